From an optimization exercise on the open Yosys and OpenROAD flow, aimed at small area, a short achievable clock period and few clock cycles; shortcuts taken in it are not production practice.
The RTL was checked by simulation tests, not by an equivalence proof against the original design.
The runs stand in the order in which they began. Some may have run side by side, so a run need not build on the results above it, and the first need not be the original design.
The series may have gaps, and a smaller design here may also do less where the tests do not look.
Power figures rest on the tool's default switching activity, not on a simulated workload.

[flow/constraint.sdc]
create_clock -name core_clock -period 10.0 [get_ports {clk}]
set_input_delay 2.0000 -clock core_clock [delete_from_list [all_inputs] [get_ports {clk}]]
set_output_delay 2.0000 -clock core_clock [all_outputs]
set_load 0.01 [all_outputs]
[flow/design.v]
module sha256_core (
    input  wire         clk,
    input  wire         rst,         
    input  wire         msg_valid,
    output wire         msg_ready,
    input  wire         msg_first,
    input  wire [31:0]  msg_word,
    output reg          done,
    output wire [255:0] digest
);
    localparam [1:0] S_LOAD  = 2'd0,
                     S_ROUND = 2'd1,
                     S_FINAL = 2'd2;
    reg  [1:0]  state;
    reg  [3:0]  word_cnt;
    reg  [5:0]  round;
    reg  [31:0] w [0:15];
    reg  [31:0] a, b, c, d, e, f, g, h;
    reg  [31:0] h0, h1, h2, h3, h4, h5, h6, h7;
    assign msg_ready = (state == S_LOAD);
    assign digest    = {h0, h1, h2, h3, h4, h5, h6, h7};
    function [31:0] rotr(input [31:0] x, input integer n);
        rotr = (x >> n) | (x << (32 - n));
    endfunction
    reg [31:0] k_t;
    always @(*) begin
        case (round)
            6'd0:  k_t = 32'h428a2f98; 6'd1:  k_t = 32'h71374491;
            6'd2:  k_t = 32'hb5c0fbcf; 6'd3:  k_t = 32'he9b5dba5;
            6'd4:  k_t = 32'h3956c25b; 6'd5:  k_t = 32'h59f111f1;
            6'd6:  k_t = 32'h923f82a4; 6'd7:  k_t = 32'hab1c5ed5;
            6'd8:  k_t = 32'hd807aa98; 6'd9:  k_t = 32'h12835b01;
            6'd10: k_t = 32'h243185be; 6'd11: k_t = 32'h550c7dc3;
            6'd12: k_t = 32'h72be5d74; 6'd13: k_t = 32'h80deb1fe;
            6'd14: k_t = 32'h9bdc06a7; 6'd15: k_t = 32'hc19bf174;
            6'd16: k_t = 32'he49b69c1; 6'd17: k_t = 32'hefbe4786;
            6'd18: k_t = 32'h0fc19dc6; 6'd19: k_t = 32'h240ca1cc;
            6'd20: k_t = 32'h2de92c6f; 6'd21: k_t = 32'h4a7484aa;
            6'd22: k_t = 32'h5cb0a9dc; 6'd23: k_t = 32'h76f988da;
            6'd24: k_t = 32'h983e5152; 6'd25: k_t = 32'ha831c66d;
            6'd26: k_t = 32'hb00327c8; 6'd27: k_t = 32'hbf597fc7;
            6'd28: k_t = 32'hc6e00bf3; 6'd29: k_t = 32'hd5a79147;
            6'd30: k_t = 32'h06ca6351; 6'd31: k_t = 32'h14292967;
            6'd32: k_t = 32'h27b70a85; 6'd33: k_t = 32'h2e1b2138;
            6'd34: k_t = 32'h4d2c6dfc; 6'd35: k_t = 32'h53380d13;
            6'd36: k_t = 32'h650a7354; 6'd37: k_t = 32'h766a0abb;
            6'd38: k_t = 32'h81c2c92e; 6'd39: k_t = 32'h92722c85;
            6'd40: k_t = 32'ha2bfe8a1; 6'd41: k_t = 32'ha81a664b;
            6'd42: k_t = 32'hc24b8b70; 6'd43: k_t = 32'hc76c51a3;
            6'd44: k_t = 32'hd192e819; 6'd45: k_t = 32'hd6990624;
            6'd46: k_t = 32'hf40e3585; 6'd47: k_t = 32'h106aa070;
            6'd48: k_t = 32'h19a4c116; 6'd49: k_t = 32'h1e376c08;
            6'd50: k_t = 32'h2748774c; 6'd51: k_t = 32'h34b0bcb5;
            6'd52: k_t = 32'h391c0cb3; 6'd53: k_t = 32'h4ed8aa4a;
            6'd54: k_t = 32'h5b9cca4f; 6'd55: k_t = 32'h682e6ff3;
            6'd56: k_t = 32'h748f82ee; 6'd57: k_t = 32'h78a5636f;
            6'd58: k_t = 32'h84c87814; 6'd59: k_t = 32'h8cc70208;
            6'd60: k_t = 32'h90befffa; 6'd61: k_t = 32'ha4506ceb;
            6'd62: k_t = 32'hbef9a3f7; default: k_t = 32'hc67178f2;
        endcase
    end
    wire [31:0] big_s1 = rotr(e, 6) ^ rotr(e, 11) ^ rotr(e, 25);
    wire [31:0] big_s0 = rotr(a, 2) ^ rotr(a, 13) ^ rotr(a, 22);
    wire [31:0] ch     = (e & f) ^ (~e & g);
    wire [31:0] maj    = (a & b) ^ (a & c) ^ (b & c);
    wire [31:0] t1     = h + big_s1 + ch + k_t + w[0];
    wire [31:0] t2     = big_s0 + maj;
    wire [31:0] sml_s0 = rotr(w[1], 7)  ^ rotr(w[1], 18)  ^ (w[1] >> 3);
    wire [31:0] sml_s1 = rotr(w[14], 17) ^ rotr(w[14], 19) ^ (w[14] >> 10);
    wire [31:0] w_next = sml_s1 + w[9] + sml_s0 + w[0];
    wire accept = msg_valid && msg_ready;
    integer i;
    always @(posedge clk) begin
        if (rst) begin
            state    <= S_LOAD;
            word_cnt <= 4'd0;
            round    <= 6'd0;
            done     <= 1'b0;
        end else begin
            done <= 1'b0;
            case (state)
                S_LOAD: begin
                    if (accept) begin
                        for (i = 0; i < 15; i = i + 1)
                            w[i] <= w[i + 1];
                        w[15] <= msg_word;
                        if (word_cnt == 4'd0 && msg_first) begin
                            h0 <= 32'h6a09e667; h1 <= 32'hbb67ae85;
                            h2 <= 32'h3c6ef372; h3 <= 32'ha54ff53a;
                            h4 <= 32'h510e527f; h5 <= 32'h9b05688c;
                            h6 <= 32'h1f83d9ab; h7 <= 32'h5be0cd19;
                        end
                        word_cnt <= word_cnt + 4'd1;
                        if (word_cnt == 4'd15) begin
                            a <= h0; b <= h1; c <= h2; d <= h3;
                            e <= h4; f <= h5; g <= h6; h <= h7;
                            round <= 6'd0;
                            state <= S_ROUND;
                        end
                    end
                end
                S_ROUND: begin
                    h <= g;
                    g <= f;
                    f <= e;
                    e <= d + t1;
                    d <= c;
                    c <= b;
                    b <= a;
                    a <= t1 + t2;
                    for (i = 0; i < 15; i = i + 1)
                        w[i] <= w[i + 1];
                    w[15] <= w_next;
                    round <= round + 6'd1;
                    if (round == 6'd63)
                        state <= S_FINAL;
                end
                default: begin
                    h0 <= h0 + a; h1 <= h1 + b; h2 <= h2 + c; h3 <= h3 + d;
                    h4 <= h4 + e; h5 <= h5 + f; h6 <= h6 + g; h7 <= h7 + h;
                    done  <= 1'b1;
                    state <= S_LOAD;
                end
            endcase
        end
    end
endmodule
[flow/run.sh]
#!/bin/bash
# synth_recipe.tcl (not shown) runs the flow's synth.tcl, then flattens the netlist and writes it again
# the make line also repeats each setting of config.mk as NAME=value (left out here)
make -C /OpenROAD-flow-scripts/flow DESIGN_CONFIG=/design/flow/config.mk WORK_HOME=/design/flow/orfs CLKGATE_MAP_FILE= SYNTH_SCRIPT=/design/flow/synth_recipe.tcl finish
[flow/config.mk]
export PLATFORM = sky130hd
export DESIGN_NAME = sha256_core
export DESIGN_NICKNAME = sha256_core
export VERILOG_FILES = /design/flow/design.v
export SDC_FILE = /design/flow/constraint.sdc
export NUM_CORES = 4
export LEC_CHECK = 0
export CAP_MARGIN = 20
export CORE_MARGIN = 2
export CORE_UTILIZATION = 40
export SLEW_MARGIN = 20
==> implementation parameters, run 1 <==
Parameter                              Value

Outcome
  Result of the run    complete, no violations

Route
  Vias    47400
  Remaining DRCs    0
  Detailed router's first-iteration violation count    5760
  Avg Vias per Cell    5.61
  Number of detailed-routing iterations run before antenna repair    6
  Drt total wl    214000 um
  Antenna-violating nets left    0
  Per-cell routed wire length    25.4 um

Placement
  Number of buffers added on ports    293
  Final RePlAce weighted congestion    0.960
  Placed wire-length estimate after detailed placement    160000 um
  Worst Setup Slack post-DPL    1.66 ns

Clock tree
  Clk sink count    1069
  CTS Root Buffer Type    clkbuf_16
  Hold_buf cts    0
  Number of cells upsized or downsized after cts    0
  Source-to-sink clock delay at the later pin of the worst-skew pair    0.79 ns
  Maximum buffer depth of the clock tree    3
  CTS Buf Count    118
  Htree depth    3
  Buffer count from post-CTS setup fixing    0
  Clock transition at the registers of the reported paths    0.06 ns
  TritonCTS clock tree    built

GRT
  Maximum number of pins on one net before global-route repair    213
  Wire length of the first global-routing pass    310000 um
  Initial antenna violation count    12
  Combined global-route utilization of all metal layers    25.6%
  Number of global-route vias before repair    45000
  Congestion Overflow GR    0

Synthesis
  Nets in the synthesized netlist    6598
  Main combinational cell family by area after synthesis    adder cells
  Main area contributors after synthesis    edfxtp_1, ha_1, fa_1
  Adder-Cell Fraction of Synth Area    14.0%
  Area fraction in compound gates after synthesis    13.1%
  Synth Cell Area    0.0646 mm^2
  Async SR Flop Fraction    0%
  Synth Flop Type    edfxtp_1
  Sequential element share of the synthesized area    49.0%
  Post-synthesis simple-gate area fraction    11.8%
  #FFs+latches synth    1069
  EDFF count, synth    1024
  Multiplexer area fraction after synthesis    0.879%
  Share of the synthesized netlist area taken by xor and xnor gates    7.44%
  Largest area contributor in the netlist    edfxtp_1
  Number of instances in the synthesized netlist    5976
  Warnings from Yosys    2
  Area fraction of the dominant cell type after synthesis    47.6%
  Average instance area after synthesis    10.8 um^2
  Yosys cell types    98

Power and ir drop
  Leak Pwr    27.2 nW
  Sw Pwr    2.92 mW
  Comb pwr share    13.1%
  Switch share    26.5%
  Share of total power in the clock network    40.8%
  Sequential group share of total power    46.1%
  Post-layout total power    11.0 mW
  Internal Dissipation    8.12 mW
  Maximum vdd ir drop    142 uV
  Total power per unit cell area    150 mW/mm^2

Worst setup path
  Reg2reg start    e[12]
  Data required time of the worst path    10.46 ns
  Launch point of the worst path    e[12]
  Worst reg2reg endpoint    a[31]
  Critical path's largest stage delay    0.57 ns
  Arrival time worst endpoint    8.98 ns
  Kind of end point of the critical path    flip-flop
  Reg2Reg Depth    30
  Kind of critical path    reg2reg
  Worst path most repeated cell    fa_1
  Slack of the worst reg-to-reg path    1.48 ns
  CP Max Fanout    6
  Critical path endpoint    a[31]
  Startpoint type of the worst setup path    flip-flop
  Critical path's slowest cell    edfxtp_1

Final layout
  Flip-flop count of the largest register after layout    512
  Final-layout fill cell count    14900
  Share of post-route cells with drive strength above 1    5.05%
  Final layout net count    6810
  Final antenna diode count    0
  Area growth from synthesis to layout    14.0%
  Biggest register    w

STA
  Fin Clk Skew    0.0947 ns
  Remaining max-slew budget at the tightest pin    25.0%
  Worst-case setup margin in the final layout    1.48 ns
  Slew at the pin with the worst max-slew slack    1.12 ns
  Period Utilization, post-route    85.2%
  Unrepaired setup endpoints after global routing    no
  Max Fclk    117 MHz
  Final Max Tran Viols    0
  Crit path time final    8.52 ns
  Final hold violation count    0
  Final setup violating endpoints    0

Worst hold path
  Tightest Hold Check Type    reg2reg
  HP Start    w[4][18]

Run
  Max-Cap Viols    0

Floorplanning
  Core Box Area    0.161 mm^2
  Number of top-level pins    294
  Starting density of the core    40.2%
  Die width    406 um
  Number of standard-cell rows in the floorplan    147
  Overall die area    0.165 mm^2
  Vert. Die Dim    406 um
## power by group through the flow
stage / logic, mW / registers (mW) / clock network [mW]
finish: 1.45 / 5.09 / 4.51
global route: 1.59 / 5.09 / 4.77
CTS: 1.43 / 5.08 / 4.60
detailed placement: 1.42 / 5.18 / 0
global placement: 1.41 / 5.18 / 0
floorplan: 1.02 / 5.19 / 0
## worst max-delay path: cells and delay by family (launching register included)
kind	cells	cell delay (ns)
flops	1	0.57
fa+ha+maj	7	2.89
simple gates	3	0.45
compound gates	14	3.12
xor+xnor	4	1.05
buf+inv	2	0.14
## worst min-delay path by stage
stage / end / slack, ns / depth (start not counted)
2_1_floorplan: w[10][0] / 0.40 / 0
3_3_place_gp: w[14][4] / 0.40 / 0
3_5_place_dp: w[10][22] / 0.40 / 0
4_1_cts: w[3][18] / 0.37 / 0
5_1_grt: w[3][18] / 0.38 / 0
6_report: w[3][18] / 0.37 / 0
## cell type report
| class | count | area, um^2 | share of cell area (%) |
|---|---|---|---|
| clock inverters | 79 | 928 | 1.26 |
| inverters | 382 | 1440 | 1.95 |
| clock buffers | 136 | 3090 | 4.20 |
| flip-flops and latches | 1069 | 31700 | 43.0 |
| multi-input cells | 4286 | 30600 | 41.5 |
| well taps | 2160 | 2700 | 3.67 |
| repair buffers | 331 | 3270 | 4.44 |
## per-layer routing
metal | global-route usage [%] | vias up | share of wire (%)
met5 | 0 | - | 0.0047
met4 | 8.39 | 2 | 3.5
met3 | 3.68 | 323 | 7.7
met2 | 38.8 | 2082 | 44
met1 | 37.4 | 23300 | 45
li1 | - | 21600 | -
## layout by cell type (no fill, tap or decap), types with 36 or more instances in the layout
cell	instances
edfxtp_1	1024
a21o_1	148
o21bai_1	43
clkdlybuf4s50_1	293
a21oi_1	341
xnor2_1	365
o21a_1	53
nor2_1	332
o21ai_0	346
fa_1	195
nor2b_1	40
dfxtp_1	45
inv_1	377
a31oi_1	46
xor2_1	180
nor3_1	94
a211oi_1	51
and3_1	36
clkbuf_16	121
nand2b_1	68
ha_1	391
o31ai_1	39
nand3_1	60
nand2_1	961
## synth_stat cells (all sizes together) (61+ instances only)
cell	number
inv	381
a21o	148
fa	195
nand2	963
nor3	97
xor2	182
o21ai	369
nand2b	69
edfxtp	1024
nor2	336
a21oi	341
xnor2	365
nand3	61
ha	391
clkbuf	193
## cells by family after synthesis
group / after synthesis
flip-flops: 1069
AO/OA/AOI/OAI: 1325
buffers and inverters: 621
multiplexers: 53
adder cells (fa/ha/maj): 609
XOR/XNOR: 547
AND/OR/NAND/NOR: 1752
## per-stage QoR
step,hold slack (ns),setup TNS [ns],area (um^2),std cells,util [%]
finish,0.368,0,73700,8443,45.9
global route,0.382,0,73700,8443,45.9
CTS,0.365,0,73700,8443,45.9
detailed placement,0.405,0,69600,8228,43.4
global placement,0.401,0,69600,8228,43.4
floorplan,0.400,-4392.42,64600,5976,-
Testbench counts, summed over its fixed seeds: cycles 31,112.
==> inputs of run 2 (changes only) <==
==> flow/design.v (replaced) <==
module sha256_core (
    input  wire         clk,
    input  wire         rst,         
    input  wire         msg_valid,
    output wire         msg_ready,
    input  wire         msg_first,
    input  wire [31:0]  msg_word,
    output reg          done,
    output wire [255:0] digest
);
    localparam [255:0] IV = {32'h6a09e667, 32'hbb67ae85, 32'h3c6ef372, 32'ha54ff53a,
                             32'h510e527f, 32'h9b05688c, 32'h1f83d9ab, 32'h5be0cd19};
    reg  [3:0]  wcnt;     
    reg         wfull;    
    reg         pend;     
    reg         fin;      
    reg  [5:0]  rnd;      
    reg         ivsel;    
    reg  [31:0] w [0:15];
    reg  [31:0] a, b, c, d, e, f, g, h;
    reg  [31:0] h0, h1, h2, h3, h4, h5, h6, h7;
    assign msg_ready = ~wfull;
    assign digest    = {h0, h1, h2, h3, h4, h5, h6, h7};
    wire accept = msg_valid & ~wfull;
    wire go     = pend | wfull;              
    wire ld_iv  = accept & (wcnt == 4'd0) & msg_first;
    wire ff     = fin | (wfull & (rnd[5:2] == 4'hf) & (rnd[1:0] != 2'd0));
    function [31:0] rotr(input [31:0] x, input integer n);
        rotr = (x >> n) | (x << (32 - n));
    endfunction
    reg [31:0] k_t;
    always @(*) begin
        case (rnd)
            6'd0:  k_t = 32'h428a2f98; 6'd1:  k_t = 32'h71374491;
            6'd2:  k_t = 32'hb5c0fbcf; 6'd3:  k_t = 32'he9b5dba5;
            6'd4:  k_t = 32'h3956c25b; 6'd5:  k_t = 32'h59f111f1;
            6'd6:  k_t = 32'h923f82a4; 6'd7:  k_t = 32'hab1c5ed5;
            6'd8:  k_t = 32'hd807aa98; 6'd9:  k_t = 32'h12835b01;
            6'd10: k_t = 32'h243185be; 6'd11: k_t = 32'h550c7dc3;
            6'd12: k_t = 32'h72be5d74; 6'd13: k_t = 32'h80deb1fe;
            6'd14: k_t = 32'h9bdc06a7; 6'd15: k_t = 32'hc19bf174;
            6'd16: k_t = 32'he49b69c1; 6'd17: k_t = 32'hefbe4786;
            6'd18: k_t = 32'h0fc19dc6; 6'd19: k_t = 32'h240ca1cc;
            6'd20: k_t = 32'h2de92c6f; 6'd21: k_t = 32'h4a7484aa;
            6'd22: k_t = 32'h5cb0a9dc; 6'd23: k_t = 32'h76f988da;
            6'd24: k_t = 32'h983e5152; 6'd25: k_t = 32'ha831c66d;
            6'd26: k_t = 32'hb00327c8; 6'd27: k_t = 32'hbf597fc7;
            6'd28: k_t = 32'hc6e00bf3; 6'd29: k_t = 32'hd5a79147;
            6'd30: k_t = 32'h06ca6351; 6'd31: k_t = 32'h14292967;
            6'd32: k_t = 32'h27b70a85; 6'd33: k_t = 32'h2e1b2138;
            6'd34: k_t = 32'h4d2c6dfc; 6'd35: k_t = 32'h53380d13;
            6'd36: k_t = 32'h650a7354; 6'd37: k_t = 32'h766a0abb;
            6'd38: k_t = 32'h81c2c92e; 6'd39: k_t = 32'h92722c85;
            6'd40: k_t = 32'ha2bfe8a1; 6'd41: k_t = 32'ha81a664b;
            6'd42: k_t = 32'hc24b8b70; 6'd43: k_t = 32'hc76c51a3;
            6'd44: k_t = 32'hd192e819; 6'd45: k_t = 32'hd6990624;
            6'd46: k_t = 32'hf40e3585; 6'd47: k_t = 32'h106aa070;
            6'd48: k_t = 32'h19a4c116; 6'd49: k_t = 32'h1e376c08;
            6'd50: k_t = 32'h2748774c; 6'd51: k_t = 32'h34b0bcb5;
            6'd52: k_t = 32'h391c0cb3; 6'd53: k_t = 32'h4ed8aa4a;
            6'd54: k_t = 32'h5b9cca4f; 6'd55: k_t = 32'h682e6ff3;
            6'd56: k_t = 32'h748f82ee; 6'd57: k_t = 32'h78a5636f;
            6'd58: k_t = 32'h84c87814; 6'd59: k_t = 32'h8cc70208;
            6'd60: k_t = 32'h90befffa; 6'd61: k_t = 32'ha4506ceb;
            6'd62: k_t = 32'hbef9a3f7; default: k_t = 32'hc67178f2;
        endcase
    end
    wire [31:0] big_s1 = rotr(e, 6) ^ rotr(e, 11) ^ rotr(e, 25);
    wire [31:0] big_s0 = rotr(a, 2) ^ rotr(a, 13) ^ rotr(a, 22);
    wire [31:0] ch     = g ^ (e & (f ^ g));
    wire [31:0] maj    = (a & b) | (c & (a | b));
    wire [31:0] t1     = h + k_t + w[15] + big_s1 + ch;
    wire [31:0] t2     = big_s0 + maj;
    wire [31:0] sml_s0 = rotr(w[1], 7)  ^ rotr(w[1], 18)  ^ (w[1] >> 3);
    wire [31:0] sml_s1 = rotr(w[14], 17) ^ rotr(w[14], 19) ^ (w[14] >> 10);
    wire [31:0] w_next = sml_s1 + w[9] + sml_s0 + w[0];
    reg  [31:0] iv_a, iv_e;
    always @(*) begin
        case (rnd[1:0])
            2'd1:    begin iv_a = IV[159:128]; iv_e = IV[31:0];   end
            2'd2:    begin iv_a = IV[191:160]; iv_e = IV[63:32];  end
            2'd3:    begin iv_a = IV[223:192]; iv_e = IV[95:64];  end
            default: begin iv_a = IV[255:224]; iv_e = IV[127:96]; end
        endcase
    end
    wire [31:0] ff_a = (ivsel ? iv_a : h3) + a;
    wire [31:0] ff_e = (ivsel ? iv_e : h7) + e;
    integer i;
    always @(posedge clk) begin
        if (rst) begin
            wcnt  <= 4'd0;
            wfull <= 1'b0;
            pend  <= 1'b0;
            fin   <= 1'b0;
            rnd   <= 6'd0;
            done  <= 1'b0;
        end else begin
            pend <= accept;
            done <= fin;
            fin  <= wfull & (rnd == 6'd63);
            if (accept) begin
                wcnt <= wcnt + 4'd1;
                if (wcnt == 4'd15)
                    wfull <= 1'b1;
            end
            if (go) begin
                rnd <= rnd + 6'd1;
                if (rnd == 6'd63)
                    wfull <= 1'b0;
            end
        end
    end
    always @(posedge clk) begin
        if (accept && wcnt == 4'd0)
            ivsel <= msg_first;
        if (accept || wfull) begin
            for (i = 0; i < 15; i = i + 1)
                w[i] <= w[i + 1];
            w[15] <= wfull ? w_next : msg_word;
        end
        if (ff) begin
            h0 <= ff_a; h1 <= h0; h2 <= h1; h3 <= h2;
            h4 <= ff_e; h5 <= h4; h6 <= h5; h7 <= h6;
        end
        if (ld_iv) begin
            a <= IV[255:224]; b <= IV[223:192]; c <= IV[191:160]; d <= IV[159:128];
            e <= IV[127:96];  f <= IV[95:64];   g <= IV[63:32];   h <= IV[31:0];
        end else if (fin) begin
            a <= ff_a; b <= h0; c <= h1; d <= h2;
            e <= ff_e; f <= h4; g <= h5; h <= h6;
        end else if (go) begin
            h <= g;
            g <= f;
            f <= e;
            e <= d + t1;
            d <= c;
            c <= b;
            b <= a;
            a <= t1 + t2;
        end
    end
endmodule
==> run 2 against run 1 <==
Still clean on timing, DRC and antenna. Fmax decreased by 1.1%. Count of clock-buffer cells in the layout up 4. Synthesized cell count down 13%. Cell count decreased by 13%. Sequential share of layout area rose by 2.4 points. Routed wire length shrank 15%. Critical path depth grew 1. Highest routed layer is now met4.
==> implementation parameters, run 2 <==
Parameter                              Value

STA
  Final hold violation count    0 (unchanged)
  Period Utilization, post-route    86.1% (+0.95 points)
  Max Fclk    116 MHz (-1.1%)
  Remaining max-slew budget at the tightest pin    18.4% (-6.6 points)
  Fin Clk Skew    0.0471 ns (-0.0475 ns)
  Final Max Tran Viols    0 (unchanged)
  Slew at the pin with the worst max-slew slack    1.22 ns (+0.103 ns)
  Unrepaired setup endpoints after global routing    no
  Final setup violating endpoints    0 (unchanged)
  Total negative slack for setup checks    0 ns (unchanged)
  Crit path time final    8.61 ns (+0.0949 ns)

Worst setup path
  Worst reg2reg endpoint    a[30]
  Kind of end point of the critical path    flip-flop
  Critical path's slowest cell    a221oi_1
  Kind of cell with the highest combined delay on the critical path    compound AO/OA/AOI/OAI gates
  Slack of the worst reg-to-reg path    1.39 ns (-0.09 ns)
  Critical path's largest stage delay    0.60 ns (+0.03 ns)
  Reg2Reg Depth    31 (+3.3%)
  Critical path endpoint    a[30]
  Kind of critical path    reg2reg
  Critical path depth in cells    31 (+3.3%)
  Data required time of the worst path    10.62 ns (+0.16 ns)
  Arrival time worst endpoint    9.23 ns (+0.25 ns)
  Startpoint type of the worst setup path    flip-flop
  Launch point of the worst path    e[27]
  CP Max Fanout    7 (+1)
  Worst path most repeated cell    inv_1
  Worst path bufs/invs    5 (+3)
  Reg2reg start    e[27]

Floorplanning
  Number of standard-cell rows in the floorplan    137 (-6.8%)
  Starting density of the core    40.2% (-0.079 points)
  Number of top-level pins    294 (unchanged)
  Vert. Die Dim    378 um (-7.0%)
  Overall die area    0.143 mm^2 (-13%)
  Core Box Area    0.139 mm^2 (-13%)
  Die width    378 um (-7.0%)

Synthesis
  EDFF count, synth    769 (-25%)
  Warnings from Yosys    2 (unchanged)
  #FFs+latches synth    1071 (+0.19%)
  Number of instances in the synthesized netlist    5189 (-13%)
  Area fraction of the dominant cell type after synthesis    41.4% (-6.2 points)
  Most used standard cell by instance count after synthesis    edfxtp_1
  Synth Cell Area    0.0558 mm^2 (-14%)
  Main area contributors after synthesis    edfxtp_1, dfxtp_1, fa_1
  Sequential element share of the synthesized area    52.2% (+3.2 points)
  Top cell types by occurrence after synthesis    edfxtp_1, nand2_1, a21oi_1
  Average instance area after synthesis    10.8 um^2 (-0.49%)
  Synth Flop Type    edfxtp_1
  Yosys cell types    82 (-16%)
  Largest area contributor in the netlist    edfxtp_1
  Async SR Flop Fraction    0% (unchanged)
  Nets in the synthesized netlist    5625 (-15%)

Clock tree
  CTS Buf Count    113 (-4.2%)
  Number of cells upsized or downsized after cts    0 (unchanged)
  Hold_buf cts    0 (unchanged)
  Source-to-sink clock delay at the later pin of the worst-skew pair    0.76 ns (-0.03 ns)
  Clock transition at the registers of the reported paths    0.06 ns (about the same)
  CTS Root Buffer Type    clkbuf_16
  Buffer count from post-CTS setup fixing    0 (unchanged)
  Htree depth    3 (unchanged)
  Maximum buffer depth of the clock tree    3 (unchanged)
  Clk sink count    1071 (+0.19%)
  TritonCTS clock tree    built

Worst hold path
  HP Start    w[12][10]
  Tightest Hold Check Type    reg2reg

Placement
  Placed wire-length estimate after detailed placement    133000 um (-17%)
  Final RePlAce weighted congestion    0.967 (+0.76%)
  Number of buffers added on ports    293 (unchanged)

Run
  Max-Cap Viols    0 (unchanged)

GRT
  Congestion Overflow GR    0 (unchanged)
  Maximum number of pins on one net before global-route repair    203 (-4.7%)
  Wire length of the first global-routing pass    264000 um (-15%)
  Combined global-route utilization of all metal layers    25.3% (-0.28 points)
  Number of global-route vias before repair    38100 (-15%)
  Initial antenna violation count    5 (-7)

Route
  Drt total wl    183000 um (-15%)
  Antenna-violating nets left    0 (unchanged)
  Remaining DRCs    0 (unchanged)
  Vias    40100 (-15%)
  Per-cell routed wire length    24.9 um (-1.8%)
  Detailed router's first-iteration violation count    4463 (-23%)
  Number of detailed-routing iterations run before antenna repair    6 (unchanged)
  Avg Vias per Cell    5.46 (-2.6%)

Final layout
  Most frequent cells in the layout    edfxtp_1, nand2_1, a21oi_1, inv_1, o21ai_0
  Share of post-route cells with drive strength above 1    5.91% (+0.86 points)
  Flip-flop count of the largest register after layout    512 (unchanged)
  Final layout net count    5785 (-15%)
  Area growth from synthesis to layout    15.1%
  Most common cell after layout, fill and taps aside    edfxtp_1
  Biggest register    w

Outcome
  Result of the run    complete, no violations
run 2: cell count changes after synthesis, sizes merged, moves of 67 or more:
| cell | change |
|---|---|
| edfxtp | -255 |
| clkbuf | +67 |
| nand3 | +72 |
| ha | -180 |
| nand2 | -268 |
| xor2 | -74 |
| a21oi | +95 |
| dfxtp | +257 |
run 2: worst reg2reg max path: cells and delay by family, from the launching register on:
kind / cells / cell delay [ns]
AO/OA/AOI/OAI: 16 / 4.33
XOR/XNOR: 4 / 0.60
adder cells (fa/ha/maj): 6 / 2.64
buffers and inverters: 5 / 0.31
flip-flops: 1 / 0.59
run 2: cell type report:
class                           count  area, um^2
Fill cell                       12900       74800
Clock buffer                      140        3000
Multi-Input combinational cell   3471       24300
Tap cell                         1876        2350
Antenna cell                        6        15.0
Clock inverter                     75         793
Inverter                          354        1340
Timing Repair Buffer              338        3320
Sequential cell                  1071       29100
run 2: worst min path at each step:
stage	slack, ns	endpoint	cells past startpoint
3_5_place_dp	0.40	w[10][21]	0
6_report	0.40	w[11][10]	0
3_3_place_gp	0.40	w[5][26]	0
4_1_cts	0.39	w[7][4]	0
2_1_floorplan	0.40	w[10][0]	0
5_1_grt	0.41	w[5][3]	0
run 2: kinds of logic after synthesis:
kind of cell / Yosys count / share of synthesized area (%)
AOI/OAI and AO/OA: 1181 / 12.8
xor gates and xnor gates: 425 / 6.67
adders and majority gates: 422 / 11.9
buffers and inverters: 647 / 4.36
DFF: 1071 / 52.2
muxes: 83 / 1.66
and+or+nand+nor: 1360 / 10.4
run 2: stage by stage:
step                      std cells  hold WS [ns]  setup WS (ns)  area, um^2  utilization (%)
after global placement         7110         0.400           1.66       60400             43.5
after floorplan                5189         0.400           1.22       55800                -
after CTS                      7325         0.390           1.57       64200             46.2
final                          7331         0.401           1.39       64300             46.2
after global routing           7329         0.411          0.917       64200             46.2
after detailed placement       7110         0.405           1.60       60400             43.5
run 2: metal layers:
layer,global-route usage (%),vias to the layer above,routed length [um]
met3,4.33,254,13000
met4,9.00,0,7060
met1,35.0,19800,79000
li1,-,18400,-
met5,0,-,0
met2,39.8,1577,83600
Testbench counts for the RTL of run 2, summed over its fixed seeds: cycles 24,976.
Power of run 2 is left out: the tool's default activity adds up to more than one toggle a clock period on the data nets, which glitch-free logic cannot reach.
==> inputs of run 3 (changes only) <==
--- a/flow/design.v
+++ b/flow/design.v
@@ -29,47 +29,60 @@
         rotr = (x >> n) | (x << (32 - n));
     endfunction
-    reg [31:0] k_t;
+    reg  [31:0] k_t, k_nx;
+    wire [5:0]  rnd_nx = rst ? 6'd0 : go ? rnd + 6'd1 : rnd;
+    always @(posedge clk)
+        k_t <= k_nx;
     always @(*) begin
-        case (rnd)
-            6'd0:  k_t = 32'h428a2f98; 6'd1:  k_t = 32'h71374491;
-            6'd2:  k_t = 32'hb5c0fbcf; 6'd3:  k_t = 32'he9b5dba5;
-            6'd4:  k_t = 32'h3956c25b; 6'd5:  k_t = 32'h59f111f1;
-            6'd6:  k_t = 32'h923f82a4; 6'd7:  k_t = 32'hab1c5ed5;
-            6'd8:  k_t = 32'hd807aa98; 6'd9:  k_t = 32'h12835b01;
-            6'd10: k_t = 32'h243185be; 6'd11: k_t = 32'h550c7dc3;
-            6'd12: k_t = 32'h72be5d74; 6'd13: k_t = 32'h80deb1fe;
-            6'd14: k_t = 32'h9bdc06a7; 6'd15: k_t = 32'hc19bf174;
-            6'd16: k_t = 32'he49b69c1; 6'd17: k_t = 32'hefbe4786;
-            6'd18: k_t = 32'h0fc19dc6; 6'd19: k_t = 32'h240ca1cc;
-            6'd20: k_t = 32'h2de92c6f; 6'd21: k_t = 32'h4a7484aa;
-            6'd22: k_t = 32'h5cb0a9dc; 6'd23: k_t = 32'h76f988da;
-            6'd24: k_t = 32'h983e5152; 6'd25: k_t = 32'ha831c66d;
-            6'd26: k_t = 32'hb00327c8; 6'd27: k_t = 32'hbf597fc7;
-            6'd28: k_t = 32'hc6e00bf3; 6'd29: k_t = 32'hd5a79147;
-            6'd30: k_t = 32'h06ca6351; 6'd31: k_t = 32'h14292967;
-            6'd32: k_t = 32'h27b70a85; 6'd33: k_t = 32'h2e1b2138;
-            6'd34: k_t = 32'h4d2c6dfc; 6'd35: k_t = 32'h53380d13;
-            6'd36: k_t = 32'h650a7354; 6'd37: k_t = 32'h766a0abb;
-            6'd38: k_t = 32'h81c2c92e; 6'd39: k_t = 32'h92722c85;
-            6'd40: k_t = 32'ha2bfe8a1; 6'd41: k_t = 32'ha81a664b;
-            6'd42: k_t = 32'hc24b8b70; 6'd43: k_t = 32'hc76c51a3;
-            6'd44: k_t = 32'hd192e819; 6'd45: k_t = 32'hd6990624;
-            6'd46: k_t = 32'hf40e3585; 6'd47: k_t = 32'h106aa070;
-            6'd48: k_t = 32'h19a4c116; 6'd49: k_t = 32'h1e376c08;
-            6'd50: k_t = 32'h2748774c; 6'd51: k_t = 32'h34b0bcb5;
-            6'd52: k_t = 32'h391c0cb3; 6'd53: k_t = 32'h4ed8aa4a;
-            6'd54: k_t = 32'h5b9cca4f; 6'd55: k_t = 32'h682e6ff3;
-            6'd56: k_t = 32'h748f82ee; 6'd57: k_t = 32'h78a5636f;
-            6'd58: k_t = 32'h84c87814; 6'd59: k_t = 32'h8cc70208;
-            6'd60: k_t = 32'h90befffa; 6'd61: k_t = 32'ha4506ceb;
-            6'd62: k_t = 32'hbef9a3f7; default: k_t = 32'hc67178f2;
+        case (rnd_nx)
+            6'd0:  k_nx = 32'h428a2f98; 6'd1:  k_nx = 32'h71374491;
+            6'd2:  k_nx = 32'hb5c0fbcf; 6'd3:  k_nx = 32'he9b5dba5;
+            6'd4:  k_nx = 32'h3956c25b; 6'd5:  k_nx = 32'h59f111f1;
+            6'd6:  k_nx = 32'h923f82a4; 6'd7:  k_nx = 32'hab1c5ed5;
+            6'd8:  k_nx = 32'hd807aa98; 6'd9:  k_nx = 32'h12835b01;
+            6'd10: k_nx = 32'h243185be; 6'd11: k_nx = 32'h550c7dc3;
+            6'd12: k_nx = 32'h72be5d74; 6'd13: k_nx = 32'h80deb1fe;
+            6'd14: k_nx = 32'h9bdc06a7; 6'd15: k_nx = 32'hc19bf174;
+            6'd16: k_nx = 32'he49b69c1; 6'd17: k_nx = 32'hefbe4786;
+            6'd18: k_nx = 32'h0fc19dc6; 6'd19: k_nx = 32'h240ca1cc;
+            6'd20: k_nx = 32'h2de92c6f; 6'd21: k_nx = 32'h4a7484aa;
+            6'd22: k_nx = 32'h5cb0a9dc; 6'd23: k_nx = 32'h76f988da;
+            6'd24: k_nx = 32'h983e5152; 6'd25: k_nx = 32'ha831c66d;
+            6'd26: k_nx = 32'hb00327c8; 6'd27: k_nx = 32'hbf597fc7;
+            6'd28: k_nx = 32'hc6e00bf3; 6'd29: k_nx = 32'hd5a79147;
+            6'd30: k_nx = 32'h06ca6351; 6'd31: k_nx = 32'h14292967;
+            6'd32: k_nx = 32'h27b70a85; 6'd33: k_nx = 32'h2e1b2138;
+            6'd34: k_nx = 32'h4d2c6dfc; 6'd35: k_nx = 32'h53380d13;
+            6'd36: k_nx = 32'h650a7354; 6'd37: k_nx = 32'h766a0abb;
+            6'd38: k_nx = 32'h81c2c92e; 6'd39: k_nx = 32'h92722c85;
+            6'd40: k_nx = 32'ha2bfe8a1; 6'd41: k_nx = 32'ha81a664b;
+            6'd42: k_nx = 32'hc24b8b70; 6'd43: k_nx = 32'hc76c51a3;
+            6'd44: k_nx = 32'hd192e819; 6'd45: k_nx = 32'hd6990624;
+            6'd46: k_nx = 32'hf40e3585; 6'd47: k_nx = 32'h106aa070;
+            6'd48: k_nx = 32'h19a4c116; 6'd49: k_nx = 32'h1e376c08;
+            6'd50: k_nx = 32'h2748774c; 6'd51: k_nx = 32'h34b0bcb5;
+            6'd52: k_nx = 32'h391c0cb3; 6'd53: k_nx = 32'h4ed8aa4a;
+            6'd54: k_nx = 32'h5b9cca4f; 6'd55: k_nx = 32'h682e6ff3;
+            6'd56: k_nx = 32'h748f82ee; 6'd57: k_nx = 32'h78a5636f;
+            6'd58: k_nx = 32'h84c87814; 6'd59: k_nx = 32'h8cc70208;
+            6'd60: k_nx = 32'h90befffa; 6'd61: k_nx = 32'ha4506ceb;
+            6'd62: k_nx = 32'hbef9a3f7; default: k_nx = 32'hc67178f2;
         endcase
     end
+    function [63:0] csa(input [31:0] x, input [31:0] y, input [31:0] z);
+        csa = {x ^ y ^ z, ((x & y) | (x & z) | (y & z)) << 1};
+    endfunction
     wire [31:0] big_s1 = rotr(e, 6) ^ rotr(e, 11) ^ rotr(e, 25);
     wire [31:0] big_s0 = rotr(a, 2) ^ rotr(a, 13) ^ rotr(a, 22);
     wire [31:0] ch     = g ^ (e & (f ^ g));
     wire [31:0] maj    = (a & b) | (c & (a | b));
-    wire [31:0] t1     = h + k_t + w[15] + big_s1 + ch;
-    wire [31:0] t2     = big_s0 + maj;
+    wire [63:0] hwk = csa(h, w[15], k_t);
+    wire [63:0] u   = csa(hwk[63:32], hwk[31:0], big_s1);
+    wire [63:0] x   = csa(ch, big_s0, maj);
+    wire [63:0] ea  = csa(u[63:32], u[31:0], ch);
+    wire [63:0] eb  = csa(ea[63:32], ea[31:0], d);
+    wire [63:0] aa  = csa(u[63:32], u[31:0], x[63:32]);
+    wire [63:0] ab  = csa(aa[63:32], aa[31:0], x[31:0]);
+    wire [31:0] e_new = eb[63:32] + eb[31:0];
+    wire [31:0] a_new = ab[63:32] + ab[31:0];
     wire [31:0] sml_s0 = rotr(w[1], 7)  ^ rotr(w[1], 18)  ^ (w[1] >> 3);
     wire [31:0] sml_s1 = rotr(w[14], 17) ^ rotr(w[14], 19) ^ (w[14] >> 10);
@@ -133,9 +146,9 @@
             g <= f;
             f <= e;
-            e <= d + t1;
+            e <= e_new;
             d <= c;
             c <= b;
             b <= a;
-            a <= t1 + t2;
+            a <= a_new;
         end
     end
--- a/flow/config.mk
+++ b/flow/config.mk
@@ -6,6 +6,8 @@
 export NUM_CORES = 4
 export LEC_CHECK = 0
+export ABC_AREA = 1
 export CAP_MARGIN = 20
 export CORE_MARGIN = 2
 export CORE_UTILIZATION = 40
+export SETUP_SLACK_MARGIN = 5
 export SLEW_MARGIN = 20
==> run 3 against run 2 <==
Still clean. Critical path depth down 9. Count of clock-buffer cells in the layout increased by 24. Cell area is 5.2% higher. Worst hold slack gained 0.0042 ns. Die area rose by 4.8%. Flip-flop and latch count did not move. Synthesized cell count is 17% higher. Fmax increased by 75%. Cell count is 13% higher. Worst setup slack improved by 3.7 ns. Largest cell class unchanged.
==> implementation parameters, run 3 <==
Parameter                              Value

Final layout
  Final-layout fill cell count    13800 (+7.5%)
  Area growth from synthesis to layout    15.5%
  Share of post-route cells with drive strength above 1    6.05% (+0.14 points)
  Final antenna diode count    0 (-6)
  Flip-flop count of the largest register after layout    512 (unchanged)
  Most common cell after layout, fill and taps aside    nand2_1
  Sequential standard cell area    0.0292 mm^2 (+0.20%)
  Final layout net count    6791 (+17%)
  Final design instance area without fill    0.0676 mm^2 (+5.2%)
  Biggest register    w
  Area used by multi-input combinational logic    0.0254 mm^2 (+4.4%)
  Most frequent cells in the layout    nand2_1, inv_1, edfxtp_1, nor2_1, clkdlybuf4s50_1

Run
  Max-Cap Viols    0 (unchanged)

Synthesis
  EDFF count, synth    769 (unchanged)
  Yosys cell types    56 (-32%)
  Largest area contributor in the netlist    edfxtp_1
  Synth Flop Type    edfxtp_1
  Number of instances in the synthesized netlist    6055 (+17%)
  Area fraction of the dominant cell type after synthesis    39.5% (-1.9 points)
  Top cell types by occurrence after synthesis    nand2_1, inv_1, edfxtp_1
  Average instance area after synthesis    9.67 um^2 (-10%)
  #FFs+latches synth    1071 (unchanged)
  Sequential element share of the synthesized area    49.8% (-2.4 points)
  Warnings from Yosys    2 (unchanged)
  Async SR Flop Fraction    0% (unchanged)
  Main area contributors after synthesis    edfxtp_1, dfxtp_1, fa_1
  Most used standard cell by instance count after synthesis    nand2_1
  Synth Cell Area    0.0585 mm^2 (+4.8%)
  Nets in the synthesized netlist    6550 (+16%)

Worst setup path
  Kind of end point of the critical path    flip-flop
  Reg2Reg Depth    22 (-29%)
  Critical path cell sequence    fa_1 > inv_1 > fa_2 > inv_2 > fa_1 > inv_1 > fa_1 > inv_1 > ha_2 > inv_1 > fa_1 > inv_2 > nand3_1 > nand2_2 > nand2_2 > nand2_4 > nand2_1 > nand2_2 > a21oi_1 > or2_2 > nand3_2 > nand3b_1
  Critical path's slowest cell    fa_2
  Critical path's largest stage delay    0.57 ns (-0.03 ns)
  Kind of critical path    reg2reg
  CP Max Fanout    4 (-3)
  Data required time of the worst path    10.61 ns (about the same)
  Arrival time worst endpoint    5.54 ns (-3.69 ns)
  Startpoint type of the worst setup path    flip-flop

Outcome
  Result of the run    complete, no violations

STA
  Remaining max-slew budget at the tightest pin    24.0% (+5.6 points)
  Slew at the pin with the worst max-slew slack    1.14 ns (-0.0837 ns)
  Final setup violating endpoints    0 (unchanged)
  Crit path time final    4.93 ns (-3.69 ns)
  Final worst hold slack    0.405 ns (+0.00417 ns)
  Fin Clk Skew    0.0445 ns (-0.00268 ns)
  Final hold violation count    0 (unchanged)
  Max Fclk    203 MHz (+75%)
  Period Utilization, post-route    49.3% (-37 points)
  Unrepaired setup endpoints after global routing    yes
  Final Max Tran Viols    0 (unchanged)
  Total negative slack for setup checks    0 ns (unchanged)

GRT
  Met3 Resource Use GR    4.84% (+0.50 points)
  Initial antenna violation count    2 (-3)
  Layer with the highest usage    met2
  Number of global-route vias before repair    43700 (+15%)
  Met1 Use GR    42.1% (+7.1 points)
  Met2 demand-to-capacity share in global routing    46.1% (+6.3 points)
  Combined global-route utilization of all metal layers    29.7% (+4.4 points)
  Congestion Overflow GR    0 (unchanged)
  Maximum number of pins on one net before global-route repair    183 (-9.9%)
  Wire length of the first global-routing pass    319000 um (+21%)

Floorplanning
  Core Box Area    0.145 mm^2 (+4.6%)
  Overall die area    0.149 mm^2 (+4.8%)
  Starting density of the core    40.3% (+0.10 points)
  Number of standard-cell rows in the floorplan    140 (+2.2%)
  Die width    387 um (+2.4%)
  Vert. Die Dim    387 um (+2.4%)
  Number of top-level pins    294 (unchanged)

Clock tree
  Htree depth    3 (unchanged)
  Clk sink count    1071 (unchanged)
  CTS Root Buffer Type    clkbuf_16
  Clock transition at the registers of the reported paths    0.06 ns (about the same)
  TritonCTS clock tree    built
  CTS Buf Count    115 (+1.8%)
  Maximum buffer depth of the clock tree    3 (unchanged)
  Source-to-sink clock delay at the later pin of the worst-skew pair    0.77 ns (about the same)

Worst hold path
  Hold-critical path depth    0 (unchanged)
  Tightest Hold Check Type    reg2reg

Placement
  Final RePlAce weighted congestion    1.00 (+3.6%)
  DP Area    0.0635 mm^2 (+5.0%)
  Number of buffers added on ports    293 (unchanged)
  Placed wire-length estimate after detailed placement    176000 um (+32%)

Route
  Remaining DRCs    0 (unchanged)
  Vias    45200 (+13%)
  Per-cell routed wire length    27.2 um (+9.3%)
  Avg Vias per Cell    5.44 (-0.39%)
  Drt total wl    226000 um (+24%)
  Antenna-violating nets left    0 (unchanged)
  Detailed router's first-iteration violation count    5149 (+15%)
  Number of detailed-routing iterations run before antenna repair    6 (unchanged)
==> run 3: cell types whose count changed after synthesis, sizes merged, moves of 57 or more <==
cell / before / now
o2111ai: 7 / 64
xnor2: 317 / 143
xor2: 108 / 168
nor2: 309 / 391
clkbuf: 260 / 189
inv: 353 / 912
fa: 189 / 278
nand2: 695 / 1265
a21oi: 436 / 255
a21o: 86 / 11
nand3: 133 / 297
==> run 3: critical path, delay by kind of cell, from the launching register on <==
kind	cells	cell delay (ns)
DFF	1	0.55
adders and majority gates	6	2.63
and+or+nand+nor	9	1.10
AOI/OAI and AO/OA	1	0.09
buffers and inverters	6	0.39
==> run 3: repair_timing <==
action	CTS	global route
endpoints found under the setup margin	26	62
setup buffers	0	5
gates cloned	0	0
gates resized for setup	31	86
pin swaps	0	5
hold buffers	0	0
==> run 3: logic make-up after synthesis <==
logic type                 Yosys count  synth area share, %
DFF                               1071                 49.8
muxes                                1               0.0192
buffers and inverters             1136                 7.39
and+or+nand+nor                   2149                 15.3
xor gates and xnor gates           311                 4.65
adders and majority gates          465                 13.5
AOI/OAI and AO/OA                  922                 9.39
==> run 3: worst paths after layout <==
path	start	to	slack [ns]
hold reg to reg	w[10][20]	w[9][20]	0.41
setup / recovery	w[15][1]	e[19]	5.07
setup reg to reg	w[15][1]	e[19]	5.07
hold / removal	w[10][20]	w[9][20]	0.41
==> run 3: cell type report <==
class                      count  area share (%)
sequential                  1071            43.2
multi-input combinational   3848            37.5
inverter                     913            5.09
timing repair buffer         347            5.02
clock buffer                 164            4.77
tap                         1917            3.55
clock inverter                52           0.818
==> run 3: routing by layer <==
layer / share of wire, % / up-vias
met5: 0 / -
met1: 43 / 22400
li1: - / 20500
met2: 45 / 2074
met4: 3.8 / 0
met3: 7.7 / 323
==> run 3: per-stage QoR <==
step                utilization, %  setup WS [ns]  cells
floorplan                        -          0.781   6055
global placement              43.7           4.32   8089
detailed placement            43.7           4.34   8091
CTS                           46.3           4.90   8307
global route                  46.5           4.91   8312
finish                        46.5           5.07   8312
Testbench counts for the RTL of run 3, summed over its fixed seeds: cycles 24,976.
Power of run 3 is left out for the same reason.
==> inputs of run 4 (changes only) <==
--- a/flow/design.v
+++ b/flow/design.v
@@ -69,4 +69,20 @@
         endcase
     end
+    function [31:0] add32(input [31:0] x, input [31:0] y);
+        reg [31:0] gg, pp, p0;
+        integer l, j;
+        begin
+            gg = x & y;
+            pp = x ^ y;
+            p0 = pp;
+            for (l = 0; l < 5; l = l + 1)
+                for (j = 0; j < 32; j = j + 1)
+                    if ((j >> l) & 1) begin
+                        gg[j] = gg[j] | (pp[j] & gg[((j >> l) << l) - 1]);
+                        pp[j] = pp[j] & pp[((j >> l) << l) - 1];
+                    end
+            add32 = p0 ^ {gg[30:0], 1'b0};
+        end
+    endfunction
     function [63:0] csa(input [31:0] x, input [31:0] y, input [31:0] z);
         csa = {x ^ y ^ z, ((x & y) | (x & z) | (y & z)) << 1};
@@ -83,9 +99,11 @@
     wire [63:0] aa  = csa(u[63:32], u[31:0], x[63:32]);
     wire [63:0] ab  = csa(aa[63:32], aa[31:0], x[31:0]);
-    wire [31:0] e_new = eb[63:32] + eb[31:0];
-    wire [31:0] a_new = ab[63:32] + ab[31:0];
+    wire [31:0] e_new = add32(eb[63:32], eb[31:0]);
+    wire [31:0] a_new = add32(ab[63:32], ab[31:0]);
     wire [31:0] sml_s0 = rotr(w[1], 7)  ^ rotr(w[1], 18)  ^ (w[1] >> 3);
     wire [31:0] sml_s1 = rotr(w[14], 17) ^ rotr(w[14], 19) ^ (w[14] >> 10);
-    wire [31:0] w_next = sml_s1 + w[9] + sml_s0 + w[0];
+    wire [63:0] wa     = csa(sml_s1, w[9], sml_s0);
+    wire [63:0] wb     = csa(wa[63:32], wa[31:0], w[0]);
+    wire [31:0] w_next = add32(wb[63:32], wb[31:0]);
     reg  [31:0] iv_a, iv_e;
     always @(*) begin
@@ -97,6 +115,6 @@
         endcase
     end
-    wire [31:0] ff_a = (ivsel ? iv_a : h3) + a;
-    wire [31:0] ff_e = (ivsel ? iv_e : h7) + e;
+    wire [31:0] ff_a = add32(ivsel ? iv_a : h3, a);
+    wire [31:0] ff_e = add32(ivsel ? iv_e : h7, e);
     integer i;
     always @(posedge clk) begin
==> run 4 against run 3 <==
Synthesized area decreased by 3.3%. Routed wire length decreased by 18%. Synthesized cell count decreased by 7.2%. Count of clock-buffer cells in the layout decreased by 18. Flip-flop and latch count unchanged. Global-route usage decreased by 4.2 points. Non-clock buffer count decreased by 22. Cell area decreased by 3.3%. Highest routed layer is now met5. Critical endpoint is now g[9]. Fmax increased by 0.40%. Worst setup slack improved by 0.019 ns. Core utilization decreased by 0.17 points.
==> implementation parameters, run 4 <==
Parameter                              Value

Placement
  Placed wire-length estimate after detailed placement    139000 um (-21%)
  Number of buffers added on ports    293 (unchanged)
  Final RePlAce weighted congestion    0.934 (-6.8%)
  DP Area    0.0613 mm^2 (-3.4%)

Route
  Antenna-violating nets left    0 (unchanged)
  Number of detailed-routing iterations run before antenna repair    6 (unchanged)
  Avg Vias per Cell    5.27 (-3.3%)
  Vias    41200 (-9.0%)
  Drt total wl    187000 um (-18%)
  Remaining DRCs    0 (unchanged)
  Per-cell routed wire length    23.9 um (-12%)
  Detailed router's first-iteration violation count    4233 (-18%)

Clock tree
  CTS Root Buffer Type    clkbuf_16
  Hold_buf cts    0 (unchanged)
  TritonCTS clock tree    built
  Maximum buffer depth of the clock tree    3 (unchanged)
  Clock transition at the registers of the reported paths    0.06 ns (about the same)
  Clk sink count    1071 (unchanged)
  Source-to-sink clock delay at the later pin of the worst-skew pair    0.77 ns (about the same)
  Htree depth    3 (unchanged)
  CTS Buf Count    114 (-0.87%)

Worst setup path
  Reg2reg start    a[20]
  Kind of critical path    in2reg
  Critical path endpoint    g[9]
  Reg2Reg Depth    18 (-18%)
  Worst reg2reg endpoint    a[17]
  Data required time of the worst path    10.63 ns (+0.02 ns)
  Slack of the worst reg-to-reg path    5.12 ns (+0.05 ns)
  Arrival time worst endpoint    5.54 ns (about the same)
  CP Max Fanout    196 (+192)
  Startpoint type of the worst setup path    primary input
  Kind of end point of the critical path    flip-flop
  Launch point of the worst path    msg_valid

Synthesis
  Area fraction of the dominant cell type after synthesis    40.8% (+1.3 points)
  Warnings from Yosys    2 (unchanged)
  Largest area contributor in the netlist    edfxtp_1
  Sequential element share of the synthesized area    51.5% (+1.7 points)
  Yosys cell types    54 (-3.6%)
  Most used standard cell by instance count after synthesis    nand2_1
  Nets in the synthesized netlist    6130 (-6.4%)
  #FFs+latches synth    1071 (unchanged)
  Synth Flop Type    edfxtp_1
  Top cell types by occurrence after synthesis    nand2_1, inv_1, edfxtp_1
  EDFF count, synth    769 (unchanged)
  Synth Cell Area    0.0566 mm^2 (-3.3%)
  Main area contributors after synthesis    edfxtp_1, dfxtp_1, fa_1
  Average instance area after synthesis    10.1 um^2 (+4.3%)
  Async SR Flop Fraction    0% (unchanged)
  Number of instances in the synthesized netlist    5618 (-7.2%)

Final layout
  Most frequent cells in the layout    nand2_1, inv_1, edfxtp_1, nand3_1, fa_1
  Final layout net count    6341 (-6.6%)
  Share of post-route cells with drive strength above 1    5.11% (-0.94 points)
  Sequential standard cell area    0.0292 mm^2 (about the same)
  Area growth from synthesis to layout    15.4% (about the same)
  Area used by multi-input combinational logic    0.0233 mm^2 (-8.3%)
  Most common cell after layout, fill and taps aside    nand2_1
  Final-layout fill cell count    13200 (-4.5%)
  Flip-flop count of the largest register after layout    512 (unchanged)
  Final cell utilization of the core    46.3% (-0.17 points)
  Final design instance area without fill    0.0653 mm^2 (-3.3%)
  Biggest register    w

STA
  Remaining max-slew budget at the tightest pin    17.7% (-6.3 points)
  Final hold violation count    0 (unchanged)
  Fin Clk Skew    0.0532 ns (+0.00870 ns)
  Period Utilization, post-route    49.1% (-0.19 points)
  Crit path time final    4.91 ns (-0.0194 ns)
  Total negative slack for setup checks    0 ns (unchanged)
  Final Max Tran Viols    0 (unchanged)
  Max Fclk    204 MHz (+0.40%)
  Final setup violating endpoints    0 (unchanged)
  Unrepaired setup endpoints after global routing    yes
  Slew at the pin with the worst max-slew slack    1.23 ns (+0.0941 ns)

Worst hold path
  HP Start    w[13][27]
  Tightest Hold Check Type    reg2reg

Floorplanning
  Number of top-level pins    294 (unchanged)
  Starting density of the core    40.1% (-0.12 points)
  Overall die area    0.145 mm^2 (-3.2%)
  Core Box Area    0.141 mm^2 (-3.0%)
  Vert. Die Dim    380 um (-1.6%)
  Die width    380 um (-1.6%)
  Number of standard-cell rows in the floorplan    138 (-1.4%)

GRT
  Congestion Overflow GR    0 (unchanged)
  Maximum number of pins on one net before global-route repair    197 (+7.7%)
  Initial antenna violation count    6 (+4)
  Number of global-route vias before repair    40100 (-8.2%)
  Wire length of the first global-routing pass    270000 um (-15%)
  Combined global-route utilization of all metal layers    25.5% (-4.2 points)

Outcome
  Result of the run    complete, no violations

Run
  Max-Cap Viols    0 (unchanged)
run 4: cell type report:
class                   count  share of cell area [%]
flip-flops and latches   1071                    44.7
multi-input cells        3415                    35.6
inverters                 902                    5.21
repair buffers            325                    4.93
clock buffers             146                    4.64
well taps                1890                    3.62
clock inverters            70                    1.32
diodes                      2                 0.00766
run 4: worst min-delay path by stage:
stage	endpoint	slack [ns]	cells past startpoint
2_1_floorplan	w[10][0]	0.40	0
3_3_place_gp	w[11][1]	0.40	0
3_5_place_dp	w[10][21]	0.40	0
4_1_cts	w[12][27]	0.39	0
5_1_grt	w[12][27]	0.42	0
6_report	w[12][27]	0.39	0
run 4: what timing repair did:
action                                  CTS  global route
pin swaps                                 0             1
setup buffers                             0             1
resized for setup                        12            39
endpoints found under the setup margin    9            20
run 4: kinds of logic (layout without fill, tap and decap cells):
| family | after synthesis | count (layout) | synth area share (%) |
|---|---|---|---|
| XOR/XNOR | 291 | 291 | 4.50 |
| adder cells (fa/ha/maj) | 479 | 479 | 14.5 |
| AO/OA/AOI/OAI | 661 | 661 | 7.25 |
| AND/OR/NAND/NOR | 1984 | 1984 | 14.6 |
| flip-flops | 1071 | 1071 | 51.5 |
| other | 0 | 2 | 0 |
| buffers and inverters | 1132 | 1443 | 7.69 |
run 4: layer usage:
layer / share of wire, % / wire length, um / vias to the layer above / track usage [%]
met4: 4.3 / 8010 / 2 / 9.86
met1: 41 / 76900 / 20300 / 34.2
met3: 8.7 / 16200 / 332 / 5.52
met2: 46 / 85600 / 1772 / 40.3
li1: - / - / 18800 / -
met5: 0.0064 / 12 / - / 0
run 4: critical path, cell delays in order:
cell and delay (ns):
clkdlybuf4s50_1 0.56, inv_1 0.17, nor2_1 0.37, inv_1 0.17, nor3_1 0.41, nand2_4 0.52
buf_12 0.45, inv_1 0.45, a31o_2 0.16, inv_1 0.03
run 4: metrics by stage:
stage                     setup WS [ns]  hold WS [ns]  std cells
after floorplan                    4.76         0.400       5618
after global placement             4.59         0.400       7602
after detailed placement           4.56         0.405       7602
after CTS                          4.93         0.388       7818
after global routing               4.86         0.415       7820
final                              5.09         0.393       7821
Testbench counts for the RTL of run 4, summed over its fixed seeds: cycles 24,976.
Power of run 4 is left out for the same reason.
==> inputs of run 5 (changes only) <==
--- a/flow/design.v
+++ b/flow/design.v
@@ -69,20 +69,4 @@
         endcase
     end
-    function [31:0] add32(input [31:0] x, input [31:0] y);
-        reg [31:0] gg, pp, p0;
-        integer l, j;
-        begin
-            gg = x & y;
-            pp = x ^ y;
-            p0 = pp;
-            for (l = 0; l < 5; l = l + 1)
-                for (j = 0; j < 32; j = j + 1)
-                    if ((j >> l) & 1) begin
-                        gg[j] = gg[j] | (pp[j] & gg[((j >> l) << l) - 1]);
-                        pp[j] = pp[j] & pp[((j >> l) << l) - 1];
-                    end
-            add32 = p0 ^ {gg[30:0], 1'b0};
-        end
-    endfunction
     function [63:0] csa(input [31:0] x, input [31:0] y, input [31:0] z);
         csa = {x ^ y ^ z, ((x & y) | (x & z) | (y & z)) << 1};
@@ -99,11 +83,9 @@
     wire [63:0] aa  = csa(u[63:32], u[31:0], x[63:32]);
     wire [63:0] ab  = csa(aa[63:32], aa[31:0], x[31:0]);
-    wire [31:0] e_new = add32(eb[63:32], eb[31:0]);
-    wire [31:0] a_new = add32(ab[63:32], ab[31:0]);
+    wire [31:0] e_new = eb[63:32] + eb[31:0];
+    wire [31:0] a_new = ab[63:32] + ab[31:0];
     wire [31:0] sml_s0 = rotr(w[1], 7)  ^ rotr(w[1], 18)  ^ (w[1] >> 3);
     wire [31:0] sml_s1 = rotr(w[14], 17) ^ rotr(w[14], 19) ^ (w[14] >> 10);
-    wire [63:0] wa     = csa(sml_s1, w[9], sml_s0);
-    wire [63:0] wb     = csa(wa[63:32], wa[31:0], w[0]);
-    wire [31:0] w_next = add32(wb[63:32], wb[31:0]);
+    wire [31:0] w_next = sml_s1 + w[9] + sml_s0 + w[0];
     reg  [31:0] iv_a, iv_e;
     always @(*) begin
@@ -115,6 +97,6 @@
         endcase
     end
-    wire [31:0] ff_a = add32(ivsel ? iv_a : h3, a);
-    wire [31:0] ff_e = add32(ivsel ? iv_e : h7, e);
+    wire [31:0] ff_a = (ivsel ? iv_a : h3) + a;
+    wire [31:0] ff_e = (ivsel ? iv_e : h7) + e;
     integer i;
     always @(posedge clk) begin
==> flow/flow/run.sh (new file) <==
#!/bin/bash
# Standard ORFS layout, with the ports buffered by the smallest buffer
# instead of the default choice. make's output goes to make.log here; ORFS
# keeps each step's log under orfs/logs.
set -euo pipefail
bash standard.sh "BUFFER_PORTS_ARGS=-buffer_cell sky130_fd_sc_hd__buf_1" finish > make.log 2>&1
==> flow/standard.sh (new file) <==
#!/bin/bash
# synth_recipe.tcl (not shown) runs the flow's synth.tcl, then flattens the netlist and writes it again
# the make line also repeats each setting of config.mk as NAME=value (left out here)
make -C /OpenROAD-flow-scripts/flow DESIGN_CONFIG=/design/flow/config.mk WORK_HOME=/design/flow/orfs CLKGATE_MAP_FILE= SYNTH_SCRIPT=/design/flow/synth_recipe.tcl "${@:-finish}"
--- a/flow/config.mk
+++ b/flow/config.mk
@@ -10,4 +10,5 @@
 export CORE_MARGIN = 2
 export CORE_UTILIZATION = 40
+export CTS_BUF_LIST = sky130_fd_sc_hd__clkbuf_8
 export SETUP_SLACK_MARGIN = 5
 export SLEW_MARGIN = 20
removed: flow/run.sh
==> run 5 against run 4 <==
Sequential share of layout area decreased by 0.12 points. Clock skew increased by 0.0017 ns. Synthesized cell count increased by 7.8%. Flip-flop and latch count unchanged. Fmax decreased by 3.3%. Synthesized area increased by 3.4%. Still clean on timing, DRC and antenna. Largest cell class unchanged. Worst setup slack got worse by 0.17 ns. Core utilization decreased by 1.3 points. Cell area increased by 0.27%. Register-to-register slack got worse by 0.19 ns. Critical endpoint is now a[31]. Count of clock-buffer cells in the layout increased by 52. Die area increased by 3.3%.
==> implementation parameters, run 5 <==
Parameter                              Value

Placement
  Placed wire-length estimate after detailed placement    178000 um (+28%)
  Final RePlAce weighted congestion    1.01 (+8.1%)
  DP Area    0.0617 mm^2 (+0.60%)
  Number of buffers added on ports    293 (unchanged)
  Worst Setup Slack post-DPL    4.53 ns (-0.0245 ns)

Outcome
  Result of the run    complete, no violations

Route
  Remaining DRCs    0 (unchanged)
  Avg Vias per Cell    5.46 (+3.7%)
  Detailed router's first-iteration violation count    5685 (+34%)
  Vias    46200 (+12%)
  Antenna-violating nets left    0 (unchanged)
  Per-cell routed wire length    27.0 um (+13%)
  Number of detailed-routing iterations run before antenna repair    6 (unchanged)
  Drt total wl    229000 um (+22%)

Clock tree
  Hold_buf cts    0 (unchanged)
  Htree depth    4 (+1)
  Clock transition at the registers of the reported paths    0.06 ns (about the same)
  Clk sink count    1071 (unchanged)
  CTS Buf Count    182 (+60%)
  CTS Root Buffer Type    clkbuf_8
  TritonCTS clock tree    built
  Source-to-sink clock delay at the later pin of the worst-skew pair    0.95 ns (+0.18 ns)
  Maximum buffer depth of the clock tree    3 (unchanged)

Synthesis
  Synth Flop Type    edfxtp_1
  Area fraction of the dominant cell type after synthesis    39.5% (-1.3 points)
  Top cell types by occurrence after synthesis    nand2_1, inv_1, edfxtp_1
  Synth Cell Area    0.0585 mm^2 (+3.4%)
  EDFF count, synth    769 (unchanged)
  Warnings from Yosys    2 (unchanged)
  Sequential element share of the synthesized area    49.8% (-1.7 points)
  Average instance area after synthesis    9.67 um^2 (-4.1%)
  #FFs+latches synth    1071 (unchanged)
  Largest area contributor in the netlist    edfxtp_1
  Main area contributors after synthesis    edfxtp_1, dfxtp_1, fa_1
  Async SR Flop Fraction    0% (unchanged)
  Nets in the synthesized netlist    6550 (+6.9%)
  Number of instances in the synthesized netlist    6055 (+7.8%)
  Most used standard cell by instance count after synthesis    nand2_1
  Yosys cell types    56 (+3.7%)

STA
  Slew at the pin with the worst max-slew slack    1.18 ns (-0.0514 ns)
  Final Max Tran Viols    0 (unchanged)
  Worst-case setup margin in the final layout    4.93 ns (-0.167 ns)
  Unrepaired setup endpoints after global routing    yes
  Final hold violation count    0 (unchanged)
  Total negative slack for setup checks    0 ns (unchanged)
  Remaining max-slew budget at the tightest pin    21.2% (+3.4 points)
  Crit path time final    5.07 ns (+0.167 ns)
  Final setup violating endpoints    0 (unchanged)
  Fin Clk Skew    0.0549 ns (+0.00171 ns)
  Max Fclk    197 MHz (-3.3%)
  Period Utilization, post-route    50.7% (+1.7 points)

GRT
  Wire length of the first global-routing pass    320000 um (+19%)
  Number of global-route vias before repair    44200 (+10%)
  Initial antenna violation count    9 (+3)
  Congestion Overflow GR    0 (unchanged)
  Combined global-route utilization of all metal layers    29.9% (+4.4 points)
  Maximum number of pins on one net before global-route repair    182 (-7.6%)

Worst hold path
  Hold-critical path depth    0 (unchanged)
  Tightest Hold Check Type    reg2reg

Floorplanning
  Number of standard-cell rows in the floorplan    140 (+1.4%)
  Core Box Area    0.145 mm^2 (+3.1%)
  Overall die area    0.149 mm^2 (+3.3%)
  Vert. Die Dim    387 um (+1.7%)
  Starting density of the core    40.3% (+0.12 points)
  Die width    387 um (+1.7%)
  Number of top-level pins    294 (unchanged)

Worst setup path
  Startpoint type of the worst setup path    flip-flop
  Arrival time worst endpoint    5.95 ns (+0.41 ns)
  CP Max Fanout    8 (-96%)
  Data required time of the worst path    10.87 ns (+0.24 ns)
  Kind of critical path    reg2reg
  Kind of end point of the critical path    flip-flop
  Reg2Reg Depth    14 (-4)

Run
  Max-Cap Viols    0 (unchanged)

Final layout
  Final-layout fill cell count    14200 (+7.4%)
  Biggest register    w
  Final layout net count    6862 (+8.2%)
  Final design instance area without fill    0.0655 mm^2 (+0.27%)
  Flip-flop count of the largest register after layout    512 (unchanged)
  Most common cell after layout, fill and taps aside    nand2_1
  Area growth from synthesis to layout    11.9%
  Most frequent cells in the layout    nand2_1, inv_1, edfxtp_1, nor2_1, nand3_1
  Share of post-route cells with drive strength above 1    6.76% (+1.7 points)
run 5: cell types whose count changed in the layout (fill, tap and decap cells not counted), sizes merged, moves of 35 or more:
cell / previous run / this run
nand4: 19 / 62
inv: 906 / 994
nor2: 221 / 391
buf: 32 / 351
clkdlybuf4s50: 293 / 0
nor3: 18 / 53
nand3: 349 / 297
clkbuf: 146 / 198
a21oi: 157 / 255
o21ai: 238 / 343
run 5: per-stage QoR:
| stage | cells | hold WS [ns] | util, % |
|---|---|---|---|
| 6_report | 8453 | 0.401 | 45.1 |
| 5_1_grt | 8447 | 0.395 | 45.0 |
| 4_1_cts | 8433 | 0.393 | 44.9 |
| 3_5_place_dp | 8093 | 0.405 | 42.4 |
| 3_3_place_gp | 8093 | 0.401 | 42.4 |
| 2_1_floorplan | 6055 | 0.400 | - |
run 5: kinds of logic (layout without fill, tap and decap cells):
| group | count (synthesis) | count (layout) | share of synthesized area (%) |
|---|---|---|---|
| AND/OR/NAND/NOR | 2149 | 2149 | 15.3 |
| other | 0 | 13 | 0 |
| adder cells (fa/ha/maj) | 465 | 465 | 13.5 |
| XOR/XNOR | 311 | 311 | 4.65 |
| multiplexers | 1 | 1 | 0.0192 |
| flip-flops | 1071 | 1071 | 49.8 |
| buffers and inverters | 1136 | 1604 | 7.39 |
| AO/OA/AOI/OAI | 922 | 922 | 9.39 |
run 5: area by class of cell:
class                      instances  area (um^2)  area share [%]
clock inverter                   142          843            1.29
tap                             1917         2400            3.66
multi-input combinational       3848        25300            38.6
sequential                      1071        29200            44.6
clock buffer                     198         2730            4.16
timing repair buffer             351         1590            2.43
antenna                           13         32.5          0.0497
inverter                         913         3440            5.24
run 5: path summary, 6_finish.rpt:
| check | endpoint | startpoint | slack [ns] |
|---|---|---|---|
| hold / removal | w[6][15] | w[7][15] | 0.40 |
| hold reg to reg | w[6][15] | w[7][15] | 0.40 |
| setup reg to reg | a[31] | e[27] | 4.93 |
| setup / recovery | a[31] | e[27] | 4.93 |
run 5: layer usage:
metal  part of all wire, %  global-route usage (%)  wire length, um  vias to the layer above
li1                      -                       -                -                    20700
met1                    43                    41.8            97300                    22700
met2                    44                    45.0           100000                     2388
met3                   9.1                    5.85            20900                      399
met4                   4.5                    12.9            10200                        2
met5                0.0052                       0               12                        -
run 5: what timing repair did:
| item | CTS | global route |
|---|---|---|
| setup endpoints to repair | 29 | 42 |
| gates resized for setup | 33 | 53 |
| setup buffers | 0 | 7 |
| pin swaps | 0 | 7 |
run 5: critical path, cell delays in order (launching register included):
cell	delay (ns)
dfxtp_2	0.38
o21ai_0	0.88
fa_1	0.59
fa_1	0.45
fa_1	0.47
ha_1	0.39
inv_1	0.16
o21bai_1	0.15
a21boi_0	0.58
nand2_1	0.12
a21oi_1	0.16
nand2_1	0.26
nand3_1	0.17
nand3_1	0.08
a21oi_1	0.16
Testbench counts for the RTL of run 5, summed over its fixed seeds: cycles 24,976.
Power of run 5 is left out for the same reason.
==> inputs of run 6 (changes only) <==
--- a/flow/design.v
+++ b/flow/design.v
@@ -69,4 +69,20 @@
         endcase
     end
+    function [31:0] add32(input [31:0] x, input [31:0] y);
+        reg [31:0] gg, pp, p0;
+        integer l, j;
+        begin
+            gg = x & y;
+            pp = x ^ y;
+            p0 = pp;
+            for (l = 0; l < 5; l = l + 1)
+                for (j = 0; j < 32; j = j + 1)
+                    if ((j >> l) & 1) begin
+                        gg[j] = gg[j] | (pp[j] & gg[((j >> l) << l) - 1]);
+                        pp[j] = pp[j] & pp[((j >> l) << l) - 1];
+                    end
+            add32 = p0 ^ {gg[30:0], 1'b0};
+        end
+    endfunction
     function [63:0] csa(input [31:0] x, input [31:0] y, input [31:0] z);
         csa = {x ^ y ^ z, ((x & y) | (x & z) | (y & z)) << 1};
@@ -83,9 +99,11 @@
     wire [63:0] aa  = csa(u[63:32], u[31:0], x[63:32]);
     wire [63:0] ab  = csa(aa[63:32], aa[31:0], x[31:0]);
-    wire [31:0] e_new = eb[63:32] + eb[31:0];
-    wire [31:0] a_new = ab[63:32] + ab[31:0];
+    wire [31:0] e_new = add32(eb[63:32], eb[31:0]);
+    wire [31:0] a_new = add32(ab[63:32], ab[31:0]);
     wire [31:0] sml_s0 = rotr(w[1], 7)  ^ rotr(w[1], 18)  ^ (w[1] >> 3);
     wire [31:0] sml_s1 = rotr(w[14], 17) ^ rotr(w[14], 19) ^ (w[14] >> 10);
-    wire [31:0] w_next = sml_s1 + w[9] + sml_s0 + w[0];
+    wire [63:0] wa     = csa(sml_s1, w[9], sml_s0);
+    wire [63:0] wb     = csa(wa[63:32], wa[31:0], w[0]);
+    wire [31:0] w_next = add32(wb[63:32], wb[31:0]);
     reg  [31:0] iv_a, iv_e;
     always @(*) begin
@@ -97,6 +115,6 @@
         endcase
     end
-    wire [31:0] ff_a = (ivsel ? iv_a : h3) + a;
-    wire [31:0] ff_e = (ivsel ? iv_e : h7) + e;
+    wire [31:0] ff_a = add32(ivsel ? iv_a : h3, a);
+    wire [31:0] ff_e = add32(ivsel ? iv_e : h7, e);
     integer i;
     always @(posedge clk) begin
==> flow/flow/run.sh (replaced) <==
#!/bin/bash
set -euo pipefail
bash standard.sh "BUFFER_PORTS_ARGS=-buffer_cell sky130_fd_sc_hd__buf_1" \
    SETUP_SLACK_MARGIN=5.6 finish > make.log 2>&1
--- a/flow/config.mk
+++ b/flow/config.mk
@@ -9,6 +9,6 @@
 export CAP_MARGIN = 20
 export CORE_MARGIN = 2
-export CORE_UTILIZATION = 40
-export CTS_BUF_LIST = sky130_fd_sc_hd__clkbuf_8
-export SETUP_SLACK_MARGIN = 5
+export CORE_UTILIZATION = 65
+export CTS_CLUSTER_DIAMETER = 80
+export CTS_CLUSTER_SIZE = 20
 export SLEW_MARGIN = 20
==> run 6 against run 5 <==
Count of clock-buffer cells in the layout is 107 lower. Worst setup slack got worse by 0.65 ns. Synthesized cell count decreased by 7.2%. Cell count fell by 17%. Die area fell by 40%. Cell area down 4.1%. Register-to-register slack worse by 0.65 ns. Synthesized area is 3.3% lower. Still clean on timing, DRC and antenna. Flip-flop and latch count did not move. Core utilization is 28 points higher. Sequential share of layout area increased by 2.0 points. Non-clock buffer count increased by 49.
==> implementation parameters, run 6 <==
Parameter                              Value

Outcome
  Result of the run    complete, no violations

Route
  Detailed router's first-iteration violation count    6764 (+19%)
  Remaining DRCs    0 (unchanged)
  Drt total wl    205000 um (-10%)
  Number of detailed-routing iterations run before antenna repair    11 (+5)
  Antenna-violating nets left    0 (unchanged)
  Per-cell routed wire length    29.1 um (+7.7%)
  Vias    44600 (-3.5%)
  Avg Vias per Cell    6.32 (+16%)

Floorplanning
  Number of top-level pins    294 (unchanged)
  Number of standard-cell rows in the floorplan    108 (-23%)
  Starting density of the core    65.5% (+25 points)
  Core Box Area    0.0865 mm^2 (-41%)
  Die width    299 um (-23%)
  Vert. Die Dim    299 um (-23%)
  Overall die area    0.0895 mm^2 (-40%)

Final layout
  Final layout net count    6370 (-7.2%)
  Share of post-route cells with drive strength above 1    9.24% (+2.5 points)
  Area growth from synthesis to layout    10.9%
  Final Instance Count excl. Fillers    7054 (-17%)
  Final design instance area without fill    0.0628 mm^2 (-4.1%)
  Most common cell after layout, fill and taps aside    nand2_1
  Most frequent cells in the layout    nand2_1, inv_1, edfxtp_1, nand3_1, buf_1
  Final-layout fill cell count    5877 (-59%)
  Flip-flop count of the largest register after layout    512 (unchanged)
  Biggest register    w

Clock tree
  CTS Root Buffer Type    clkbuf_16
  Htree depth    3 (-1)
  Clk sink count    1071 (unchanged)
  Clock transition at the registers of the reported paths    0.10 ns (+0.04 ns)
  Hold_buf cts    0 (unchanged)
  TritonCTS clock tree    built
  Source-to-sink clock delay at the later pin of the worst-skew pair    0.70 ns (-0.25 ns)
  CTS Buf Count    68 (-63%)
  Maximum buffer depth of the clock tree    3 (unchanged)

Worst setup path
  Critical path's largest stage delay    0.84 ns (-0.04 ns)
  Critical path's slowest cell    fa_2
  Arrival time worst endpoint    6.13 ns (+0.18 ns)
  Critical path depth in cells    13 (-1)
  Reg2Reg Depth    13 (-1)
  Startpoint type of the worst setup path    flip-flop
  Kind of end point of the critical path    flip-flop
  Kind of critical path    reg2reg
  CP Max Fanout    3 (-5)
  Kind of cell with the highest combined delay on the critical path    adder cells
  Worst path bufs/invs    3 (+2)
  Critical path cell sequence    buf_4 > xnor2_4 > xor2_2 > inv_1 > fa_1 > fa_2 > ha_2 > nand3_4 > nand3_2 > inv_1 > fa_1 > xor2_1 > o21ai_0
  Data required time of the worst path    10.41 ns (-0.46 ns)

STA
  Crit path time final    5.72 ns (+0.650 ns)
  Fin Clk Skew    0.0307 ns (-0.0242 ns)
  Final hold violation count    0 (unchanged)
  Period Utilization, post-route    57.2% (+6.5 points)
  Remaining max-slew budget at the tightest pin    15.2% (-5.9 points)
  Max Fclk    175 MHz (-11%)
  Final setup violating endpoints    0 (unchanged)
  Unrepaired setup endpoints after global routing    yes
  Total negative slack for setup checks    0 ns (unchanged)
  Slew at the pin with the worst max-slew slack    1.27 ns (+0.0892 ns)
  Final Max Tran Viols    0 (unchanged)

GRT
  Initial antenna violation count    4 (-5)
  Number of global-route vias before repair    42100 (-4.8%)
  Wire length of the first global-routing pass    279000 um (-13%)
  Congestion Overflow GR    0 (unchanged)
  Maximum number of pins on one net before global-route repair    208 (+14%)
  Combined global-route utilization of all metal layers    43.4% (+14 points)

Run
  Max-Cap Viols    0 (unchanged)

Worst hold path
  Hold-critical path depth    0 (unchanged)
  Tightest Hold Check Type    reg2reg

Placement
  Number of placed instances with taps included    6870 (-15%)
  Number of buffers added on ports    293 (unchanged)
  DP Area    0.0586 mm^2 (-5.0%)
  Final RePlAce weighted congestion    1.02 (+1.2%)
  Placed wire-length estimate after detailed placement    137000 um (-23%)

Synthesis
  Warnings from Yosys    2 (unchanged)
  Async SR Flop Fraction    0% (unchanged)
  Yosys cell types    54 (-3.6%)
  Top cell types by occurrence after synthesis    nand2_1, inv_1, edfxtp_1
  Area fraction of the dominant cell type after synthesis    40.8% (+1.3 points)
  Number of instances in the synthesized netlist    5618 (-7.2%)
  Synth Cell Area    0.0566 mm^2 (-3.3%)
  Synth Flop Type    edfxtp_1
  #FFs+latches synth    1071 (unchanged)
  Sequential element share of the synthesized area    51.5% (+1.7 points)
  Nets in the synthesized netlist    6130 (-6.4%)
  Average instance area after synthesis    10.1 um^2 (+4.3%)
  EDFF count, synth    769 (unchanged)
  Largest area contributor in the netlist    edfxtp_1
  Most used standard cell by instance count after synthesis    nand2_1
  Main area contributors after synthesis    edfxtp_1, dfxtp_1, fa_1
==> run 6: cell types whose count changed after synthesis, moves of 30 or more <==
cell,previous run,this run
nor2_1,380,213
nor3_1,51,17
o211ai_1,93,63
nand2_1,1262,1296
nand4_1,61,19
a21oi_1,254,157
o21ai_0,313,216
nand3_1,297,346
==> run 6: layer usage <==
layer  wire, um  part of all wire, %  global-route usage, %  up-vias
met5         27                0.013                      0        -
met4      21400                   10                   34.8        4
met3      24900                   12                   9.97     1016
met2      90800                   44                   66.4     3528
met1      68400                   33                   53.3    21300
li1           -                    -                      -    18800
==> run 6: per-stage QoR <==
| stage | util, % | hold WS [ns] | worst slack [ns] |
|---|---|---|---|
| 2_1_floorplan | - | 0.400 | 4.76 |
| 3_3_place_gp | 67.7 | 0.400 | 4.70 |
| 3_5_place_dp | 67.7 | 0.405 | 4.64 |
| 4_1_cts | 70.9 | 0.418 | 5.46 |
| 5_1_grt | 72.6 | 0.425 | 4.34 |
| 6_report | 72.6 | 0.413 | 4.28 |
==> run 6: worst paths after layout <==
path              startpoint  endpoint  slack [ns]
setup / recovery    w[1][19]  w[15][5]        4.28
hold / removal      w[2][11]  w[1][11]        0.41
setup reg to reg    w[1][19]  w[15][5]        4.28
hold reg to reg     w[2][11]  w[1][11]        0.41
==> run 6: layout make-up <==
cell class	count	area (um^2)	share of cell area, %
clock inverters	17	215	0.343
repair buffers	400	2050	3.26
inverters	902	3410	5.43
multi-input cells	3415	24600	39.1
diodes	3	7.51	0.0120
clock buffers	91	1840	2.93
well taps	1155	1450	2.30
flip-flops and latches	1071	29300	46.6
==> run 6: kinds of logic (layout without fill, tap and decap cells) <==
logic type               after synthesis  count (layout)  synth area share [%]
AND/OR/NAND/NOR                     1984            1984                  14.6
AO/OA/AOI/OAI                        661             661                  7.25
XOR/XNOR                             291             291                  4.50
flip-flops                          1071            1071                  51.5
other                                  0               3                     0
buffers and inverters               1132            1410                  7.69
adder cells (fa/ha/maj)              479             479                  14.5
==> run 6: what timing repair did <==
item / 4_1_cts / 5_1_grt
hold endpoints to repair: 0 / 0
pin swaps: 12 / 61
gates resized for setup: 148 / 259
endpoints found under the setup margin: 307 / 77
setup buffers: 34 / 38
gates cloned: 0 / 1
Testbench counts for the RTL of run 6, summed over its fixed seeds: cycles 24,976.
Power of run 6 is left out for the same reason.
==> inputs of run 7 (changes only) <==
--- a/flow/config.mk
+++ b/flow/config.mk
@@ -9,5 +9,5 @@
 export CAP_MARGIN = 20
 export CORE_MARGIN = 2
-export CORE_UTILIZATION = 65
+export CORE_UTILIZATION = 40
 export CTS_CLUSTER_DIAMETER = 80
 export CTS_CLUSTER_SIZE = 20
==> run 7 against run 6 <==
Global-route usage decreased by 18 points. Flip-flop and latch count is the same. Cell area grew 1.5%. Critical endpoint is now a[17]. Sequential share of layout area shrank 0.66 points. Worst setup slack improved by 1.3 ns. Routed wire length decreased by 9.6%. Highest routed layer unchanged. Critical path type unchanged. Clock skew grew 0.011 ns.
==> implementation parameters, run 7 <==
Parameter                              Value

Synthesis
  Warnings from Yosys    2 (unchanged)
  Main area contributors after synthesis    edfxtp_1, dfxtp_1, fa_1
  Share of the synthesized netlist area taken by xor and xnor gates    4.50% (unchanged)
  Post-synthesis simple-gate area fraction    14.6% (unchanged)
  Top cell types by occurrence after synthesis    nand2_1, inv_1, edfxtp_1
  Yosys cell types    54 (unchanged)
  Synth Flop Type    edfxtp_1
  Multiplexer area fraction after synthesis    0% (unchanged)
  Nets in the synthesized netlist    6130 (unchanged)
  EDFF count, synth    769 (unchanged)
  #FFs+latches synth    1071 (unchanged)
  Async SR Flop Fraction    0% (unchanged)
  Synth Cell Area    0.0566 mm^2 (unchanged)
  Area fraction in compound gates after synthesis    7.25% (unchanged)
  Main combinational cell family by area after synthesis    simple AND/OR/NAND/NOR gates
  Most used standard cell by instance count after synthesis    nand2_1
  Number of instances in the synthesized netlist    5618 (unchanged)
  Largest area contributor in the netlist    edfxtp_1
  Area fraction of the dominant cell type after synthesis    40.8% (unchanged)
  Adder-Cell Fraction of Synth Area    14.5% (unchanged)
  Average instance area after synthesis    10.1 um^2 (unchanged)
  Sequential element share of the synthesized area    51.5% (unchanged)

Route
  Avg Vias per Cell    5.33 (-16%)
  Per-cell routed wire length    23.8 um (-18%)
  Number of detailed-routing iterations run before antenna repair    6 (-5)
  Vias    41500 (-6.9%)
  Detailed router's first-iteration violation count    4586 (-32%)
  Remaining DRCs    0 (unchanged)
  Drt total wl    186000 um (-9.6%)
  Antenna-violating nets left    0 (unchanged)

Placement
  Final RePlAce weighted congestion    0.975 (-4.5%)
  Placed wire-length estimate after detailed placement    138000 um (+0.89%)
  Number of placed instances with taps included    7605 (+11%)
  Worst Setup Slack post-DPL    4.12 ns (-0.518 ns)
  Number of buffers added on ports    293 (unchanged)
  DP Area    0.0595 mm^2 (+1.6%)

Clock tree
  CTS Buf Count    76 (+12%)
  Htree depth    3 (unchanged)
  Clk sink count    1071 (unchanged)
  CTS Root Buffer Type    clkbuf_16
  Maximum buffer depth of the clock tree    3 (unchanged)
  Source-to-sink clock delay at the later pin of the worst-skew pair    0.73 ns (+0.03 ns)
  Clock transition at the registers of the reported paths    0.09 ns (about the same)
  TritonCTS clock tree    built

STA
  Final hold violation count    0 (unchanged)
  Period Utilization, post-route    44.3% (-13 points)
  Crit path time final    4.43 ns (-1.29 ns)
  Worst-case setup margin in the final layout    5.57 ns (+1.29 ns)
  Final setup violating endpoints    0 (unchanged)
  Remaining max-slew budget at the tightest pin    20.7% (+5.5 points)
  Total negative slack for setup checks    0 ns (unchanged)
  Final Max Tran Viols    0 (unchanged)
  Fin Clk Skew    0.0422 ns (+0.0114 ns)
  Max Fclk    226 MHz (+29%)
  Slew at the pin with the worst max-slew slack    1.19 ns (-0.0824 ns)
  Unrepaired setup endpoints after global routing    yes

Final layout
  Final layout net count    6363 (-0.11%)
  Area used by multi-input combinational logic    0.0242 mm^2 (-1.4%)
  Final design instance area without fill    0.0637 mm^2 (+1.5%)
  Sequential standard cell area    0.0293 mm^2 (about the same)
  Final Instance Count excl. Fillers    7793 (+10%)
  Flip-flop count of the largest register after layout    512 (unchanged)
  Final-layout fill cell count    13400 (+130%)
  Most common cell after layout, fill and taps aside    nand2_1
  Biggest register    w
  Most frequent cells in the layout    nand2_1, inv_1, edfxtp_1, nand3_1, buf_1
  Share of post-route cells with drive strength above 1    8.35% (-0.89 points)
  Area growth from synthesis to layout    12.6%

Worst setup path
  Kind of end point of the critical path    flip-flop
  Data required time of the worst path    10.65 ns (+0.24 ns)
  CP Max Fanout    4 (+1)
  Worst path bufs/invs    2 (-1)
  Kind of critical path    reg2reg
  Arrival time worst endpoint    5.08 ns (-1.05 ns)
  Kind of cell with the highest combined delay on the critical path    adder cells
  Critical path's largest stage delay    0.60 ns (-0.24 ns)
  Critical path cell sequence    fa_1 > fa_1 > inv_2 > fa_1 > inv_1 > fa_1 > ha_4 > nand2_4 > nand2_4 > nand2_1 > nand2_1 > a21oi_2 > nand2_4 > fa_2 > xnor2_1 > o21ai_1 > o21ai_1 > a21oi_1
  Startpoint type of the worst setup path    flip-flop
  Critical path's slowest cell    fa_1
  Worst path most repeated cell    fa_1

Outcome
  Result of the run    complete, no violations

GRT
  Combined global-route utilization of all metal layers    25.1% (-18 points)
  Wire length of the first global-routing pass    265000 um (-5.1%)
  Maximum number of pins on one net before global-route repair    194 (-6.7%)
  Congestion Overflow GR    0 (unchanged)
  Initial antenna violation count    7 (+3)
  Number of global-route vias before repair    39100 (-7.2%)

Worst hold path
  Tightest Hold Check Type    reg2reg

Floorplanning
  Starting density of the core    40.1% (-25 points)
  Die width    380 um (+27%)
  Number of top-level pins    294 (unchanged)
  Core Box Area    0.141 mm^2 (+63%)
  Number of standard-cell rows in the floorplan    138 (+28%)
  Overall die area    0.145 mm^2 (+62%)
  Vert. Die Dim    380 um (+27%)

Run
  Max-Cap Viols    0 (unchanged)
run 7: layout make-up:
type | count | area share (%)
sequential | 1071 | 45.9
multi-input combinational | 3415 | 38.0
inverter | 902 | 5.33
tap | 1890 | 3.71
clock buffer | 98 | 3.21
timing repair buffer | 385 | 3.04
clock inverter | 31 | 0.781
antenna | 1 | 0.00393
run 7: kinds of logic (layout without fill, tap and decap cells):
logic type,count (synthesis),in the layout
buf+inv,1132,1416
other cells,0,1
simple gates,1984,1984
fa+ha+maj,479,479
compound gates,661,661
xor+xnor,291,291
flops,1071,1071
run 7: worst reg2reg max path, stage by stage (launching register included):
cell and delay, ns:
edfxtp_1 0.51, fa_1 0.52, fa_1 0.60, inv_2 0.07, fa_1 0.48, inv_1 0.05, fa_1 0.56, ha_4 0.24
nand2_4 0.07, nand2_4 0.05, nand2_1 0.05, nand2_1 0.06, a21oi_2 0.15, nand2_4 0.08, fa_2 0.34, xnor2_1 0.13
o21ai_1 0.14, o21ai_1 0.11, a21oi_1 0.17
run 7: path summary, 6_finish.rpt:
check,startpoint,endpoint,slack (ns),cells past startpoint
min,w[10][10],w[9][10],0.41,0
max,w[15][12],a[17],5.57,18
min reg2reg,w[10][10],w[9][10],0.41,0
max reg2reg,w[15][12],a[17],5.57,18
run 7: stage by stage:
step	hold WS, ns	util (%)
floorplan	0.400	-
global placement	0.400	42.2
detailed placement	0.405	42.2
CTS	0.410	44.6
global route	0.423	45.2
finish	0.409	45.2
run 7: per-layer routing:
layer | vias up | global-route usage (%) | part of all wire (%)
met2 | 1826 | 39.1 | 46
met3 | 298 | 4.27 | 8.6
met5 | - | 0 | 0.0059
met4 | 2 | 9.46 | 4.1
met1 | 20600 | 35.0 | 42
li1 | 18800 | - | -
run 7: what timing repair did:
item | CTS | global route
hold buffers | 0 | 0
setup endpoints to repair | 239 | 93
resized for setup | 194 | 148
cloned | 1 | 0
pin swaps | 43 | 41
setup buffers | 30 | 27
Power of run 7 is left out for the same reason.
==> inputs of run 8 (changes only) <==
==> flow/flow/run.sh (replaced) <==
#!/bin/bash
set -euo pipefail
bash standard.sh "BUFFER_PORTS_ARGS=-buffer_cell sky130_fd_sc_hd__buf_1" \
    SETUP_SLACK_MARGIN=6 finish > make.log 2>&1
==> run 8 against run 7 <==
Still clean on timing, DRC and antenna. Critical path depth down 4. Synthesized area unchanged. Via count up 0.76%. Core utilization up 1.2 points. Cell count up 0.62%. Cell area up 2.6%. Count of clock-buffer cells in the layout unchanged. Flip-flop and latch count unchanged. Fmax down 0.16%. Non-clock buffer count up 47. Clock skew down 0.0018 ns. Synthesized cell count unchanged. Critical path type unchanged. Critical endpoint is now e[16]. Highest routed layer unchanged.
==> implementation parameters, run 8 <==
Parameter                              Value

Outcome
  Result of the run    complete, no violations

Route
  Drt total wl    189000 um (+1.7%)
  Detailed router's first-iteration violation count    4826 (+5.2%)
  Avg Vias per Cell    5.33 (+0.14%)
  Antenna-violating nets left    0 (unchanged)
  Vias    41800 (+0.76%)
  Number of detailed-routing iterations run before antenna repair    6 (unchanged)
  Per-cell routed wire length    24.1 um (+1.1%)
  Remaining DRCs    0 (unchanged)

Placement
  Worst Setup Slack post-DPL    4.12 ns (unchanged)
  Placed wire-length estimate after detailed placement    138000 um (unchanged)
  Number of buffers added on ports    293 (unchanged)
  Final RePlAce weighted congestion    0.975 (unchanged)
  DP Area    0.0595 mm^2 (unchanged)

Clock tree
  Maximum buffer depth of the clock tree    3 (unchanged)
  Clk sink count    1071 (unchanged)
  Hold_buf cts    0 (unchanged)
  Clock transition at the registers of the reported paths    0.09 ns (about the same)
  CTS Buf Count    76 (unchanged)
  CTS Root Buffer Type    clkbuf_16
  Source-to-sink clock delay at the later pin of the worst-skew pair    0.72 ns (about the same)
  TritonCTS clock tree    built
  Htree depth    3 (unchanged)

GRT
  Wire length of the first global-routing pass    268000 um (+1.1%)
  Layer with the highest usage    met2
  Met2 demand-to-capacity share in global routing    39.4% (+0.34 points)
  Met1 Use GR    35.2% (+0.26 points)
  Number of global-route vias before repair    39600 (+1.3%)
  Met3 Resource Use GR    4.46% (+0.19 points)
  Combined global-route utilization of all metal layers    25.4% (+0.30 points)
  Maximum number of pins on one net before global-route repair    194 (unchanged)
  Initial antenna violation count    8 (+1)
  Congestion Overflow GR    0 (unchanged)

Worst setup path
  Arrival time worst endpoint    5.04 ns (-0.04 ns)
  Worst path most repeated cell    fa_1
  Kind of critical path    reg2reg
  Critical path's slowest cell    fa_1
  Kind of end point of the critical path    flip-flop
  Critical path's largest stage delay    0.59 ns (about the same)
  CP Max Fanout    5 (+1)
  Critical path cell sequence    fa_1 > fa_1 > inv_2 > fa_1 > fa_1 > inv_1 > ha_2 > a21oi_1 > nand2_2 > nor2_4 > nand2_4 > fa_2 > nand2_1 > a311oi_1
  Startpoint type of the worst setup path    flip-flop
  Data required time of the worst path    10.60 ns (-0.05 ns)

STA
  Remaining max-slew budget at the tightest pin    27.5% (+6.8 points)
  Unrepaired setup endpoints after global routing    yes
  Total negative slack for setup checks    0 ns (unchanged)
  Final hold violation count    0 (unchanged)
  Max Fclk    225 MHz (-0.16%)
  Slew at the pin with the worst max-slew slack    1.09 ns (-0.102 ns)
  Crit path time final    4.44 ns (+0.00729 ns)
  Fin Clk Skew    0.0404 ns (-0.00180 ns)
  Period Utilization, post-route    44.4% (+0.073 points)
  Final setup violating endpoints    0 (unchanged)
  Worst-case setup margin in the final layout    5.56 ns (-0.00729 ns)
  Final Max Tran Viols    0 (unchanged)

Final layout
  Flip-flop count of the largest register after layout    512 (unchanged)
  Share of post-route cells with drive strength above 1    12.5% (+4.1 points)
  Biggest register    w
  Final layout net count    6411 (+0.75%)
  Most common cell after layout, fill and taps aside    nand2_1
  Final design instance area without fill    0.0654 mm^2 (+2.6%)
  Final cell utilization of the core    46.4% (+1.2 points)
  Area growth from synthesis to layout    15.6%
  Most frequent cells in the layout    nand2_1, inv_1, edfxtp_1, buf_1, nand3_1

Synthesis
  Warnings from Yosys    2 (unchanged)
  Async SR Flop Fraction    0% (unchanged)
  Synth Cell Area    0.0566 mm^2 (unchanged)
  Average instance area after synthesis    10.1 um^2 (unchanged)
  #FFs+latches synth    1071 (unchanged)
  Largest area contributor in the netlist    edfxtp_1
  EDFF count, synth    769 (unchanged)
  Main area contributors after synthesis    edfxtp_1, dfxtp_1, fa_1
  Yosys cell types    54 (unchanged)
  Synth Flop Type    edfxtp_1
  Most used standard cell by instance count after synthesis    nand2_1
  Top cell types by occurrence after synthesis    nand2_1, inv_1, edfxtp_1
  Sequential element share of the synthesized area    51.5% (unchanged)
  Number of instances in the synthesized netlist    5618 (unchanged)
  Nets in the synthesized netlist    6130 (unchanged)
  Area fraction of the dominant cell type after synthesis    40.8% (unchanged)

Floorplanning
  Core Box Area    0.141 mm^2 (unchanged)
  Die width    380 um (unchanged)
  Number of standard-cell rows in the floorplan    138 (unchanged)
  Vert. Die Dim    380 um (unchanged)
  Overall die area    0.145 mm^2 (unchanged)
  Number of top-level pins    294 (unchanged)
  Starting density of the core    40.1% (unchanged)

Run
  Max-Cap Viols    0 (unchanged)

Worst hold path
  Tightest Hold Check Type    reg2reg
run 8: cell count changes in the layout (fill, tap and decap cells not counted), moves of 16 or more:
cell	delta
nand3_1	-51
nand2_1	-50
nand3_2	+43
nand2_2	+29
buf_4	+25
nand2_4	+21
a21oi_1	-19
nor2_1	-17
o21ai_0	-16
o21ai_1	+16
run 8: final cells by class:
type	count	area, um^2
clock buffer	98	2050
timing repair buffer	432	2480
inverter	902	3400
fill	13200	75600
sequential	1071	29300
clock inverter	31	498
antenna	1	2.50
tap	1890	2360
multi-input combinational	3416	25300
run 8: layer usage:
layer / vias to the layer above / part of all wire (%)
met1: 20800 / 42
met2: 1794 / 46
met5: - / 0.014
met4: 4 / 4.6
li1: 18900 / -
met3: 341 / 8.3
run 8: what timing repair did:
item                                    CTS  global route
endpoints found under the hold margin     0             0
cloned                                    4             1
endpoints found under the setup margin  331           108
setup buffers                            57            43
resized for setup                       351           281
pin swaps                                99           114
run 8: stage by stage:
step,cells,hold slack [ns]
after CTS,7795,0.410
after floorplan,5618,0.400
after global routing,7841,0.423
after global placement,7605,0.400
after detailed placement,7605,0.405
final,7841,0.411
run 8: kinds of logic (layout without fill, tap and decap cells):
| family | Yosys count | count (layout) | synth area share (%) |
|---|---|---|---|
| compound gates | 661 | 661 | 7.25 |
| xor+xnor | 291 | 291 | 4.50 |
| fa+ha+maj | 479 | 479 | 14.5 |
| buf+inv | 1132 | 1463 | 7.69 |
| flops | 1071 | 1071 | 51.5 |
| other cells | 0 | 1 | 0 |
| simple gates | 1984 | 1985 | 14.6 |
run 8: critical path, delay by kind of cell (launching register included):
kind,cells,cell delay (ns)
buffers and inverters,2,0.17
and+or+nand+nor,4,0.35
AOI/OAI and AO/OA,2,0.47
DFF,1,0.53
adders and majority gates,6,2.78
run 8: path summary, 6_finish.rpt:
kind / startpoint / end / slack (ns) / cells after the start
setup / recovery: w[15][15] / e[16] / 5.56 / 14
hold / removal: w[10][10] / w[9][10] / 0.41 / 0
setup reg to reg: w[15][15] / e[16] / 5.56 / 14
hold reg to reg: w[10][10] / w[9][10] / 0.41 / 0
Power of run 8 is left out for the same reason.
==> inputs of run 9 (changes only) <==
==> flow/flow/run.sh (replaced) <==
#!/bin/bash
set -euo pipefail
bash standard.sh "BUFFER_PORTS_ARGS=-buffer_cell sky130_fd_sc_hd__buf_1" \
    SETUP_SLACK_MARGIN=5.6 finish > make.log 2>&1
--- a/flow/config.mk
+++ b/flow/config.mk
@@ -9,5 +9,5 @@
 export CAP_MARGIN = 20
 export CORE_MARGIN = 2
-export CORE_UTILIZATION = 40
+export CORE_UTILIZATION = 30
 export CTS_CLUSTER_DIAMETER = 80
 export CTS_CLUSTER_SIZE = 20
==> run 9 against run 8 <==
Critical path depth grew 5. Still clean on timing, DRC and antenna. Die area grew 33%. Largest cell class unchanged. Synthesized cell count is the same.
==> implementation parameters, run 9 <==
Parameter                              Value

Worst hold path
  Tightest Hold Check Type    reg2reg

Floorplanning
  Die width    438 um (+15%)
  Number of standard-cell rows in the floorplan    159 (+15%)
  Overall die area    0.192 mm^2 (+33%)
  Number of top-level pins    294 (unchanged)
  Core Box Area    0.188 mm^2 (+33%)
  Starting density of the core    30.2% (-10 points)
  Vert. Die Dim    438 um (+15%)

Clock tree
  CTS Buf Count    77 (+1.3%)
  Source-to-sink clock delay at the later pin of the worst-skew pair    0.76 ns (+0.04 ns)
  Maximum buffer depth of the clock tree    3 (unchanged)
  CTS Root Buffer Type    clkbuf_16
  Clk sink count    1071 (unchanged)
  Htree depth    3 (unchanged)
  TritonCTS clock tree    built
  Hold_buf cts    0 (unchanged)
  Clock transition at the registers of the reported paths    0.08 ns (about the same)

Final layout
  Final layout net count    6361 (-0.78%)
  Area used by multi-input combinational logic    0.0245 mm^2 (-3.3%)
  Area growth from synthesis to layout    14.4%
  Sequential standard cell area    0.0293 mm^2 (about the same)
  Biggest register    w
  Final-layout fill cell count    18800 (+42%)
  Share of post-route cells with drive strength above 1    9.57% (-2.9 points)
  Most frequent cells in the layout    nand2_1, inv_1, edfxtp_1, nand3_1, buf_1
  Flip-flop count of the largest register after layout    512 (unchanged)
  Most common cell after layout, fill and taps aside    nand2_1

Worst setup path
  Critical path cell sequence    inv_1 > o21ai_0 > o21ai_0 > fa_1 > fa_1 > inv_1 > fa_1 > ha_4 > nand2_1 > nor2_4 > nand2_1 > nor2_1 > nand2_4 > nand2_2 > nand2_2 > nand2_1 > nand2_1 > nand3_2 > nand3b_1
  Critical path's slowest cell    fa_1
  Kind of critical path    reg2reg
  CP Max Fanout    5 (unchanged)
  Kind of end point of the critical path    flip-flop
  Startpoint type of the worst setup path    flip-flop
  Critical path's largest stage delay    0.60 ns (about the same)
  Data required time of the worst path    10.59 ns (about the same)
  Arrival time worst endpoint    5.09 ns (+0.05 ns)
  Worst path most repeated cell    nand2_1

Synthesis
  Main area contributors after synthesis    edfxtp_1, dfxtp_1, fa_1
  Largest area contributor in the netlist    edfxtp_1
  Top cell types by occurrence after synthesis    nand2_1, inv_1, edfxtp_1
  Yosys cell types    54 (unchanged)
  Post-synthesis simple-gate area fraction    14.6% (unchanged)
  Number of instances in the synthesized netlist    5618 (unchanged)
  #FFs+latches synth    1071 (unchanged)
  Area fraction of the dominant cell type after synthesis    40.8% (unchanged)
  Multiplexer area fraction after synthesis    0% (unchanged)
  Async SR Flop Fraction    0% (unchanged)
  Most used standard cell by instance count after synthesis    nand2_1
  Sequential element share of the synthesized area    51.5% (unchanged)
  Average instance area after synthesis    10.1 um^2 (unchanged)
  Synth Cell Area    0.0566 mm^2 (unchanged)
  Adder-Cell Fraction of Synth Area    14.5% (unchanged)
  Warnings from Yosys    2 (unchanged)
  EDFF count, synth    769 (unchanged)
  Share of the synthesized netlist area taken by xor and xnor gates    4.50% (unchanged)
  Main combinational cell family by area after synthesis    simple AND/OR/NAND/NOR gates
  Nets in the synthesized netlist    6130 (unchanged)
  Area fraction in compound gates after synthesis    7.25% (unchanged)
  Synth Flop Type    edfxtp_1

STA
  Final setup violating endpoints    0 (unchanged)
  Worst-case setup margin in the final layout    5.50 ns (-0.0564 ns)
  Remaining max-slew budget at the tightest pin    14.4% (-13 points)
  Fin Clk Skew    0.0653 ns (+0.0249 ns)
  Unrepaired setup endpoints after global routing    yes
  Slew at the pin with the worst max-slew slack    1.28 ns (+0.197 ns)
  Final hold violation count    0 (unchanged)
  Max Fclk    222 MHz (-1.3%)
  Crit path time final    4.50 ns (+0.0564 ns)
  Final worst hold slack    0.389 ns (-0.0218 ns)
  Final Max Tran Viols    0 (unchanged)
  Total negative slack for setup checks    0 ns (unchanged)
  Period Utilization, post-route    45.0% (+0.56 points)

Placement
  Worst Setup Slack post-DPL    4.28 ns (+0.158 ns)
  Placed wire-length estimate after detailed placement    147000 um (+6.5%)
  Final RePlAce weighted congestion    0.904 (-7.3%)
  Number of buffers added on ports    293 (unchanged)

Route
  Remaining DRCs    0 (unchanged)
  Avg Vias per Cell    4.90 (-8.0%)
  Antenna-violating nets left    0 (unchanged)
  Number of detailed-routing iterations run before antenna repair    6 (unchanged)
  Detailed router's first-iteration violation count    3862 (-20%)
  Vias    41200 (-1.5%)
  Drt total wl    198000 um (+4.6%)
  Per-cell routed wire length    23.5 um (-2.3%)

Outcome
  Result of the run    complete, no violations

GRT
  Number of global-route vias before repair    40000 (+1.1%)
  Wire length of the first global-routing pass    279000 um (+4.0%)
  Initial antenna violation count    4 (-4)
  Combined global-route utilization of all metal layers    20.0% (-5.4 points)
  Congestion Overflow GR    0 (unchanged)
  Maximum number of pins on one net before global-route repair    186 (-4.1%)

Run
  Max-Cap Viols    0 (unchanged)
[run 9: cell types whose count changed in the layout (fill, tap and decap cells not counted), sizes merged]
| cell | change |
|---|---|
| buf | -50 |
| bufbuf | -1 |
| bufinv | -3 |
| clkbuf | +4 |
| clkinv | -3 |
| clkinvlp | +1 |
| diode | +2 |
| inv | +6 |
| nand2 | -1 |
[run 9: logic make-up after synthesis]
kind of cell | after synthesis
simple gates | 1984
buf+inv | 1132
flops | 1071
compound gates | 661
fa+ha+maj | 479
xor+xnor | 291
[run 9: path summary, 6_finish.rpt]
kind              endpoint    start  slack, ns  depth (start not counted)
hold reg to reg    w[2][1]  w[3][1]       0.39                          0
setup / recovery     a[29]    a[19]       5.50                         19
setup reg to reg     a[29]    a[19]       5.50                         19
hold / removal     w[2][1]  w[3][1]       0.39                          0
[run 9: cell type report]
class                      count  share of cell area (%)
antenna                        3                  0.0116
clock buffer                 101                    3.26
clock inverter                32                   0.578
inverter                     902                    5.25
multi-input combinational   3415                    37.9
sequential                  1071                    45.2
tap                         2495                    4.82
timing repair buffer         382                    3.01
[run 9: repair_timing]
item,in CTS,in global routing
setup endpoints to repair,123,71
resized for setup,182,254
gates cloned,0,2
setup buffers,28,26
pin swaps,40,96
[run 9: per-layer routing]
metal / vias up / track usage [%] / share of wire [%]
met5: - / 0 / 0.0061
met4: 2 / 12.1 / 7.1
met3: 393 / 2.45 / 5.5
met2: 1480 / 33.3 / 48
met1: 20500 / 24.8 / 39
li1: 18800 / - / -
[run 9: critical path: cells and delay by family, from the launching register on]
| family | cells | cell delay [ns] |
|---|---|---|
| simple gates | 11 | 1.26 |
| fa+ha+maj | 4 | 1.94 |
| compound gates | 2 | 0.41 |
| flops | 1 | 0.54 |
| buf+inv | 2 | 0.20 |
[run 9: through the flow]
stage	cell area (um^2)	std cells	utilization (%)
finish	64700	8401	34.5
global placement	60200	8208	32.1
floorplan	56700	5618	-
global route	64700	8398	34.5
detailed placement	60200	8209	32.1
CTS	63500	8370	33.8
Power of run 9 is left out for the same reason.
==> inputs of run 10 (changes only) <==
--- a/flow/design.v
+++ b/flow/design.v
@@ -17,4 +17,8 @@
     reg  [5:0]  rnd;      
     reg         ivsel;    
+    reg         ok;       
+    reg         rpl;      
+    reg  [1:0]  rpc;      
+    reg         rp;       
     reg  [31:0] w [0:15];
     reg  [31:0] a, b, c, d, e, f, g, h;
@@ -23,12 +27,16 @@
     assign digest    = {h0, h1, h2, h3, h4, h5, h6, h7};
     wire accept = msg_valid & ~wfull;
-    wire go     = pend | wfull;              
-    wire ld_iv  = accept & (wcnt == 4'd0) & msg_first;
-    wire ff     = fin | (wfull & (rnd[5:2] == 4'hf) & (rnd[1:0] != 2'd0));
+    wire go     = (pend | wfull) & ~rpl;     
+    wire rp_end = rpl & (rpc == 2'd3);
+    wire ld_iv  = (accept & (wcnt == 4'd0) & msg_first) | (rp_end & ivsel);
+    wire ld_h   = fin | rpl;                 
+    wire ff     = ld_h | (go & (rnd[5:2] == 4'hf) & (rnd[1:0] != 2'd0));
+    wire rot    = (rpl & (rpc == 2'd0)) | (rp & go);    
+    wire ok_nx  = ld_iv | fin | rp_end | (go & ok);
     function [31:0] rotr(input [31:0] x, input integer n);
         rotr = (x >> n) | (x << (32 - n));
     endfunction
     reg  [31:0] k_t, k_nx;
-    wire [5:0]  rnd_nx = rst ? 6'd0 : go ? rnd + 6'd1 : rnd;
+    wire [5:0]  rnd_nx = (rst | rpl) ? 6'd0 : go ? rnd + 6'd1 : rnd;
     always @(posedge clk)
         k_t <= k_nx;
@@ -115,6 +123,6 @@
         endcase
     end
-    wire [31:0] ff_a = add32(ivsel ? iv_a : h3, a);
-    wire [31:0] ff_e = add32(ivsel ? iv_e : h7, e);
+    wire [31:0] ff_a = add32((ivsel & ~rpl) ? iv_a : h3, rpl ? 32'd0 : a);
+    wire [31:0] ff_e = add32((ivsel & ~rpl) ? iv_e : h7, rpl ? 32'd0 : e);
     integer i;
     always @(posedge clk) begin
@@ -126,15 +134,32 @@
             rnd   <= 6'd0;
             done  <= 1'b0;
+            ok    <= 1'b0;
+            rpl   <= 1'b0;
+            rpc   <= 2'd0;
+            rp    <= 1'b0;
         end else begin
             pend <= accept;
             done <= fin;
-            fin  <= wfull & (rnd == 6'd63);
+            fin  <= go & wfull & (rnd == 6'd63);
+            ok   <= ok_nx;
+            rnd  <= rnd_nx;
             if (accept) begin
                 wcnt <= wcnt + 4'd1;
-                if (wcnt == 4'd15)
+                if (wcnt == 4'd15) begin
                     wfull <= 1'b1;
+                    if (!ok_nx)
+                        rpl <= 1'b1;
+                end
+            end
+            if (rpl) begin
+                rpc <= rpc + 2'd1;
+                if (rpc == 2'd3) begin
+                    rpl <= 1'b0;
+                    rp  <= 1'b1;
+                end
             end
             if (go) begin
-                rnd <= rnd + 6'd1;
+                if (rnd == 6'd14)
+                    rp <= 1'b0;
                 if (rnd == 6'd63)
                     wfull <= 1'b0;
@@ -145,8 +170,8 @@
         if (accept && wcnt == 4'd0)
             ivsel <= msg_first;
-        if (accept || wfull) begin
+        if (accept || (wfull && !rpl) || rot) begin
             for (i = 0; i < 15; i = i + 1)
                 w[i] <= w[i + 1];
-            w[15] <= wfull ? w_next : msg_word;
+            w[15] <= rot ? w[0] : wfull ? w_next : msg_word;
         end
         if (ff) begin
@@ -157,8 +182,8 @@
             a <= IV[255:224]; b <= IV[223:192]; c <= IV[191:160]; d <= IV[159:128];
             e <= IV[127:96];  f <= IV[95:64];   g <= IV[63:32];   h <= IV[31:0];
-        end else if (fin) begin
+        end else if (ld_h) begin
             a <= ff_a; b <= h0; c <= h1; d <= h2;
             e <= ff_e; f <= h4; g <= h5; h <= h6;
-        end else if (go) begin
+        end else begin
             h <= g;
             g <= f;
--- a/flow/config.mk
+++ b/flow/config.mk
@@ -9,5 +9,5 @@
 export CAP_MARGIN = 20
 export CORE_MARGIN = 2
-export CORE_UTILIZATION = 30
+export CORE_UTILIZATION = 40
 export CTS_CLUSTER_DIAMETER = 80
 export CTS_CLUSTER_SIZE = 20
==> run 10 against run 9 <==
Synthesized cell count down 5.5%. Sequential share of layout area up 1.9 points. Die area down 27%. Fmax about the same. Register-to-register slack about the same. Synthesized area down 2.7%. Worst setup slack worse by 0.0036 ns. Critical path type unchanged. Non-clock buffer count down 13. Clock skew down 0.022 ns. Count of clock-buffer cells in the layout up 2. Cell area down 3.9%.
==> implementation parameters, run 10 <==
Parameter                              Value

Outcome
  Result of the run    complete, no violations

Synthesis
  Number of instances in the synthesized netlist    5310 (-5.5%)
  Top cell types by occurrence after synthesis    nand2_1, edfxtp_1, inv_1
  Area fraction of the dominant cell type after synthesis    41.9% (+1.1 points)
  Main area contributors after synthesis    edfxtp_1, dfxtp_1, fa_1
  Warnings from Yosys    2 (unchanged)
  EDFF count, synth    769 (unchanged)
  Average instance area after synthesis    10.4 um^2 (+3.0%)
  Largest area contributor in the netlist    edfxtp_1
  Synth Cell Area    0.0551 mm^2 (-2.7%)
  Async SR Flop Fraction    0% (unchanged)
  #FFs+latches synth    1076 (+0.47%)
  Synth Flop Type    edfxtp_1
  Most used standard cell by instance count after synthesis    nand2_1
  Sequential element share of the synthesized area    53.1% (+1.6 points)
  Yosys cell types    55 (+1.9%)
  Nets in the synthesized netlist    5818 (-5.1%)

Floorplanning
  Die width    375 um (-14%)
  Vert. Die Dim    375 um (-14%)
  Overall die area    0.141 mm^2 (-27%)
  Number of standard-cell rows in the floorplan    136 (-14%)
  Number of top-level pins    294 (unchanged)
  Starting density of the core    40.2% (+10 points)
  Core Box Area    0.137 mm^2 (-27%)

STA
  Remaining max-slew budget at the tightest pin    27.5% (+13 points)
  Max Fclk    222 MHz (about the same)
  Period Utilization, post-route    45.0% (about the same)
  Final hold violation count    0 (unchanged)
  Total negative slack for setup checks    0 ns (unchanged)
  Slew at the pin with the worst max-slew slack    1.09 ns (-0.197 ns)
  Crit path time final    4.50 ns (+0.00359 ns)
  Final Max Tran Viols    0 (unchanged)
  Fin Clk Skew    0.0429 ns (-0.0224 ns)
  Final setup violating endpoints    0 (unchanged)
  Unrepaired setup endpoints after global routing    yes

Worst setup path
  CP Max Fanout    3 (-2)
  Worst reg2reg endpoint    e[16]
  Reg2reg start    w[15][9]
  Startpoint type of the worst setup path    flip-flop
  Kind of critical path    reg2reg
  Arrival time worst endpoint    5.15 ns (+0.06 ns)
  Data required time of the worst path    10.65 ns (+0.06 ns)
  Reg2Reg Depth    13 (-6)
  Kind of end point of the critical path    flip-flop
  Slack of the worst reg-to-reg path    5.50 ns (about the same)

GRT
  Congestion Overflow GR    0 (unchanged)
  Number of global-route vias before repair    37900 (-5.2%)
  Maximum number of pins on one net before global-route repair    172 (-7.5%)
  Initial antenna violation count    6 (+2)
  Combined global-route utilization of all metal layers    24.8% (+4.8 points)
  Wire length of the first global-routing pass    255000 um (-8.6%)

Final layout
  Biggest register    w
  Most common cell after layout, fill and taps aside    nand2_1
  Final layout net count    6076 (-4.5%)
  Final cell utilization of the core    45.4% (+11 points)
  Share of post-route cells with drive strength above 1    8.63% (-0.94 points)
  Area growth from synthesis to layout    12.9%
  Flip-flop count of the largest register after layout    512 (unchanged)
  Most frequent cells in the layout    nand2_1, edfxtp_1, inv_1, nand3_1, nor2_1
  Final design instance area without fill    0.0622 mm^2 (-3.9%)

Placement
  Placed wire-length estimate after detailed placement    134000 um (-9.3%)
  DP Area    0.0581 mm^2 (-3.6%)
  Number of buffers added on ports    293 (unchanged)
  Final RePlAce weighted congestion    0.961 (+6.3%)

Route
  Antenna-violating nets left    0 (unchanged)
  Per-cell routed wire length    24.1 um (+2.3%)
  Detailed router's first-iteration violation count    4074 (+5.5%)
  Remaining DRCs    0 (unchanged)
  Vias    39200 (-4.8%)
  Number of detailed-routing iterations run before antenna repair    8 (+2)
  Avg Vias per Cell    5.29 (+7.8%)
  Drt total wl    179000 um (-9.7%)

Clock tree
  CTS Buf Count    76 (-1.3%)
  Clock transition at the registers of the reported paths    0.10 ns (+0.02 ns)
  Hold_buf cts    0 (unchanged)
  Maximum buffer depth of the clock tree    3 (unchanged)
  Source-to-sink clock delay at the later pin of the worst-skew pair    0.73 ns (-0.03 ns)
  Clk sink count    1076 (+0.47%)
  Htree depth    3 (unchanged)
  TritonCTS clock tree    built
  CTS Root Buffer Type    clkbuf_16

Run
  Max-Cap Viols    0 (unchanged)

Worst hold path
  Hold-critical path depth    0 (unchanged)
  HP Start    w[11][19]
  Hold-critical path endpoint    w[10][19]
  Tightest Hold Check Type    reg2reg
## run 10: cell count changes after synthesis, moves of 75 or more
cell	previous run	this run
o21ai_0	216	138
o2111ai_1	82	3
inv_1	884	711
nor2_1	213	325
a21oi_1	157	232
nand2_1	1296	1118
## run 10: cell type report
type / count / area, um^2
fill: 12900 / 74900
antenna: 4 / 10.0
clock inverter: 29 / 469
multi-input combinational: 3314 / 23500
clock buffer: 103 / 2100
tap: 1794 / 2240
inverter: 731 / 2780
timing repair buffer: 369 / 1830
sequential: 1076 / 29300
## run 10: repair_timing
item                                    in CTS  in global routing
setup buffers                               11                 29
endpoints found under the setup margin     579                296
gates resized for setup                    138                183
gates cloned                                 1                  4
pin swaps                                   21                 50
## run 10: logic make-up (layout without fill, tap and decap cells)
| kind of cell | count (synthesis) | after routing | share of synthesized area (%) |
|---|---|---|---|
| AND/OR/NAND/NOR | 1923 | 1926 | 14.5 |
| AO/OA/AOI/OAI | 611 | 611 | 6.50 |
| XOR/XNOR | 286 | 286 | 4.55 |
| adder cells (fa/ha/maj) | 490 | 490 | 15.1 |
| flip-flops | 1076 | 1076 | 53.1 |
| multiplexers | 1 | 1 | 0.0182 |
| buffers and inverters | 923 | 1232 | 6.38 |
| other | 0 | 4 | 0 |
## run 10: worst max-delay path by stage
stage,start,to,slack (ns),cells past startpoint
floorplan,msg_valid,w[0][0],2.47,4
global placement,rpl,e[27],3.77,20
detailed placement,rpl,e[27],4.18,21
CTS,w[15][13],e[16],5.55,14
global route,w[15][9],a[26],5.37,19
finish,w[15][9],e[16],5.50,13
## run 10: worst max-delay path, stage by stage (launching register included)
cell and delay [ns]:
edfxtp_1 0.56, fa_1 0.58, fa_2 0.63, buf_6 0.11, fa_1 0.43, fa_2 0.56, ha_4 0.22, a21oi_4 0.17
o21ai_2 0.11, a21oi_2 0.21, nand2_4 0.13, fa_2 0.54, nand2_1 0.05, a21oi_1 0.15
## run 10: metrics by stage
step,hold WS [ns],instances,setup slack (ns)
floorplan,0.400,5310,2.47
global placement,0.400,7238,3.77
detailed placement,0.405,7239,4.18
CTS,0.408,7383,5.55
global route,0.418,7417,5.37
finish,0.403,7420,5.50
## run 10: metal layers
layer | GRT usage [%] | wire [um] | vias to the layer above | part of all wire (%)
met1 | 34.0 | 74500 | 19400 | 42
li1 | - | - | 17900 | -
met3 | 4.83 | 15400 | 283 | 8.6
met2 | 39.2 | 81700 | 1680 | 46
met5 | 0 | 0 | - | 0
met4 | 8.88 | 7150 | 0 | 4.0
Testbench counts for the RTL of run 10, summed over its fixed seeds: cycles 24,976.
Power of run 10 is left out for the same reason.
==> inputs of run 11 (changes only) <==
==> flow/flow/run.sh (replaced) <==
#!/bin/bash
set -euo pipefail
bash standard.sh "BUFFER_PORTS_ARGS=-buffer_cell sky130_fd_sc_hd__buf_1" \
    SETUP_SLACK_MARGIN=5.5 finish > make.log 2>&1
--- a/flow/config.mk
+++ b/flow/config.mk
@@ -9,5 +9,5 @@
 export CAP_MARGIN = 20
 export CORE_MARGIN = 2
-export CORE_UTILIZATION = 40
+export CORE_UTILIZATION = 35
 export CTS_CLUSTER_DIAMETER = 80
 export CTS_CLUSTER_SIZE = 20
==> run 11 against run 10 <==
Flip-flop and latch count did not move. Critical path type unchanged. Core utilization fell by 5.5 points. Still clean on timing, DRC and antenna. Routed wire length rose by 1.7%. Worst hold slack got worse by 0.0098 ns.
==> implementation parameters, run 11 <==
Parameter                              Value

Outcome
  Result of the run    complete, no violations

Synthesis
  Synth Flop Type    edfxtp_1
  Warnings from Yosys    2 (unchanged)
  Largest area contributor in the netlist    edfxtp_1
  Area fraction of the dominant cell type after synthesis    41.9% (unchanged)
  Async SR Flop Fraction    0% (unchanged)
  Adder-Cell Fraction of Synth Area    15.1% (unchanged)
  Sequential element share of the synthesized area    53.1% (unchanged)
  #FFs+latches synth    1076 (unchanged)
  Post-synthesis simple-gate area fraction    14.5% (unchanged)
  EDFF count, synth    769 (unchanged)
  Main area contributors after synthesis    edfxtp_1, dfxtp_1, fa_1
  Synth Cell Area    0.0551 mm^2 (unchanged)
  Number of instances in the synthesized netlist    5310 (unchanged)
  Top cell types by occurrence after synthesis    nand2_1, edfxtp_1, inv_1
  Yosys cell types    55 (unchanged)
  Share of the synthesized netlist area taken by xor and xnor gates    4.55% (unchanged)
  Average instance area after synthesis    10.4 um^2 (unchanged)
  Multiplexer area fraction after synthesis    0.0182% (unchanged)
  Area fraction in compound gates after synthesis    6.50% (unchanged)
  Nets in the synthesized netlist    5818 (unchanged)
  Most used standard cell by instance count after synthesis    nand2_1
  Main combinational cell family by area after synthesis    adder cells

Final layout
  Area growth from synthesis to layout    13.1%
  Share of post-route cells with drive strength above 1    8.69% (+0.068 points)
  Flip-flop count of the largest register after layout    512 (unchanged)
  Biggest register    w
  Final layout net count    6078 (+0.033%)
  Most common cell after layout, fill and taps aside    nand2_1
  Most frequent cells in the layout    nand2_1, edfxtp_1, inv_1, nand3_1, nor2_1

Floorplanning
  Core Box Area    0.156 mm^2 (+14%)
  Number of standard-cell rows in the floorplan    145 (+6.6%)
  Vert. Die Dim    401 um (+6.8%)
  Die width    401 um (+6.8%)
  Starting density of the core    35.3% (-4.9 points)
  Number of top-level pins    294 (unchanged)
  Overall die area    0.161 mm^2 (+14%)

Clock tree
  Hold_buf cts    0 (unchanged)
  Clock transition at the registers of the reported paths    0.09 ns (about the same)
  Source-to-sink clock delay at the later pin of the worst-skew pair    0.74 ns (about the same)
  CTS Root Buffer Type    clkbuf_16
  Maximum buffer depth of the clock tree    3 (unchanged)
  Htree depth    3 (unchanged)
  CTS Buf Count    75 (-1.3%)
  Clk sink count    1076 (unchanged)
  TritonCTS clock tree    built

Worst hold path
  Tightest Hold Check Type    reg2reg

STA
  Fin Clk Skew    0.0637 ns (+0.0209 ns)
  Crit path time final    4.46 ns (-0.0385 ns)
  Final Max Tran Viols    0 (unchanged)
  Final hold violation count    0 (unchanged)
  Slew at the pin with the worst max-slew slack    1.08 ns (-0.00776 ns)
  Unrepaired setup endpoints after global routing    yes
  Period Utilization, post-route    44.6% (-0.39 points)
  Max Fclk    224 MHz (+0.86%)
  Final setup violating endpoints    0 (unchanged)
  Final worst hold slack    0.394 ns (-0.00978 ns)
  Total negative slack for setup checks    0 ns (unchanged)
  Remaining max-slew budget at the tightest pin    28.0% (+0.52 points)

GRT
  Met2 demand-to-capacity share in global routing    34.3% (-4.9 points)
  Met3 Resource Use GR    3.94% (-0.89 points)
  Wire length of the first global-routing pass    259000 um (+1.5%)
  Number of global-route vias before repair    37900 (+0.011%)
  Initial antenna violation count    5 (-1)
  Combined global-route utilization of all metal layers    22.0% (-2.8 points)
  Met1 Use GR    30.1% (-3.9 points)
  Maximum number of pins on one net before global-route repair    203 (+18%)
  Congestion Overflow GR    0 (unchanged)
  Layer with the highest usage    met2

Worst setup path
  Critical path's largest stage delay    0.56 ns (-0.07 ns)
  Worst path bufs/invs    2 (+1)
  Kind of end point of the critical path    flip-flop
  Startpoint type of the worst setup path    flip-flop
  CP Max Fanout    5 (+2)
  Reg2Reg Depth    14 (+1)
  Arrival time worst endpoint    5.11 ns (-0.04 ns)
  Reg2reg start    w[15][13]
  Data required time of the worst path    10.64 ns (about the same)
  Kind of critical path    reg2reg
  Kind of cell with the highest combined delay on the critical path    adder cells
  Worst path most repeated cell    fa_1
  Critical path endpoint    a[17]
  Slack of the worst reg-to-reg path    5.54 ns (+0.04 ns)
  Critical path cell sequence    fa_1 > fa_1 > inv_1 > fa_1 > inv_1 > fa_1 > ha_1 > nand2_1 > nor2_2 > a21oi_4 > nand2_8 > fa_1 > xnor2_1 > a211oi_1
  Critical path's slowest cell    fa_1
  Critical path depth in cells    14 (+1)
  Worst reg2reg endpoint    a[17]
  Launch point of the worst path    w[15][13]

Route
  Per-cell routed wire length    23.7 um (-1.8%)
  Drt total wl    182000 um (+1.7%)
  Detailed router's first-iteration violation count    4094 (+0.49%)
  Vias    39600 (+1.1%)
  Remaining DRCs    0 (unchanged)
  Antenna-violating nets left    0 (unchanged)
  Avg Vias per Cell    5.16 (-2.4%)
  Number of detailed-routing iterations run before antenna repair    8 (unchanged)

Placement
  Placed wire-length estimate after detailed placement    137000 um (+2.7%)
  Number of buffers added on ports    293 (unchanged)
  Final RePlAce weighted congestion    0.944 (-1.8%)

Run
  Max-Cap Viols    0 (unchanged)
[run 11: cell types whose count changed in the layout (fill, tap and decap cells not counted), sizes merged]
cell | previous run | this run
clkinv | 10 | 6
clkbuf | 106 | 110
buf | 366 | 370
clkinvlp | 2 | 0
nor2 | 333 | 334
diode | 4 | 1
nand3 | 384 | 383
bufinv | 3 | 0
inv | 745 | 748
[run 11: cells by family (layout without fill, tap and decap cells)]
family / Yosys count / count (layout)
AOI/OAI and AO/OA: 611 / 611
xor gates and xnor gates: 286 / 286
adders and majority gates: 490 / 490
buffers and inverters: 923 / 1234
DFF: 1076 / 1076
muxes: 1 / 1
other: 0 / 1
and+or+nand+nor: 1923 / 1926
[run 11: worst register-to-register path, stage by stage, from the launching register on]
cell      delay (ns)
edfxtp_1        0.45
fa_1            0.56
fa_1            0.56
inv_1           0.10
fa_1            0.48
inv_1           0.05
fa_1            0.43
ha_1            0.35
nand2_1         0.20
nor2_2          0.08
a21oi_4         0.24
nand2_8         0.10
fa_1            0.44
xnor2_1         0.14
a211oi_1        0.21
[run 11: metal layers]
metal	routed length [um]	vias to the layer above
met5	27	-
met1	76400	19700
met4	8490	4
li1	-	17900
met2	81700	1731
met3	15100	309
[run 11: stage by stage]
step	utilization (%)	worst slack, ns	cell area (um^2)	cells
6_report	39.9	5.54	62300	7683
5_1_grt	39.9	5.40	62300	7683
4_1_cts	39.2	5.46	61300	7648
3_5_place_dp	37.4	3.82	58400	7499
3_3_place_gp	37.4	3.96	58400	7499
2_1_floorplan	-	2.47	55200	5310
[run 11: worst min path at each step]
stage,start,to,slack (ns),cells after the start
2_1_floorplan,w[11][0],w[10][0],0.40,0
3_3_place_gp,w[13][13],w[12][13],0.40,0
3_5_place_dp,w[11][10],w[10][10],0.40,0
4_1_cts,w[2][3],w[1][3],0.40,0
5_1_grt,w[2][3],w[1][3],0.40,0
6_report,w[2][3],w[1][3],0.39,0
[run 11: repair_timing]
action | CTS | global route
setup buffers | 18 | 31
gates cloned | 0 | 3
endpoints found under the setup margin | 598 | 567
pin swaps | 9 | 44
resized for setup | 148 | 191
[run 11: final cells by class]
type                    instances  area [um^2]
inverters                     731         2780
flip-flops and latches       1076        29400
clock inverters                23          318
multi-input cells            3314        23400
clock buffers                 108         2060
well taps                    2058         2570
diodes                          1         2.50
fillers                     15200        93900
repair buffers                372         1830
Power of run 11 is left out for the same reason.
==> inputs of run 12 (changes only) <==
--- a/flow/design.v
+++ b/flow/design.v
@@ -19,18 +19,18 @@
     reg         ok;       
     reg         rpl;      
-    reg  [1:0]  rpc;      
+    reg  [4:0]  rpc;      
+    reg  [3:0]  mis;      
     reg         rp;       
     reg  [31:0] w [0:15];
     reg  [31:0] a, b, c, d, e, f, g, h;
     reg  [31:0] h0, h1, h2, h3, h4, h5, h6, h7;
-    assign msg_ready = ~wfull;
+    assign msg_ready = ~wfull & (mis == 4'd0);
     assign digest    = {h0, h1, h2, h3, h4, h5, h6, h7};
-    wire accept = msg_valid & ~wfull;
+    wire accept = msg_valid & msg_ready;
     wire go     = (pend | wfull) & ~rpl;     
-    wire rp_end = rpl & (rpc == 2'd3);
+    wire rp_end = rpl & (rpc == 5'd16);
     wire ld_iv  = (accept & (wcnt == 4'd0) & msg_first) | (rp_end & ivsel);
-    wire ld_h   = fin | rpl;                 
+    wire ld_h   = fin | (rpl & (rpc >= 5'd13));    
     wire ff     = ld_h | (go & (rnd[5:2] == 4'hf) & (rnd[1:0] != 2'd0));
-    wire rot    = (rpl & (rpc == 2'd0)) | (rp & go);    
     wire ok_nx  = ld_iv | fin | rp_end | (go & ok);
     function [31:0] rotr(input [31:0] x, input integer n);
@@ -136,5 +136,6 @@
             ok    <= 1'b0;
             rpl   <= 1'b0;
-            rpc   <= 2'd0;
+            rpc   <= 5'd0;
+            mis   <= 4'd0;
             rp    <= 1'b0;
         end else begin
@@ -152,7 +153,12 @@
                 end
             end
+            if (!accept && !wfull && wcnt != 4'd0)
+                mis <= mis + 4'd1;
+            else
+                mis <= 4'd0;
             if (rpl) begin
-                rpc <= rpc + 2'd1;
-                if (rpc == 2'd3) begin
+                rpc <= rpc + 5'd1;
+                if (rpc == 5'd16) begin
+                    rpc <= 5'd0;
                     rpl <= 1'b0;
                     rp  <= 1'b1;
@@ -170,9 +176,7 @@
         if (accept && wcnt == 4'd0)
             ivsel <= msg_first;
-        if (accept || (wfull && !rpl) || rot) begin
-            for (i = 0; i < 15; i = i + 1)
-                w[i] <= w[i + 1];
-            w[15] <= rot ? w[0] : wfull ? w_next : msg_word;
-        end
+        for (i = 0; i < 15; i = i + 1)
+            w[i] <= w[i + 1];
+        w[15] <= accept ? msg_word : (wfull & ~rpl & ~rp) ? w_next : w[0];
         if (ff) begin
             h0 <= ff_a; h1 <= h0; h2 <= h1; h3 <= h2;
==> run 12 against run 11 <==
Count of clock-buffer cells in the layout shrank 13. Global-route usage grew 0.51 points. Worst setup slack gained 0.018 ns. Non-clock buffer count shrank 37. Fmax grew 0.40%. Die area shrank 8.4%. Worst hold slack lost 0.083 ns. Critical endpoint unchanged. Synthesized area shrank 8.5%. Cell area shrank 9.3%. First-iteration DRC count shrank 15%. Via count shrank 5.3%. Flip-flop and latch count grew 7.
==> implementation parameters, run 12 <==
Parameter                              Value

Synthesis
  Nets in the synthesized netlist    5859 (+0.70%)
  Area fraction of the dominant cell type after synthesis    32.8% (-9.1 points)
  Area fraction in compound gates after synthesis    7.44% (+0.94 points)
  Post-synthesis simple-gate area fraction    15.6% (+1.2 points)
  Number of instances in the synthesized netlist    5348 (+0.72%)
  Synth Flop Type    dfxtp_1
  Async SR Flop Fraction    0% (unchanged)
  Synth Cell Area    0.0504 mm^2 (-8.5%)
  Share of the synthesized netlist area taken by xor and xnor gates    5.12% (+0.58 points)
  Most used standard cell by instance count after synthesis    nand2_1
  Yosys cell types    50 (-9.1%)
  Average instance area after synthesis    9.43 um^2 (-9.1%)
  Main combinational cell family by area after synthesis    adder cells
  Largest area contributor in the netlist    dfxtp_1
  Multiplexer area fraction after synthesis    0% (-0.018 points)
  Adder-Cell Fraction of Synth Area    16.3% (+1.3 points)
  #FFs+latches synth    1083 (+0.65%)
  Top cell types by occurrence after synthesis    nand2_1, dfxtp_1, inv_1
  Sequential element share of the synthesized area    48.1% (-5.0 points)
  Main area contributors after synthesis    dfxtp_1, edfxtp_1, fa_1
  Warnings from Yosys    2 (unchanged)
  EDFF count, synth    257 (-67%)

Route
  Vias    37500 (-5.3%)
  Avg Vias per Cell    4.99 (-3.3%)
  Number of detailed-routing iterations run before antenna repair    6 (-2)
  Drt total wl    168000 um (-7.8%)
  Antenna-violating nets left    0 (unchanged)
  Remaining DRCs    0 (unchanged)
  Detailed router's first-iteration violation count    3485 (-15%)
  Per-cell routed wire length    22.3 um (-5.8%)

Worst hold path
  Tightest Hold Check Type    reg2reg
  HP Start    w[11][11]
  Hold-critical path depth    0 (unchanged)
  Hold-critical path endpoint    w[10][11]

Worst setup path
  Data required time of the worst path    10.63 ns (about the same)
  Arrival time worst endpoint    5.07 ns (-0.04 ns)
  Launch point of the worst path    e[11]
  Slack of the worst reg-to-reg path    5.55 ns (+0.02 ns)
  Startpoint type of the worst setup path    flip-flop
  Worst reg2reg endpoint    a[17]
  Reg2reg start    e[11]
  Kind of critical path    reg2reg
  Reg2Reg Depth    16 (+2)
  CP Max Fanout    6 (+1)
  Kind of end point of the critical path    flip-flop

Outcome
  Result of the run    complete, no violations

STA
  Crit path time final    4.45 ns (-0.0178 ns)
  Remaining max-slew budget at the tightest pin    28.0% (about the same)
  Unrepaired setup endpoints after global routing    yes
  Total negative slack for setup checks    0 ns (unchanged)
  Period Utilization, post-route    44.5% (-0.18 points)
  Fin Clk Skew    0.0349 ns (-0.0288 ns)
  Final setup violating endpoints    0 (unchanged)
  Final hold violation count    0 (unchanged)
  Slew at the pin with the worst max-slew slack    1.08 ns (-0.000246 ns)
  Final Max Tran Viols    0 (unchanged)
  Max Fclk    225 MHz (+0.40%)

Placement
  Number of buffers added on ports    293 (unchanged)
  Placed wire-length estimate after detailed placement    130000 um (-5.5%)
  Number of placed instances with taps included    7377 (-1.6%)
  DP Area    0.0534 mm^2 (-8.6%)
  Final RePlAce weighted congestion    0.921 (-2.4%)

Final layout
  Share of post-route cells with drive strength above 1    6.29% (-2.4 points)
  Most common cell after layout, fill and taps aside    nand2_1
  Final design instance area without fill    0.0565 mm^2 (-9.3%)
  Biggest register    w
  Area growth from synthesis to layout    12.0%
  Flip-flop count of the largest register after layout    512 (unchanged)
  Final Instance Count excl. Fillers    7520 (-2.1%)
  Most frequent cells in the layout    nand2_1, inv_1, dfxtp_1, nor2_1, nand3_1
  Final layout net count    6077 (-0.016%)

Clock tree
  TritonCTS clock tree    built
  CTS Buf Count    73 (-2.7%)
  Maximum buffer depth of the clock tree    3 (unchanged)
  Clk sink count    1083 (+0.65%)
  Htree depth    3 (unchanged)
  CTS Root Buffer Type    clkbuf_16
  Source-to-sink clock delay at the later pin of the worst-skew pair    0.72 ns (-0.02 ns)
  Clock transition at the registers of the reported paths    0.08 ns (about the same)

Floorplanning
  Number of standard-cell rows in the floorplan    139 (-4.1%)
  Vert. Die Dim    384 um (-4.3%)
  Core Box Area    0.143 mm^2 (-8.3%)
  Overall die area    0.147 mm^2 (-8.4%)
  Die width    384 um (-4.3%)
  Number of top-level pins    294 (unchanged)
  Starting density of the core    35.2% (-0.091 points)

GRT
  Wire length of the first global-routing pass    242000 um (-6.6%)
  Combined global-route utilization of all metal layers    22.5% (+0.51 points)
  Congestion Overflow GR    0 (unchanged)
  Initial antenna violation count    12 (+7)
  Maximum number of pins on one net before global-route repair    186 (-8.4%)
  Number of global-route vias before repair    36400 (-4.0%)

Run
  Max-Cap Viols    0 (unchanged)
==> run 12: worst max-delay path, stage by stage (launching register included) <==
cell,delay [ns]
dfxtp_4,0.40
o21ai_0,0.64
inv_1,0.12
fa_1,0.48
fa_1,0.55
inv_1,0.05
fa_1,0.43
ha_1,0.34
nand2_1,0.08
inv_1,0.05
nand2_1,0.06
nand2_1,0.12
a21oi_2,0.20
nand2_4,0.11
fa_2,0.39
xnor2_1,0.13
a211oi_1,0.19
==> run 12: worst max path at each step <==
stage                 end  slack (ns)  depth (start not counted)
finish              a[17]        5.55                         16
global route        a[17]        5.41                         18
CTS                 a[17]        5.48                         17
detailed placement   a[8]        3.89                         13
global placement    c[25]        3.95                         13
floorplan           h0[0]        2.56                          2
==> run 12: metrics by stage <==
step | setup WS (ns) | utilization (%) | hold slack, ns
floorplan | 2.56 | - | 0.310
global placement | 3.95 | 37.2 | 0.310
detailed placement | 3.89 | 37.2 | 0.312
CTS | 5.48 | 39.1 | 0.312
global route | 5.41 | 39.4 | 0.321
finish | 5.55 | 39.4 | 0.311
==> run 12: routing by layer <==
| layer | global-route usage (%) | wire length, um | up-vias |
|---|---|---|---|
| met1 | 30.6 | 71100 | 18400 |
| met5 | 0 | 31 | - |
| met2 | 34.9 | 74900 | 1459 |
| met4 | 9.22 | 7440 | 6 |
| li1 | - | - | 17400 |
| met3 | 4.46 | 14200 | 302 |
==> run 12: timing repair <==
item,4_1_cts,5_1_grt
setup buffers,9,8
setup endpoints to repair,173,84
hold buffers,0,0
gates resized for setup,106,108
pin swaps,14,13
==> run 12: area by class of cell <==
class	count	area [um^2]
fill	14300	86800
sequential	1083	24400
multi-input combinational	3302	22900
inverter	771	2910
tap	1903	2380
clock buffer	95	1980
timing repair buffer	335	1480
clock inverter	27	432
antenna	4	10.0
==> run 12: cell families (layout without fill, tap and decap cells) <==
family,Yosys count,count (layout)
AOI/OAI and AO/OA,642,642
xor gates and xnor gates,295,295
adders and majority gates,483,483
buffers and inverters,963,1228
DFF,1083,1083
other,0,4
and+or+nand+nor,1882,1882
Testbench counts for the RTL of run 12, summed over its fixed seeds: cycles 24,976.
Power of run 12 is left out for the same reason.
==> inputs of run 13 (changes only) <==
==> flow/flow/run.sh (replaced) <==
#!/bin/bash
set -euo pipefail
bash standard.sh "BUFFER_PORTS_ARGS=-buffer_cell sky130_fd_sc_hd__buf_1" \
    SETUP_SLACK_MARGIN=5.6 finish > make.log 2>&1
--- a/flow/config.mk
+++ b/flow/config.mk
@@ -9,5 +9,5 @@
 export CAP_MARGIN = 20
 export CORE_MARGIN = 2
-export CORE_UTILIZATION = 35
+export CORE_UTILIZATION = 40
 export CTS_CLUSTER_DIAMETER = 80
 export CTS_CLUSTER_SIZE = 20
==> run 13 against run 12 <==
Via count is 0.66% higher. Fmax is 0.23% higher. Core utilization is 5.9 points higher. Critical endpoint is now a[16].
==> implementation parameters, run 13 <==
Parameter                              Value

STA
  Remaining max-slew budget at the tightest pin    29.3% (+1.2 points)
  Max Fclk    225 MHz (+0.23%)
  Total negative slack for setup checks    0 ns (unchanged)
  Final hold violation count    0 (unchanged)
  Period Utilization, post-route    44.4% (-0.10 points)
  Slew at the pin with the worst max-slew slack    1.05 ns (-0.0297 ns)
  Final setup violating endpoints    0 (unchanged)
  Unrepaired setup endpoints after global routing    yes
  Crit path time final    4.44 ns (-0.0103 ns)
  Final Max Tran Viols    0 (unchanged)
  Fin Clk Skew    0.0471 ns (+0.0122 ns)

Final layout
  Most frequent cells in the layout    nand2_1, inv_1, dfxtp_1, nor2_1, nand3_1
  Final layout net count    6095 (+0.30%)
  Most common cell after layout, fill and taps aside    nand2_1
  Area growth from synthesis to layout    12.6%
  Share of post-route cells with drive strength above 1    8.07% (+1.8 points)
  Final-layout fill cell count    12100 (-16%)
  Flip-flop count of the largest register after layout    512 (unchanged)
  Final cell utilization of the core    45.3% (+5.9 points)
  Biggest register    w

GRT
  Maximum number of pins on one net before global-route repair    151 (-19%)
  Number of global-route vias before repair    36200 (-0.59%)
  Met1 Use GR    33.5% (+2.9 points)
  Layer with the highest usage    met2
  Combined global-route utilization of all metal layers    25.0% (+2.5 points)
  Wire length of the first global-routing pass    237000 um (-1.8%)
  Initial antenna violation count    12 (unchanged)
  Met3 Resource Use GR    4.59% (+0.13 points)
  Congestion Overflow GR    0 (unchanged)
  Met2 demand-to-capacity share in global routing    40.3% (+5.4 points)

Placement
  Placed wire-length estimate after detailed placement    125000 um (-3.6%)
  Number of buffers added on ports    293 (unchanged)
  Final RePlAce weighted congestion    0.945 (+2.5%)

Route
  Drt total wl    164000 um (-2.2%)
  Antenna-violating nets left    0 (unchanged)
  Number of detailed-routing iterations run before antenna repair    5 (-1)
  Avg Vias per Cell    5.19 (+3.9%)
  Remaining DRCs    0 (unchanged)
  Vias    37800 (+0.66%)
  Detailed router's first-iteration violation count    3916 (+12%)
  Per-cell routed wire length    22.5 um (+1.0%)

Synthesis
  #FFs+latches synth    1083 (unchanged)
  Area fraction of the dominant cell type after synthesis    32.8% (unchanged)
  Area fraction in compound gates after synthesis    7.44% (unchanged)
  Synth Flop Type    dfxtp_1
  Main combinational cell family by area after synthesis    adder cells
  Nets in the synthesized netlist    5859 (unchanged)
  Adder-Cell Fraction of Synth Area    16.3% (unchanged)
  Largest area contributor in the netlist    dfxtp_1
  Number of instances in the synthesized netlist    5348 (unchanged)
  Average instance area after synthesis    9.43 um^2 (unchanged)
  Sequential element share of the synthesized area    48.1% (unchanged)
  Most used standard cell by instance count after synthesis    nand2_1
  Top cell types by occurrence after synthesis    nand2_1, dfxtp_1, inv_1
  Multiplexer area fraction after synthesis    0% (unchanged)
  EDFF count, synth    257 (unchanged)
  Share of the synthesized netlist area taken by xor and xnor gates    5.12% (unchanged)
  Async SR Flop Fraction    0% (unchanged)
  Yosys cell types    50 (unchanged)
  Main area contributors after synthesis    dfxtp_1, edfxtp_1, fa_1
  Synth Cell Area    0.0504 mm^2 (unchanged)
  Post-synthesis simple-gate area fraction    15.6% (unchanged)
  Warnings from Yosys    2 (unchanged)

Clock tree
  CTS Root Buffer Type    clkbuf_16
  Clock transition at the registers of the reported paths    0.09 ns (about the same)
  CTS Buf Count    71 (-2.7%)
  Htree depth    3 (unchanged)
  TritonCTS clock tree    built
  Clk sink count    1083 (unchanged)
  Maximum buffer depth of the clock tree    3 (unchanged)
  Source-to-sink clock delay at the later pin of the worst-skew pair    0.73 ns (about the same)

Outcome
  Result of the run    complete, no violations

Worst hold path
  Tightest Hold Check Type    reg2reg
  HP Start    w[3][1]

Floorplanning
  Die width    359 um (-6.4%)
  Number of top-level pins    294 (unchanged)
  Starting density of the core    40.2% (+5.0 points)
  Overall die area    0.129 mm^2 (-12%)
  Vert. Die Dim    359 um (-6.4%)
  Number of standard-cell rows in the floorplan    130 (-6.5%)
  Core Box Area    0.125 mm^2 (-12%)

Worst setup path
  Arrival time worst endpoint    5.01 ns (-0.06 ns)
  Launch point of the worst path    e[19]
  Data required time of the worst path    10.58 ns (-0.05 ns)
  Kind of end point of the critical path    flip-flop
  Kind of critical path    reg2reg
  CP Max Fanout    6 (unchanged)
  Startpoint type of the worst setup path    flip-flop
  Reg2reg start    e[19]

Run
  Max-Cap Viols    0 (unchanged)
-- run 13: cell counts after synthesis --
Identical to the previous run, type by type.
-- run 13: logic make-up (layout without fill, tap and decap cells) --
| logic type | after synthesis | after routing |
|---|---|---|
| adder cells (fa/ha/maj) | 483 | 483 |
| XOR/XNOR | 295 | 295 |
| AO/OA/AOI/OAI | 642 | 642 |
| flip-flops | 1083 | 1083 |
| buffers and inverters | 963 | 1241 |
| AND/OR/NAND/NOR | 1882 | 1884 |
| other | 0 | 4 |
-- run 13: cell type report --
class                           count  area [um^2]  share of cell area, %
Tap cell                         1650         2060                   3.63
Clock buffer                       95         1930                   3.40
Multi-Input combinational cell   3304        23400                   41.2
Timing Repair Buffer              353         1700                   2.99
Inverter                          771         2930                   5.15
Clock inverter                     22          339                  0.597
Sequential cell                  1083        24400                   43.0
Antenna cell                        4         10.0                 0.0176
-- run 13: final timing paths --
kind / end / slack [ns] / cells past startpoint
max: a[16] / 5.56 / 18
min reg2reg: w[2][1] / 0.31 / 0
max reg2reg: a[16] / 5.56 / 18
min: w[2][1] / 0.31 / 0
-- run 13: routing by layer --
layer,wire [um],vias up
met3,13300,268
met2,76000,1486
met5,9,-
li1,-,17500
met4,6370,2
met1,68300,18600
-- run 13: worst max-delay path, stage by stage, from the launching register on --
cell     delay, ns
dfxtp_2       0.47
xnor2_2       0.17
xor2_1        0.25
inv_1         0.11
fa_2          0.64
inv_1         0.07
fa_1          0.48
inv_1         0.05
fa_1          0.48
ha_1          0.29
nand2_1       0.04
inv_1         0.07
nand2_1       0.10
nor3_2        0.18
nand2_2       0.12
nand2_4       0.15
fa_2          0.47
nand2_2       0.09
nand3_2       0.06
-- run 13: what timing repair did --
item                       4_1_cts  5_1_grt
gates cloned                     2        0
gates resized for setup        141      192
hold buffers                     0        0
setup buffers                   18       22
pin swaps                       17       51
setup endpoints to repair      408       78
-- run 13: per-stage QoR --
stage          instance area (um^2)  worst slack (ns)  std cells  hold slack (ns)
2_1_floorplan                 50500              2.56       5348            0.310
3_3_place_gp                  53000              4.34       7119            0.310
3_5_place_dp                  53000              4.28       7119            0.312
4_1_cts                       55800              5.60       7256            0.306
5_1_grt                       56800              5.43       7278            0.310
6_report                      56800              5.56       7282            0.306
Power of run 13 is left out for the same reason.
==> inputs of run 14 (changes only) <==
==> flow/flow/run.sh (replaced) <==
#!/bin/bash
set -euo pipefail
bash standard.sh "BUFFER_PORTS_ARGS=-buffer_cell sky130_fd_sc_hd__buf_1" \
    SETUP_SLACK_MARGIN=5.5 finish > make.log 2>&1
--- a/flow/config.mk
+++ b/flow/config.mk
@@ -6,8 +6,8 @@
 export NUM_CORES = 4
 export LEC_CHECK = 0
-export ABC_AREA = 1
+export ABC_AREA = 0
 export CAP_MARGIN = 20
 export CORE_MARGIN = 2
-export CORE_UTILIZATION = 40
+export CORE_UTILIZATION = 35
 export CTS_CLUSTER_DIAMETER = 80
 export CTS_CLUSTER_SIZE = 20
==> run 14 against run 13 <==
Still clean on timing, DRC and antenna. First-iteration DRC count down 21%. Via count decreased by 9.9%. Global-route usage is 2.2 points lower. Worst setup slack worse by 0.43 ns. Cell area is 1.9% lower. Count of clock-buffer cells in the layout is the same. Critical path type unchanged. Critical endpoint is now e[26].
==> implementation parameters, run 14 <==
Parameter                              Value

Final layout
  Most frequent cells in the layout    dfxtp_1, nand2_1, buf_1, inv_1, fa_1
  Flip-flop count of the largest register after layout    512 (unchanged)
  Final-layout fill cell count    13200 (+8.7%)
  Most common cell after layout, fill and taps aside    dfxtp_1
  Area growth from synthesis to layout    14.6%
  Share of post-route cells with drive strength above 1    12.4% (+4.3 points)
  Final layout net count    5261 (-14%)
  Final cell utilization of the core    40.5% (-4.8 points)
  Biggest register    w

Synthesis
  Yosys cell types    87 (+74%)
  Top cell types by occurrence after synthesis    dfxtp_1, nand2_1, inv_1
  Async SR Flop Fraction    0% (unchanged)
  Warnings from Yosys    2 (unchanged)
  EDFF count, synth    257 (unchanged)
  Area fraction of the dominant cell type after synthesis    34.0% (+1.2 points)
  Synth Cell Area    0.0486 mm^2 (-3.6%)
  Average instance area after synthesis    10.8 um^2 (+14%)
  Most used standard cell by instance count after synthesis    dfxtp_1
  Number of instances in the synthesized netlist    4515 (-16%)
  Sequential element share of the synthesized area    49.9% (+1.8 points)
  Nets in the synthesized netlist    5026 (-14%)
  #FFs+latches synth    1083 (unchanged)
  Synth Flop Type    dfxtp_1
  Largest area contributor in the netlist    dfxtp_1
  Main area contributors after synthesis    dfxtp_1, edfxtp_1, fa_1

Floorplanning
  Die width    377 um (+4.9%)
  Starting density of the core    35.3% (-4.9 points)
  Vert. Die Dim    377 um (+4.9%)
  Overall die area    0.142 mm^2 (+10%)
  Number of standard-cell rows in the floorplan    136 (+4.6%)
  Number of top-level pins    294 (unchanged)
  Core Box Area    0.138 mm^2 (+9.8%)

Worst hold path
  Tightest Hold Check Type    reg2reg

Route
  Antenna-violating nets left    0 (unchanged)
  DR WL met3    12900 um (-3.5%)
  Routed wire length on met2    70300 um (-7.4%)
  Vias    34000 (-9.9%)
  Drt total wl    164000 um (about the same)
  Avg Vias per Cell    5.16 (-0.46%)
  Highest metal layer used by the detailed router    met5
  Detailed router's first-iteration violation count    3109 (-21%)
  Met1 WL    73800 um (+8.0%)
  Per-cell routed wire length    24.9 um (+10%)
  Number of detailed-routing iterations run before antenna repair    6 (+1)
  Remaining DRCs    0 (unchanged)

STA
  Slew at the pin with the worst max-slew slack    1.04 ns (-0.0112 ns)
  Crit path time final    4.86 ns (+0.427 ns)
  Final setup violating endpoints    0 (unchanged)
  Remaining max-slew budget at the tightest pin    30.8% (+1.5 points)
  Total negative slack for setup checks    0 ns (unchanged)
  Unrepaired setup endpoints after global routing    yes
  Period Utilization, post-route    48.6% (+4.3 points)
  Fin Clk Skew    0.0420 ns (-0.00504 ns)
  Max Fclk    206 MHz (-8.8%)
  Final hold violation count    0 (unchanged)
  Final Max Tran Viols    0 (unchanged)

Clock tree
  Clock transition at the registers of the reported paths    0.08 ns (about the same)
  Source-to-sink clock delay at the later pin of the worst-skew pair    0.71 ns (-0.02 ns)
  Htree depth    3 (unchanged)
  TritonCTS clock tree    built
  Clk sink count    1083 (unchanged)
  CTS Root Buffer Type    clkbuf_16
  Hold_buf cts    0 (unchanged)
  CTS Buf Count    73 (+2.8%)
  Maximum buffer depth of the clock tree    3 (unchanged)

Worst setup path
  Arrival time worst endpoint    5.39 ns (+0.38 ns)
  Data required time of the worst path    10.53 ns (-0.05 ns)
  Startpoint type of the worst setup path    flip-flop
  CP Max Fanout    4 (-2)
  Kind of critical path    reg2reg
  Kind of end point of the critical path    flip-flop

Outcome
  Result of the run    complete, no violations

Placement
  Placed wire-length estimate after detailed placement    125000 um (-0.36%)
  Final RePlAce weighted congestion    0.954 (+1.0%)
  Number of buffers added on ports    293 (unchanged)

GRT
  Initial antenna violation count    7 (-5)
  Wire length of the first global-routing pass    235000 um (-1.1%)
  Maximum number of pins on one net before global-route repair    160 (+6.0%)
  Congestion Overflow GR    0 (unchanged)
  Combined global-route utilization of all metal layers    22.7% (-2.2 points)
  Number of global-route vias before repair    32900 (-9.1%)

Run
  Max-Cap Viols    0 (unchanged)
==> run 14: layer usage <==
| layer | vias up | track usage (%) |
|---|---|---|
| met5 | - | 0 |
| li1 | 15500 | - |
| met2 | 1401 | 33.7 |
| met1 | 16900 | 32.7 |
| met4 | 2 | 8.69 |
| met3 | 258 | 4.19 |
==> run 14: worst max-delay path, stage by stage (launching register included) <==
cell and delay [ns]:
dfxtp_4 0.37, fa_2 0.58, fa_2 0.50, fa_1 0.52, inv_1 0.05, fa_1 0.49
inv_2 0.06, ha_4 0.15, a21o_1 0.17, a21o_1 0.19, a221o_1 0.38, a221o_1 0.35
a21oi_4 0.23, buf_4 0.16, o21bai_2 0.08, a21oi_1 0.17, xor2_1 0.16, a211oi_1 0.08
==> run 14: cell type report <==
cell class,instances,area [um^2],share of cell area [%]
Antenna cell,2,5.00,0.00898
Clock buffer,95,2000,3.60
Clock inverter,23,259,0.465
Inverter,306,1150,2.06
Multi-Input combinational cell,2879,23500,42.2
Sequential cell,1083,24500,44.0
Tap cell,1794,2240,4.03
Timing Repair Buffer,407,2070,3.72
==> run 14: worst paths after layout <==
kind,startpoint,endpoint,slack [ns],cells after the start
worst max register to register,k_t[16],e[26],5.14,17
worst min-delay path,w[13][5],w[12][5],0.32,0
worst min register to register,w[13][5],w[12][5],0.32,0
worst max-delay path,k_t[16],e[26],5.14,17
==> run 14: kinds of logic after synthesis <==
group | share of synthesized area, %
DFF | 49.9
and+or+nand+nor | 10.8
adders and majority gates | 17.2
AOI/OAI and AO/OA | 10.3
xor gates and xnor gates | 6.79
buffers and inverters | 4.38
muxes | 0.759
==> run 14: through the flow <==
step / instance area (um^2) / hold WS (ns) / std cells / setup WS [ns]
finish: 55700 / 0.316 / 6589 / 5.14
global route: 55700 / 0.315 / 6587 / 5.04
CTS: 54700 / 0.309 / 6557 / 5.15
detailed placement: 51500 / 0.312 / 6403 / 4.47
global placement: 51500 / 0.310 / 6402 / 3.99
floorplan: 48800 / 0.310 / 4515 / 2.55
==> run 14: what timing repair did <==
item / in CTS / in global routing
setup endpoints to repair: 111 / 76
pin swaps: 60 / 80
setup buffers: 36 / 30
hold endpoints to repair: 0 / 0
gates resized for setup: 205 / 179
Power of run 14 is left out for the same reason.

[what the ideal ports hide]
How much do the figures lean on ideal ports? The routed layouts below were timed once more, with nothing changed but the port constraints. Step 1: set_driving_cell puts a clkbuf_16 on clk and a buf_2 on each other input, an assumption about the parent block. Step 2 times the ports against the registers' clock, not the clock port: input delays grow and output delays shrink by t, the midpoint of the rising clock arrivals with the driver on. Slacks: ideal / step 1 / step 2; pairs: ideal / step 1.
run	shift t [ns]	setup slack, ns	worst register clock-pin slew, ns	cell pins on the clock port's net
run 1	0.827	1.484 / 1.484 / 1.484	0.07 / 0.07	1
run 2	0.817	1.389 / 1.389 / 1.389	0.07 / 0.07	1
run 3	0.830	5.075 / 5.075 / 4.318	0.07 / 0.07	1
run 4	0.826	5.094 / 5.046 / 4.220	0.07 / 0.07	1
run 5	1.000	4.927 / 4.927 / 4.619	0.07 / 0.07	1
run 6	0.755	4.277 / 4.277 / 4.277	0.10 / 0.10	1
run 7	0.784	5.566 / 5.566 / 4.860	0.09 / 0.09	1
run 8	0.782	5.558 / 5.558 / 5.250	0.09 / 0.09	1
run 9	0.807	5.502 / 5.502 / 4.874	0.09 / 0.09	1
run 10	0.792	5.498 / 5.498 / 5.094	0.10 / 0.10	1
run 11	0.774	5.537 / 5.537 / 4.836	0.09 / 0.09	1
run 12	0.779	5.555 / 5.555 / 4.995	0.09 / 0.09	1
run 13	0.784	5.565 / 5.565 / 4.985	0.10 / 0.10	1
run 14	0.754	5.138 / 5.138 / 4.865	0.09 / 0.09	1
After both steps every run listed still meets setup and hold. The setup slack of run 4, which loses most, moves by -0.048 ns with the drivers and by -0.874 ns with both steps.
